Background: an optimization exercise with open tools, aiming at small area, a short achievable clock period and few clock cycles per item. Do not read the settings as production practice. In this exercise RTL edits were held to simulation tests only and were not proved equivalent to the original. Runs are listed by start time; runs that overlapped did not see each other's results, and the first one shown may already differ from the original design. Not every run is shown, and edits may drop behaviour that the tests do not exercise. No activity file was given, so power comes from the tool's default toggle rates.

==> flow/design.v <==
module pixconv (
    input  wire        clk,
    input  wire        rst,
    input  wire        cfg_we,
    input  wire [3:0]  cfg_addr,
    input  wire [25:0] cfg_wdata,
    input  wire        in_valid,
    output wire        in_ready,
    input  wire        in_sof,
    input  wire        in_eol,
    input  wire [11:0] in_c0,
    input  wire [11:0] in_c1,
    input  wire [11:0] in_c2,
    output reg         out_valid,
    output reg  [11:0] out_c0,
    output reg  [11:0] out_c1,
    output reg  [11:0] out_c2,
    output wire [31:0] sig
);
    reg signed [17:0] m [0:8];
    reg signed [25:0] o [0:2];
    reg               bypass;
    reg        [1:0]  depth;
    integer i;
    always @(posedge clk) begin
        if (rst) begin
            for (i = 0; i < 9; i = i + 1) m[i] <= 18'sd0;
            for (i = 0; i < 3; i = i + 1) o[i] <= 26'sd0;
            bypass <= 1'b1;
            depth  <= 2'd0;
        end else if (cfg_we) begin
            if (cfg_addr < 4'd9)
                m[cfg_addr] <= cfg_wdata[17:0];
            else if (cfg_addr < 4'd12)
                o[cfg_addr - 4'd9] <= cfg_wdata;
            else if (cfg_addr == 4'd12) begin
                bypass <= cfg_wdata[0];
                depth  <= cfg_wdata[2:1];
            end
        end
    end
    reg [1:0] x_cnt, y_cnt;
    wire [1:0] px_x = in_sof ? 2'd0 : x_cnt;
    wire [1:0] px_y = in_sof ? 2'd0 : y_cnt;
    assign in_ready = 1'b1;
    wire accept = in_valid & in_ready;
    always @(posedge clk) begin
        if (rst) begin
            x_cnt <= 2'd0;
            y_cnt <= 2'd0;
        end else if (accept) begin
            if (in_eol) begin
                x_cnt <= 2'd0;
                y_cnt <= px_y + 2'd1;
            end else begin
                x_cnt <= px_x + 2'd1;
                y_cnt <= px_y;
            end
        end
    end
    reg        s1_valid;
    reg        s1_sof;
    reg [11:0] s1_v [0:2];
    reg [1:0]  s1_x, s1_y;
    always @(posedge clk) begin
        if (rst) begin
            s1_valid <= 1'b0;
        end else begin
            s1_valid <= accept;
        end
        if (accept) begin
            s1_sof  <= in_sof;
            s1_v[0] <= in_c0;
            s1_v[1] <= in_c1;
            s1_v[2] <= in_c2;
            s1_x    <= px_x;
            s1_y    <= px_y;
        end
    end
    function [11:0] mat_row;
        input signed [17:0] a0, a1, a2;
        input        [11:0] v0, v1, v2;
        input signed [25:0] off;
        reg signed [33:0] acc;
        reg signed [21:0] q;
        begin
            acc = a0 * $signed({1'b0, v0})
                + a1 * $signed({1'b0, v1})
                + a2 * $signed({1'b0, v2})
                + off + 34'sd2048;
            q = acc >>> 12;
            if (q < 0)
                mat_row = 12'd0;
            else if (q > 22'sd4095)
                mat_row = 12'd4095;
            else
                mat_row = q[11:0];
        end
    endfunction
    wire [11:0] conv [0:2];
    genvar r;
    generate
        for (r = 0; r < 3; r = r + 1) begin : g_row
            assign conv[r] = bypass ? s1_v[r]
                           : mat_row(m[3*r], m[3*r+1], m[3*r+2],
                                     s1_v[0], s1_v[1], s1_v[2], o[r]);
        end
    endgenerate
    function [3:0] bayer;
        input [1:0] x, y;
        begin
            case ({y, x})
                4'h0: bayer = 4'd0;  4'h1: bayer = 4'd8;  4'h2: bayer = 4'd2;  4'h3: bayer = 4'd10;
                4'h4: bayer = 4'd12; 4'h5: bayer = 4'd4;  4'h6: bayer = 4'd14; 4'h7: bayer = 4'd6;
                4'h8: bayer = 4'd3;  4'h9: bayer = 4'd11; 4'hA: bayer = 4'd1;  4'hB: bayer = 4'd9;
                4'hC: bayer = 4'd15; 4'hD: bayer = 4'd7;  4'hE: bayer = 4'd13; 4'hF: bayer = 4'd5;
                default: bayer = 4'd0;
            endcase
        end
    endfunction
    function [11:0] reduce;
        input [11:0] v;
        input [1:0]  dcode;
        input [3:0]  b;
        reg   [12:0] sum;
        reg   [5:0]  t;
        reg   [12:0] shifted;
        reg   [11:0] top;
        begin
            case (dcode)
                2'd0: begin t = 6'd0;             sum = {1'b0, v} + t; shifted = sum;      top = 12'hFFF; end
                2'd1: begin t = {4'd0, b[3:2]};   sum = {1'b0, v} + t; shifted = sum >> 2; top = 12'h3FF; end
                2'd2: begin t = {2'd0, b};        sum = {1'b0, v} + t; shifted = sum >> 4; top = 12'h0FF; end
                default: begin t = {b, 2'd0};     sum = {1'b0, v} + t; shifted = sum >> 6; top = 12'h03F; end
            endcase
            reduce = (shifted > {1'b0, top}) ? top : shifted[11:0];
        end
    endfunction
    wire [3:0]  dith = bayer(s1_x, s1_y);
    wire [11:0] red0 = reduce(conv[0], depth, dith);
    wire [11:0] red1 = reduce(conv[1], depth, dith);
    wire [11:0] red2 = reduce(conv[2], depth, dith);
    function [31:0] crc48;
        input [31:0] c;
        input [47:0] d;
        integer k;
        reg [31:0] n;
        begin
            n = c;
            for (k = 0; k < 48; k = k + 1)
                n = (n >> 1) ^ ((n[0] ^ d[k]) ? 32'h82F63B78 : 32'h0);
            crc48 = n;
        end
    endfunction
    reg [31:0] crc;
    wire [31:0] crc_base = s1_sof ? 32'hFFFFFFFF : crc;
    always @(posedge clk) begin
        if (rst) begin
            out_valid <= 1'b0;
            crc       <= 32'hFFFFFFFF;
        end else begin
            out_valid <= s1_valid;
            if (s1_valid)
                crc <= crc48(crc_base, {4'd0, red2, 4'd0, red1, 4'd0, red0});
        end
        if (s1_valid) begin
            out_c0 <= red0;
            out_c1 <= red1;
            out_c2 <= red2;
        end
    end
    assign sig = ~crc;
endmodule
==> flow/run.sh <==
#!/bin/bash
# synth_recipe.tcl (not shown) runs the flow's synth.tcl, then flattens the netlist and writes it again
# the make line also repeats each setting of config.mk as NAME=value (left out here)
make -C /OpenROAD-flow-scripts/flow DESIGN_CONFIG=/design/flow/config.mk WORK_HOME=/design/flow/orfs CLKGATE_MAP_FILE= SYNTH_SCRIPT=/design/flow/synth_recipe.tcl finish
==> flow/config.mk <==
export PLATFORM = sky130hd
export DESIGN_NAME = pixconv
export DESIGN_NICKNAME = pixconv
export VERILOG_FILES = /design/flow/design.v
export SDC_FILE = /design/flow/constraint.sdc
export NUM_CORES = 4
export LEC_CHECK = 0
export CAP_MARGIN = 20
export CORE_MARGIN = 2
export CORE_UTILIZATION = 40
export PLACE_DENSITY = 0.6
export SLEW_MARGIN = 20
==> flow/constraint.sdc <==
create_clock -name core_clock -period 18.0 [get_ports {clk}]
set_input_delay 3.6000 -clock core_clock [delete_from_list [all_inputs] [get_ports {clk}]]
set_output_delay 3.6000 -clock core_clock [all_outputs]
set_load 0.01 [all_outputs]
==> impl_metrics.csv, run 1 <==
group,metric,value,unit
critical_path,worstPathMaxFanout,9,
global_route,grt_pass1_wl,510,mm
sta,setup_tns,0,ns
critical_path,start_kind,"register",
sta,rsz0062_at_grt,"no",
synthesis,synth.yosys.seq_area_share,0.102,
clock_tree,insertion_delay,0.77,ns
detailed_routing,drc,0,
finish,nNetsFinal,13600,
worst_hold_path,holdPathStages,2,
synthesis,synth.distinct_cells,119,
place,dp_hpwl,280,mm
place,port_buffers,140,
detailed_routing,postRouteAntennaNets,0,
synthesis,syn_area,102000,um^2
sta,max_slew.worst_pin.slew,1.25,ns
detailed_routing,avgRoutedWirePerCell,23.8,um
synthesis,synthArstFlopShare,0,
sta,fmax,0.0577,GHz
sta,maxSlewViolCount,0,
die,start_util,0.402,
critical_path,critical-path-max-stage-delay,0.79,ns
global_route,grt-ovfl-total,0,
finish,area_delta_synth_final,10.1,%
clock_tree,h-tree-depth,2,
finish,mostFrequentLayoutCell,"inv_1",
clock_tree,cts_buffers,54,
synthesis,synth.top_cells.by_area,"fa_1 (45%), edfxtp_1 (9.3%), inv_1 (9.2%)",
synthesis,yosys.area.top_type,"fa_1",
sta,finalHoldViolCount,0,
clock_tree,cts.sinks,362,
global_route,grt_use_total,0.265,
die,die_height,509,um
sta,period_needed,17.33,ns
synthesis,synthesis.nets,13400,
synthesis,synthCells,10400,
finish,layout.cells.non_filler,14100,
detailed_routing,dr.pass1.iters,6,
synthesis,avgSynthCellArea,9.81,um^2
place,dpl.cell_count,13900,
finish,fillers,24300,
global_route,grt_pass1_vias,80200,
critical_path,crit_type,"reg2reg",
synthesis,synth_top_area_share,0.448,
die,rows,185,
critical_path,arrival,17.97,ns
die,core_area,254000,um^2
finish,regArea,10400,um^2
sta,finalSetupViolCount,0,
synthesis,yosysWarnings,2,
worst_hold_path,min-delay-path-class,"reg2reg",
critical_path,r2r_slack,0.67,ns
clock_tree,cts_buffer_depth,3,
synthesis,synthFlopType,"edfxtp_1",
critical_path,r2r_cells,61,
detailed_routing,routed_wl,335,mm
detailed_routing,drtIter0Drc,5410,
sta,fin_crit_sh,0.963,
synthesis,synth_edf_count,317,
critical_path,critPathSlowestCell,"fa_2",
die,die_area,259000,um^2
place,place_congestion,0.984,
sta,skew,0.0579,ns
clock_tree,cts-root-buf,"clkbuf_16",
detailed_routing,viasPerCell,5.18,
critical_path,worst_setup_path_end_kind,"register",
global_route,grt_max_degree,89,
finish,multi_input_area,80900,um^2
synthesis,synth_seq_cells,362,
die,io_pins,142,
run_status,status,"timing/DRC/antenna clean",
global_route,antenna_found_initial,47,
sta,slew_headroom,0.157,
finish,drive_above_1_share,0.0770,
detailed_routing,num_vias,72900,
flow_run,maxCapViolCount,0,
finish,final_cell_mix,"inv_1 (2,506), fa_1 (2,281), and2_1 (1,218), nand2_1 (1,158), ha_1 (609)",
die,die_w,509,um
critical_path,crit_required,18.64,ns
clock_tree,cts_tree,"done",
clock_tree,path_clk_slew,0.07,ns
-- cell type report --
cell class,count,share of cell area
diodes,40,0.000890
flip-flops and latches,362,0.0927
clock buffers,69,0.0134
well taps,3366,0.0375
multi-input cells,7050,0.719
inverters,2509,0.0838
clock inverters,33,0.00348
repair buffers,627,0.0492
-- cell families after synthesis --
group                      share of synthesized area
buffers and inverters                          0.111
AOI/OAI and AO/OA                             0.0483
xor gates and xnor gates                      0.0718
DFF                                            0.102
muxes                                        0.00314
other                                      0.0000367
adders and majority gates                      0.523
and+or+nand+nor                                0.141
-- layer usage --
| metal | part of all wire | up-vias | track usage |
|---|---|---|---|
| met4 | 0.049 | 8 | 0.114 |
| met5 | 0.00016 | - | 0 |
| met2 | 0.48 | 2853 | 0.441 |
| met1 | 0.39 | 38100 | 0.339 |
| li1 | - | 31300 | - |
| met3 | 0.080 | 591 | 0.0475 |
-- final timing paths --
| check | from | to |
|---|---|---|
| setup / recovery | s1_v[1][2]$_DFFE_PP_ | crc[8]$_SDFFE_PP1P_ |
| hold / removal | y_cnt[1]$_SDFFE_PP0P_ | y_cnt[1]$_SDFFE_PP0P_ |
| setup reg to reg | s1_v[1][2]$_DFFE_PP_ | crc[8]$_SDFFE_PP1P_ |
| hold reg to reg | y_cnt[1]$_SDFFE_PP0P_ | y_cnt[1]$_SDFFE_PP0P_ |
-- metrics by stage --
step,util,hold slack [ns],instance area [um^2],worst slack [ns]
finish,0.443,0.486,112000,0.671
global route,0.442,0.514,112000,0.00405
CTS,0.439,0.485,111000,0.00210
detailed placement,0.431,0.477,109000,-0.506
global placement,0.431,0.467,109000,-0.401
floorplan,-,0.454,102000,1.25
-- critical path: cells and delay by family, from the launching register on --
kind / cells / cell delay, ns
AOI/OAI and AO/OA: 17 / 3.91
adders and majority gates: 11 / 5.43
DFF: 1 / 0.32
buffers and inverters: 11 / 1.55
xor gates and xnor gates: 18 / 5.20
and+or+nand+nor: 4 / 0.77
-- timing repair --
item | in CTS | in global routing
pin swaps | 0 | 7
endpoints found under the setup margin | 27 | 31
gates resized for setup | 3 | 118
endpoints found under the hold margin | 0 | 0
gates cloned | 0 | 2
setup buffers | 6 | 46
hold buffers | 0 | 0
-- state kept, by name, summed over array words and instances (netlist names) --
signal and cells:
y_cnt 2, m 162, s1_sof 1, out_c0 12, bypass 1, s1_valid 1, depth 2, out_valid 1
s1_y 2, s1_x 2, x_cnt 2, s1_v 36, crc 32, dith 4, o 78, out_c2 12
out_c1 12
-- cells in the mapped netlist (11+ instances only) --
cell          n
inv_1      2506
fa_1       2286
and2_1     1218
nand2_1    1160
ha_1        615
clkbuf_1    471
xnor2_1     342
edfxtp_1    317
nor2_1      181
a21oi_1     151
o21ai_0     103
xor2_1      102
xnor3_1      83
dfxtp_1      45
o211ai_1     45
a21o_1       44
nand3_1      41
nor3_1       36
nand4_1      30
a211o_1      29
a31oi_1      28
nand2b_1     26
o21a_1       26
xnor2_2      25
a211oi_1     24
or3_1        24
o21ai_1      23
nor2b_1      21
or2_2        21
o22ai_1      18
o31ai_1      18
mux2i_1      17
o211a_1      15
nor4_1       13
xor3_1       13
o2111ai_1    12
buf_2        11
Testbench counts, summed over its fixed seeds: cycles 10,139, items 10,123.
Power of run 1 is not shown: default switching activity piles up to over one toggle a cycle in this logic, so the estimate is an artifact.
--- run 2: outline of the changes from run 1 ---
flow/design.v: 173 -> 4068 lines; modules unchanged: 0
  pixconv: edited, 173 -> 4058 lines, shown in part
  pixconv_fa: new, 10 lines
==> module pixconv, changes in run 2, first 45 of 4103 lines <==
@@ -19,11 +19,12 @@
 );
-    reg signed [17:0] m [0:8];
-    reg signed [25:0] o [0:2];
-    reg               bypass;
-    reg        [1:0]  depth;
-    integer i;
+    reg [17:0] m00, m01, m02, m10, m11, m12, m20, m21, m22;
+    reg [25:0] o0, o1, o2;
+    reg        bypass;
+    reg [1:0]  depth;
     always @(posedge clk) begin
         if (rst) begin
-            for (i = 0; i < 9; i = i + 1) m[i] <= 18'sd0;
-            for (i = 0; i < 3; i = i + 1) o[i] <= 26'sd0;
+            m00 <= 18'd0; m01 <= 18'd0; m02 <= 18'd0;
+            m10 <= 18'd0; m11 <= 18'd0; m12 <= 18'd0;
+            m20 <= 18'd0; m21 <= 18'd0; m22 <= 18'd0;
+            o0 <= 26'd0; o1 <= 26'd0; o2 <= 26'd0;
             bypass <= 1'b1;
@@ -31,12 +32,35 @@
         end else if (cfg_we) begin
-            if (cfg_addr < 4'd9)
-                m[cfg_addr] <= cfg_wdata[17:0];
-            else if (cfg_addr < 4'd12)
-                o[cfg_addr - 4'd9] <= cfg_wdata;
-            else if (cfg_addr == 4'd12) begin
-                bypass <= cfg_wdata[0];
-                depth  <= cfg_wdata[2:1];
-            end
+            case (cfg_addr)
+                4'd0:  m00 <= cfg_wdata[17:0];
+                4'd1:  m01 <= cfg_wdata[17:0];
+                4'd2:  m02 <= cfg_wdata[17:0];
+                4'd3:  m10 <= cfg_wdata[17:0];
+                4'd4:  m11 <= cfg_wdata[17:0];
+                4'd5:  m12 <= cfg_wdata[17:0];
+                4'd6:  m20 <= cfg_wdata[17:0];
+                4'd7:  m21 <= cfg_wdata[17:0];
+                4'd8:  m22 <= cfg_wdata[17:0];
+                4'd9:  o0  <= cfg_wdata;
+                4'd10: o1  <= cfg_wdata;
+                4'd11: o2  <= cfg_wdata;
+                4'd12: begin
+                    bypass <= cfg_wdata[0];
==> module pixconv_fa as of run 2 <==
module pixconv_fa (
    input  wire a,
    input  wire b,
    input  wire c,
    output wire s,
    output wire co
);
    assign s  = a ^ b ^ c;
    assign co = (a & b) | (a & c) | (b & c);
endmodule
--- a/flow/config.mk
+++ b/flow/config.mk
@@ -12 +12,3 @@
 export SLEW_MARGIN = 20
+export SYNTH_HIERARCHICAL = 1
+export SYNTH_MINIMUM_KEEP_SIZE = 0
==> run 2 against run 1 <==
Die area is 27% lower. Design area is 28% lower. Clock-buffer cell count is 6 higher. Sequential share of layout area is 2.1 points higher. Worst setup slack better by 6.5 ns. Cell count is 31% lower. Area after synthesis is 28% lower. Critical path depth is 35 lower. Maximum frequency is 59% higher. Global-route usage is 5.1 points higher. Flip-flop and latch count is 94 higher. Hold slack worse by 0.11 ns. Critical path type unchanged. Critical endpoint is now crc[10]$_SDFFE_PP1P_. Highest routed layer unchanged.
==> impl_metrics.csv, run 2 <==
group,metric,value,unit
flow_run,maxCapViolCount,0,
die,start_util,0.403,
critical_path,path_common_cell,"xnor2_1",
sta,setup_tns,0,ns
place,port_buffers,140,
die,die_area,188000,um^2
detailed_routing,routed_wl,294,mm
synthesis,synth_edf_count,0,
detailed_routing,drtIter0Drc,6770,
synthesis,synthesis.nets,9261,
synthesis,synthFlopType,"dfxtp_1",
critical_path,path_buf_inv,1,
die,io_pins,142,
worst_hold_path,min-delay-path-class,"reg2reg",
clock_tree,cts.sinks,456,
detailed_routing,postRouteAntennaNets,0,
clock_tree,cts_buffers,60,
detailed_routing,viasPerCell,5.88,
clock_tree,cts_buffer_depth,3,
synthesis,avgSynthCellArea,10.2,um^2
die,core_area,183000,um^2
clock_tree,hold_buffers,0,
sta,fin_crit_sh,0.604,
synthesis,synthArstFlopShare,0,
global_route,grt_pass1_vias,61800,
clock_tree,cts_tree,"done",
critical_path,crit_family,"XOR/XNOR gates",
synthesis,yosysWarnings,7,
global_route,grt_pass1_wl,427,mm
global_route,grt_use_total,0.316,
sta,fmax,0.0919,GHz
sta,max_slew.worst_pin.slew,1.23,ns
finish,final_cell_mix,"nand2_1 (2,395), fa_1 (1,902), dfxtp_1 (416), a21oi_1 (296), xnor2_1 (294)",
sta,whs,0.371,ns
global_route,antenna_found_initial,13,
synthesis,synth.yosys.seq_area_share,0.123,
finish,nNetsFinal,9163,
critical_path,arrival,11.55,ns
synthesis,synthCells,7217,
sta,rsz0062_at_grt,"no",
synthesis,yosys.area.top_type,"fa_1",
sta,finalSetupViolCount,0,
die,die_height,434,um
critical_path,crit_type,"reg2reg",
critical_path,start_kind,"register",
place,dp_hpwl,208,mm
synthesis,synth.top_cells.by_area,"fa_1 (52%), dfxtp_1 (12%), nand2_1 (12%)",
critical_path,critical-path-max-stage-delay,0.72,ns
synthesis,synth_seq_cells,456,
critical_path,worstPathMaxFanout,11,
synthesis,yosysMostFrequentCell,"nand2_1",
clock_tree,path_clk_slew,0.06,ns
finish,mostFrequentLayoutCell,"nand2_1",
critical_path,crit_required,18.67,ns
run_status,status,"timing/DRC/antenna clean",
synthesis,synthTopCellsByCount,"nand2_1 (2,396), fa_1 (1,902), clkbuf_1 (483), dfxtp_1 (456)",
die,die_w,434,um
finish,drive_above_1_share,0.0757,
critical_path,critPathSlowestCell,"or4_1",
finish,area_delta_synth_final,9.18,%
finish,regMostFlops,"crc",
detailed_routing,drc,0,
clock_tree,post_cts_resized,0,
global_route,grt_max_degree,94,
sta,finalHoldViolCount,0,
place,place_congestion,0.941,
global_route,grt-ovfl-total,0,
sta,skew,0.0620,ns
synthesis,synth.distinct_cells,99,
synthesis,synth_top_area_share,0.515,
die,rows,157,
sta,maxSlewViolCount,0,
sta,period_needed,10.88,ns
sta,slew_headroom,0.176,
detailed_routing,dr.pass1.iters,6,
detailed_routing,avgRoutedWirePerCell,30.5,um
clock_tree,h-tree-depth,2,
finish,largest_register_ffs,32,
synthesis,syn_area,73900,um^2
clock_tree,insertion_delay,0.79,ns
clock_tree,cts-root-buf,"clkbuf_16",
detailed_routing,num_vias,56800,
critical_path,worst_setup_path_end_kind,"register",
clock_tree,post_cts_buffers,0,
==> run 2: cell count changes in the layout (fill, tap and decap cells not counted), moves of 86 or more <==
cell and change:
dfxtp_1 +373, a21oi_1 +155, and2_1 -1101, edfxtp_1 -317, ha_1 -539, nand2_1 +1237, nor2b_1 +86, inv_1 -2361
fa_1 -379, buf_4 -207
==> run 2: final cells by class <==
cell class,count,area (um^2)
fill,17100,103000
multi-input combinational,6080,62500
sequential,456,9180
timing repair buffer,375,3200
tap,2464,3080
clock buffer,75,1650
clock inverter,38,572
inverter,146,548
antenna,12,30.0
==> run 2: worst paths after layout <==
kind | start | to | slack (ns) | cells after the start
max reg2reg | s1_a0[9]$_DFF_P_ | crc[10]$_SDFFE_PP1P_ | 7.12 | 26
min | s0_sof$_DFF_P_ | s1_sof$_DFF_P_ | 0.37 | 0
min reg2reg | s0_sof$_DFF_P_ | s1_sof$_DFF_P_ | 0.37 | 0
max | s1_a0[9]$_DFF_P_ | crc[10]$_SDFFE_PP1P_ | 7.12 | 26
==> run 2: metal layers <==
metal,up-vias,global-route usage,part of all wire
met5,-,0,0.00031
met1,29300,0.392,0.36
li1,22000,-,-
met3,1156,0.108,0.13
met2,4377,0.479,0.44
met4,12,0.180,0.069
==> run 2: Yosys stat by module (local to each module, per instance) <==
module      cells inside  copies in the design
pixconv             5315                     1
pixconv_fa             1                  1902
==> run 2: kinds of logic (layout without fill, tap and decap cells) <==
| kind of cell | count (synthesis) | count (layout) | synth area share |
|---|---|---|---|
| buffers and inverters | 681 | 634 | 0.0350 |
| adders and majority gates | 1972 | 1972 | 0.527 |
| other | 1 | 13 | 0.0000507 |
| AOI/OAI and AO/OA | 499 | 499 | 0.0409 |
| DFF | 456 | 456 | 0.123 |
| and+or+nand+nor | 3006 | 3006 | 0.170 |
| xor gates and xnor gates | 571 | 571 | 0.0990 |
| muxes | 31 | 31 | 0.00479 |
==> run 2: stage by stage <==
step / std cells / worst slack (ns) / util / cell area [um^2]
after CTS: 9632 / 7.19 / 0.440 / 80600
after detailed placement: 9519 / 7.19 / 0.428 / 78400
after floorplan: 7217 / 8.46 / - / 73900
after global routing: 9639 / 6.73 / 0.440 / 80700
after global placement: 9517 / 7.19 / 0.428 / 78400
final: 9646 / 7.12 / 0.440 / 80700
Testbench counts for the RTL of run 2, summed over its fixed seeds: cycles 10,147, items 10,123.
Power of run 2 is left out for the same reason.
--- run 3: outline of the changes from run 2 ---
flow/design.v: 4068 -> 4196 lines; modules unchanged: 1
  pixconv: edited, 4058 -> 4166 lines, shown in part
  pixconv_bs0: new, 10 lines
  pixconv_bs1: new, 10 lines
==> module pixconv, changes in run 3, first 45 of 6095 lines <==
@@ -21,3 +21,3 @@
     reg [25:0] o0, o1, o2;
-    reg        bypass;
+    reg [11:0] bypass;
     reg [1:0]  depth;
@@ -29,3 +29,3 @@
             o0 <= 26'd0; o1 <= 26'd0; o2 <= 26'd0;
-            bypass <= 1'b1;
+            bypass <= 12'hFFF;
             depth  <= 2'd0;
@@ -46,3 +46,3 @@
                 4'd12: begin
-                    bypass <= cfg_wdata[0];
+                    bypass <= {12{cfg_wdata[0]}};
                     depth  <= cfg_wdata[2:1];
@@ -53,14 +53,14 @@
     end
-    wire [17:0] me00 = bypass ? 18'd4096 : m00;
-    wire [17:0] me01 = bypass ? 18'd0    : m01;
-    wire [17:0] me02 = bypass ? 18'd0    : m02;
-    wire [17:0] me10 = bypass ? 18'd0    : m10;
-    wire [17:0] me11 = bypass ? 18'd4096 : m11;
-    wire [17:0] me12 = bypass ? 18'd0    : m12;
-    wire [17:0] me20 = bypass ? 18'd0    : m20;
-    wire [17:0] me21 = bypass ? 18'd0    : m21;
-    wire [17:0] me22 = bypass ? 18'd4096 : m22;
-    wire [25:0] oe0  = bypass ? 26'd0    : o0;
-    wire [25:0] oe1  = bypass ? 26'd0    : o1;
-    wire [25:0] oe2  = bypass ? 26'd0    : o2;
+    wire [17:0] me00 = bypass[0] ? 18'd4096 : m00;
+    wire [17:0] me01 = bypass[1] ? 18'd0    : m01;
+    wire [17:0] me02 = bypass[2] ? 18'd0    : m02;
+    wire [17:0] me10 = bypass[3] ? 18'd0    : m10;
+    wire [17:0] me11 = bypass[4] ? 18'd4096 : m11;
+    wire [17:0] me12 = bypass[5] ? 18'd0    : m12;
+    wire [17:0] me20 = bypass[6] ? 18'd0    : m20;
+    wire [17:0] me21 = bypass[7] ? 18'd0    : m21;
+    wire [17:0] me22 = bypass[8] ? 18'd4096 : m22;
+    wire [25:0] oe0  = bypass[9]  ? 26'd0   : o0;
+    wire [25:0] oe1  = bypass[10] ? 26'd0   : o1;
+    wire [25:0] oe2  = bypass[11] ? 26'd0   : o2;
     reg [1:0] x_cnt, y_cnt;
@@ -84,17 +84,5 @@
     end
-    reg        s0_valid, s0_sof;
==> module pixconv_bs0 as of run 3 <==
module pixconv_bs0 (
    input  wire one,
    input  wire two,
    input  wire neg,
    input  wire mi,
    input  wire mp,
    output wire p
);
    assign p = ((one & mi) | (two & mp)) ^ neg;
endmodule
==> module pixconv_bs1 as of run 3 <==
module pixconv_bs1 (
    input  wire one,
    input  wire two,
    input  wire neg,
    input  wire mi,
    input  wire mp,
    output wire p
);
    assign p = ~(((one & mi) | (two & mp)) ^ neg);
endmodule
==> run 3 against run 2 <==
Clock skew rose by 0.0095 ns. Area after synthesis rose by 5.3%. Global-route usage shrank 0.86 points. First-iteration DRC count fell by 2.0%. Register-to-register slack improved by 4.2 ns. Wire length grew 3.0%. Sequential share of layout area is 1.8 points higher. Flip-flop and latch count increased by 96. Via count rose by 5.8%. Largest cell class unchanged.
==> impl_metrics.csv, run 3 <==
group,metric,value,unit
run_status,status,"timing/DRC/antenna clean",
critical_path,r2r-start,"bypass[0]$_SDFFE_PP1P_",
critical_path,start_kind,"register",
clock_tree,post_cts_resized,0,
critical_path,worstPathMaxFanout,161,
synthesis,synth.yosys.seq_area_share,0.142,
finish,final_area,84400,um^2
die,die_height,445,um
power,peakVddDrop,114,uV
sta,maxSlewViolCount,0,
synthesis,synth_top_area_share,0.477,
worst_hold_path,hold_path.startpoint,"s0_sof$_DFF_P_",
synthesis,avgSynthCellArea,9.64,um^2
critical_path,crit_type,"reg2reg",
clock_tree,path_clk_slew,0.06,ns
detailed_routing,avgRoutedWirePerCell,28.9,um
place,port_buffers,140,
clock_tree,cts_buffer_depth,3,
detailed_routing,drtIter0Drc,6636,
synthesis,yosysMostFrequentCell,"nand2_1",
global_route,antenna_found_initial,14,
die,die_w,445,um
clock_tree,cts-root-buf,"clkbuf_16",
synthesis,synth.top_cells.by_area,"fa_1 (48%), dfxtp_1 (14%), nand2_1 (11%)",
clock_tree,cts.sinks,552,
place,dpl.cell_count,10300,
clock_tree,insertion_delay,0.74,ns
place,place_congestion,0.986,
synthesis,yosys.area.top_type,"fa_1",
synthesis,synthesis.nets,10200,
sta,finalHoldViolCount,0,
sta,max_slew.worst_pin.slew,1.26,ns
sta,period_needed,6.65,ns
finish,nNetsFinal,9984,
worst_hold_path,holdPathStages,0,
sta,fin_crit_sh,0.369,
detailed_routing,routed_wl,303,mm
power,p_leak,22.4,nW
sta,worst_slack,11.35,ns
synthesis,synthFlopType,"dfxtp_1",
clock_tree,post_cts_buffers,0,
finish,fillers,18400,
critical_path,worst_setup_path_end_kind,"register",
clock_tree,h-tree-depth,3,
power,clockPowerShare,0.203,
sta,slew_headroom,0.154,
critical_path,r2r_cells,11,
global_route,grt_pass1_wl,441,mm
power,p_per_area,92.6,nW/um^2
synthesis,synthCells,8076,
global_route,grt_pass1_vias,64800,
synthesis,synthArstFlopShare,0,
die,die_area,198000,um^2
critical_path,critPathSlowestCell,"nor2b_1",
place,place_ws,11.60,ns
detailed_routing,postRouteAntennaNets,0,
detailed_routing,num_vias,60100,
synthesis,synth_edf_count,0,
critical_path,path_common_cell,"fa_1",
critical_path,critical-path-max-stage-delay,1.16,ns
power,internal-power,4.37,mW
finish,largestRegisters,"s1_t0 x62, s1_t1 x62, s1_t2 x62",
sta,skew,0.0715,ns
power,combPwrFrac,0.605,
sta,setup_tns,0,ns
die,start_util,0.403,
clock_tree,hold_buffers,0,
synthesis,synth_seq_cells,552,
finish,fin_util,0.437,
die,core_area,193000,um^2
finish,mostFrequentLayoutCell,"nand2_1",
critical_path,crit_path_cell_trace,"buf_12, nor2b_1, nand2_1, fa_1, fa_1, fa_1, fa_1, fa_1, fa_1, fa_1, fa_1",
finish,area_delta_synth_final,8.35,%
clock_tree,cts_tree,"done",
sta,rsz0062_at_grt,"no",
finish,layout.cells.non_filler,10500,
place,dpl-instance-area,81700,um^2
critical_path,crit_required,18.59,ns
detailed_routing,dr.pass1.iters,6,
finish,final_cell_mix,"nand2_1 (2,360), fa_1 (1,857), dfxtp_1 (514), inv_1 (413), xnor2_1 (400)",
global_route,grt-ovfl-total,0,
place,dp_hpwl,223,mm
critical_path,crit_family,"adder cells",
sta,fmax,0.150,GHz
detailed_routing,drc,0,
power,switching_share,0.440,
synthesis,syn_area,77900,um^2
power,seq_power_share,0.191,
clock_tree,cts_buffers,76,
finish,drive_above_1_share,0.0611,
sta,finalSetupViolCount,0,
synthesis,yosysWarnings,7,
global_route,grt_max_degree,162,
die,rows,161,
critical_path,crit_cells,11,
power,power_switching,3.44,mW
worst_hold_path,min-delay-path-class,"reg2reg",
synthesis,synthTopCellsByCount,"nand2_1 (2,361), fa_1 (1,857), clkbuf_1 (556), dfxtp_1 (552), inv_1 (413)",
flow_run,maxCapViolCount,0,
synthesis,synth.distinct_cells,96,
critical_path,arrival,7.24,ns
critical_path,path_buf_inv,1,
detailed_routing,viasPerCell,5.73,
die,io_pins,142,
critical_path,crit_start,"bypass[0]$_SDFFE_PP1P_",
global_route,grt_use_total,0.307,
run 3: cell count changes after synthesis, sizes merged, moves of 36 or more:
cell	change
ha	+98
inv	+268
dfxtp	+96
a21oi	+79
clkbuf	+74
nand2	-36
nor3	+36
xnor3	-99
and2	+82
xnor2	+86
fa	-45
run 3: cell type report:
cell class                      instances  area, um^2  area share
Sequential cell                       552       11100       0.132
Clock inverter                         40         467     0.00553
Antenna cell                            5        12.5    0.000148
Multi-Input combinational cell       6514       63200       0.749
Timing Repair Buffer                  328        2820      0.0335
Clock buffer                           94        2070      0.0245
Tap cell                             2526        3160      0.0375
Inverter                              415        1560      0.0185
run 3: modules after synthesis, one instance, submodules excluded:
module      cell area, um^2  flip-flops and latches  times used
pixconv               40700                     552           1
pixconv_fa             20.0                       0        1857
run 3: final timing paths:
kind / endpoint / slack (ns)
setup / recovery: s1_t2[29]$_DFF_P_ / 11.35
hold / removal: s1_sof$_DFF_P_ / 0.33
setup reg to reg: s1_t2[29]$_DFF_P_ / 11.35
hold reg to reg: s1_sof$_DFF_P_ / 0.33
run 3: cell families after synthesis:
family | Yosys count | synth area share
other | 1 | 0.0000482
DFF | 552 | 0.142
buffers and inverters | 1010 | 0.0491
xor gates and xnor gates | 546 | 0.0663
adders and majority gates | 2025 | 0.504
AOI/OAI and AO/OA | 730 | 0.0595
and+or+nand+nor | 3184 | 0.174
muxes | 28 | 0.00432
run 3: power groups by stage:
stage	combinational (mW)	clock [mW]	sequential, mW
after floorplan	3.46	0	1.39
after detailed placement	4.65	0	1.51
after CTS	4.70	1.62	1.48
after global routing	5.02	1.67	1.50
after global placement	4.67	0	1.51
final	4.73	1.59	1.50
run 3: metrics by stage:
stage,total power [mW],hold slack (ns)
global route,8.19,0.341
floorplan,4.85,0.310
finish,7.82,0.329
global placement,6.18,0.311
detailed placement,6.16,0.323
CTS,7.80,0.335
run 3: per-layer routing:
metal / vias up / track usage / part of all wire
met5: - / 0 / 0.000092
met4: 4 / 0.182 / 0.069
met3: 903 / 0.0984 / 0.12
met2: 3918 / 0.461 / 0.44
met1: 30700 / 0.387 / 0.38
li1: 24500 / - / -
Testbench counts for the RTL of run 3, summed over its fixed seeds: cycles 10,147, items 10,123.
==> run 4: changes to the inputs <==
--- a/flow/design.v
+++ b/flow/design.v
@@ -23,2 +23,16 @@
     reg [1:0]  depth;
+    reg        w_we;
+    reg [3:0]  w_addr;
+    reg [25:0] w_data;
+    always @(posedge clk) begin
+        w_we   <= cfg_we & ~rst;
+        w_addr <= cfg_addr;
+        w_data <= cfg_wdata;
+    end
+    always @(posedge clk) begin
+        if (rst)
+            depth <= 2'd0;
+        else if (cfg_we && cfg_addr == 4'd12)
+            depth <= cfg_wdata[2:1];
+    end
     always @(posedge clk) begin
@@ -30,21 +44,17 @@
             bypass <= 12'hFFF;
-            depth  <= 2'd0;
-        end else if (cfg_we) begin
-            case (cfg_addr)
-                4'd0:  m00 <= cfg_wdata[17:0];
-                4'd1:  m01 <= cfg_wdata[17:0];
-                4'd2:  m02 <= cfg_wdata[17:0];
-                4'd3:  m10 <= cfg_wdata[17:0];
-                4'd4:  m11 <= cfg_wdata[17:0];
-                4'd5:  m12 <= cfg_wdata[17:0];
-                4'd6:  m20 <= cfg_wdata[17:0];
-                4'd7:  m21 <= cfg_wdata[17:0];
-                4'd8:  m22 <= cfg_wdata[17:0];
-                4'd9:  o0  <= cfg_wdata;
-                4'd10: o1  <= cfg_wdata;
-                4'd11: o2  <= cfg_wdata;
-                4'd12: begin
-                    bypass <= {12{cfg_wdata[0]}};
-                    depth  <= cfg_wdata[2:1];
-                end
+        end else if (w_we) begin
+            case (w_addr)
+                4'd0:  m00 <= w_data[17:0];
+                4'd1:  m01 <= w_data[17:0];
+                4'd2:  m02 <= w_data[17:0];
+                4'd3:  m10 <= w_data[17:0];
+                4'd4:  m11 <= w_data[17:0];
+                4'd5:  m12 <= w_data[17:0];
+                4'd6:  m20 <= w_data[17:0];
+                4'd7:  m21 <= w_data[17:0];
+                4'd8:  m22 <= w_data[17:0];
+                4'd9:  o0  <= w_data;
+                4'd10: o1  <= w_data;
+                4'd11: o2  <= w_data;
+                4'd12: bypass <= {12{w_data[0]}};
                 default: ;
@@ -4116,37 +4126,47 @@
     wire [11:0] red2 = reduce(u2, depth);
+    reg        s2_valid, s2_sof;
+    reg [11:0] r0, r1, r2;
+    always @(posedge clk) begin
+        s2_valid <= s1_valid & ~rst;
+        s2_sof   <= s1_sof;
+        r0 <= red0;
+        r1 <= red1;
+        r2 <= red2;
+    end
     reg [31:0] crc;
-    wire [47:0] cd = {4'd0, red2, 4'd0, red1, 4'd0, red0};
+    wire [47:0] cd = {4'd0, r2, 4'd0, r1, 4'd0, r0};
     wire [31:0] crc_next;
-    assign crc_next[0] = (s1_sof ? 1'b1 : (crc[0] ^ crc[1] ^ crc[2] ^ crc[3] ^ crc[5] ^ crc[6] ^ crc[11] ^ crc[12] ^ crc[13] ^ crc[17] ^ crc[18] ^ crc[20] ^ crc[21] ^ crc[22] ^ crc[23] ^ crc[25] ^ crc[27] ^ crc[30] ^ crc[31])) ^ cd[0] ^ cd[1] ^ cd[2] ^ cd[3] ^ cd[5] ^ cd[6] ^ cd[11] ^ cd[17] ^ cd[18] ^ cd[20] ^ cd[21] ^ cd[22] ^ cd[23] ^ cd[25] ^ cd[27] ^ cd[32] ^ cd[36] ^ cd[39] ^ cd[40] ^ cd[41] ^ cd[42] ^ cd[43];
-    assign crc_next[1] = (s1_sof ? 1'b0 : (crc[1] ^ crc[2] ^ crc[3] ^ crc[4] ^ crc[6] ^ crc[7] ^ crc[12] ^ crc[13] ^ crc[14] ^ crc[18] ^ crc[19] ^ crc[21] ^ crc[22] ^ crc[23] ^ crc[24] ^ crc[26] ^ crc[28] ^ crc[31])) ^ cd[1] ^ cd[2] ^ cd[3] ^ cd[4] ^ cd[6] ^ cd[7] ^ cd[18] ^ cd[19] ^ cd[21] ^ cd[22] ^ cd[23] ^ cd[24] ^ cd[26] ^ cd[32] ^ cd[33] ^ cd[37] ^ cd[40] ^ cd[41] ^ cd[42] ^ cd[43];
-    assign crc_next[2] = (s1_sof ? 1'b1 : (crc[2] ^ crc[3] ^ crc[4] ^ crc[5] ^ crc[7] ^ crc[8] ^ crc[13] ^ crc[14] ^ crc[15] ^ crc[19] ^ crc[20] ^ crc[22] ^ crc[23] ^ crc[24] ^ crc[25] ^ crc[27] ^ crc[29])) ^ cd[2] ^ cd[3] ^ cd[4] ^ cd[5] ^ cd[7] ^ cd[8] ^ cd[19] ^ cd[20] ^ cd[22] ^ cd[23] ^ cd[24] ^ cd[25] ^ cd[27] ^ cd[32] ^ cd[33] ^ cd[34] ^ cd[38] ^ cd[41] ^ cd[42] ^ cd[43];
-    assign crc_next[3] = (s1_sof ? 1'b0 : (crc[0] ^ crc[3] ^ crc[4] ^ crc[5] ^ crc[6] ^ crc[8] ^ crc[9] ^ crc[14] ^ crc[15] ^ crc[16] ^ crc[20] ^ crc[21] ^ crc[23] ^ crc[24] ^ crc[25] ^ crc[26] ^ crc[28] ^ crc[30])) ^ cd[0] ^ cd[3] ^ cd[4] ^ cd[5] ^ cd[6] ^ cd[8] ^ cd[9] ^ cd[16] ^ cd[20] ^ cd[21] ^ cd[23] ^ cd[24] ^ cd[25] ^ cd[26] ^ cd[33] ^ cd[34] ^ cd[35] ^ cd[39] ^ cd[42] ^ cd[43];
-    assign crc_next[4] = (s1_sof ? 1'b1 : (crc[0] ^ crc[2] ^ crc[3] ^ crc[4] ^ crc[7] ^ crc[9] ^ crc[10] ^ crc[11] ^ crc[12] ^ crc[13] ^ crc[15] ^ crc[16] ^ crc[18] ^ crc[20] ^ crc[23] ^ crc[24] ^ crc[26] ^ crc[29] ^ crc[30])) ^ cd[0] ^ cd[2] ^ cd[3] ^ cd[4] ^ cd[7] ^ cd[9] ^ cd[10] ^ cd[11] ^ cd[16] ^ cd[18] ^ cd[20] ^ cd[23] ^ cd[24] ^ cd[26] ^ cd[32] ^ cd[34] ^ cd[35] ^ cd[39] ^ cd[41] ^ cd[42];
-    assign crc_next[5] = (s1_sof ? 1'b1 : (crc[2] ^ crc[4] ^ crc[6] ^ crc[8] ^ crc[10] ^ crc[14] ^ crc[16] ^ crc[18] ^ crc[19] ^ crc[20] ^ crc[22] ^ crc[23] ^ crc[24])) ^ cd[2] ^ cd[4] ^ cd[6] ^ cd[8] ^ cd[10] ^ cd[16] ^ cd[18] ^ cd[19] ^ cd[20] ^ cd[22] ^ cd[23] ^ cd[24] ^ cd[32] ^ cd[33] ^ cd[35] ^ cd[39] ^ cd[41];
-    assign crc_next[6] = (s1_sof ? 1'b1 : (crc[1] ^ crc[2] ^ crc[6] ^ crc[7] ^ crc[9] ^ crc[12] ^ crc[13] ^ crc[15] ^ crc[18] ^ crc[19] ^ crc[22] ^ crc[24] ^ crc[27] ^ crc[30] ^ crc[31])) ^ cd[1] ^ cd[2] ^ cd[6] ^ cd[7] ^ cd[9] ^ cd[18] ^ cd[19] ^ cd[22] ^ cd[24] ^ cd[27] ^ cd[32] ^ cd[33] ^ cd[34] ^ cd[39] ^ cd[41] ^ cd[43];
-    assign crc_next[7] = (s1_sof ? 1'b0 : (crc[1] ^ crc[5] ^ crc[6] ^ crc[7] ^ crc[8] ^ crc[10] ^ crc[11] ^ crc[12] ^ crc[14] ^ crc[16] ^ crc[17] ^ crc[18] ^ crc[19] ^ crc[21] ^ crc[22] ^ crc[27] ^ crc[28] ^ crc[30])) ^ cd[1] ^ cd[5] ^ cd[6] ^ cd[7] ^ cd[8] ^ cd[10] ^ cd[11] ^ cd[16] ^ cd[17] ^ cd[18] ^ cd[19] ^ cd[21] ^ cd[22] ^ cd[27] ^ cd[33] ^ cd[34] ^ cd[35] ^ cd[36] ^ cd[39] ^ cd[41] ^ cd[43];
-    assign crc_next[8] = (s1_sof ? 1'b1 : (crc[0] ^ crc[2] ^ crc[6] ^ crc[7] ^ crc[8] ^ crc[9] ^ crc[11] ^ crc[12] ^ crc[13] ^ crc[15] ^ crc[17] ^ crc[18] ^ crc[19] ^ crc[20] ^ crc[22] ^ crc[23] ^ crc[28] ^ crc[29] ^ crc[31])) ^ cd[0] ^ cd[2] ^ cd[6] ^ cd[7] ^ cd[8] ^ cd[9] ^ cd[11] ^ cd[17] ^ cd[18] ^ cd[19] ^ cd[20] ^ cd[22] ^ cd[23] ^ cd[34] ^ cd[35] ^ cd[36] ^ cd[37] ^ cd[40] ^ cd[42];
-    assign crc_next[9] = (s1_sof ? 1'b1 : (crc[0] ^ crc[2] ^ crc[5] ^ crc[6] ^ crc[7] ^ crc[8] ^ crc[9] ^ crc[10] ^ crc[11] ^ crc[14] ^ crc[16] ^ crc[17] ^ crc[19] ^ crc[22] ^ crc[24] ^ crc[25] ^ crc[27] ^ crc[29] ^ crc[31])) ^ cd[0] ^ cd[2] ^ cd[5] ^ cd[6] ^ cd[7] ^ cd[8] ^ cd[9] ^ cd[10] ^ cd[11] ^ cd[16] ^ cd[17] ^ cd[19] ^ cd[22] ^ cd[24] ^ cd[25] ^ cd[27] ^ cd[35] ^ cd[37] ^ cd[38] ^ cd[39] ^ cd[40] ^ cd[42];
-    assign crc_next[10] = (s1_sof ? 1'b0 : (crc[2] ^ crc[5] ^ crc[7] ^ crc[8] ^ crc[9] ^ crc[10] ^ crc[13] ^ crc[15] ^ crc[21] ^ crc[22] ^ crc[26] ^ crc[27] ^ crc[28] ^ crc[31])) ^ cd[2] ^ cd[5] ^ cd[7] ^ cd[8] ^ cd[9] ^ cd[10] ^ cd[21] ^ cd[22] ^ cd[26] ^ cd[27] ^ cd[38] ^ cd[42];
-    assign crc_next[11] = (s1_sof ? 1'b0 : (crc[0] ^ crc[3] ^ crc[6] ^ crc[8] ^ crc[9] ^ crc[10] ^ crc[11] ^ crc[14] ^ crc[16] ^ crc[22] ^ crc[23] ^ crc[27] ^ crc[28] ^ crc[29])) ^ cd[0] ^ cd[3] ^ cd[6] ^ cd[8] ^ cd[9] ^ cd[10] ^ cd[11] ^ cd[16] ^ cd[22] ^ cd[23] ^ cd[27] ^ cd[32] ^ cd[39] ^ cd[43];
-    assign crc_next[12] = (s1_sof ? 1'b0 : (crc[2] ^ crc[3] ^ crc[4] ^ crc[5] ^ crc[6] ^ crc[7] ^ crc[9] ^ crc[10] ^ crc[13] ^ crc[15] ^ crc[18] ^ crc[20] ^ crc[21] ^ crc[22] ^ crc[24] ^ crc[25] ^ crc[27] ^ crc[28] ^ crc[29] ^ crc[31])) ^ cd[2] ^ cd[3] ^ cd[4] ^ cd[5] ^ cd[6] ^ cd[7] ^ cd[9] ^ cd[10] ^ cd[18] ^ cd[20] ^ cd[21] ^ cd[22] ^ cd[24] ^ cd[25] ^ cd[27] ^ cd[32] ^ cd[33] ^ cd[36] ^ cd[39] ^ cd[41] ^ cd[42] ^ cd[43];
-    assign crc_next[13] = (s1_sof ? 1'b0 : (crc[0] ^ crc[1] ^ crc[2] ^ crc[4] ^ crc[7] ^ crc[8] ^ crc[10] ^ crc[12] ^ crc[13] ^ crc[14] ^ crc[16] ^ crc[17] ^ crc[18] ^ crc[19] ^ crc[20] ^ crc[26] ^ crc[27] ^ crc[28] ^ crc[29] ^ crc[31])) ^ cd[0] ^ cd[1] ^ cd[2] ^ cd[4] ^ cd[7] ^ cd[8] ^ cd[10] ^ cd[16] ^ cd[17] ^ cd[18] ^ cd[19] ^ cd[20] ^ cd[26] ^ cd[27] ^ cd[33] ^ cd[34] ^ cd[36] ^ cd[37] ^ cd[39] ^ cd[41];
-    assign crc_next[14] = (s1_sof ? 1'b0 : (crc[0] ^ crc[6] ^ crc[8] ^ crc[9] ^ crc[12] ^ crc[14] ^ crc[15] ^ crc[19] ^ crc[22] ^ crc[23] ^ crc[25] ^ crc[28] ^ crc[29] ^ crc[31])) ^ cd[0] ^ cd[6] ^ cd[8] ^ cd[9] ^ cd[19] ^ cd[22] ^ cd[23] ^ cd[25] ^ cd[34] ^ cd[35] ^ cd[36] ^ cd[37] ^ cd[38] ^ cd[39] ^ cd[41] ^ cd[43];
-    assign crc_next[15] = (s1_sof ? 1'b1 : (crc[1] ^ crc[7] ^ crc[9] ^ crc[10] ^ crc[13] ^ crc[15] ^ crc[16] ^ crc[20] ^ crc[23] ^ crc[24] ^ crc[26] ^ crc[29] ^ crc[30])) ^ cd[1] ^ cd[7] ^ cd[9] ^ cd[10] ^ cd[16] ^ cd[20] ^ cd[23] ^ cd[24] ^ cd[26] ^ cd[32] ^ cd[35] ^ cd[36] ^ cd[37] ^ cd[38] ^ cd[39] ^ cd[40] ^ cd[42];
-    assign crc_next[16] = (s1_sof ? 1'b1 : (crc[2] ^ crc[8] ^ crc[10] ^ crc[11] ^ crc[14] ^ crc[16] ^ crc[17] ^ crc[21] ^ crc[24] ^ crc[25] ^ crc[27] ^ crc[30] ^ crc[31])) ^ cd[2] ^ cd[8] ^ cd[10] ^ cd[11] ^ cd[16] ^ cd[17] ^ cd[21] ^ cd[24] ^ cd[25] ^ cd[27] ^ cd[33] ^ cd[36] ^ cd[37] ^ cd[38] ^ cd[39] ^ cd[40] ^ cd[41] ^ cd[43];
-    assign crc_next[17] = (s1_sof ? 1'b0 : (crc[3] ^ crc[9] ^ crc[11] ^ crc[12] ^ crc[15] ^ crc[17] ^ crc[18] ^ crc[22] ^ crc[25] ^ crc[26] ^ crc[28] ^ crc[31])) ^ cd[3] ^ cd[9] ^ cd[11] ^ cd[17] ^ cd[18] ^ cd[22] ^ cd[25] ^ cd[26] ^ cd[32] ^ cd[34] ^ cd[37] ^ cd[38] ^ cd[39] ^ cd[40] ^ cd[41] ^ cd[42];
-    assign crc_next[18] = (s1_sof ? 1'b1 : (crc[1] ^ crc[2] ^ crc[3] ^ crc[4] ^ crc[5] ^ crc[6] ^ crc[10] ^ crc[11] ^ crc[16] ^ crc[17] ^ crc[19] ^ crc[20] ^ crc[21] ^ crc[22] ^ crc[25] ^ crc[26] ^ crc[29] ^ crc[30] ^ crc[31])) ^ cd[1] ^ cd[2] ^ cd[3] ^ cd[4] ^ cd[5] ^ cd[6] ^ cd[10] ^ cd[11] ^ cd[16] ^ cd[17] ^ cd[19] ^ cd[20] ^ cd[21] ^ cd[22] ^ cd[25] ^ cd[26] ^ cd[33] ^ cd[35] ^ cd[36] ^ cd[38];
-    assign crc_next[19] = (s1_sof ? 1'b0 : (crc[1] ^ crc[4] ^ crc[7] ^ crc[13] ^ crc[25] ^ crc[26])) ^ cd[1] ^ cd[4] ^ cd[7] ^ cd[25] ^ cd[26] ^ cd[34] ^ cd[37] ^ cd[40] ^ cd[41] ^ cd[42] ^ cd[43];
-    assign crc_next[20] = (s1_sof ? 1'b1 : (crc[0] ^ crc[2] ^ crc[5] ^ crc[8] ^ crc[14] ^ crc[26] ^ crc[27])) ^ cd[0] ^ cd[2] ^ cd[5] ^ cd[8] ^ cd[26] ^ cd[27] ^ cd[35] ^ cd[38] ^ cd[41] ^ cd[42] ^ cd[43];
-    assign crc_next[21] = (s1_sof ? 1'b0 : (crc[0] ^ crc[2] ^ crc[5] ^ crc[9] ^ crc[11] ^ crc[12] ^ crc[13] ^ crc[15] ^ crc[17] ^ crc[18] ^ crc[20] ^ crc[21] ^ crc[22] ^ crc[23] ^ crc[25] ^ crc[28] ^ crc[30] ^ crc[31])) ^ cd[0] ^ cd[2] ^ cd[5] ^ cd[9] ^ cd[11] ^ cd[17] ^ cd[18] ^ cd[20] ^ cd[21] ^ cd[22] ^ cd[23] ^ cd[25] ^ cd[32] ^ cd[40] ^ cd[41];
-    assign crc_next[22] = (s1_sof ? 1'b1 : (crc[2] ^ crc[5] ^ crc[10] ^ crc[11] ^ crc[14] ^ crc[16] ^ crc[17] ^ crc[19] ^ crc[20] ^ crc[24] ^ crc[25] ^ crc[26] ^ crc[27] ^ crc[29] ^ crc[30])) ^ cd[2] ^ cd[5] ^ cd[10] ^ cd[11] ^ cd[16] ^ cd[17] ^ cd[19] ^ cd[20] ^ cd[24] ^ cd[25] ^ cd[26] ^ cd[27] ^ cd[33] ^ cd[36] ^ cd[39] ^ cd[40] ^ cd[43];
-    assign crc_next[23] = (s1_sof ? 1'b1 : (crc[1] ^ crc[2] ^ crc[5] ^ crc[13] ^ crc[15] ^ crc[22] ^ crc[23] ^ crc[26] ^ crc[28])) ^ cd[1] ^ cd[2] ^ cd[5] ^ cd[22] ^ cd[23] ^ cd[26] ^ cd[32] ^ cd[34] ^ cd[36] ^ cd[37] ^ cd[39] ^ cd[42] ^ cd[43];
-    assign crc_next[24] = (s1_sof ? 1'b0 : (crc[0] ^ crc[1] ^ crc[5] ^ crc[11] ^ crc[12] ^ crc[13] ^ crc[14] ^ crc[16] ^ crc[17] ^ crc[18] ^ crc[20] ^ crc[21] ^ crc[22] ^ crc[24] ^ crc[25] ^ crc[29] ^ crc[30] ^ crc[31])) ^ cd[0] ^ cd[1] ^ cd[5] ^ cd[11] ^ cd[16] ^ cd[17] ^ cd[18] ^ cd[20] ^ cd[21] ^ cd[22] ^ cd[24] ^ cd[25] ^ cd[32] ^ cd[33] ^ cd[35] ^ cd[36] ^ cd[37] ^ cd[38] ^ cd[39] ^ cd[41] ^ cd[42];
-    assign crc_next[25] = (s1_sof ? 1'b0 : (crc[0] ^ crc[1] ^ crc[2] ^ crc[6] ^ crc[12] ^ crc[13] ^ crc[14] ^ crc[15] ^ crc[17] ^ crc[18] ^ crc[19] ^ crc[21] ^ crc[22] ^ crc[23] ^ crc[25] ^ crc[26] ^ crc[30] ^ crc[31])) ^ cd[0] ^ cd[1] ^ cd[2] ^ cd[6] ^ cd[17] ^ cd[18] ^ cd[19] ^ cd[21] ^ cd[22] ^ cd[23] ^ cd[25] ^ cd[26] ^ cd[32] ^ cd[33] ^ cd[34] ^ cd[36] ^ cd[37] ^ cd[38] ^ cd[39] ^ cd[40] ^ cd[42] ^ cd[43];
-    assign crc_next[26] = (s1_sof ? 1'b0 : (crc[0] ^ crc[5] ^ crc[6] ^ crc[7] ^ crc[11] ^ crc[12] ^ crc[14] ^ crc[15] ^ crc[16] ^ crc[17] ^ crc[19] ^ crc[21] ^ crc[24] ^ crc[25] ^ crc[26] ^ crc[30])) ^ cd[0] ^ cd[5] ^ cd[6] ^ cd[7] ^ cd[11] ^ cd[16] ^ cd[17] ^ cd[19] ^ cd[21] ^ cd[24] ^ cd[25] ^ cd[26] ^ cd[33] ^ cd[34] ^ cd[35] ^ cd[36] ^ cd[37] ^ cd[38] ^ cd[42];
-    assign crc_next[27] = (s1_sof ? 1'b1 : (crc[0] ^ crc[1] ^ crc[6] ^ crc[7] ^ crc[8] ^ crc[12] ^ crc[13] ^ crc[15] ^ crc[16] ^ crc[17] ^ crc[18] ^ crc[20] ^ crc[22] ^ crc[25] ^ crc[26] ^ crc[27] ^ crc[31])) ^ cd[0] ^ cd[1] ^ cd[6] ^ cd[7] ^ cd[8] ^ cd[16] ^ cd[17] ^ cd[18] ^ cd[20] ^ cd[22] ^ cd[25] ^ cd[26] ^ cd[27] ^ cd[34] ^ cd[35] ^ cd[36] ^ cd[37] ^ cd[38] ^ cd[39] ^ cd[43];
-    assign crc_next[28] = (s1_sof ? 1'b0 : (crc[1] ^ crc[2] ^ crc[7] ^ crc[8] ^ crc[9] ^ crc[13] ^ crc[14] ^ crc[16] ^ crc[17] ^ crc[18] ^ crc[19] ^ crc[21] ^ crc[23] ^ crc[26] ^ crc[27] ^ crc[28])) ^ cd[1] ^ cd[2] ^ cd[7] ^ cd[8] ^ cd[9] ^ cd[16] ^ cd[17] ^ cd[18] ^ cd[19] ^ cd[21] ^ cd[23] ^ cd[26] ^ cd[27] ^ cd[32] ^ cd[35] ^ cd[36] ^ cd[37] ^ cd[38] ^ cd[39] ^ cd[40];
-    assign crc_next[29] = (s1_sof ? 1'b1 : (crc[0] ^ crc[2] ^ crc[3] ^ crc[8] ^ crc[9] ^ crc[10] ^ crc[14] ^ crc[15] ^ crc[17] ^ crc[18] ^ crc[19] ^ crc[20] ^ crc[22] ^ crc[24] ^ crc[27] ^ crc[28] ^ crc[29])) ^ cd[0] ^ cd[2] ^ cd[3] ^ cd[8] ^ cd[9] ^ cd[10] ^ cd[17] ^ cd[18] ^ cd[19] ^ cd[20] ^ cd[22] ^ cd[24] ^ cd[27] ^ cd[33] ^ cd[36] ^ cd[37] ^ cd[38] ^ cd[39] ^ cd[40] ^ cd[41];
-    assign crc_next[30] = (s1_sof ? 1'b0 : (crc[0] ^ crc[1] ^ crc[3] ^ crc[4] ^ crc[9] ^ crc[10] ^ crc[11] ^ crc[15] ^ crc[16] ^ crc[18] ^ crc[19] ^ crc[20] ^ crc[21] ^ crc[23] ^ crc[25] ^ crc[28] ^ crc[29] ^ crc[30])) ^ cd[0] ^ cd[1] ^ cd[3] ^ cd[4] ^ cd[9] ^ cd[10] ^ cd[11] ^ cd[16] ^ cd[18] ^ cd[19] ^ cd[20] ^ cd[21] ^ cd[23] ^ cd[25] ^ cd[34] ^ cd[37] ^ cd[38] ^ cd[39] ^ cd[40] ^ cd[41] ^ cd[42];
-    assign crc_next[31] = (s1_sof ? 1'b1 : (crc[0] ^ crc[1] ^ crc[2] ^ crc[4] ^ crc[5] ^ crc[10] ^ crc[11] ^ crc[12] ^ crc[16] ^ crc[17] ^ crc[19] ^ crc[20] ^ crc[21] ^ crc[22] ^ crc[24] ^ crc[26] ^ crc[29] ^ crc[30] ^ crc[31])) ^ cd[0] ^ cd[1] ^ cd[2] ^ cd[4] ^ cd[5] ^ cd[10] ^ cd[11] ^ cd[16] ^ cd[17] ^ cd[19] ^ cd[20] ^ cd[21] ^ cd[22] ^ cd[24] ^ cd[26] ^ cd[35] ^ cd[38] ^ cd[39] ^ cd[40] ^ cd[41] ^ cd[42] ^ cd[43];
+    assign crc_next[0] = (s2_sof ? 1'b1 : (crc[0] ^ crc[1] ^ crc[2] ^ crc[3] ^ crc[5] ^ crc[6] ^ crc[11] ^ crc[12] ^ crc[13] ^ crc[17] ^ crc[18] ^ crc[20] ^ crc[21] ^ crc[22] ^ crc[23] ^ crc[25] ^ crc[27] ^ crc[30] ^ crc[31])) ^ cd[0] ^ cd[1] ^ cd[2] ^ cd[3] ^ cd[5] ^ cd[6] ^ cd[11] ^ cd[17] ^ cd[18] ^ cd[20] ^ cd[21] ^ cd[22] ^ cd[23] ^ cd[25] ^ cd[27] ^ cd[32] ^ cd[36] ^ cd[39] ^ cd[40] ^ cd[41] ^ cd[42] ^ cd[43];
+    assign crc_next[1] = (s2_sof ? 1'b0 : (crc[1] ^ crc[2] ^ crc[3] ^ crc[4] ^ crc[6] ^ crc[7] ^ crc[12] ^ crc[13] ^ crc[14] ^ crc[18] ^ crc[19] ^ crc[21] ^ crc[22] ^ crc[23] ^ crc[24] ^ crc[26] ^ crc[28] ^ crc[31])) ^ cd[1] ^ cd[2] ^ cd[3] ^ cd[4] ^ cd[6] ^ cd[7] ^ cd[18] ^ cd[19] ^ cd[21] ^ cd[22] ^ cd[23] ^ cd[24] ^ cd[26] ^ cd[32] ^ cd[33] ^ cd[37] ^ cd[40] ^ cd[41] ^ cd[42] ^ cd[43];
+    assign crc_next[2] = (s2_sof ? 1'b1 : (crc[2] ^ crc[3] ^ crc[4] ^ crc[5] ^ crc[7] ^ crc[8] ^ crc[13] ^ crc[14] ^ crc[15] ^ crc[19] ^ crc[20] ^ crc[22] ^ crc[23] ^ crc[24] ^ crc[25] ^ crc[27] ^ crc[29])) ^ cd[2] ^ cd[3] ^ cd[4] ^ cd[5] ^ cd[7] ^ cd[8] ^ cd[19] ^ cd[20] ^ cd[22] ^ cd[23] ^ cd[24] ^ cd[25] ^ cd[27] ^ cd[32] ^ cd[33] ^ cd[34] ^ cd[38] ^ cd[41] ^ cd[42] ^ cd[43];
+    assign crc_next[3] = (s2_sof ? 1'b0 : (crc[0] ^ crc[3] ^ crc[4] ^ crc[5] ^ crc[6] ^ crc[8] ^ crc[9] ^ crc[14] ^ crc[15] ^ crc[16] ^ crc[20] ^ crc[21] ^ crc[23] ^ crc[24] ^ crc[25] ^ crc[26] ^ crc[28] ^ crc[30])) ^ cd[0] ^ cd[3] ^ cd[4] ^ cd[5] ^ cd[6] ^ cd[8] ^ cd[9] ^ cd[16] ^ cd[20] ^ cd[21] ^ cd[23] ^ cd[24] ^ cd[25] ^ cd[26] ^ cd[33] ^ cd[34] ^ cd[35] ^ cd[39] ^ cd[42] ^ cd[43];
+    assign crc_next[4] = (s2_sof ? 1'b1 : (crc[0] ^ crc[2] ^ crc[3] ^ crc[4] ^ crc[7] ^ crc[9] ^ crc[10] ^ crc[11] ^ crc[12] ^ crc[13] ^ crc[15] ^ crc[16] ^ crc[18] ^ crc[20] ^ crc[23] ^ crc[24] ^ crc[26] ^ crc[29] ^ crc[30])) ^ cd[0] ^ cd[2] ^ cd[3] ^ cd[4] ^ cd[7] ^ cd[9] ^ cd[10] ^ cd[11] ^ cd[16] ^ cd[18] ^ cd[20] ^ cd[23] ^ cd[24] ^ cd[26] ^ cd[32] ^ cd[34] ^ cd[35] ^ cd[39] ^ cd[41] ^ cd[42];
+    assign crc_next[5] = (s2_sof ? 1'b1 : (crc[2] ^ crc[4] ^ crc[6] ^ crc[8] ^ crc[10] ^ crc[14] ^ crc[16] ^ crc[18] ^ crc[19] ^ crc[20] ^ crc[22] ^ crc[23] ^ crc[24])) ^ cd[2] ^ cd[4] ^ cd[6] ^ cd[8] ^ cd[10] ^ cd[16] ^ cd[18] ^ cd[19] ^ cd[20] ^ cd[22] ^ cd[23] ^ cd[24] ^ cd[32] ^ cd[33] ^ cd[35] ^ cd[39] ^ cd[41];
+    assign crc_next[6] = (s2_sof ? 1'b1 : (crc[1] ^ crc[2] ^ crc[6] ^ crc[7] ^ crc[9] ^ crc[12] ^ crc[13] ^ crc[15] ^ crc[18] ^ crc[19] ^ crc[22] ^ crc[24] ^ crc[27] ^ crc[30] ^ crc[31])) ^ cd[1] ^ cd[2] ^ cd[6] ^ cd[7] ^ cd[9] ^ cd[18] ^ cd[19] ^ cd[22] ^ cd[24] ^ cd[27] ^ cd[32] ^ cd[33] ^ cd[34] ^ cd[39] ^ cd[41] ^ cd[43];
+    assign crc_next[7] = (s2_sof ? 1'b0 : (crc[1] ^ crc[5] ^ crc[6] ^ crc[7] ^ crc[8] ^ crc[10] ^ crc[11] ^ crc[12] ^ crc[14] ^ crc[16] ^ crc[17] ^ crc[18] ^ crc[19] ^ crc[21] ^ crc[22] ^ crc[27] ^ crc[28] ^ crc[30])) ^ cd[1] ^ cd[5] ^ cd[6] ^ cd[7] ^ cd[8] ^ cd[10] ^ cd[11] ^ cd[16] ^ cd[17] ^ cd[18] ^ cd[19] ^ cd[21] ^ cd[22] ^ cd[27] ^ cd[33] ^ cd[34] ^ cd[35] ^ cd[36] ^ cd[39] ^ cd[41] ^ cd[43];
+    assign crc_next[8] = (s2_sof ? 1'b1 : (crc[0] ^ crc[2] ^ crc[6] ^ crc[7] ^ crc[8] ^ crc[9] ^ crc[11] ^ crc[12] ^ crc[13] ^ crc[15] ^ crc[17] ^ crc[18] ^ crc[19] ^ crc[20] ^ crc[22] ^ crc[23] ^ crc[28] ^ crc[29] ^ crc[31])) ^ cd[0] ^ cd[2] ^ cd[6] ^ cd[7] ^ cd[8] ^ cd[9] ^ cd[11] ^ cd[17] ^ cd[18] ^ cd[19] ^ cd[20] ^ cd[22] ^ cd[23] ^ cd[34] ^ cd[35] ^ cd[36] ^ cd[37] ^ cd[40] ^ cd[42];
+    assign crc_next[9] = (s2_sof ? 1'b1 : (crc[0] ^ crc[2] ^ crc[5] ^ crc[6] ^ crc[7] ^ crc[8] ^ crc[9] ^ crc[10] ^ crc[11] ^ crc[14] ^ crc[16] ^ crc[17] ^ crc[19] ^ crc[22] ^ crc[24] ^ crc[25] ^ crc[27] ^ crc[29] ^ crc[31])) ^ cd[0] ^ cd[2] ^ cd[5] ^ cd[6] ^ cd[7] ^ cd[8] ^ cd[9] ^ cd[10] ^ cd[11] ^ cd[16] ^ cd[17] ^ cd[19] ^ cd[22] ^ cd[24] ^ cd[25] ^ cd[27] ^ cd[35] ^ cd[37] ^ cd[38] ^ cd[39] ^ cd[40] ^ cd[42];
+    assign crc_next[10] = (s2_sof ? 1'b0 : (crc[2] ^ crc[5] ^ crc[7] ^ crc[8] ^ crc[9] ^ crc[10] ^ crc[13] ^ crc[15] ^ crc[21] ^ crc[22] ^ crc[26] ^ crc[27] ^ crc[28] ^ crc[31])) ^ cd[2] ^ cd[5] ^ cd[7] ^ cd[8] ^ cd[9] ^ cd[10] ^ cd[21] ^ cd[22] ^ cd[26] ^ cd[27] ^ cd[38] ^ cd[42];
+    assign crc_next[11] = (s2_sof ? 1'b0 : (crc[0] ^ crc[3] ^ crc[6] ^ crc[8] ^ crc[9] ^ crc[10] ^ crc[11] ^ crc[14] ^ crc[16] ^ crc[22] ^ crc[23] ^ crc[27] ^ crc[28] ^ crc[29])) ^ cd[0] ^ cd[3] ^ cd[6] ^ cd[8] ^ cd[9] ^ cd[10] ^ cd[11] ^ cd[16] ^ cd[22] ^ cd[23] ^ cd[27] ^ cd[32] ^ cd[39] ^ cd[43];
+    assign crc_next[12] = (s2_sof ? 1'b0 : (crc[2] ^ crc[3] ^ crc[4] ^ crc[5] ^ crc[6] ^ crc[7] ^ crc[9] ^ crc[10] ^ crc[13] ^ crc[15] ^ crc[18] ^ crc[20] ^ crc[21] ^ crc[22] ^ crc[24] ^ crc[25] ^ crc[27] ^ crc[28] ^ crc[29] ^ crc[31])) ^ cd[2] ^ cd[3] ^ cd[4] ^ cd[5] ^ cd[6] ^ cd[7] ^ cd[9] ^ cd[10] ^ cd[18] ^ cd[20] ^ cd[21] ^ cd[22] ^ cd[24] ^ cd[25] ^ cd[27] ^ cd[32] ^ cd[33] ^ cd[36] ^ cd[39] ^ cd[41] ^ cd[42] ^ cd[43];
+    assign crc_next[13] = (s2_sof ? 1'b0 : (crc[0] ^ crc[1] ^ crc[2] ^ crc[4] ^ crc[7] ^ crc[8] ^ crc[10] ^ crc[12] ^ crc[13] ^ crc[14] ^ crc[16] ^ crc[17] ^ crc[18] ^ crc[19] ^ crc[20] ^ crc[26] ^ crc[27] ^ crc[28] ^ crc[29] ^ crc[31])) ^ cd[0] ^ cd[1] ^ cd[2] ^ cd[4] ^ cd[7] ^ cd[8] ^ cd[10] ^ cd[16] ^ cd[17] ^ cd[18] ^ cd[19] ^ cd[20] ^ cd[26] ^ cd[27] ^ cd[33] ^ cd[34] ^ cd[36] ^ cd[37] ^ cd[39] ^ cd[41];
+    assign crc_next[14] = (s2_sof ? 1'b0 : (crc[0] ^ crc[6] ^ crc[8] ^ crc[9] ^ crc[12] ^ crc[14] ^ crc[15] ^ crc[19] ^ crc[22] ^ crc[23] ^ crc[25] ^ crc[28] ^ crc[29] ^ crc[31])) ^ cd[0] ^ cd[6] ^ cd[8] ^ cd[9] ^ cd[19] ^ cd[22] ^ cd[23] ^ cd[25] ^ cd[34] ^ cd[35] ^ cd[36] ^ cd[37] ^ cd[38] ^ cd[39] ^ cd[41] ^ cd[43];
+    assign crc_next[15] = (s2_sof ? 1'b1 : (crc[1] ^ crc[7] ^ crc[9] ^ crc[10] ^ crc[13] ^ crc[15] ^ crc[16] ^ crc[20] ^ crc[23] ^ crc[24] ^ crc[26] ^ crc[29] ^ crc[30])) ^ cd[1] ^ cd[7] ^ cd[9] ^ cd[10] ^ cd[16] ^ cd[20] ^ cd[23] ^ cd[24] ^ cd[26] ^ cd[32] ^ cd[35] ^ cd[36] ^ cd[37] ^ cd[38] ^ cd[39] ^ cd[40] ^ cd[42];
+    assign crc_next[16] = (s2_sof ? 1'b1 : (crc[2] ^ crc[8] ^ crc[10] ^ crc[11] ^ crc[14] ^ crc[16] ^ crc[17] ^ crc[21] ^ crc[24] ^ crc[25] ^ crc[27] ^ crc[30] ^ crc[31])) ^ cd[2] ^ cd[8] ^ cd[10] ^ cd[11] ^ cd[16] ^ cd[17] ^ cd[21] ^ cd[24] ^ cd[25] ^ cd[27] ^ cd[33] ^ cd[36] ^ cd[37] ^ cd[38] ^ cd[39] ^ cd[40] ^ cd[41] ^ cd[43];
+    assign crc_next[17] = (s2_sof ? 1'b0 : (crc[3] ^ crc[9] ^ crc[11] ^ crc[12] ^ crc[15] ^ crc[17] ^ crc[18] ^ crc[22] ^ crc[25] ^ crc[26] ^ crc[28] ^ crc[31])) ^ cd[3] ^ cd[9] ^ cd[11] ^ cd[17] ^ cd[18] ^ cd[22] ^ cd[25] ^ cd[26] ^ cd[32] ^ cd[34] ^ cd[37] ^ cd[38] ^ cd[39] ^ cd[40] ^ cd[41] ^ cd[42];
+    assign crc_next[18] = (s2_sof ? 1'b1 : (crc[1] ^ crc[2] ^ crc[3] ^ crc[4] ^ crc[5] ^ crc[6] ^ crc[10] ^ crc[11] ^ crc[16] ^ crc[17] ^ crc[19] ^ crc[20] ^ crc[21] ^ crc[22] ^ crc[25] ^ crc[26] ^ crc[29] ^ crc[30] ^ crc[31])) ^ cd[1] ^ cd[2] ^ cd[3] ^ cd[4] ^ cd[5] ^ cd[6] ^ cd[10] ^ cd[11] ^ cd[16] ^ cd[17] ^ cd[19] ^ cd[20] ^ cd[21] ^ cd[22] ^ cd[25] ^ cd[26] ^ cd[33] ^ cd[35] ^ cd[36] ^ cd[38];
+    assign crc_next[19] = (s2_sof ? 1'b0 : (crc[1] ^ crc[4] ^ crc[7] ^ crc[13] ^ crc[25] ^ crc[26])) ^ cd[1] ^ cd[4] ^ cd[7] ^ cd[25] ^ cd[26] ^ cd[34] ^ cd[37] ^ cd[40] ^ cd[41] ^ cd[42] ^ cd[43];
+    assign crc_next[20] = (s2_sof ? 1'b1 : (crc[0] ^ crc[2] ^ crc[5] ^ crc[8] ^ crc[14] ^ crc[26] ^ crc[27])) ^ cd[0] ^ cd[2] ^ cd[5] ^ cd[8] ^ cd[26] ^ cd[27] ^ cd[35] ^ cd[38] ^ cd[41] ^ cd[42] ^ cd[43];
+    assign crc_next[21] = (s2_sof ? 1'b0 : (crc[0] ^ crc[2] ^ crc[5] ^ crc[9] ^ crc[11] ^ crc[12] ^ crc[13] ^ crc[15] ^ crc[17] ^ crc[18] ^ crc[20] ^ crc[21] ^ crc[22] ^ crc[23] ^ crc[25] ^ crc[28] ^ crc[30] ^ crc[31])) ^ cd[0] ^ cd[2] ^ cd[5] ^ cd[9] ^ cd[11] ^ cd[17] ^ cd[18] ^ cd[20] ^ cd[21] ^ cd[22] ^ cd[23] ^ cd[25] ^ cd[32] ^ cd[40] ^ cd[41];
+    assign crc_next[22] = (s2_sof ? 1'b1 : (crc[2] ^ crc[5] ^ crc[10] ^ crc[11] ^ crc[14] ^ crc[16] ^ crc[17] ^ crc[19] ^ crc[20] ^ crc[24] ^ crc[25] ^ crc[26] ^ crc[27] ^ crc[29] ^ crc[30])) ^ cd[2] ^ cd[5] ^ cd[10] ^ cd[11] ^ cd[16] ^ cd[17] ^ cd[19] ^ cd[20] ^ cd[24] ^ cd[25] ^ cd[26] ^ cd[27] ^ cd[33] ^ cd[36] ^ cd[39] ^ cd[40] ^ cd[43];
+    assign crc_next[23] = (s2_sof ? 1'b1 : (crc[1] ^ crc[2] ^ crc[5] ^ crc[13] ^ crc[15] ^ crc[22] ^ crc[23] ^ crc[26] ^ crc[28])) ^ cd[1] ^ cd[2] ^ cd[5] ^ cd[22] ^ cd[23] ^ cd[26] ^ cd[32] ^ cd[34] ^ cd[36] ^ cd[37] ^ cd[39] ^ cd[42] ^ cd[43];
+    assign crc_next[24] = (s2_sof ? 1'b0 : (crc[0] ^ crc[1] ^ crc[5] ^ crc[11] ^ crc[12] ^ crc[13] ^ crc[14] ^ crc[16] ^ crc[17] ^ crc[18] ^ crc[20] ^ crc[21] ^ crc[22] ^ crc[24] ^ crc[25] ^ crc[29] ^ crc[30] ^ crc[31])) ^ cd[0] ^ cd[1] ^ cd[5] ^ cd[11] ^ cd[16] ^ cd[17] ^ cd[18] ^ cd[20] ^ cd[21] ^ cd[22] ^ cd[24] ^ cd[25] ^ cd[32] ^ cd[33] ^ cd[35] ^ cd[36] ^ cd[37] ^ cd[38] ^ cd[39] ^ cd[41] ^ cd[42];
+    assign crc_next[25] = (s2_sof ? 1'b0 : (crc[0] ^ crc[1] ^ crc[2] ^ crc[6] ^ crc[12] ^ crc[13] ^ crc[14] ^ crc[15] ^ crc[17] ^ crc[18] ^ crc[19] ^ crc[21] ^ crc[22] ^ crc[23] ^ crc[25] ^ crc[26] ^ crc[30] ^ crc[31])) ^ cd[0] ^ cd[1] ^ cd[2] ^ cd[6] ^ cd[17] ^ cd[18] ^ cd[19] ^ cd[21] ^ cd[22] ^ cd[23] ^ cd[25] ^ cd[26] ^ cd[32] ^ cd[33] ^ cd[34] ^ cd[36] ^ cd[37] ^ cd[38] ^ cd[39] ^ cd[40] ^ cd[42] ^ cd[43];
+    assign crc_next[26] = (s2_sof ? 1'b0 : (crc[0] ^ crc[5] ^ crc[6] ^ crc[7] ^ crc[11] ^ crc[12] ^ crc[14] ^ crc[15] ^ crc[16] ^ crc[17] ^ crc[19] ^ crc[21] ^ crc[24] ^ crc[25] ^ crc[26] ^ crc[30])) ^ cd[0] ^ cd[5] ^ cd[6] ^ cd[7] ^ cd[11] ^ cd[16] ^ cd[17] ^ cd[19] ^ cd[21] ^ cd[24] ^ cd[25] ^ cd[26] ^ cd[33] ^ cd[34] ^ cd[35] ^ cd[36] ^ cd[37] ^ cd[38] ^ cd[42];
+    assign crc_next[27] = (s2_sof ? 1'b1 : (crc[0] ^ crc[1] ^ crc[6] ^ crc[7] ^ crc[8] ^ crc[12] ^ crc[13] ^ crc[15] ^ crc[16] ^ crc[17] ^ crc[18] ^ crc[20] ^ crc[22] ^ crc[25] ^ crc[26] ^ crc[27] ^ crc[31])) ^ cd[0] ^ cd[1] ^ cd[6] ^ cd[7] ^ cd[8] ^ cd[16] ^ cd[17] ^ cd[18] ^ cd[20] ^ cd[22] ^ cd[25] ^ cd[26] ^ cd[27] ^ cd[34] ^ cd[35] ^ cd[36] ^ cd[37] ^ cd[38] ^ cd[39] ^ cd[43];
+    assign crc_next[28] = (s2_sof ? 1'b0 : (crc[1] ^ crc[2] ^ crc[7] ^ crc[8] ^ crc[9] ^ crc[13] ^ crc[14] ^ crc[16] ^ crc[17] ^ crc[18] ^ crc[19] ^ crc[21] ^ crc[23] ^ crc[26] ^ crc[27] ^ crc[28])) ^ cd[1] ^ cd[2] ^ cd[7] ^ cd[8] ^ cd[9] ^ cd[16] ^ cd[17] ^ cd[18] ^ cd[19] ^ cd[21] ^ cd[23] ^ cd[26] ^ cd[27] ^ cd[32] ^ cd[35] ^ cd[36] ^ cd[37] ^ cd[38] ^ cd[39] ^ cd[40];
+    assign crc_next[29] = (s2_sof ? 1'b1 : (crc[0] ^ crc[2] ^ crc[3] ^ crc[8] ^ crc[9] ^ crc[10] ^ crc[14] ^ crc[15] ^ crc[17] ^ crc[18] ^ crc[19] ^ crc[20] ^ crc[22] ^ crc[24] ^ crc[27] ^ crc[28] ^ crc[29])) ^ cd[0] ^ cd[2] ^ cd[3] ^ cd[8] ^ cd[9] ^ cd[10] ^ cd[17] ^ cd[18] ^ cd[19] ^ cd[20] ^ cd[22] ^ cd[24] ^ cd[27] ^ cd[33] ^ cd[36] ^ cd[37] ^ cd[38] ^ cd[39] ^ cd[40] ^ cd[41];
+    assign crc_next[30] = (s2_sof ? 1'b0 : (crc[0] ^ crc[1] ^ crc[3] ^ crc[4] ^ crc[9] ^ crc[10] ^ crc[11] ^ crc[15] ^ crc[16] ^ crc[18] ^ crc[19] ^ crc[20] ^ crc[21] ^ crc[23] ^ crc[25] ^ crc[28] ^ crc[29] ^ crc[30])) ^ cd[0] ^ cd[1] ^ cd[3] ^ cd[4] ^ cd[9] ^ cd[10] ^ cd[11] ^ cd[16] ^ cd[18] ^ cd[19] ^ cd[20] ^ cd[21] ^ cd[23] ^ cd[25] ^ cd[34] ^ cd[37] ^ cd[38] ^ cd[39] ^ cd[40] ^ cd[41] ^ cd[42];
+    assign crc_next[31] = (s2_sof ? 1'b1 : (crc[0] ^ crc[1] ^ crc[2] ^ crc[4] ^ crc[5] ^ crc[10] ^ crc[11] ^ crc[12] ^ crc[16] ^ crc[17] ^ crc[19] ^ crc[20] ^ crc[21] ^ crc[22] ^ crc[24] ^ crc[26] ^ crc[29] ^ crc[30] ^ crc[31])) ^ cd[0] ^ cd[1] ^ cd[2] ^ cd[4] ^ cd[5] ^ cd[10] ^ cd[11] ^ cd[16] ^ cd[17] ^ cd[19] ^ cd[20] ^ cd[21] ^ cd[22] ^ cd[24] ^ cd[26] ^ cd[35] ^ cd[38] ^ cd[39] ^ cd[40] ^ cd[41] ^ cd[42] ^ cd[43];
+    reg [31:0] sig_r;
     always @(posedge clk) begin
@@ -4156,11 +4176,12 @@
         end else begin
-            out_valid <= s1_valid;
-            if (s1_valid)
+            out_valid <= s2_valid;
+            if (s2_valid)
                 crc <= crc_next;
         end
-        out_c0 <= red0;
-        out_c1 <= red1;
-        out_c2 <= red2;
+        sig_r  <= ~crc_next;
+        out_c0 <= r0;
+        out_c1 <= r1;
+        out_c2 <= r2;
     end
-    assign sig = ~crc;
+    assign sig = sig_r;
 endmodule
==> run 4 against run 3 <==
Critical path depth grew 2. Synthesized cell count shrank 3.5%. Wire length shrank 9.4%. Sequential power grew 29%. Die area shrank 0.64%. Clock-buffer cell count grew 10. Largest cell class unchanged. Largest power group unchanged.
==> impl_metrics.csv, run 4 <==
group,metric,value,unit
die,core_area,192000,um^2
finish,fin_util,0.437,
detailed_routing,num_vias,56700,
sta,maxSlewViolCount,0,
finish,final_area,84000,um^2
detailed_routing,highest_layer,"met5",
critical_path,critical-path-max-stage-delay,0.82,ns
sta,max_slew.worst_pin.slew,1.24,ns
detailed_routing,postRouteAntennaNets,0,
finish,largestRegisters,"s1_t0 x62, s1_t1 x62, s1_t2 x62",
die,die_height,444,um
critical_path,worst_setup_path_end_kind,"register",
clock_tree,post_cts_resized,0,
sta,finalHoldViolCount,0,
die,io_pins,142,
global_route,grt-ovfl-total,0,
synthesis,avgSynthCellArea,9.92,um^2
synthesis,synthFlopType,"dfxtp_1",
synthesis,synth.distinct_cells,77,
critical_path,worstPathMaxFanout,79,
global_route,grt_max_degree,166,
synthesis,synth_seq_cells,653,
detailed_routing,drtIter0Drc,5487,
clock_tree,cts_buffers,84,
synthesis,synth_edf_count,0,
die,die_area,197000,um^2
clock_tree,cts_buffer_depth,3,
power,p_leak,22.1,nW
place,dp_hpwl,202,mm
global_route,grt_pass1_vias,62300,
finish,final_cell_mix,"nand2_1 (2,306), fa_1 (1,857), dfxtp_1 (613), xnor2_1 (438), a21oi_1 (356)",
synthesis,synthArstFlopShare,0,
synthesis,synth.yosys.seq_area_share,0.169,
place,place_congestion,0.947,
critical_path,path_common_cell,"fa_1",
die,rows,161,
synthesis,synth_top_area_share,0.481,
power,finalPower,8.60,mW
run_status,status,"timing/DRC/antenna clean",
critical_path,crit_path_cell_trace,"buf_4, buf_4, buf_4, nor2b_1, nand2_1, fa_1, fa_1, fa_1, fa_1, fa_1, fa_1, fa_1, fa_1",
critical_path,r2r-start,"bypass[0]$_SDFFE_PP1P_",
sta,skew,0.0391,ns
sta,whs,0.331,ns
sta,period_needed,7.64,ns
worst_hold_path,min-delay-path-class,"reg2reg",
place,dpl-instance-area,81200,um^2
synthesis,synthCells,7795,
clock_tree,cts_tree,"done",
finish,nNetsFinal,9701,
critical_path,crit_type,"reg2reg",
sta,slew_headroom,0.168,
sta,fin_crit_sh,0.424,
critical_path,arrival,8.22,ns
finish,drive_above_1_share,0.0614,
finish,area_delta_synth_final,8.58,%
finish,mostFrequentLayoutCell,"nand2_1",
detailed_routing,routed_wl,275,mm
critical_path,start_kind,"register",
synthesis,syn_area,77400,um^2
synthesis,yosys.area.top_type,"fa_1",
detailed_routing,dr.pass1.iters,8,
sta,setup_tns,0,ns
synthesis,synth.top_cells.by_area,"fa_1 (48%), dfxtp_1 (17%), nand2_1 (11%)",
clock_tree,cts.sinks,653,
synthesis,synthTopCellsByCount,"nand2_1 (2,306), fa_1 (1,857), dfxtp_1 (653), clkbuf_1 (525), xnor2_1 (438)",
critical_path,crit_required,18.59,ns
sta,fmax,0.131,GHz
detailed_routing,wl_met1,106,mm
synthesis,synthesis.nets,9892,
clock_tree,path_clk_slew,0.06,ns
sta,finalSetupViolCount,0,
clock_tree,cts-root-buf,"clkbuf_16",
sta,rsz0062_at_grt,"no",
detailed_routing,dr_wl_met2,125,mm
global_route,grt_pass1_wl,408,mm
die,start_util,0.402,
place,port_buffers,140,
synthesis,yosysMostFrequentCell,"nand2_1",
detailed_routing,drc,0,
global_route,grt_use_total,0.280,
critical_path,crit_start,"bypass[0]$_SDFFE_PP1P_",
detailed_routing,viasPerCell,5.56,
global_route,antenna_found_initial,13,
clock_tree,post_cts_buffers,0,
worst_hold_path,hold_path.startpoint,"s1_sof$_DFF_P_",
flow_run,maxCapViolCount,0,
clock_tree,insertion_delay,0.73,ns
detailed_routing,met3_length,28.4,mm
critical_path,critPathSlowestCell,"buf_4",
synthesis,yosysWarnings,7,
die,die_w,444,um
clock_tree,h-tree-depth,3,
power,p_per_area,102,nW/um^2
power,peakVddDrop,154,uV
clock_tree,hold_buffers,0,
detailed_routing,avgRoutedWirePerCell,26.9,um
-- run 4: report_power, final --
group          total, mW  internal [mW]  switching [mW]
clock               1.73          0.979           0.752
sequential          1.94           1.67           0.274
combinational       4.92           2.11            2.82
total               8.60           4.76            3.84
-- run 4: final timing paths --
check	to	slack (ns)	cells past startpoint
max	s1_t0[33]$_DFF_P_	10.36	13
min	s2_sof$_DFF_P_	0.33	0
max reg2reg	s1_t0[33]$_DFF_P_	10.36	13
min reg2reg	s2_sof$_DFF_P_	0.33	0
-- run 4: critical path, delay by kind of cell, from the launching register on --
kind | cells | cell delay [ns]
buffers and inverters | 3 | 2.16
AND/OR/NAND/NOR | 2 | 0.64
flip-flops | 1 | 0.65
adder cells (fa/ha/maj) | 8 | 3.88
-- run 4: modules after synthesis, one instance, submodules excluded --
module      cells  copies in the design
pixconv      5938                     1
pixconv_fa      1                  1857
-- run 4: cell type report --
type | count | area [um^2]
Multi-Input combinational cell | 6211 | 60900
Fill cell | 18100 | 108000
Tap cell | 2526 | 3160
Inverter | 356 | 1340
Timing Repair Buffer | 298 | 2610
Clock inverter | 50 | 509
Sequential cell | 653 | 13100
Clock buffer | 104 | 2300
Antenna cell | 5 | 12.5
-- run 4: kinds of logic after synthesis --
| family | share of synthesized area |
|---|---|
| and+or+nand+nor | 0.166 |
| DFF | 0.169 |
| buffers and inverters | 0.0457 |
| xor gates and xnor gates | 0.0660 |
| other | 0.0000485 |
| AOI/OAI and AO/OA | 0.0416 |
| adders and majority gates | 0.508 |
| muxes | 0.00414 |
-- run 4: per-layer routing --
metal,up-vias,global-route usage
li1,23200,-
met1,29300,0.357
met2,3366,0.444
met3,786,0.0762
met4,12,0.131
met5,-,0
-- run 4: through the flow --
step | cells | worst slack, ns
2_1_floorplan | 7795 | 12.88
3_5_place_dp | 10000 | 10.49
3_3_place_gp | 10000 | 10.56
5_1_grt | 10200 | 10.12
4_1_cts | 10200 | 10.49
6_report | 10200 | 10.36
Testbench counts for the RTL of run 4, summed over its fixed seeds: cycles 10,155, items 10,123.
==> run 5: changes to the inputs <==
--- a/flow/design.v
+++ b/flow/design.v
@@ -21,3 +21,3 @@
     reg [25:0] o0, o1, o2;
-    reg [11:0] bypass;
+    reg        bypass;
     reg [1:0]  depth;
@@ -43,3 +43,3 @@
             o0 <= 26'd0; o1 <= 26'd0; o2 <= 26'd0;
-            bypass <= 12'hFFF;
+            bypass <= 1'b1;
         end else if (w_we) begin
@@ -58,3 +58,3 @@
                 4'd11: o2  <= w_data;
-                4'd12: bypass <= {12{w_data[0]}};
+                4'd12: bypass <= w_data[0];
                 default: ;
@@ -63,14 +63,6 @@
     end
-    wire [17:0] me00 = bypass[0] ? 18'd4096 : m00;
-    wire [17:0] me01 = bypass[1] ? 18'd0    : m01;
-    wire [17:0] me02 = bypass[2] ? 18'd0    : m02;
-    wire [17:0] me10 = bypass[3] ? 18'd0    : m10;
-    wire [17:0] me11 = bypass[4] ? 18'd4096 : m11;
-    wire [17:0] me12 = bypass[5] ? 18'd0    : m12;
-    wire [17:0] me20 = bypass[6] ? 18'd0    : m20;
-    wire [17:0] me21 = bypass[7] ? 18'd0    : m21;
-    wire [17:0] me22 = bypass[8] ? 18'd4096 : m22;
-    wire [25:0] oe0  = bypass[9]  ? 26'd0   : o0;
-    wire [25:0] oe1  = bypass[10] ? 26'd0   : o1;
-    wire [25:0] oe2  = bypass[11] ? 26'd0   : o2;
+    wire [17:0] me00 = m00, me01 = m01, me02 = m02;
+    wire [17:0] me10 = m10, me11 = m11, me12 = m12;
+    wire [17:0] me20 = m20, me21 = m21, me22 = m22;
+    wire [25:0] oe0 = o0, oe1 = o1, oe2 = o2;
     reg [1:0] x_cnt, y_cnt;
@@ -1381,64 +1373,3 @@
     pixconv_fa u_t0_615 (.a(t0_k529), .b(t0_k530), .c(t0_k584), .s(t0_s615), .co(t0_k615));
-    wire t0_s616, t0_k616;
-    assign t0_s616 = ~(s0_c2[0] & me02[0]) ^ ~oe0[0] ^ 1'b1;
-    assign t0_k616 = (~(s0_c2[0] & me02[0]) & ~oe0[0]) | (~(s0_c2[0] & me02[0]) & 1'b1) | (~oe0[0] & 1'b1);
-    wire t0_s617, t0_k617;
-    pixconv_fa u_t0_617 (.a(t0_k586), .b(t0_s451), .c(t0_s587), .s(t0_s617), .co(t0_k617));
-    wire t0_s618, t0_k618;
-    pixconv_fa u_t0_618 (.a(t0_k587), .b(t0_s533), .c(t0_s588), .s(t0_s618), .co(t0_k618));
-    wire t0_s619, t0_k619;
-    pixconv_fa u_t0_619 (.a(t0_k588), .b(t0_s589), .c(t0_s535), .s(t0_s619), .co(t0_k619));
-    wire t0_s620, t0_k620;
-    pixconv_fa u_t0_620 (.a(t0_k589), .b(t0_s537), .c(t0_s590), .s(t0_s620), .co(t0_k620));
-    wire t0_s621, t0_k621;
-    pixconv_fa u_t0_621 (.a(t0_k590), .b(t0_s591), .c(t0_s539), .s(t0_s621), .co(t0_k621));
-    wire t0_s622, t0_k622;
-    pixconv_fa u_t0_622 (.a(t0_k591), .b(t0_s541), .c(t0_s592), .s(t0_s622), .co(t0_k622));
-    wire t0_s623, t0_k623;
-    pixconv_fa u_t0_623 (.a(t0_k592), .b(t0_s593), .c(t0_s543), .s(t0_s623), .co(t0_k623));
-    wire t0_s624, t0_k624;
-    pixconv_fa u_t0_624 (.a(t0_k593), .b(t0_s545), .c(t0_s594), .s(t0_s624), .co(t0_k624));
-    wire t0_s625, t0_k625;
-    pixconv_fa u_t0_625 (.a(t0_s547), .b(t0_k594), .c(t0_s595), .s(t0_s625), .co(t0_k625));
-    wire t0_s626, t0_k626;
-    pixconv_fa u_t0_626 (.a(t0_s549), .b(t0_k595), .c(t0_s596), .s(t0_s626), .co(t0_k626));
-    wire t0_s627, t0_k627;
-    pixconv_fa u_t0_627 (.a(t0_k596), .b(t0_s597), .c(t0_s551), .s(t0_s627), .co(t0_k627));
-    wire t0_s628, t0_k628;
-    pixconv_fa u_t0_628 (.a(t0_k597), .b(t0_s553), .c(t0_s598), .s(t0_s628), .co(t0_k628));
-    wire t0_s629, t0_k629;
-    pixconv_fa u_t0_629 (.a(t0_s555), .b(t0_k598), .c(t0_s599), .s(t0_s629), .co(t0_k629));
-    wire t0_s630, t0_k630;
-    pixconv_fa u_t0_630 (.a(t0_s557), .b(t0_k599), .c(t0_s600), .s(t0_s630), .co(t0_k630));
-    wire t0_s631, t0_k631;
-    pixconv_fa u_t0_631 (.a(t0_s559), .b(t0_k600), .c(t0_s601), .s(t0_s631), .co(t0_k631));
-    wire t0_s632, t0_k632;
-    pixconv_fa u_t0_632 (.a(t0_s561), .b(t0_k601), .c(t0_s602), .s(t0_s632), .co(t0_k632));
-    wire t0_s633, t0_k633;
-    pixconv_fa u_t0_633 (.a(t0_s563), .b(t0_k602), .c(t0_s603), .s(t0_s633), .co(t0_k633));
-    wire t0_s634, t0_k634;
-    pixconv_fa u_t0_634 (.a(t0_s565), .b(t0_k603), .c(t0_s604), .s(t0_s634), .co(t0_k634));
-    wire t0_s635, t0_k635;
-    pixconv_fa u_t0_635 (.a(t0_s567), .b(t0_k604), .c(t0_s605), .s(t0_s635), .co(t0_k635));
-    wire t0_s636, t0_k636;
-    pixconv_fa u_t0_636 (.a(t0_s569), .b(t0_k605), .c(t0_s606), .s(t0_s636), .co(t0_k636));
-    wire t0_s637, t0_k637;
-    pixconv_fa u_t0_637 (.a(t0_s571), .b(t0_k606), .c(t0_s607), .s(t0_s637), .co(t0_k637));
-    wire t0_s638, t0_k638;
-    pixconv_fa u_t0_638 (.a(t0_s573), .b(t0_k607), .c(t0_s608), .s(t0_s638), .co(t0_k638));
-    wire t0_s639, t0_k639;
-    pixconv_fa u_t0_639 (.a(t0_s575), .b(t0_k608), .c(t0_s609), .s(t0_s639), .co(t0_k639));
-    wire t0_s640, t0_k640;
-    pixconv_fa u_t0_640 (.a(t0_k575), .b(t0_s610), .c(t0_k609), .s(t0_s640), .co(t0_k640));
-    wire t0_s641, t0_k641;
-    pixconv_fa u_t0_641 (.a(t0_s579), .b(t0_k610), .c(t0_s611), .s(t0_s641), .co(t0_k641));
-    wire t0_s642, t0_k642;
-    pixconv_fa u_t0_642 (.a(t0_s581), .b(t0_k611), .c(t0_s612), .s(t0_s642), .co(t0_k642));
-    wire t0_s643, t0_k643;
-    pixconv_fa u_t0_643 (.a(t0_k581), .b(t0_s613), .c(t0_k612), .s(t0_s643), .co(t0_k643));
-    wire t0_s644, t0_k644;
-    pixconv_fa u_t0_644 (.a(t0_s585), .b(t0_k613), .c(t0_s614), .s(t0_s644), .co(t0_k644));
-    wire t0_s645, t0_k645;
-    pixconv_fa u_t0_645 (.a(t0_k585), .b(t0_s615), .c(t0_k614), .s(t0_s645), .co(t0_k645));
-    wire [62:0] t0_out = {1'b0, t0_k645, t0_k615, t0_s645, t0_k644, t0_k643, t0_s644, t0_s643, t0_k642, t0_s642, t0_k641, t0_k640, t0_s641, t0_s640, t0_k639, t0_s639, t0_k638, t0_s638, t0_k637, t0_s637, t0_k636, t0_s636, t0_k635, t0_s635, t0_k634, t0_s634, t0_k633, t0_s633, t0_k632, t0_s632, t0_k631, t0_s631, t0_k630, t0_s630, t0_k629, t0_s629, t0_k628, t0_s628, t0_k627, t0_s627, t0_k626, t0_s626, t0_k625, t0_s625, t0_k624, t0_s624, t0_k623, t0_s623, t0_k622, t0_s622, t0_k621, t0_s621, t0_k620, t0_s620, t0_k619, t0_s619, t0_k618, t0_s618, t0_k617, t0_s617, t0_k616, t0_s586, t0_s616};
+    wire [91:0] t0_out = {1'b0, t0_k615, t0_k614, t0_s615, t0_k585, t0_s614, t0_k613, t0_s585, t0_k612, t0_s613, t0_k581, t0_s612, t0_k611, t0_s581, t0_s611, t0_k610, t0_s579, t0_k609, t0_s610, t0_k575, t0_s609, t0_k608, t0_s575, t0_s608, t0_k607, t0_s573, t0_s607, t0_k606, t0_s571, t0_s606, t0_k605, t0_s569, t0_s605, t0_k604, t0_s567, t0_s604, t0_k603, t0_s565, t0_s603, t0_k602, t0_s563, t0_s602, t0_k601, t0_s561, t0_s601, t0_k600, t0_s559, t0_s600, t0_k599, t0_s557, t0_s599, t0_k598, t0_s555, t0_s598, t0_s553, t0_k597, t0_s551, t0_s597, t0_k596, t0_s596, t0_k595, t0_s549, t0_s595, t0_k594, t0_s547, t0_s594, t0_s545, t0_k593, t0_s543, t0_s593, t0_k592, t0_s592, t0_s541, t0_k591, t0_s539, t0_s591, t0_k590, t0_s590, t0_s537, t0_k589, t0_s535, t0_s589, t0_k588, t0_s588, t0_s533, t0_k587, t0_s587, t0_s451, t0_k586, t0_s586, ~oe0[0], ~(s0_c2[0] & me02[0])};
     wire t1_s0, t1_k0;
@@ -2701,64 +2632,3 @@
     pixconv_fa u_t1_615 (.a(t1_k529), .b(t1_k530), .c(t1_k584), .s(t1_s615), .co(t1_k615));
-    wire t1_s616, t1_k616;
-    assign t1_s616 = ~(s0_c2[0] & me12[0]) ^ ~oe1[0] ^ 1'b1;
-    assign t1_k616 = (~(s0_c2[0] & me12[0]) & ~oe1[0]) | (~(s0_c2[0] & me12[0]) & 1'b1) | (~oe1[0] & 1'b1);
-    wire t1_s617, t1_k617;
-    pixconv_fa u_t1_617 (.a(t1_k586), .b(t1_s451), .c(t1_s587), .s(t1_s617), .co(t1_k617));
-    wire t1_s618, t1_k618;
-    pixconv_fa u_t1_618 (.a(t1_k587), .b(t1_s533), .c(t1_s588), .s(t1_s618), .co(t1_k618));
-    wire t1_s619, t1_k619;
-    pixconv_fa u_t1_619 (.a(t1_k588), .b(t1_s589), .c(t1_s535), .s(t1_s619), .co(t1_k619));
-    wire t1_s620, t1_k620;
-    pixconv_fa u_t1_620 (.a(t1_k589), .b(t1_s537), .c(t1_s590), .s(t1_s620), .co(t1_k620));
-    wire t1_s621, t1_k621;
-    pixconv_fa u_t1_621 (.a(t1_k590), .b(t1_s591), .c(t1_s539), .s(t1_s621), .co(t1_k621));
-    wire t1_s622, t1_k622;
-    pixconv_fa u_t1_622 (.a(t1_k591), .b(t1_s541), .c(t1_s592), .s(t1_s622), .co(t1_k622));
-    wire t1_s623, t1_k623;
-    pixconv_fa u_t1_623 (.a(t1_k592), .b(t1_s593), .c(t1_s543), .s(t1_s623), .co(t1_k623));
-    wire t1_s624, t1_k624;
-    pixconv_fa u_t1_624 (.a(t1_k593), .b(t1_s545), .c(t1_s594), .s(t1_s624), .co(t1_k624));
-    wire t1_s625, t1_k625;
-    pixconv_fa u_t1_625 (.a(t1_s547), .b(t1_k594), .c(t1_s595), .s(t1_s625), .co(t1_k625));
-    wire t1_s626, t1_k626;
-    pixconv_fa u_t1_626 (.a(t1_s549), .b(t1_k595), .c(t1_s596), .s(t1_s626), .co(t1_k626));
-    wire t1_s627, t1_k627;
-    pixconv_fa u_t1_627 (.a(t1_k596), .b(t1_s597), .c(t1_s551), .s(t1_s627), .co(t1_k627));
-    wire t1_s628, t1_k628;
-    pixconv_fa u_t1_628 (.a(t1_k597), .b(t1_s553), .c(t1_s598), .s(t1_s628), .co(t1_k628));
-    wire t1_s629, t1_k629;
-    pixconv_fa u_t1_629 (.a(t1_s555), .b(t1_k598), .c(t1_s599), .s(t1_s629), .co(t1_k629));
-    wire t1_s630, t1_k630;
-    pixconv_fa u_t1_630 (.a(t1_s557), .b(t1_k599), .c(t1_s600), .s(t1_s630), .co(t1_k630));
-    wire t1_s631, t1_k631;
-    pixconv_fa u_t1_631 (.a(t1_s559), .b(t1_k600), .c(t1_s601), .s(t1_s631), .co(t1_k631));
-    wire t1_s632, t1_k632;
-    pixconv_fa u_t1_632 (.a(t1_s561), .b(t1_k601), .c(t1_s602), .s(t1_s632), .co(t1_k632));
-    wire t1_s633, t1_k633;
-    pixconv_fa u_t1_633 (.a(t1_s563), .b(t1_k602), .c(t1_s603), .s(t1_s633), .co(t1_k633));
-    wire t1_s634, t1_k634;
-    pixconv_fa u_t1_634 (.a(t1_s565), .b(t1_k603), .c(t1_s604), .s(t1_s634), .co(t1_k634));
-    wire t1_s635, t1_k635;
-    pixconv_fa u_t1_635 (.a(t1_s567), .b(t1_k604), .c(t1_s605), .s(t1_s635), .co(t1_k635));
-    wire t1_s636, t1_k636;
-    pixconv_fa u_t1_636 (.a(t1_s569), .b(t1_k605), .c(t1_s606), .s(t1_s636), .co(t1_k636));
-    wire t1_s637, t1_k637;
-    pixconv_fa u_t1_637 (.a(t1_s571), .b(t1_k606), .c(t1_s607), .s(t1_s637), .co(t1_k637));
-    wire t1_s638, t1_k638;
-    pixconv_fa u_t1_638 (.a(t1_s573), .b(t1_k607), .c(t1_s608), .s(t1_s638), .co(t1_k638));
-    wire t1_s639, t1_k639;
-    pixconv_fa u_t1_639 (.a(t1_s575), .b(t1_k608), .c(t1_s609), .s(t1_s639), .co(t1_k639));
-    wire t1_s640, t1_k640;
-    pixconv_fa u_t1_640 (.a(t1_k575), .b(t1_s610), .c(t1_k609), .s(t1_s640), .co(t1_k640));
-    wire t1_s641, t1_k641;
-    pixconv_fa u_t1_641 (.a(t1_s579), .b(t1_k610), .c(t1_s611), .s(t1_s641), .co(t1_k641));
-    wire t1_s642, t1_k642;
-    pixconv_fa u_t1_642 (.a(t1_s581), .b(t1_k611), .c(t1_s612), .s(t1_s642), .co(t1_k642));
-    wire t1_s643, t1_k643;
-    pixconv_fa u_t1_643 (.a(t1_k581), .b(t1_s613), .c(t1_k612), .s(t1_s643), .co(t1_k643));
-    wire t1_s644, t1_k644;
-    pixconv_fa u_t1_644 (.a(t1_s585), .b(t1_k613), .c(t1_s614), .s(t1_s644), .co(t1_k644));
-    wire t1_s645, t1_k645;
-    pixconv_fa u_t1_645 (.a(t1_k585), .b(t1_s615), .c(t1_k614), .s(t1_s645), .co(t1_k645));
-    wire [62:0] t1_out = {1'b0, t1_k645, t1_k615, t1_s645, t1_k644, t1_k643, t1_s644, t1_s643, t1_k642, t1_s642, t1_k641, t1_k640, t1_s641, t1_s640, t1_k639, t1_s639, t1_k638, t1_s638, t1_k637, t1_s637, t1_k636, t1_s636, t1_k635, t1_s635, t1_k634, t1_s634, t1_k633, t1_s633, t1_k632, t1_s632, t1_k631, t1_s631, t1_k630, t1_s630, t1_k629, t1_s629, t1_k628, t1_s628, t1_k627, t1_s627, t1_k626, t1_s626, t1_k625, t1_s625, t1_k624, t1_s624, t1_k623, t1_s623, t1_k622, t1_s622, t1_k621, t1_s621, t1_k620, t1_s620, t1_k619, t1_s619, t1_k618, t1_s618, t1_k617, t1_s617, t1_k616, t1_s586, t1_s616};
+    wire [91:0] t1_out = {1'b0, t1_k615, t1_k614, t1_s615, t1_k585, t1_s614, t1_k613, t1_s585, t1_k612, t1_s613, t1_k581, t1_s612, t1_k611, t1_s581, t1_s611, t1_k610, t1_s579, t1_k609, t1_s610, t1_k575, t1_s609, t1_k608, t1_s575, t1_s608, t1_k607, t1_s573, t1_s607, t1_k606, t1_s571, t1_s606, t1_k605, t1_s569, t1_s605, t1_k604, t1_s567, t1_s604, t1_k603, t1_s565, t1_s603, t1_k602, t1_s563, t1_s602, t1_k601, t1_s561, t1_s601, t1_k600, t1_s559, t1_s600, t1_k599, t1_s557, t1_s599, t1_k598, t1_s555, t1_s598, t1_s553, t1_k597, t1_s551, t1_s597, t1_k596, t1_s596, t1_k595, t1_s549, t1_s595, t1_k594, t1_s547, t1_s594, t1_s545, t1_k593, t1_s543, t1_s593, t1_k592, t1_s592, t1_s541, t1_k591, t1_s539, t1_s591, t1_k590, t1_s590, t1_s537, t1_k589, t1_s535, t1_s589, t1_k588, t1_s588, t1_s533, t1_k587, t1_s587, t1_s451, t1_k586, t1_s586, ~oe1[0], ~(s0_c2[0] & me12[0])};
     wire t2_s0, t2_k0;
@@ -4021,68 +3891,8 @@
     pixconv_fa u_t2_615 (.a(t2_k529), .b(t2_k530), .c(t2_k584), .s(t2_s615), .co(t2_k615));
-    wire t2_s616, t2_k616;
-    assign t2_s616 = ~(s0_c2[0] & me22[0]) ^ ~oe2[0] ^ 1'b1;
-    assign t2_k616 = (~(s0_c2[0] & me22[0]) & ~oe2[0]) | (~(s0_c2[0] & me22[0]) & 1'b1) | (~oe2[0] & 1'b1);
-    wire t2_s617, t2_k617;
-    pixconv_fa u_t2_617 (.a(t2_k586), .b(t2_s451), .c(t2_s587), .s(t2_s617), .co(t2_k617));
-    wire t2_s618, t2_k618;
-    pixconv_fa u_t2_618 (.a(t2_k587), .b(t2_s533), .c(t2_s588), .s(t2_s618), .co(t2_k618));
-    wire t2_s619, t2_k619;
-    pixconv_fa u_t2_619 (.a(t2_k588), .b(t2_s589), .c(t2_s535), .s(t2_s619), .co(t2_k619));
-    wire t2_s620, t2_k620;
-    pixconv_fa u_t2_620 (.a(t2_k589), .b(t2_s537), .c(t2_s590), .s(t2_s620), .co(t2_k620));
-    wire t2_s621, t2_k621;
-    pixconv_fa u_t2_621 (.a(t2_k590), .b(t2_s591), .c(t2_s539), .s(t2_s621), .co(t2_k621));
-    wire t2_s622, t2_k622;
-    pixconv_fa u_t2_622 (.a(t2_k591), .b(t2_s541), .c(t2_s592), .s(t2_s622), .co(t2_k622));
-    wire t2_s623, t2_k623;
-    pixconv_fa u_t2_623 (.a(t2_k592), .b(t2_s593), .c(t2_s543), .s(t2_s623), .co(t2_k623));
-    wire t2_s624, t2_k624;
-    pixconv_fa u_t2_624 (.a(t2_k593), .b(t2_s545), .c(t2_s594), .s(t2_s624), .co(t2_k624));
-    wire t2_s625, t2_k625;
-    pixconv_fa u_t2_625 (.a(t2_s547), .b(t2_k594), .c(t2_s595), .s(t2_s625), .co(t2_k625));
-    wire t2_s626, t2_k626;
-    pixconv_fa u_t2_626 (.a(t2_s549), .b(t2_k595), .c(t2_s596), .s(t2_s626), .co(t2_k626));
-    wire t2_s627, t2_k627;
-    pixconv_fa u_t2_627 (.a(t2_k596), .b(t2_s597), .c(t2_s551), .s(t2_s627), .co(t2_k627));
-    wire t2_s628, t2_k628;
-    pixconv_fa u_t2_628 (.a(t2_k597), .b(t2_s553), .c(t2_s598), .s(t2_s628), .co(t2_k628));
-    wire t2_s629, t2_k629;
-    pixconv_fa u_t2_629 (.a(t2_s555), .b(t2_k598), .c(t2_s599), .s(t2_s629), .co(t2_k629));
-    wire t2_s630, t2_k630;
-    pixconv_fa u_t2_630 (.a(t2_s557), .b(t2_k599), .c(t2_s600), .s(t2_s630), .co(t2_k630));
-    wire t2_s631, t2_k631;
-    pixconv_fa u_t2_631 (.a(t2_s559), .b(t2_k600), .c(t2_s601), .s(t2_s631), .co(t2_k631));
-    wire t2_s632, t2_k632;
-    pixconv_fa u_t2_632 (.a(t2_s561), .b(t2_k601), .c(t2_s602), .s(t2_s632), .co(t2_k632));
-    wire t2_s633, t2_k633;
-    pixconv_fa u_t2_633 (.a(t2_s563), .b(t2_k602), .c(t2_s603), .s(t2_s633), .co(t2_k633));
-    wire t2_s634, t2_k634;
-    pixconv_fa u_t2_634 (.a(t2_s565), .b(t2_k603), .c(t2_s604), .s(t2_s634), .co(t2_k634));
-    wire t2_s635, t2_k635;
-    pixconv_fa u_t2_635 (.a(t2_s567), .b(t2_k604), .c(t2_s605), .s(t2_s635), .co(t2_k635));
-    wire t2_s636, t2_k636;
-    pixconv_fa u_t2_636 (.a(t2_s569), .b(t2_k605), .c(t2_s606), .s(t2_s636), .co(t2_k636));
-    wire t2_s637, t2_k637;
-    pixconv_fa u_t2_637 (.a(t2_s571), .b(t2_k606), .c(t2_s607), .s(t2_s637), .co(t2_k637));
-    wire t2_s638, t2_k638;
-    pixconv_fa u_t2_638 (.a(t2_s573), .b(t2_k607), .c(t2_s608), .s(t2_s638), .co(t2_k638));
-    wire t2_s639, t2_k639;
-    pixconv_fa u_t2_639 (.a(t2_s575), .b(t2_k608), .c(t2_s609), .s(t2_s639), .co(t2_k639));
-    wire t2_s640, t2_k640;
-    pixconv_fa u_t2_640 (.a(t2_k575), .b(t2_s610), .c(t2_k609), .s(t2_s640), .co(t2_k640));
-    wire t2_s641, t2_k641;
-    pixconv_fa u_t2_641 (.a(t2_s579), .b(t2_k610), .c(t2_s611), .s(t2_s641), .co(t2_k641));
-    wire t2_s642, t2_k642;
-    pixconv_fa u_t2_642 (.a(t2_s581), .b(t2_k611), .c(t2_s612), .s(t2_s642), .co(t2_k642));
-    wire t2_s643, t2_k643;
-    pixconv_fa u_t2_643 (.a(t2_k581), .b(t2_s613), .c(t2_k612), .s(t2_s643), .co(t2_k643));
-    wire t2_s644, t2_k644;
-    pixconv_fa u_t2_644 (.a(t2_s585), .b(t2_k613), .c(t2_s614), .s(t2_s644), .co(t2_k644));
-    wire t2_s645, t2_k645;
-    pixconv_fa u_t2_645 (.a(t2_k585), .b(t2_s615), .c(t2_k614), .s(t2_s645), .co(t2_k645));
-    wire [62:0] t2_out = {1'b0, t2_k645, t2_k615, t2_s645, t2_k644, t2_k643, t2_s644, t2_s643, t2_k642, t2_s642, t2_k641, t2_k640, t2_s641, t2_s640, t2_k639, t2_s639, t2_k638, t2_s638, t2_k637, t2_s637, t2_k636, t2_s636, t2_k635, t2_s635, t2_k634, t2_s634, t2_k633, t2_s633, t2_k632, t2_s632, t2_k631, t2_s631, t2_k630, t2_s630, t2_k629, t2_s629, t2_k628, t2_s628, t2_k627, t2_s627, t2_k626, t2_s626, t2_k625, t2_s625, t2_k624, t2_s624, t2_k623, t2_s623, t2_k622, t2_s622, t2_k621, t2_s621, t2_k620, t2_s620, t2_k619, t2_s619, t2_k618, t2_s618, t2_k617, t2_s617, t2_k616, t2_s586, t2_s616};
+    wire [91:0] t2_out = {1'b0, t2_k615, t2_k614, t2_s615, t2_k585, t2_s614, t2_k613, t2_s585, t2_k612, t2_s613, t2_k581, t2_s612, t2_k611, t2_s581, t2_s611, t2_k610, t2_s579, t2_k609, t2_s610, t2_k575, t2_s609, t2_k608, t2_s575, t2_s608, t2_k607, t2_s573, t2_s607, t2_k606, t2_s571, t2_s606, t2_k605, t2_s569, t2_s605, t2_k604, t2_s567, t2_s604, t2_k603, t2_s565, t2_s603, t2_k602, t2_s563, t2_s602, t2_k601, t2_s561, t2_s601, t2_k600, t2_s559, t2_s600, t2_k599, t2_s557, t2_s599, t2_k598, t2_s555, t2_s598, t2_s553, t2_k597, t2_s551, t2_s597, t2_k596, t2_s596, t2_k595, t2_s549, t2_s595, t2_k594, t2_s547, t2_s594, t2_s545, t2_k593, t2_s543, t2_s593, t2_k592, t2_s592, t2_s541, t2_k591, t2_s539, t2_s591, t2_k590, t2_s590, t2_s537, t2_k589, t2_s535, t2_s589, t2_k588, t2_s588, t2_s533, t2_k587, t2_s587, t2_s451, t2_k586, t2_s586, ~oe2[0], ~(s0_c2[0] & me22[0])};
     reg        s1_valid, s1_sof;
-    reg [62:0] s1_t0;
-    reg [62:0] s1_t1;
-    reg [62:0] s1_t2;
+    reg [91:0] s1_t0;
+    reg [91:0] s1_t1;
+    reg [91:0] s1_t2;
+    reg [12:0] s1_ct0, s1_ct1, s1_ct2;    
     always @(posedge clk) begin
@@ -4093,15 +3903,201 @@
         s1_t2  <= t2_out;
+        s1_ct0 <= {1'b0, s0_c0} + {7'd0, dt};
+        s1_ct1 <= {1'b0, s0_c1} + {7'd0, dt};
+        s1_ct2 <= {1'b0, s0_c2} + {7'd0, dt};
     end
-    wire [31:0] a00 = ~{s1_t0[62], s1_t0[60], s1_t0[58], s1_t0[56], s1_t0[54], s1_t0[52], s1_t0[50], s1_t0[48], s1_t0[46], s1_t0[44], s1_t0[42], s1_t0[40], s1_t0[38], s1_t0[36], s1_t0[34], s1_t0[32], s1_t0[30], s1_t0[28], s1_t0[26], s1_t0[24], s1_t0[22], s1_t0[20], s1_t0[18], s1_t0[16], s1_t0[14], s1_t0[12], s1_t0[10], s1_t0[8], s1_t0[6], s1_t0[4], s1_t0[2], s1_t0[0]};
-    wire [31:0] a01 = ~{1'b1, s1_t0[61], s1_t0[59], s1_t0[57], s1_t0[55], s1_t0[53], s1_t0[51], s1_t0[49], s1_t0[47], s1_t0[45], s1_t0[43], s1_t0[41], s1_t0[39], s1_t0[37], s1_t0[35], s1_t0[33], s1_t0[31], s1_t0[29], s1_t0[27], s1_t0[25], s1_t0[23], s1_t0[21], s1_t0[19], s1_t0[17], s1_t0[15], s1_t0[13], s1_t0[11], s1_t0[9], s1_t0[7], s1_t0[5], s1_t0[3], s1_t0[1]};
+    wire f0_s0, f0_k0;
+    assign f0_s0 = s1_t0[0] ^ s1_t0[1] ^ 1'b1;
+    assign f0_k0 = (s1_t0[0] & s1_t0[1]) | (s1_t0[0] & 1'b1) | (s1_t0[1] & 1'b1);
+    wire f0_s1, f0_k1;
+    pixconv_fa u_f0_1 (.a(s1_t0[3]), .b(s1_t0[4]), .c(s1_t0[5]), .s(f0_s1), .co(f0_k1));
+    wire f0_s2, f0_k2;
+    pixconv_fa u_f0_2 (.a(s1_t0[6]), .b(s1_t0[7]), .c(s1_t0[8]), .s(f0_s2), .co(f0_k2));
+    wire f0_s3, f0_k3;
+    pixconv_fa u_f0_3 (.a(s1_t0[9]), .b(s1_t0[10]), .c(s1_t0[11]), .s(f0_s3), .co(f0_k3));
+    wire f0_s4, f0_k4;
+    pixconv_fa u_f0_4 (.a(s1_t0[12]), .b(s1_t0[13]), .c(s1_t0[14]), .s(f0_s4), .co(f0_k4));
+    wire f0_s5, f0_k5;
+    pixconv_fa u_f0_5 (.a(s1_t0[15]), .b(s1_t0[16]), .c(s1_t0[17]), .s(f0_s5), .co(f0_k5));
+    wire f0_s6, f0_k6;
+    pixconv_fa u_f0_6 (.a(s1_t0[18]), .b(s1_t0[19]), .c(s1_t0[20]), .s(f0_s6), .co(f0_k6));
+    wire f0_s7, f0_k7;
+    pixconv_fa u_f0_7 (.a(s1_t0[21]), .b(s1_t0[22]), .c(s1_t0[23]), .s(f0_s7), .co(f0_k7));
+    wire f0_s8, f0_k8;
+    pixconv_fa u_f0_8 (.a(s1_t0[24]), .b(s1_t0[25]), .c(s1_t0[26]), .s(f0_s8), .co(f0_k8));
+    wire f0_s9, f0_k9;
+    pixconv_fa u_f0_9 (.a(s1_t0[27]), .b(s1_t0[28]), .c(s1_t0[29]), .s(f0_s9), .co(f0_k9));
+    wire f0_s10, f0_k10;
+    pixconv_fa u_f0_10 (.a(s1_t0[30]), .b(s1_t0[31]), .c(s1_t0[32]), .s(f0_s10), .co(f0_k10));
+    wire f0_s11, f0_k11;
+    pixconv_fa u_f0_11 (.a(s1_t0[33]), .b(s1_t0[34]), .c(s1_t0[35]), .s(f0_s11), .co(f0_k11));
+    wire f0_s12, f0_k12;
+    pixconv_fa u_f0_12 (.a(s1_t0[36]), .b(s1_t0[37]), .c(s1_t0[38]), .s(f0_s12), .co(f0_k12));
+    wire f0_s13, f0_k13;
+    pixconv_fa u_f0_13 (.a(s1_t0[39]), .b(s1_t0[40]), .c(s1_t0[41]), .s(f0_s13), .co(f0_k13));
+    wire f0_s14, f0_k14;
+    pixconv_fa u_f0_14 (.a(s1_t0[42]), .b(s1_t0[43]), .c(s1_t0[44]), .s(f0_s14), .co(f0_k14));
+    wire f0_s15, f0_k15;
+    pixconv_fa u_f0_15 (.a(s1_t0[45]), .b(s1_t0[46]), .c(s1_t0[47]), .s(f0_s15), .co(f0_k15));
+    wire f0_s16, f0_k16;
+    pixconv_fa u_f0_16 (.a(s1_t0[48]), .b(s1_t0[49]), .c(s1_t0[50]), .s(f0_s16), .co(f0_k16));
+    wire f0_s17, f0_k17;
+    pixconv_fa u_f0_17 (.a(s1_t0[51]), .b(s1_t0[52]), .c(s1_t0[53]), .s(f0_s17), .co(f0_k17));
+    wire f0_s18, f0_k18;
+    pixconv_fa u_f0_18 (.a(s1_t0[54]), .b(s1_t0[55]), .c(s1_t0[56]), .s(f0_s18), .co(f0_k18));
+    wire f0_s19, f0_k19;
+    pixconv_fa u_f0_19 (.a(s1_t0[57]), .b(s1_t0[58]), .c(s1_t0[59]), .s(f0_s19), .co(f0_k19));
+    wire f0_s20, f0_k20;
+    pixconv_fa u_f0_20 (.a(s1_t0[60]), .b(s1_t0[61]), .c(s1_t0[62]), .s(f0_s20), .co(f0_k20));
+    wire f0_s21, f0_k21;
+    pixconv_fa u_f0_21 (.a(s1_t0[63]), .b(s1_t0[64]), .c(s1_t0[65]), .s(f0_s21), .co(f0_k21));
+    wire f0_s22, f0_k22;
+    pixconv_fa u_f0_22 (.a(s1_t0[66]), .b(s1_t0[67]), .c(s1_t0[68]), .s(f0_s22), .co(f0_k22));
+    wire f0_s23, f0_k23;
+    pixconv_fa u_f0_23 (.a(s1_t0[69]), .b(s1_t0[70]), .c(s1_t0[71]), .s(f0_s23), .co(f0_k23));
+    wire f0_s24, f0_k24;
+    pixconv_fa u_f0_24 (.a(s1_t0[72]), .b(s1_t0[73]), .c(s1_t0[74]), .s(f0_s24), .co(f0_k24));
+    wire f0_s25, f0_k25;
+    pixconv_fa u_f0_25 (.a(s1_t0[75]), .b(s1_t0[76]), .c(s1_t0[77]), .s(f0_s25), .co(f0_k25));
+    wire f0_s26, f0_k26;
+    pixconv_fa u_f0_26 (.a(s1_t0[78]), .b(s1_t0[79]), .c(s1_t0[80]), .s(f0_s26), .co(f0_k26));
+    wire f0_s27, f0_k27;
+    pixconv_fa u_f0_27 (.a(s1_t0[81]), .b(s1_t0[82]), .c(s1_t0[83]), .s(f0_s27), .co(f0_k27));
+    wire f0_s28, f0_k28;
+    pixconv_fa u_f0_28 (.a(s1_t0[84]), .b(s1_t0[85]), .c(s1_t0[86]), .s(f0_s28), .co(f0_k28));
+    wire f0_s29, f0_k29;
+    pixconv_fa u_f0_29 (.a(s1_t0[87]), .b(s1_t0[88]), .c(s1_t0[89]), .s(f0_s29), .co(f0_k29));
+    wire [31:0] a00 = ~{s1_t0[91], f0_k29, f0_k28, f0_k27, f0_k26, f0_k25, f0_k24, f0_k23, f0_k22, f0_k21, f0_k20, f0_k19, f0_k18, f0_k17, f0_k16, f0_k15, f0_k14, f0_k13, f0_k12, f0_k11, f0_k10, f0_k9, f0_k8, f0_k7, f0_k6, f0_k5, f0_k4, f0_k3, f0_k2, f0_k1, f0_k0, f0_s0};
+    wire [31:0] a01 = ~{1'b1, s1_t0[90], f0_s29, f0_s28, f0_s27, f0_s26, f0_s25, f0_s24, f0_s23, f0_s22, f0_s21, f0_s20, f0_s19, f0_s18, f0_s17, f0_s16, f0_s15, f0_s14, f0_s13, f0_s12, f0_s11, f0_s10, f0_s9, f0_s8, f0_s7, f0_s6, f0_s5, f0_s4, f0_s3, f0_s2, f0_s1, s1_t0[2]};
     wire [31:0] acc0 = a00 + a01;
-    wire [19:0] u0 = acc0[31:12];
-    wire [31:0] a10 = ~{s1_t1[62], s1_t1[60], s1_t1[58], s1_t1[56], s1_t1[54], s1_t1[52], s1_t1[50], s1_t1[48], s1_t1[46], s1_t1[44], s1_t1[42], s1_t1[40], s1_t1[38], s1_t1[36], s1_t1[34], s1_t1[32], s1_t1[30], s1_t1[28], s1_t1[26], s1_t1[24], s1_t1[22], s1_t1[20], s1_t1[18], s1_t1[16], s1_t1[14], s1_t1[12], s1_t1[10], s1_t1[8], s1_t1[6], s1_t1[4], s1_t1[2], s1_t1[0]};
-    wire [31:0] a11 = ~{1'b1, s1_t1[61], s1_t1[59], s1_t1[57], s1_t1[55], s1_t1[53], s1_t1[51], s1_t1[49], s1_t1[47], s1_t1[45], s1_t1[43], s1_t1[41], s1_t1[39], s1_t1[37], s1_t1[35], s1_t1[33], s1_t1[31], s1_t1[29], s1_t1[27], s1_t1[25], s1_t1[23], s1_t1[21], s1_t1[19], s1_t1[17], s1_t1[15], s1_t1[13], s1_t1[11], s1_t1[9], s1_t1[7], s1_t1[5], s1_t1[3], s1_t1[1]};
+    wire [19:0] u0 = bypass ? {7'd0, s1_ct0} : acc0[31:12];
+    wire f1_s0, f1_k0;
+    assign f1_s0 = s1_t1[0] ^ s1_t1[1] ^ 1'b1;
+    assign f1_k0 = (s1_t1[0] & s1_t1[1]) | (s1_t1[0] & 1'b1) | (s1_t1[1] & 1'b1);
+    wire f1_s1, f1_k1;
+    pixconv_fa u_f1_1 (.a(s1_t1[3]), .b(s1_t1[4]), .c(s1_t1[5]), .s(f1_s1), .co(f1_k1));
+    wire f1_s2, f1_k2;
+    pixconv_fa u_f1_2 (.a(s1_t1[6]), .b(s1_t1[7]), .c(s1_t1[8]), .s(f1_s2), .co(f1_k2));
+    wire f1_s3, f1_k3;
+    pixconv_fa u_f1_3 (.a(s1_t1[9]), .b(s1_t1[10]), .c(s1_t1[11]), .s(f1_s3), .co(f1_k3));
+    wire f1_s4, f1_k4;
+    pixconv_fa u_f1_4 (.a(s1_t1[12]), .b(s1_t1[13]), .c(s1_t1[14]), .s(f1_s4), .co(f1_k4));
+    wire f1_s5, f1_k5;
+    pixconv_fa u_f1_5 (.a(s1_t1[15]), .b(s1_t1[16]), .c(s1_t1[17]), .s(f1_s5), .co(f1_k5));
+    wire f1_s6, f1_k6;
+    pixconv_fa u_f1_6 (.a(s1_t1[18]), .b(s1_t1[19]), .c(s1_t1[20]), .s(f1_s6), .co(f1_k6));
+    wire f1_s7, f1_k7;
+    pixconv_fa u_f1_7 (.a(s1_t1[21]), .b(s1_t1[22]), .c(s1_t1[23]), .s(f1_s7), .co(f1_k7));
+    wire f1_s8, f1_k8;
+    pixconv_fa u_f1_8 (.a(s1_t1[24]), .b(s1_t1[25]), .c(s1_t1[26]), .s(f1_s8), .co(f1_k8));
+    wire f1_s9, f1_k9;
+    pixconv_fa u_f1_9 (.a(s1_t1[27]), .b(s1_t1[28]), .c(s1_t1[29]), .s(f1_s9), .co(f1_k9));
+    wire f1_s10, f1_k10;
+    pixconv_fa u_f1_10 (.a(s1_t1[30]), .b(s1_t1[31]), .c(s1_t1[32]), .s(f1_s10), .co(f1_k10));
+    wire f1_s11, f1_k11;
+    pixconv_fa u_f1_11 (.a(s1_t1[33]), .b(s1_t1[34]), .c(s1_t1[35]), .s(f1_s11), .co(f1_k11));
+    wire f1_s12, f1_k12;
+    pixconv_fa u_f1_12 (.a(s1_t1[36]), .b(s1_t1[37]), .c(s1_t1[38]), .s(f1_s12), .co(f1_k12));
+    wire f1_s13, f1_k13;
+    pixconv_fa u_f1_13 (.a(s1_t1[39]), .b(s1_t1[40]), .c(s1_t1[41]), .s(f1_s13), .co(f1_k13));
+    wire f1_s14, f1_k14;
+    pixconv_fa u_f1_14 (.a(s1_t1[42]), .b(s1_t1[43]), .c(s1_t1[44]), .s(f1_s14), .co(f1_k14));
+    wire f1_s15, f1_k15;
+    pixconv_fa u_f1_15 (.a(s1_t1[45]), .b(s1_t1[46]), .c(s1_t1[47]), .s(f1_s15), .co(f1_k15));
+    wire f1_s16, f1_k16;
+    pixconv_fa u_f1_16 (.a(s1_t1[48]), .b(s1_t1[49]), .c(s1_t1[50]), .s(f1_s16), .co(f1_k16));
+    wire f1_s17, f1_k17;
+    pixconv_fa u_f1_17 (.a(s1_t1[51]), .b(s1_t1[52]), .c(s1_t1[53]), .s(f1_s17), .co(f1_k17));
+    wire f1_s18, f1_k18;
+    pixconv_fa u_f1_18 (.a(s1_t1[54]), .b(s1_t1[55]), .c(s1_t1[56]), .s(f1_s18), .co(f1_k18));
+    wire f1_s19, f1_k19;
+    pixconv_fa u_f1_19 (.a(s1_t1[57]), .b(s1_t1[58]), .c(s1_t1[59]), .s(f1_s19), .co(f1_k19));
+    wire f1_s20, f1_k20;
+    pixconv_fa u_f1_20 (.a(s1_t1[60]), .b(s1_t1[61]), .c(s1_t1[62]), .s(f1_s20), .co(f1_k20));
+    wire f1_s21, f1_k21;
+    pixconv_fa u_f1_21 (.a(s1_t1[63]), .b(s1_t1[64]), .c(s1_t1[65]), .s(f1_s21), .co(f1_k21));
+    wire f1_s22, f1_k22;
+    pixconv_fa u_f1_22 (.a(s1_t1[66]), .b(s1_t1[67]), .c(s1_t1[68]), .s(f1_s22), .co(f1_k22));
+    wire f1_s23, f1_k23;
+    pixconv_fa u_f1_23 (.a(s1_t1[69]), .b(s1_t1[70]), .c(s1_t1[71]), .s(f1_s23), .co(f1_k23));
+    wire f1_s24, f1_k24;
+    pixconv_fa u_f1_24 (.a(s1_t1[72]), .b(s1_t1[73]), .c(s1_t1[74]), .s(f1_s24), .co(f1_k24));
+    wire f1_s25, f1_k25;
+    pixconv_fa u_f1_25 (.a(s1_t1[75]), .b(s1_t1[76]), .c(s1_t1[77]), .s(f1_s25), .co(f1_k25));
+    wire f1_s26, f1_k26;
+    pixconv_fa u_f1_26 (.a(s1_t1[78]), .b(s1_t1[79]), .c(s1_t1[80]), .s(f1_s26), .co(f1_k26));
+    wire f1_s27, f1_k27;
+    pixconv_fa u_f1_27 (.a(s1_t1[81]), .b(s1_t1[82]), .c(s1_t1[83]), .s(f1_s27), .co(f1_k27));
+    wire f1_s28, f1_k28;
+    pixconv_fa u_f1_28 (.a(s1_t1[84]), .b(s1_t1[85]), .c(s1_t1[86]), .s(f1_s28), .co(f1_k28));
+    wire f1_s29, f1_k29;
+    pixconv_fa u_f1_29 (.a(s1_t1[87]), .b(s1_t1[88]), .c(s1_t1[89]), .s(f1_s29), .co(f1_k29));
+    wire [31:0] a10 = ~{s1_t1[91], f1_k29, f1_k28, f1_k27, f1_k26, f1_k25, f1_k24, f1_k23, f1_k22, f1_k21, f1_k20, f1_k19, f1_k18, f1_k17, f1_k16, f1_k15, f1_k14, f1_k13, f1_k12, f1_k11, f1_k10, f1_k9, f1_k8, f1_k7, f1_k6, f1_k5, f1_k4, f1_k3, f1_k2, f1_k1, f1_k0, f1_s0};
+    wire [31:0] a11 = ~{1'b1, s1_t1[90], f1_s29, f1_s28, f1_s27, f1_s26, f1_s25, f1_s24, f1_s23, f1_s22, f1_s21, f1_s20, f1_s19, f1_s18, f1_s17, f1_s16, f1_s15, f1_s14, f1_s13, f1_s12, f1_s11, f1_s10, f1_s9, f1_s8, f1_s7, f1_s6, f1_s5, f1_s4, f1_s3, f1_s2, f1_s1, s1_t1[2]};
     wire [31:0] acc1 = a10 + a11;
-    wire [19:0] u1 = acc1[31:12];
-    wire [31:0] a20 = ~{s1_t2[62], s1_t2[60], s1_t2[58], s1_t2[56], s1_t2[54], s1_t2[52], s1_t2[50], s1_t2[48], s1_t2[46], s1_t2[44], s1_t2[42], s1_t2[40], s1_t2[38], s1_t2[36], s1_t2[34], s1_t2[32], s1_t2[30], s1_t2[28], s1_t2[26], s1_t2[24], s1_t2[22], s1_t2[20], s1_t2[18], s1_t2[16], s1_t2[14], s1_t2[12], s1_t2[10], s1_t2[8], s1_t2[6], s1_t2[4], s1_t2[2], s1_t2[0]};
-    wire [31:0] a21 = ~{1'b1, s1_t2[61], s1_t2[59], s1_t2[57], s1_t2[55], s1_t2[53], s1_t2[51], s1_t2[49], s1_t2[47], s1_t2[45], s1_t2[43], s1_t2[41], s1_t2[39], s1_t2[37], s1_t2[35], s1_t2[33], s1_t2[31], s1_t2[29], s1_t2[27], s1_t2[25], s1_t2[23], s1_t2[21], s1_t2[19], s1_t2[17], s1_t2[15], s1_t2[13], s1_t2[11], s1_t2[9], s1_t2[7], s1_t2[5], s1_t2[3], s1_t2[1]};
+    wire [19:0] u1 = bypass ? {7'd0, s1_ct1} : acc1[31:12];
+    wire f2_s0, f2_k0;
+    assign f2_s0 = s1_t2[0] ^ s1_t2[1] ^ 1'b1;
+    assign f2_k0 = (s1_t2[0] & s1_t2[1]) | (s1_t2[0] & 1'b1) | (s1_t2[1] & 1'b1);
+    wire f2_s1, f2_k1;
+    pixconv_fa u_f2_1 (.a(s1_t2[3]), .b(s1_t2[4]), .c(s1_t2[5]), .s(f2_s1), .co(f2_k1));
+    wire f2_s2, f2_k2;
+    pixconv_fa u_f2_2 (.a(s1_t2[6]), .b(s1_t2[7]), .c(s1_t2[8]), .s(f2_s2), .co(f2_k2));
+    wire f2_s3, f2_k3;
+    pixconv_fa u_f2_3 (.a(s1_t2[9]), .b(s1_t2[10]), .c(s1_t2[11]), .s(f2_s3), .co(f2_k3));
+    wire f2_s4, f2_k4;
+    pixconv_fa u_f2_4 (.a(s1_t2[12]), .b(s1_t2[13]), .c(s1_t2[14]), .s(f2_s4), .co(f2_k4));
+    wire f2_s5, f2_k5;
+    pixconv_fa u_f2_5 (.a(s1_t2[15]), .b(s1_t2[16]), .c(s1_t2[17]), .s(f2_s5), .co(f2_k5));
+    wire f2_s6, f2_k6;
+    pixconv_fa u_f2_6 (.a(s1_t2[18]), .b(s1_t2[19]), .c(s1_t2[20]), .s(f2_s6), .co(f2_k6));
+    wire f2_s7, f2_k7;
+    pixconv_fa u_f2_7 (.a(s1_t2[21]), .b(s1_t2[22]), .c(s1_t2[23]), .s(f2_s7), .co(f2_k7));
+    wire f2_s8, f2_k8;
+    pixconv_fa u_f2_8 (.a(s1_t2[24]), .b(s1_t2[25]), .c(s1_t2[26]), .s(f2_s8), .co(f2_k8));
+    wire f2_s9, f2_k9;
+    pixconv_fa u_f2_9 (.a(s1_t2[27]), .b(s1_t2[28]), .c(s1_t2[29]), .s(f2_s9), .co(f2_k9));
+    wire f2_s10, f2_k10;
+    pixconv_fa u_f2_10 (.a(s1_t2[30]), .b(s1_t2[31]), .c(s1_t2[32]), .s(f2_s10), .co(f2_k10));
+    wire f2_s11, f2_k11;
+    pixconv_fa u_f2_11 (.a(s1_t2[33]), .b(s1_t2[34]), .c(s1_t2[35]), .s(f2_s11), .co(f2_k11));
+    wire f2_s12, f2_k12;
+    pixconv_fa u_f2_12 (.a(s1_t2[36]), .b(s1_t2[37]), .c(s1_t2[38]), .s(f2_s12), .co(f2_k12));
+    wire f2_s13, f2_k13;
+    pixconv_fa u_f2_13 (.a(s1_t2[39]), .b(s1_t2[40]), .c(s1_t2[41]), .s(f2_s13), .co(f2_k13));
+    wire f2_s14, f2_k14;
+    pixconv_fa u_f2_14 (.a(s1_t2[42]), .b(s1_t2[43]), .c(s1_t2[44]), .s(f2_s14), .co(f2_k14));
+    wire f2_s15, f2_k15;
+    pixconv_fa u_f2_15 (.a(s1_t2[45]), .b(s1_t2[46]), .c(s1_t2[47]), .s(f2_s15), .co(f2_k15));
+    wire f2_s16, f2_k16;
+    pixconv_fa u_f2_16 (.a(s1_t2[48]), .b(s1_t2[49]), .c(s1_t2[50]), .s(f2_s16), .co(f2_k16));
+    wire f2_s17, f2_k17;
+    pixconv_fa u_f2_17 (.a(s1_t2[51]), .b(s1_t2[52]), .c(s1_t2[53]), .s(f2_s17), .co(f2_k17));
+    wire f2_s18, f2_k18;
+    pixconv_fa u_f2_18 (.a(s1_t2[54]), .b(s1_t2[55]), .c(s1_t2[56]), .s(f2_s18), .co(f2_k18));
+    wire f2_s19, f2_k19;
+    pixconv_fa u_f2_19 (.a(s1_t2[57]), .b(s1_t2[58]), .c(s1_t2[59]), .s(f2_s19), .co(f2_k19));
+    wire f2_s20, f2_k20;
+    pixconv_fa u_f2_20 (.a(s1_t2[60]), .b(s1_t2[61]), .c(s1_t2[62]), .s(f2_s20), .co(f2_k20));
+    wire f2_s21, f2_k21;
+    pixconv_fa u_f2_21 (.a(s1_t2[63]), .b(s1_t2[64]), .c(s1_t2[65]), .s(f2_s21), .co(f2_k21));
+    wire f2_s22, f2_k22;
+    pixconv_fa u_f2_22 (.a(s1_t2[66]), .b(s1_t2[67]), .c(s1_t2[68]), .s(f2_s22), .co(f2_k22));
+    wire f2_s23, f2_k23;
+    pixconv_fa u_f2_23 (.a(s1_t2[69]), .b(s1_t2[70]), .c(s1_t2[71]), .s(f2_s23), .co(f2_k23));
+    wire f2_s24, f2_k24;
+    pixconv_fa u_f2_24 (.a(s1_t2[72]), .b(s1_t2[73]), .c(s1_t2[74]), .s(f2_s24), .co(f2_k24));
+    wire f2_s25, f2_k25;
+    pixconv_fa u_f2_25 (.a(s1_t2[75]), .b(s1_t2[76]), .c(s1_t2[77]), .s(f2_s25), .co(f2_k25));
+    wire f2_s26, f2_k26;
+    pixconv_fa u_f2_26 (.a(s1_t2[78]), .b(s1_t2[79]), .c(s1_t2[80]), .s(f2_s26), .co(f2_k26));
+    wire f2_s27, f2_k27;
+    pixconv_fa u_f2_27 (.a(s1_t2[81]), .b(s1_t2[82]), .c(s1_t2[83]), .s(f2_s27), .co(f2_k27));
+    wire f2_s28, f2_k28;
+    pixconv_fa u_f2_28 (.a(s1_t2[84]), .b(s1_t2[85]), .c(s1_t2[86]), .s(f2_s28), .co(f2_k28));
+    wire f2_s29, f2_k29;
+    pixconv_fa u_f2_29 (.a(s1_t2[87]), .b(s1_t2[88]), .c(s1_t2[89]), .s(f2_s29), .co(f2_k29));
+    wire [31:0] a20 = ~{s1_t2[91], f2_k29, f2_k28, f2_k27, f2_k26, f2_k25, f2_k24, f2_k23, f2_k22, f2_k21, f2_k20, f2_k19, f2_k18, f2_k17, f2_k16, f2_k15, f2_k14, f2_k13, f2_k12, f2_k11, f2_k10, f2_k9, f2_k8, f2_k7, f2_k6, f2_k5, f2_k4, f2_k3, f2_k2, f2_k1, f2_k0, f2_s0};
+    wire [31:0] a21 = ~{1'b1, s1_t2[90], f2_s29, f2_s28, f2_s27, f2_s26, f2_s25, f2_s24, f2_s23, f2_s22, f2_s21, f2_s20, f2_s19, f2_s18, f2_s17, f2_s16, f2_s15, f2_s14, f2_s13, f2_s12, f2_s11, f2_s10, f2_s9, f2_s8, f2_s7, f2_s6, f2_s5, f2_s4, f2_s3, f2_s2, f2_s1, s1_t2[2]};
     wire [31:0] acc2 = a20 + a21;
-    wire [19:0] u2 = acc2[31:12];
+    wire [19:0] u2 = bypass ? {7'd0, s1_ct2} : acc2[31:12];
     function [11:0] reduce;
==> run 5 against run 4 <==
Core utilization down 0.14 points. Global-route usage up 0.27 points. Maximum frequency up 41%. Total power down 11%. Area after synthesis up 3.4%. Worst setup slack better by 2.2 ns. Hold slack worse by 0.0042 ns.
==> impl_metrics.csv, run 5 <==
group,metric,value,unit
synthesis,synthCells,7899,
place,dpl-instance-area,83400,um^2
finish,multi_input_area,60700,um^2
die,die_height,451,um
finish,fin_util,0.435,
clock_tree,insertion_delay,0.77,ns
synthesis,synth.distinct_cells,80,
synthesis,synth_edf_count,0,
place,dpl.cell_count,10200,
critical_path,path_buf_inv,1,
clock_tree,hold_buffers,0,
die,io_pins,142,
critical_path,arrival,6.02,ns
die,core_area,199000,um^2
critical_path,crit_start,"s0_c1[5]$_DFF_P_",
sta,period_needed,5.43,ns
clock_tree,post_cts_resized,0,
synthesis,yosysWarnings,7,
die,die_area,204000,um^2
detailed_routing,postRouteAntennaNets,0,
global_route,antenna_found_initial,13,
critical_path,path_common_cell,"fa_1",
synthesis,yosys.area.top_type,"fa_1",
synthesis,synthArstFlopShare,0,
sta,skew,0.0670,ns
clock_tree,path_clk_slew,0.06,ns
run_status,status,"timing/DRC/antenna clean",
critical_path,worstPathMaxFanout,36,
finish,regArea,15600,um^2
critical_path,crit_cells,9,
place,port_buffers,140,
synthesis,synth_seq_cells,779,
synthesis,synth_top_area_share,0.466,
sta,finalSetupViolCount,0,
global_route,grt_max_degree,102,
sta,finalHoldViolCount,0,
critical_path,cp-endpoint,"s1_t0[62]$_DFF_P_",
critical_path,r2r_cells,9,
clock_tree,cts_buffer_depth,3,
detailed_routing,routed_wl,286,mm
critical_path,crit_family,"adder cells",
sta,maxSlewViolCount,0,
clock_tree,cts-root-buf,"clkbuf_16",
clock_tree,cts_tree,"done",
clock_tree,cts.sinks,779,
global_route,grt_pass1_vias,63600,
global_route,grt_pass1_wl,421,mm
synthesis,yosysMostFrequentCell,"nand2_1",
finish,drive_above_1_share,0.0487,
worst_hold_path,min-delay-path-class,"reg2reg",
clock_tree,cts_buffers,92,
global_route,grt-ovfl-total,0,
critical_path,critPathSlowestCell,"dfxtp_2",
synthesis,synth.top_cells.by_area,"fa_1 (47%), dfxtp_1 (19%), nand2_1 (11%)",
synthesis,synthFlopType,"dfxtp_1",
synthesis,avgSynthCellArea,10.1,um^2
sta,slew_headroom,0.143,
critical_path,crit_type,"reg2reg",
global_route,grt_use_total,0.283,
sta,setup_tns,0,ns
detailed_routing,avgRoutedWirePerCell,27.5,um
die,rows,164,
sta,fmax,0.184,GHz
synthesis,synthTopCellsByCount,"nand2_1 (2,327), fa_1 (1,860), dfxtp_1 (779), clkbuf_1 (506), xnor2_1 (487)",
detailed_routing,drc,0,
sta,rsz0062_at_grt,"no",
critical_path,start_kind,"register",
detailed_routing,viasPerCell,5.60,
synthesis,syn_area,80000,um^2
synthesis,synthesis.nets,10000,
place,place_congestion,0.952,
finish,final_cell_mix,"nand2_1 (2,326), fa_1 (1,860), dfxtp_1 (739), xnor2_1 (487), inv_1 (438)",
finish,nNetsFinal,9791,
critical_path,crit_path_cell_trace,"buf_4, nand2_1, fa_1, fa_1, fa_1, fa_1, fa_1, fa_1, fa_1",
critical_path,r2r_slack,12.57,ns
die,start_util,0.401,
power,p_per_area,88.7,nW/um^2
detailed_routing,num_vias,58300,
flow_run,maxCapViolCount,0,
detailed_routing,dr.pass1.iters,6,
finish,largestRegisters,"s1_t0 x91, s1_t1 x91, s1_t2 x91",
finish,layout.cells.non_filler,10400,
critical_path,worst_setup_path_end_kind,"register",
critical_path,r2r_end,"s1_t0[62]$_DFF_P_",
power,p_leak,23.2,nW
sta,fin_crit_sh,0.302,
sta,max_slew.worst_pin.slew,1.29,ns
synthesis,synth.yosys.seq_area_share,0.195,
clock_tree,h-tree-depth,3,
place,dp_hpwl,204,mm
die,die_w,451,um
finish,final_area,86700,um^2
detailed_routing,drtIter0Drc,6118,
power,peakVddDrop,111,uV
finish,mostFrequentLayoutCell,"nand2_1",
critical_path,crit_required,18.59,ns
critical_path,critical-path-max-stage-delay,0.83,ns
finish,fillers,18700,
critical_path,r2r-start,"s0_c1[5]$_DFF_P_",
clock_tree,post_cts_buffers,0,
finish,area_delta_synth_final,8.43,%
[run 5: metrics by stage]
| step | setup WS (ns) | total power [mW] | hold WS [ns] |
|---|---|---|---|
| after floorplan | 13.30 | 4.50 | 0.310 |
| after global placement | 12.63 | 5.70 | 0.311 |
| after detailed placement | 12.61 | 5.70 | 0.313 |
| after CTS | 12.69 | 7.71 | 0.327 |
| after global routing | 12.52 | 8.06 | 0.328 |
| final | 12.57 | 7.69 | 0.327 |
[run 5: layout make-up]
| class | count | share of cell area |
|---|---|---|
| well taps | 2656 | 0.0383 |
| flip-flops and latches | 779 | 0.180 |
| clock inverters | 55 | 0.00799 |
| clock buffers | 114 | 0.0295 |
| multi-input cells | 6128 | 0.700 |
| inverters | 440 | 0.0190 |
| diodes | 4 | 0.000115 |
| repair buffers | 232 | 0.0243 |
[run 5: where the power goes]
part	leakage [nW]	internal, mW	total, mW	switching, mW
Combinational	15.2	1.46	3.58	2.12
Clock	1.56	1.14	1.99	0.849
Sequential	6.39	1.91	2.12	0.207
[run 5: metal layers]
metal,vias to the layer above,wire [um],track usage
li1,23600,-,-
met1,30000,107000,0.353
met2,3825,130000,0.442
met3,910,30600,0.0755
met4,14,19100,0.164
met5,-,92,0
[run 5: worst min-delay path by stage]
stage / startpoint / to / cells after the start
2_1_floorplan: s0_sof$_DFF_P_ / s1_sof$_DFF_P_ / 0
3_3_place_gp: s0_sof$_DFF_P_ / s1_sof$_DFF_P_ / 0
3_5_place_dp: s0_sof$_DFF_P_ / s1_sof$_DFF_P_ / 0
4_1_cts: s0_sof$_DFF_P_ / s1_sof$_DFF_P_ / 0
5_1_grt: s0_sof$_DFF_P_ / s1_sof$_DFF_P_ / 0
6_report: s0_sof$_DFF_P_ / s1_sof$_DFF_P_ / 0
[run 5: logic make-up (layout without fill, tap and decap cells)]
group | after synthesis | after routing | synth area share
and+or+nand+nor | 2841 | 2841 | 0.145
muxes | 51 | 51 | 0.00782
adders and majority gates | 2046 | 2046 | 0.495
buffers and inverters | 992 | 841 | 0.0467
xor gates and xnor gates | 608 | 608 | 0.0671
other | 1 | 5 | 0.0000469
DFF | 779 | 779 | 0.195
AOI/OAI and AO/OA | 581 | 581 | 0.0436
[run 5: worst reg2reg max path: stages (launching register included)]
cell	delay, ns
dfxtp_2	0.83
buf_4	0.80
nand2_1	0.25
fa_1	0.57
fa_1	0.49
fa_1	0.50
fa_1	0.54
fa_1	0.46
fa_1	0.40
fa_1	0.42
[run 5: Yosys stat by module (local to each module, per instance)]
| module | times used | cells inside | flip-flops and latches |
|---|---|---|---|
| pixconv_fa | 1857 | 1 | 0 |
| pixconv | 1 | 6042 | 779 |
Testbench counts for the RTL of run 5, summed over its fixed seeds: cycles 10,155, items 10,123.
==> run 6: changes to the inputs <==
==> flow/flow/run.sh (new file) <==
#!/bin/bash
# The standard layout (standard.sh: ORFS synthesis to final layout,
# unchanged), with one change: the port buffers that ORFS's buffer_ports
# inserts on every input and output are sky130_fd_sc_hd__buf_4 instead of
# the slow delay buffer it picks by default.  The make output goes to
# flow_own.log in the work folder; ORFS keeps each step's log under orfs/logs.
set -euo pipefail
W=$(pwd)
cp config.mk config_own.mk
echo 'export BUFFER_PORTS_ARGS = -buffer_cell sky130_fd_sc_hd__buf_4' >> config_own.mk
sed "s#DESIGN_CONFIG=[^ ]*#DESIGN_CONFIG=$W/config_own.mk#" standard.sh > standard_own.sh
grep -q "DESIGN_CONFIG=$W/config_own.mk" standard_own.sh
bash standard_own.sh > flow_own.log 2>&1
==> flow/standard.sh (new file) <==
#!/bin/bash
# synth_recipe.tcl (not shown) runs the flow's synth.tcl, then flattens the netlist and writes it again
# the make line also repeats each setting of config.mk as NAME=value (left out here)
make -C /OpenROAD-flow-scripts/flow DESIGN_CONFIG=/design/flow/config.mk WORK_HOME=/design/flow/orfs CLKGATE_MAP_FILE= SYNTH_SCRIPT=/design/flow/synth_recipe.tcl "${@:-finish}"
removed: flow/run.sh
==> run 6 against run 5 <==
Still clean. Design area is 0.33% lower. Critical path depth rose by 4. Total power up 0.29%. Wire length increased by 0.48%. Largest cell class unchanged. Largest power group unchanged. Highest routed layer unchanged.
==> impl_metrics.csv, run 6 <==
group,metric,value,unit
sta,skew,0.0736,ns
place,place_ws,11.99,ns
die,rows,164,
clock_tree,h-tree-depth,3,
critical_path,worst_setup_path_end_kind,"register",
power,p_per_area,89.2,nW/um^2
detailed_routing,routed_wl,288,mm
critical_path,r2r_cells,13,
sta,rsz0062_at_grt,"no",
power,finalPower,7.71,mW
clock_tree,post_cts_resized,0,
finish,nNetsFinal,9798,
run_status,status,"timing/DRC/antenna clean",
global_route,grt_max_degree,148,
finish,final_area,86400,um^2
place,place_congestion,0.986,
clock_tree,post_cts_buffers,0,
sta,finalHoldViolCount,0,
clock_tree,cts-root-buf,"clkbuf_16",
sta,slew_headroom,0.185,
worst_hold_path,holdPathStages,0,
synthesis,synthesis.nets,10000,
synthesis,synthFlopType,"dfxtp_1",
finish,mostFrequentLayoutCell,"nand2_1",
place,port_buffers,140,
power,p_leak,23.4,nW
detailed_routing,avgRoutedWirePerCell,27.6,um
place,dp_hpwl,205,mm
synthesis,synth_edf_count,0,
die,core_area,199000,um^2
global_route,antenna_found_initial,10,
clock_tree,cts_buffers,92,
die,die_height,451,um
synthesis,synth.yosys.seq_area_share,0.195,
clock_tree,cts_tree,"done",
critical_path,start_kind,"register",
finish,drive_above_1_share,0.0658,
sta,setup_tns,0,ns
finish,largestRegisters,"s1_t0 x91, s1_t1 x91, s1_t2 x91",
clock_tree,insertion_delay,0.79,ns
critical_path,worstPathMaxFanout,4,
finish,fillers,18800,
die,die_w,451,um
sta,max_slew.worst_pin.slew,1.22,ns
sta,worst_slack,12.35,ns
critical_path,crit_start,"s1_t0[12]$_DFF_P_",
sta,fmax,0.177,GHz
worst_hold_path,min-delay-path-class,"reg2reg",
clock_tree,hold_buffers,0,
detailed_routing,viasPerCell,5.65,
synthesis,synthCells,7899,
synthesis,avgSynthCellArea,10.1,um^2
critical_path,r2r-start,"s1_t0[12]$_DFF_P_",
clock_tree,path_clk_slew,0.06,ns
global_route,grt_use_total,0.284,
die,start_util,0.401,
synthesis,synthArstFlopShare,0,
sta,period_needed,5.65,ns
critical_path,crit_type,"reg2reg",
sta,fin_crit_sh,0.314,
detailed_routing,dr.pass1.iters,6,
detailed_routing,postRouteAntennaNets,0,
place,dpl.cell_count,10200,
synthesis,synthTopCellsByCount,"nand2_1 (2,327), fa_1 (1,860), dfxtp_1 (779), clkbuf_1 (506), xnor2_1 (487)",
detailed_routing,drc,0,
place,dpl-instance-area,83200,um^2
synthesis,yosysWarnings,7,
sta,maxSlewViolCount,0,
finish,layout.cells.non_filler,10400,
sta,finalSetupViolCount,0,
finish,area_delta_synth_final,8.07,%
finish,final_cell_mix,"nand2_1 (2,326), fa_1 (1,860), dfxtp_1 (739), xnor2_1 (487), inv_1 (438)",
worst_hold_path,hold_path.startpoint,"s1_sof$_DFF_P_",
clock_tree,cts_buffer_depth,3,
flow_run,maxCapViolCount,0,
power,peakVddDrop,104,uV
global_route,grt-ovfl-total,0,
clock_tree,cts.sinks,779,
critical_path,arrival,6.29,ns
die,io_pins,142,
synthesis,synth.top_cells.by_area,"fa_1 (47%), dfxtp_1 (19%), nand2_1 (11%)",
synthesis,synth_seq_cells,779,
global_route,grt_pass1_vias,64000,
detailed_routing,num_vias,58900,
detailed_routing,drtIter0Drc,7127,
global_route,grt_pass1_wl,424,mm
synthesis,yosysMostFrequentCell,"nand2_1",
critical_path,crit_required,18.64,ns
die,die_area,204000,um^2
synthesis,yosys.area.top_type,"fa_1",
synthesis,synth_top_area_share,0.466,
synthesis,synth.distinct_cells,80,
synthesis,syn_area,80000,um^2
## run 6: final cells by class
| cell class | count | area [um^2] | share of cell area |
|---|---|---|---|
| multi-input combinational | 6128 | 60700 | 0.703 |
| sequential | 779 | 15700 | 0.181 |
| tap | 2656 | 3320 | 0.0384 |
| clock buffer | 119 | 2470 | 0.0286 |
| timing repair buffer | 239 | 1810 | 0.0209 |
| inverter | 440 | 1650 | 0.0191 |
| clock inverter | 51 | 768 | 0.00889 |
| antenna | 5 | 12.5 | 0.000145 |
## run 6: cells by family after synthesis
kind of cell,share of synthesized area
simple gates,0.145
fa+ha+maj,0.495
buf+inv,0.0467
flops,0.195
xor+xnor,0.0671
compound gates,0.0436
mux,0.00782
other cells,0.0000469
## run 6: critical path, stage by stage (launching register included)
cell      delay (ns)
dfxtp_1         0.32
fa_1            0.52
inv_1           0.04
ha_1            0.28
a211oi_1        0.42
o211ai_1        0.26
o211ai_1        0.95
nand2_1         0.25
a31oi_1         0.97
xnor2_1         0.50
mux2i_1         0.56
mux2i_1         0.19
mux2i_1         0.18
a21oi_1         0.09
## run 6: worst paths after layout
path | endpoint | slack, ns
max reg2reg | r0[2]$_SDFF_PP0_ | 12.35
min reg2reg | s2_sof$_DFF_P_ | 0.33
max | r0[2]$_SDFF_PP0_ | 12.35
min | s2_sof$_DFF_P_ | 0.33
## run 6: modules after synthesis (local to each module, per instance)
module / copies in the design / cells inside / cell area, um^2
pixconv: 1 / 6042 / 42800
pixconv_fa: 1857 / 1 / 20.0
## run 6: report_power, final
group	total (mW)	switching [mW]	internal [mW]	leakage (nW)
combinational	3.58	2.14	1.44	15.4
clock	2.01	0.853	1.16	1.56
sequential	2.12	0.208	1.91	6.39
## run 6: metrics by stage
stage | utilization | hold WS [ns]
after global routing | 0.434 | 0.348
after floorplan | - | 0.310
final | 0.434 | 0.333
after CTS | 0.434 | 0.339
after global placement | 0.417 | 0.313
after detailed placement | 0.417 | 0.329
## run 6: layer usage
| metal | up-vias | routed length, um | global-route usage | part of all wire |
|---|---|---|---|---|
| met4 | 14 | 17900 | 0.157 | 0.062 |
| met2 | 4011 | 129000 | 0.437 | 0.45 |
| li1 | 23600 | - | - | - |
| met3 | 941 | 33900 | 0.0830 | 0.12 |
| met5 | - | 267 | 0.00734 | 0.00093 |
| met1 | 30300 | 107000 | 0.358 | 0.37 |
==> run 7: changes to the inputs <==
==> flow/run.sh (new file) <==
#!/bin/bash
# synth_recipe.tcl (not shown) runs the flow's synth.tcl, then flattens the netlist and writes it again
# the make line also repeats each setting of config.mk as NAME=value (left out here)
make -C /OpenROAD-flow-scripts/flow DESIGN_CONFIG=/design/flow/config.mk WORK_HOME=/design/flow/orfs CLKGATE_MAP_FILE= SYNTH_SCRIPT=/design/flow/synth_recipe.tcl finish
--- a/flow/config.mk
+++ b/flow/config.mk
@@ -7,3 +7,3 @@
 export LEC_CHECK = 0
-export CAP_MARGIN = 20
+export CAP_MARGIN = 50
 export CORE_MARGIN = 2
@@ -11,3 +11,3 @@
 export PLACE_DENSITY = 0.6
-export SLEW_MARGIN = 20
+export SLEW_MARGIN = 70
 export SYNTH_HIERARCHICAL = 1
removed: flow/flow/run.sh
removed: flow/standard.sh
==> run 7 against run 6 <==
Highest routed layer unchanged. Global-route usage about the same. Total power grew 4.0%. Critical path type is now reg2out. Hold slack got worse by 0.0061 ns. Still clean. Combinational power increased by 9.8%. Area after synthesis is the same. Largest cell class unchanged.
==> impl_metrics.csv, run 7 <==
group,metric,value,unit
sta,skew,0.0595,ns
synthesis,synth_seq_cells,779,
synthesis,yosys.area.top_type,"fa_1",
sta,maxSlewViolCount,0,
critical_path,crit_start,"out_c1[2]$_DFF_P_",
synthesis,synth.top_cells.by_area,"fa_1 (47%), dfxtp_1 (19%), nand2_1 (11%)",
clock_tree,post_cts_buffers,0,
critical_path,path_buf_inv,1,
place,port_buffers,140,
synthesis,synth_compound_area_frac,0.0436,
synthesis,synth.distinct_cells,80,
power,internal-power,4.71,mW
global_route,grt_max_degree,66,
global_route,grt_use_total,0.284,
synthesis,synthFlopType,"dfxtp_1",
worst_hold_path,min-delay-path-class,"reg2reg",
power,power_switching,3.31,mW
clock_tree,insertion_delay,0.76,ns
finish,mostFrequentLayoutCell,"nand2_1",
sta,fin_crit_sh,0.289,
finish,final_cell_mix,"nand2_1 (2,321), fa_1 (1,860), dfxtp_1 (529), inv_1 (432), xnor2_1 (405)",
clock_tree,cts_tree,"done",
critical_path,cp-endpoint,"out_c1[2]",
power,combPwrFrac,0.490,
sta,fmax,0.192,GHz
synthesis,synthSimpleGateAreaFrac,0.145,
sta,worst_slack,12.79,ns
sta,period_needed,5.21,ns
critical_path,crit_family,"buffers and inverters",
place,dpl.cell_count,10300,
power,clockPowerShare,0.246,
synthesis,synth_top_area_share,0.466,
power,seq_power_share,0.265,
sta,max_slew.worst_pin.slew,0.512,ns
sta,rsz0062_at_grt,"no",
die,io_pins,142,
power,p_per_area,89.0,nW/um^2
clock_tree,cts_buffer_depth,3,
critical_path,crit_cells,1,
critical_path,r2r_slack,13.08,ns
critical_path,worstPathMaxFanout,1,
critical_path,crit_required,14.40,ns
place,place_ws,12.73,ns
critical_path,worst_setup_path_end_kind,"primary output",
synthesis,synth_edf_count,0,
critical_path,crit_path_cell_trace,"clkdlybuf4s50_1",
finish,drive_above_1_share,0.104,
synthesis,syn_area,80000,um^2
sta,finalHoldViolCount,0,
synthesis,yosysWarnings,7,
synthesis,avgSynthCellArea,10.1,um^2
flow_run,maxCapViolCount,0,
synthesis,synth.yosys.seq_area_share,0.195,
critical_path,arrival,1.61,ns
synthesis,synthCells,7899,
clock_tree,post_cts_resized,0,
critical_path,r2r-start,"s0_c1[6]$_DFF_P_",
detailed_routing,postRouteAntennaNets,0,
synthesis,yosysMostFrequentCell,"nand2_1",
run_status,status,"timing/DRC/antenna clean",
synthesis,muxShareOfSynthArea,0.00782,
critical_path,r2r_end,"s1_t2[47]$_DFF_P_",
detailed_routing,routed_wl,287,mm
place,dp_hpwl,212,mm
detailed_routing,num_vias,58700,
critical_path,critPathSlowestCell,"clkdlybuf4s50_1",
critical_path,critical-path-max-stage-delay,0.53,ns
clock_tree,cts.sinks,779,
power,p_leak,24.7,nW
finish,largestRegisters,"s1_t0 x91, s1_t1 x91, s1_t2 x91",
sta,whs,0.327,ns
critical_path,crit_type,"reg2out",
global_route,grt_pass1_wl,423,mm
synthesis,synthXorXnorAreaFrac,0.0671,
power,finalPower,8.02,mW
clock_tree,hold_buffers,0,
clock_tree,cts_buffers,93,
detailed_routing,drtIter0Drc,6480,
die,die_height,451,um
synthesis,synthTopCellsByCount,"nand2_1 (2,327), fa_1 (1,860), dfxtp_1 (779), clkbuf_1 (506), xnor2_1 (487)",
global_route,antenna_found_initial,7,
clock_tree,path_clk_slew,0.07,ns
sta,slew_headroom,0.657,
synthesis,synthesis.nets,10000,
finish,layout.cells.non_filler,10500,
power,peakVddDrop,102,uV
die,die_area,204000,um^2
finish,area_delta_synth_final,12.6,%
critical_path,start_kind,"register",
finish,nNetsFinal,9876,
power,switching_share,0.412,
critical_path,r2r_cells,10,
synthesis,synth_fa_ha_area_frac,0.495,
synthesis,synthArstFlopShare,0,
die,core_area,199000,um^2
die,start_util,0.401,
detailed_routing,viasPerCell,5.59,
die,rows,164,
sta,finalSetupViolCount,0,
clock_tree,cts-root-buf,"clkbuf_16",
clock_tree,h-tree-depth,3,
detailed_routing,drc,0,
detailed_routing,dr.pass1.iters,6,
place,place_congestion,0.952,
synthesis,synth_comb_area_leader,"adder cells",
global_route,grt-ovfl-total,0,
sta,setup_tns,0,ns
die,die_w,451,um
detailed_routing,avgRoutedWirePerCell,27.3,um
global_route,grt_pass1_vias,64100,
-- run 7: changes by cell type in the layout (fill, tap and decap cells not counted), moves of 14 or more --
cell	before	now
buf_16	0	14
clkdlybuf4s50_1	0	140
buf_12	0	35
dfxtp_2	38	169
buf_2	0	21
xnor2_2	3	78
xor2_2	1	17
xor2_1	116	94
buf_4	237	49
buf_8	2	33
buf_6	0	20
dfxtp_1	739	529
dfxtp_4	2	81
xnor2_1	487	405
-- run 7: through the flow --
| stage | cell area (um^2) | util |
|---|---|---|
| floorplan | 80000 | - |
| global placement | 83400 | 0.419 |
| detailed placement | 86400 | 0.434 |
| CTS | 89600 | 0.450 |
| global route | 90100 | 0.452 |
| finish | 90100 | 0.452 |
-- run 7: power by group through the flow --
stage	sequential (mW)	combinational [mW]	clock [mW]
finish	2.12	3.93	1.97
global placement	2.15	3.55	0
CTS	2.12	3.86	2.01
floorplan	2.03	2.47	0
global route	2.14	4.19	2.08
detailed placement	2.16	3.85	0
-- run 7: how the worst min path moves through the flow --
stage | from | endpoint | slack, ns | depth (start not counted)
detailed placement | s0_sof$_DFF_P_ | s1_sof$_DFF_P_ | 0.31 | 0
global placement | s0_sof$_DFF_P_ | s1_sof$_DFF_P_ | 0.31 | 0
CTS | s0_sof$_DFF_P_ | s1_sof$_DFF_P_ | 0.33 | 0
floorplan | s0_sof$_DFF_P_ | s1_sof$_DFF_P_ | 0.31 | 0
global route | s0_sof$_DFF_P_ | s1_sof$_DFF_P_ | 0.33 | 0
finish | s0_sof$_DFF_P_ | s1_sof$_DFF_P_ | 0.33 | 0
-- run 7: cell type report --
| class | instances | area [um^2] |
|---|---|---|
| tap | 2656 | 3320 |
| multi-input combinational | 6128 | 62000 |
| fill | 18400 | 109000 |
| clock buffer | 123 | 2650 |
| timing repair buffer | 316 | 3720 |
| antenna | 7 | 17.5 |
| inverter | 440 | 1660 |
| sequential | 779 | 16100 |
| clock inverter | 51 | 566 |
-- run 7: cell families after synthesis --
group | after synthesis
AO/OA/AOI/OAI | 581
XOR/XNOR | 608
adder cells (fa/ha/maj) | 2046
buffers and inverters | 992
flip-flops | 779
multiplexers | 51
other | 1
AND/OR/NAND/NOR | 2841
-- run 7: worst register-to-register path, cell delays in order (launching register included) --
cell	delay, ns
dfxtp_2	0.34
buf_8	0.35
buf_6	0.46
nand2_1	0.19
fa_1	0.48
fa_1	0.54
fa_1	0.47
fa_1	0.58
fa_1	0.44
fa_1	0.46
fa_1	0.45
-- run 7: modules after synthesis (local to each module, per instance) --
module,cell area [um^2],flip-flops and latches,cells inside,times used
pixconv_fa,20.0,0,1,1857
pixconv,42800,779,6042,1
-- run 7: routing by layer --
layer  up-vias  global-route usage  part of all wire
met4         4               0.164             0.067
met5         -                   0          0.000073
met2      3825               0.443              0.45
li1      23800                   -                 -
met1     30100               0.354              0.37
met3       924              0.0771              0.11
==> run 8: changes to the inputs <==
==> flow/flow/run.sh (new file) <==
#!/bin/bash
# The standard layout (standard.sh: ORFS synthesis to final layout,
# unchanged), with one change: the port buffers that ORFS's buffer_ports
# inserts on every input and output are sky130_fd_sc_hd__buf_4 instead of
# the slow delay buffer it picks by default.  The make output goes to
# flow_own.log in the work folder; ORFS keeps each step's log under orfs/logs.
set -euo pipefail
W=$(pwd)
cp config.mk config_own.mk
echo 'export BUFFER_PORTS_ARGS = -buffer_cell sky130_fd_sc_hd__buf_4' >> config_own.mk
sed "s#DESIGN_CONFIG=[^ ]*#DESIGN_CONFIG=$W/config_own.mk#" standard.sh > standard_own.sh
grep -q "DESIGN_CONFIG=$W/config_own.mk" standard_own.sh
bash standard_own.sh > flow_own.log 2>&1
==> flow/standard.sh (new file) <==
#!/bin/bash
# synth_recipe.tcl (not shown) runs the flow's synth.tcl, then flattens the netlist and writes it again
# the make line also repeats each setting of config.mk as NAME=value (left out here)
make -C /OpenROAD-flow-scripts/flow DESIGN_CONFIG=/design/flow/config.mk WORK_HOME=/design/flow/orfs CLKGATE_MAP_FILE= SYNTH_SCRIPT=/design/flow/synth_recipe.tcl "${@:-finish}"
removed: flow/run.sh
==> run 8 against run 7 <==
Still clean. Combinational power fell by 1%. Maximum frequency increased by 3.2%. Via count up 0.69%. Critical path type is now reg2reg.
==> impl_metrics.csv, run 8 <==
group,metric,value,unit
die,die_height,451,um
clock_tree,insertion_delay,0.78,ns
synthesis,synth.distinct_cells,80,
synthesis,synth.yosys.seq_area_share,0.195,
synthesis,muxShareOfSynthArea,0.00782,
power,seq_power_share,0.267,
die,start_util,0.401,
synthesis,synthFlopType,"dfxtp_1",
power,p_leak,24.8,nW
global_route,grt_max_degree,64,
global_route,grt_pass1_vias,64800,
finish,fillers,18500,
clock_tree,post_cts_resized,0,
sta,setup_tns,0,ns
critical_path,critPathSlowestCell,"fa_1",
clock_tree,cts.sinks,779,
critical_path,crit_path_cell_trace,"buf_8, buf_16, buf_12, nand2_1, fa_1, fa_1, fa_1, fa_1, fa_1, fa_1, fa_1",
synthesis,synthesis.nets,10000,
sta,skew,0.0891,ns
sta,period_needed,5.05,ns
clock_tree,cts_buffer_depth,3,
synthesis,yosysMostFrequentCell,"nand2_1",
critical_path,critical-path-max-stage-delay,0.62,ns
worst_hold_path,min-delay-path-class,"reg2reg",
global_route,antenna_found_initial,11,
sta,slew_headroom,0.666,
finish,largestRegisters,"s1_t0 x91, s1_t1 x91, s1_t2 x91",
critical_path,worst_setup_path_end_kind,"register",
synthesis,synth_seq_cells,779,
power,power_switching,3.30,mW
die,die_area,204000,um^2
critical_path,r2r_cells,11,
power,internal-power,4.62,mW
synthesis,yosysWarnings,7,
sta,fin_crit_sh,0.280,
critical_path,start_kind,"register",
global_route,grt-ovfl-total,0,
clock_tree,post_cts_buffers,0,
synthesis,synthCells,7899,
sta,max_slew.worst_pin.slew,0.499,ns
critical_path,crit_required,18.58,ns
detailed_routing,viasPerCell,5.62,
place,dp_hpwl,215,mm
die,core_area,199000,um^2
place,place_congestion,0.986,
sta,maxSlewViolCount,0,
synthesis,synthArstFlopShare,0,
critical_path,arrival,5.62,ns
clock_tree,h-tree-depth,3,
die,die_w,451,um
power,clockPowerShare,0.241,
worst_hold_path,hold_path.startpoint,"s1_sof$_DFF_P_",
critical_path,path_common_cell,"fa_1",
critical_path,r2r-start,"s0_c1[4]$_DFF_P_",
clock_tree,hold_buffers,0,
critical_path,r2r_slack,12.95,ns
sta,finalSetupViolCount,0,
sta,worst_slack,12.95,ns
worst_hold_path,holdPathStages,0,
critical_path,worstPathMaxFanout,24,
finish,nNetsFinal,9886,
sta,fmax,0.198,GHz
sta,finalHoldViolCount,0,
finish,final_cell_mix,"nand2_1 (2,319), fa_1 (1,860), dfxtp_1 (535), inv_1 (432), xnor2_1 (416)",
synthesis,synth_fa_ha_area_frac,0.495,
synthesis,synth_top_area_share,0.466,
synthesis,synthSimpleGateAreaFrac,0.145,
detailed_routing,routed_wl,288,mm
synthesis,avgSynthCellArea,10.1,um^2
run_status,status,"timing/DRC/antenna clean",
clock_tree,cts_buffers,91,
finish,mostFrequentLayoutCell,"nand2_1",
synthesis,synth_compound_area_frac,0.0436,
clock_tree,cts-root-buf,"clkbuf_16",
power,peakVddDrop,108,uV
die,io_pins,142,
detailed_routing,drtIter0Drc,6844,
flow_run,maxCapViolCount,0,
synthesis,synth_comb_area_leader,"adder cells",
worst_hold_path,hold_end,"s2_sof$_DFF_P_",
detailed_routing,postRouteAntennaNets,0,
global_route,grt_use_total,0.284,
power,combPwrFrac,0.492,
clock_tree,cts_tree,"done",
critical_path,crit_type,"reg2reg",
power,switching_share,0.417,
synthesis,synthXorXnorAreaFrac,0.0671,
synthesis,syn_area,80000,um^2
synthesis,synth_edf_count,0,
critical_path,r2r_end,"s1_t2[53]$_DFF_P_",
die,rows,164,
synthesis,synth.top_cells.by_area,"fa_1 (47%), dfxtp_1 (19%), nand2_1 (11%)",
synthesis,synthTopCellsByCount,"nand2_1 (2,327), fa_1 (1,860), dfxtp_1 (779), clkbuf_1 (506), xnor2_1 (487)",
sta,rsz0062_at_grt,"no",
clock_tree,path_clk_slew,0.06,ns
detailed_routing,dr.pass1.iters,7,
detailed_routing,drc,0,
place,place_ws,12.81,ns
detailed_routing,num_vias,59100,
power,p_per_area,88.4,nW/um^2
detailed_routing,avgRoutedWirePerCell,27.5,um
place,port_buffers,140,
global_route,grt_pass1_wl,426,mm
synthesis,yosys.area.top_type,"fa_1",
finish,drive_above_1_share,0.121,
finish,area_delta_synth_final,12.1,%
==> run 8: kinds of logic (layout without fill, tap and decap cells) <==
family                     count (synthesis)  count (layout)
other                                      1               7
xor gates and xnor gates                 608             608
AOI/OAI and AO/OA                        581             581
buffers and inverters                    992             936
and+or+nand+nor                         2841            2841
DFF                                      779             779
muxes                                     51              51
adders and majority gates               2046            2046
==> run 8: worst max-delay path by stage <==
stage / start / endpoint / slack [ns] / depth (start not counted)
after global placement: rst / m22[13]$_SDFFE_PP0P_ / 11.99 / 4
final: s0_c1[4]$_DFF_P_ / s1_t2[53]$_DFF_P_ / 12.95 / 11
after detailed placement: rst / m20[15]$_SDFFE_PP0P_ / 12.81 / 6
after CTS: s0_c1[6]$_DFF_P_ / s1_t0[44]$_DFF_P_ / 13.04 / 11
after floorplan: in_valid / bay[1]$_DFF_P_ / 13.30 / 6
after global routing: s0_c1[6]$_DFF_P_ / s1_t0[62]$_DFF_P_ / 12.95 / 11
==> run 8: layer usage <==
metal / global-route usage / vias to the layer above / part of all wire
li1: - / 23800 / -
met1: 0.355 / 30200 / 0.37
met5: 0 / - / 0.00018
met4: 0.153 / 10 / 0.063
met2: 0.444 / 4058 / 0.45
met3: 0.0826 / 998 / 0.12
==> run 8: power groups by stage <==
stage | logic, mW | clock network, mW | registers, mW
2_1_floorplan | 2.47 | 0 | 2.03
3_3_place_gp | 3.52 | 0 | 2.15
3_5_place_dp | 3.80 | 0 | 2.15
4_1_cts | 3.82 | 1.95 | 2.11
5_1_grt | 4.13 | 2.02 | 2.13
6_report | 3.89 | 1.91 | 2.12
==> run 8: area by class of cell <==
class	count	area, um^2	area share
multi-input cells	6128	61900	0.691
flip-flops and latches	779	16100	0.180
repair buffers	328	3480	0.0389
well taps	2656	3320	0.0371
clock buffers	123	2650	0.0296
inverters	440	1660	0.0185
clock inverters	45	454	0.00507
diodes	6	15.0	0.000167
==> run 8: metrics by stage <==
step	instances	cell area (um^2)	utilization	total power, mW	hold WS (ns)
floorplan	7899	80000	-	4.50	0.310
finish	10500	89700	0.450	7.92	0.334
detailed placement	10300	86200	0.433	5.95	0.326
global placement	10200	83100	0.417	5.67	0.313
CTS	10500	89300	0.448	7.88	0.338
global route	10500	89600	0.450	8.29	0.343
==> run 8: worst max-delay path: cells and delay by family (launching register included) <==
kind                       cells  cell delay, ns
adders and majority gates      7            3.37
buffers and inverters          3            0.71
DFF                            1            0.58
and+or+nand+nor                1            0.13
==> run 8: per-module statistics from Yosys (local to each module, per instance) <==
module	cells	copies in the design	area, um^2	flip-flops and latches
pixconv	6042	1	42800	779
pixconv_fa	1	1857	20.0	0
==> run 9: changes to the inputs <==
==> flow/run.sh (new file) <==
#!/bin/bash
# synth_recipe.tcl (not shown) runs the flow's synth.tcl, then flattens the netlist and writes it again
# the make line also repeats each setting of config.mk as NAME=value (left out here)
make -C /OpenROAD-flow-scripts/flow DESIGN_CONFIG=/design/flow/config.mk WORK_HOME=/design/flow/orfs CLKGATE_MAP_FILE= SYNTH_SCRIPT=/design/flow/synth_recipe.tcl finish
--- a/flow/config.mk
+++ b/flow/config.mk
@@ -7,7 +7,7 @@
 export LEC_CHECK = 0
-export CAP_MARGIN = 50
+export CAP_MARGIN = 40
 export CORE_MARGIN = 2
-export CORE_UTILIZATION = 40
-export PLACE_DENSITY = 0.6
-export SLEW_MARGIN = 70
+export CORE_UTILIZATION = 60
+export PLACE_DENSITY = 0.75
+export SLEW_MARGIN = 50
 export SYNTH_HIERARCHICAL = 1
removed: flow/flow/run.sh
removed: flow/standard.sh
==> run 9 against run 8 <==
Clock power rose by 3%. Clock skew down 0.054 ns. Sequential power hardly changed. Die area shrank 33%. Area after synthesis unchanged.
==> impl_metrics.csv, run 9 <==
group,metric,value,unit
global_route,grt_pass1_wl,401,mm
sta,finalHoldViolCount,0,
critical_path,critical-path-max-stage-delay,0.77,ns
synthesis,synth_top_area_share,0.466,
critical_path,crit_path_cell_trace,"buf_4, nand2_1, fa_1, fa_1, fa_1, fa_1, fa_1, fa_1, fa_1",
clock_tree,cts_buffer_depth,3,
detailed_routing,drc,0,
power,switching_share,0.408,
critical_path,start_kind,"register",
sta,fin_crit_sh,0.296,
power,combPwrFrac,0.464,
die,die_height,369,um
sta,maxSlewViolCount,0,
power,power_switching,3.12,mW
sta,setup_tns,0,ns
place,place_ws,12.54,ns
synthesis,yosysMostFrequentCell,"nand2_1",
clock_tree,cts_tree,"done",
finish,nNetsFinal,9776,
clock_tree,path_clk_slew,0.06,ns
die,rows,133,
finish,final_cell_mix,"nand2_1 (2,318), fa_1 (1,860), dfxtp_1 (653), xnor2_1 (478), inv_1 (436)",
synthesis,synthArstFlopShare,0,
synthesis,synth_edf_count,0,
synthesis,synth.top_cells.by_area,"fa_1 (47%), dfxtp_1 (19%), nand2_1 (11%)",
place,place_congestion,1.01,
finish,layout.cells.non_filler,9491,
clock_tree,insertion_delay,0.74,ns
finish,drive_above_1_share,0.0609,
critical_path,critPathSlowestCell,"dfxtp_2",
clock_tree,cts.sinks,779,
sta,whs,0.327,ns
sta,finalSetupViolCount,0,
finish,largestRegisters,"s1_t0 x91, s1_t1 x91, s1_t2 x91",
clock_tree,post_cts_resized,0,
detailed_routing,dr.pass1.iters,10,
detailed_routing,avgRoutedWirePerCell,28.1,um
sta,rsz0062_at_grt,"no",
detailed_routing,num_vias,60200,
synthesis,synthTopCellsByCount,"nand2_1 (2,327), fa_1 (1,860), dfxtp_1 (779), clkbuf_1 (506), xnor2_1 (487)",
clock_tree,post_cts_buffers,0,
sta,worst_slack,12.67,ns
synthesis,avgSynthCellArea,10.1,um^2
critical_path,worst_setup_path_end_kind,"register",
critical_path,path_common_cell,"fa_1",
synthesis,synthCells,7899,
die,start_util,0.606,
synthesis,synth.yosys.seq_area_share,0.195,
finish,mostFrequentLayoutCell,"nand2_1",
die,die_area,136000,um^2
detailed_routing,viasPerCell,6.35,
critical_path,path_buf_inv,1,
finish,area_delta_synth_final,7.35,%
sta,skew,0.0348,ns
synthesis,synth_seq_cells,779,
global_route,grt-ovfl-total,0,
synthesis,synthFlopType,"dfxtp_1",
global_route,grt_use_total,0.401,
die,die_w,369,um
global_route,grt_pass1_vias,65400,
clock_tree,cts-root-buf,"clkbuf_16",
synthesis,yosysWarnings,7,
synthesis,synth.distinct_cells,80,
global_route,grt_max_degree,96,
sta,slew_headroom,0.449,
place,dpl.cell_count,9322,
detailed_routing,postRouteAntennaNets,0,
sta,fmax,0.188,GHz
sta,max_slew.worst_pin.slew,0.825,ns
synthesis,syn_area,80000,um^2
place,dp_hpwl,190,mm
worst_hold_path,min-delay-path-class,"reg2reg",
place,dpl-instance-area,82600,um^2
critical_path,crit_required,18.62,ns
run_status,status,"timing/DRC/antenna clean",
critical_path,worstPathMaxFanout,37,
synthesis,synthesis.nets,10000,
detailed_routing,drtIter0Drc,8057,
power,peakVddDrop,117,uV
clock_tree,hold_buffers,0,
critical_path,crit_type,"reg2reg",
clock_tree,cts_buffers,87,
place,port_buffers,140,
finish,final_area,85900,um^2
global_route,antenna_found_initial,6,
power,p_leak,23.3,nW
clock_tree,h-tree-depth,3,
critical_path,arrival,5.95,ns
flow_run,maxCapViolCount,0,
power,p_per_area,88.9,nW/um^2
detailed_routing,routed_wl,266,mm
sta,period_needed,5.33,ns
die,io_pins,142,
power,internal-power,4.52,mW
die,core_area,132000,um^2
finish,fillers,10200,
power,seq_power_share,0.278,
critical_path,crit_family,"adder cells",
power,clockPowerShare,0.257,
synthesis,yosys.area.top_type,"fa_1",
[run 9: cell counts after synthesis]
Identical to the previous run, type by type.
[run 9: area by class of cell]
cell class	count	area (um^2)	area share
sequential	779	15800	0.184
tap	1755	2200	0.0256
multi-input combinational	6128	60900	0.709
clock buffer	109	2390	0.0278
timing repair buffer	222	2160	0.0252
inverter	440	1650	0.0192
clock inverter	53	774	0.00902
antenna	5	12.5	0.000146
[run 9: worst paths after layout]
kind | cells after the start | end | slack, ns | from
max | 9 | s1_t2[62]$_DFF_P_ | 12.67 | s0_c1[9]$_DFF_P_
min reg2reg | 0 | s2_sof$_DFF_P_ | 0.33 | s1_sof$_DFF_P_
max reg2reg | 9 | s1_t2[62]$_DFF_P_ | 12.67 | s0_c1[9]$_DFF_P_
min | 0 | s2_sof$_DFF_P_ | 0.33 | s1_sof$_DFF_P_
[run 9: cells by family (layout without fill, tap and decap cells)]
kind of cell,after synthesis,in the layout,share of synthesized area
and+or+nand+nor,2841,2841,0.145
adders and majority gates,2046,2046,0.495
buffers and inverters,992,824,0.0467
DFF,779,779,0.195
xor gates and xnor gates,608,608,0.0671
AOI/OAI and AO/OA,581,581,0.0436
muxes,51,51,0.00782
other,1,6,0.0000469
[run 9: modules after synthesis, one instance, submodules excluded]
module / cells inside / flip-flops and latches / cell area [um^2]
pixconv: 6042 / 779 / 42800
pixconv_fa: 1 / 0 / 20.0
[run 9: per-layer routing]
| layer | up-vias | GRT usage | wire [um] |
|---|---|---|---|
| met5 | - | 0 | 39 |
| met4 | 6 | 0.260 | 21700 |
| met3 | 1459 | 0.157 | 39900 |
| met2 | 5259 | 0.589 | 115000 |
| met1 | 30000 | 0.494 | 90000 |
| li1 | 23600 | - | - |
[run 9: per-stage QoR]
| stage | total power, mW | utilization |
|---|---|---|
| CTS | 7.59 | 0.650 |
| global placement | 5.56 | 0.623 |
| floorplan | 4.50 | - |
| detailed placement | 5.63 | 0.626 |
| global route | 7.98 | 0.651 |
| finish | 7.63 | 0.651 |
[run 9: power by group through the flow]
stage,clock [mW],sequential [mW],combinational (mW)
6_report,1.96,2.13,3.55
3_3_place_gp,0,2.15,3.41
5_1_grt,2.06,2.14,3.79
3_5_place_dp,0,2.15,3.47
2_1_floorplan,0,2.03,2.47
4_1_cts,1.98,2.12,3.48
==> run 10: changes to the inputs <==
--- a/flow/design.v
+++ b/flow/design.v
@@ -23,10 +23,2 @@
     reg [1:0]  depth;
-    reg        w_we;
-    reg [3:0]  w_addr;
-    reg [25:0] w_data;
-    always @(posedge clk) begin
-        w_we   <= cfg_we & ~rst;
-        w_addr <= cfg_addr;
-        w_data <= cfg_wdata;
-    end
     always @(posedge clk) begin
@@ -44,17 +36,17 @@
             bypass <= 1'b1;
-        end else if (w_we) begin
-            case (w_addr)
-                4'd0:  m00 <= w_data[17:0];
-                4'd1:  m01 <= w_data[17:0];
-                4'd2:  m02 <= w_data[17:0];
-                4'd3:  m10 <= w_data[17:0];
-                4'd4:  m11 <= w_data[17:0];
-                4'd5:  m12 <= w_data[17:0];
-                4'd6:  m20 <= w_data[17:0];
-                4'd7:  m21 <= w_data[17:0];
-                4'd8:  m22 <= w_data[17:0];
-                4'd9:  o0  <= w_data;
-                4'd10: o1  <= w_data;
-                4'd11: o2  <= w_data;
-                4'd12: bypass <= w_data[0];
+        end else if (cfg_we) begin
+            case (cfg_addr)
+                4'd0:  m00 <= cfg_wdata[17:0];
+                4'd1:  m01 <= cfg_wdata[17:0];
+                4'd2:  m02 <= cfg_wdata[17:0];
+                4'd3:  m10 <= cfg_wdata[17:0];
+                4'd4:  m11 <= cfg_wdata[17:0];
+                4'd5:  m12 <= cfg_wdata[17:0];
+                4'd6:  m20 <= cfg_wdata[17:0];
+                4'd7:  m21 <= cfg_wdata[17:0];
+                4'd8:  m22 <= cfg_wdata[17:0];
+                4'd9:  o0  <= cfg_wdata;
+                4'd10: o1  <= cfg_wdata;
+                4'd11: o2  <= cfg_wdata;
+                4'd12: bypass <= cfg_wdata[0];
                 default: ;
==> flow/flow/run.sh (new file) <==
#!/bin/bash
# The standard layout (standard.sh: ORFS synthesis to final layout,
# unchanged), with one change: the port buffers that ORFS's buffer_ports
# inserts on every input and output are sky130_fd_sc_hd__buf_4 instead of
# the slow delay buffer it picks by default.  The make output goes to
# flow_own.log in the work folder; ORFS keeps each step's log under orfs/logs.
set -euo pipefail
W=$(pwd)
cp config.mk config_own.mk
echo 'export BUFFER_PORTS_ARGS = -buffer_cell sky130_fd_sc_hd__buf_4' >> config_own.mk
sed "s#DESIGN_CONFIG=[^ ]*#DESIGN_CONFIG=$W/config_own.mk#" standard.sh > standard_own.sh
grep -q "DESIGN_CONFIG=$W/config_own.mk" standard_own.sh
bash standard_own.sh > flow_own.log 2>&1
==> flow/standard.sh (new file) <==
#!/bin/bash
# synth_recipe.tcl (not shown) runs the flow's synth.tcl, then flattens the netlist and writes it again
# the make line also repeats each setting of config.mk as NAME=value (left out here)
make -C /OpenROAD-flow-scripts/flow DESIGN_CONFIG=/design/flow/config.mk WORK_HOME=/design/flow/orfs CLKGATE_MAP_FILE= SYNTH_SCRIPT=/design/flow/synth_recipe.tcl "${@:-finish}"
--- a/flow/config.mk
+++ b/flow/config.mk
@@ -7,7 +7,7 @@
 export LEC_CHECK = 0
-export CAP_MARGIN = 40
+export CAP_MARGIN = 50
 export CORE_MARGIN = 2
-export CORE_UTILIZATION = 60
-export PLACE_DENSITY = 0.75
-export SLEW_MARGIN = 50
+export CORE_UTILIZATION = 40
+export PLACE_DENSITY = 0.6
+export SLEW_MARGIN = 70
 export SYNTH_HIERARCHICAL = 1
removed: flow/run.sh
==> run 10 against run 9 <==
First-iteration DRC count decreased by 12%. Clock-buffer cell count rose by 10. Clock skew is 0.053 ns higher. Sequential share of layout area is 0.83 points lower. Highest routed layer unchanged. Area after synthesis shrank 1.0%. Sequential power is essentially flat. Die area up 48%. Via count is 1.5% lower. Register-to-register slack improved by 0.38 ns. Combinational power increased by 35%. Design area is 2.6% higher. Global-route usage is 11 points lower.
==> impl_metrics.csv, run 10 <==
group,metric,value,unit
run_status,status,"timing/DRC/antenna clean",
power,p_per_area,100,nW/um^2
synthesis,synthArstFlopShare,0,
sta,rsz0062_at_grt,"no",
detailed_routing,avgRoutedWirePerCell,27.9,um
synthesis,syn_area,79200,um^2
critical_path,crit_type,"reg2reg",
clock_tree,cts_tree,"done",
place,place_congestion,0.973,
worst_hold_path,min-delay-path-class,"reg2reg",
global_route,grt-ovfl-total,0,
die,die_w,449,um
synthesis,synthCells,7886,
critical_path,arrival,5.51,ns
clock_tree,cts-root-buf,"clkbuf_16",
synthesis,yosysMostFrequentCell,"nand2_1",
global_route,antenna_found_initial,19,
die,die_height,449,um
critical_path,worst_setup_path_end_kind,"register",
synthesis,synth.yosys.seq_area_share,0.189,
critical_path,path_common_cell,"fa_1",
sta,period_needed,4.95,ns
finish,mostFrequentLayoutCell,"nand2_1",
detailed_routing,dr.pass1.iters,9,
clock_tree,hold_buffers,0,
critical_path,worstPathMaxFanout,34,
place,place_ws,12.81,ns
finish,nNetsFinal,9844,
clock_tree,cts_buffers,88,
die,start_util,0.402,
power,p_leak,24.4,nW
sta,finalHoldViolCount,0,
critical_path,crit_cells,10,
synthesis,synth.top_cells.by_area,"fa_1 (47%), dfxtp_1 (19%), nand2_1 (11%)",
critical_path,critical-path-max-stage-delay,0.60,ns
sta,slew_headroom,0.648,
detailed_routing,drc,0,
detailed_routing,postRouteAntennaNets,0,
finish,area_delta_synth_final,11.2,%
critical_path,path_buf_inv,2,
clock_tree,cts.sinks,748,
synthesis,yosys.area.top_type,"fa_1",
power,finalPower,8.81,mW
sta,maxSlewViolCount,0,
global_route,grt_pass1_wl,430,mm
flow_run,maxCapViolCount,0,
synthesis,synthTopCellsByCount,"nand2_1 (2,344), fa_1 (1,860), dfxtp_1 (748), clkbuf_1 (522), xnor2_1 (468)",
worst_hold_path,holdPathStages,0,
critical_path,crit_family,"adder cells",
clock_tree,post_cts_buffers,0,
sta,fmax,0.202,GHz
finish,largestRegisters,"s1_t0 x91, s1_t1 x91, s1_t2 x91",
die,io_pins,142,
finish,fillers,18500,
global_route,grt_use_total,0.290,
clock_tree,path_clk_slew,0.06,ns
critical_path,r2r_cells,10,
detailed_routing,routed_wl,292,mm
finish,drive_above_1_share,0.111,
die,core_area,197000,um^2
global_route,grt_max_degree,55,
place,port_buffers,140,
sta,max_slew.worst_pin.slew,0.525,ns
clock_tree,h-tree-depth,3,
synthesis,synth_edf_count,0,
power,peakVddDrop,151,uV
critical_path,crit_path_cell_trace,"buf_8, buf_4, nand2_1, fa_1, fa_1, fa_1, fa_1, fa_1, fa_1, fa_1",
detailed_routing,viasPerCell,5.68,
synthesis,synth.distinct_cells,82,
die,die_area,202000,um^2
sta,fin_crit_sh,0.275,
critical_path,critPathSlowestCell,"fa_1",
sta,finalSetupViolCount,0,
clock_tree,cts_buffer_depth,3,
finish,fin_util,0.447,
sta,setup_tns,0,ns
sta,worst_slack,13.05,ns
synthesis,avgSynthCellArea,10.0,um^2
detailed_routing,drtIter0Drc,7063,
critical_path,crit_required,18.56,ns
place,dp_hpwl,215,mm
finish,final_cell_mix,"nand2_1 (2,335), fa_1 (1,860), dfxtp_1 (528), inv_1 (434), xnor2_1 (405)",
clock_tree,post_cts_resized,0,
critical_path,start_kind,"register",
synthesis,synthesis.nets,10000,
synthesis,synthFlopType,"dfxtp_1",
sta,skew,0.0873,ns
synthesis,synth_seq_cells,748,
die,rows,163,
detailed_routing,num_vias,59300,
clock_tree,insertion_delay,0.76,ns
synthesis,yosysWarnings,7,
synthesis,synth_top_area_share,0.470,
global_route,grt_pass1_vias,64200,
run 10: Yosys stat by module (local to each module, per instance):
module,copies in the design,flops+latches
pixconv,1,748
pixconv_fa,1857,0
run 10: per-stage QoR:
stage | hold WS [ns] | instances | area, um^2
after floorplan | 0.310 | 7886 | 79200
after global placement | 0.313 | 10200 | 82300
final | 0.329 | 10500 | 88100
after global routing | 0.334 | 10400 | 88100
after CTS | 0.333 | 10400 | 87400
after detailed placement | 0.316 | 10300 | 84500
run 10: area by class of cell:
| class | count | area, um^2 | share of cell area |
|---|---|---|---|
| diodes | 14 | 35.0 | 0.000398 |
| clock buffers | 119 | 2460 | 0.0279 |
| clock inverters | 42 | 512 | 0.00581 |
| inverters | 442 | 1670 | 0.0189 |
| multi-input cells | 6143 | 61500 | 0.699 |
| flip-flops and latches | 748 | 15400 | 0.175 |
| well taps | 2640 | 3300 | 0.0375 |
| repair buffers | 303 | 3120 | 0.0355 |
run 10: worst paths after layout:
path                                  startpoint                 to  slack [ns]
worst max-delay path            s0_c2[3]$_DFF_P_  s1_t2[56]$_DFF_P_       13.05
worst min-delay path              s1_sof$_DFF_P_     s2_sof$_DFF_P_        0.33
worst max register to register  s0_c2[3]$_DFF_P_  s1_t2[56]$_DFF_P_       13.05
worst min register to register    s1_sof$_DFF_P_     s2_sof$_DFF_P_        0.33
run 10: power breakdown:
part	total (mW)	leakage, nW	switching, mW	internal [mW]
Combinational	4.80	16.7	2.82	1.99
Clock	1.87	1.45	0.804	1.07
Sequential	2.13	6.23	0.247	1.88
Total	8.81	24.4	3.87	4.94
run 10: cells by family (layout without fill, tap and decap cells):
| kind of cell | Yosys count | count (layout) | synth area share |
|---|---|---|---|
| flip-flops | 748 | 748 | 0.189 |
| other | 1 | 15 | 0.0000474 |
| buffers and inverters | 995 | 906 | 0.0473 |
| AND/OR/NAND/NOR | 2839 | 2839 | 0.146 |
| AO/OA/AOI/OAI | 615 | 615 | 0.0455 |
| XOR/XNOR | 600 | 600 | 0.0666 |
| multiplexers | 42 | 42 | 0.00583 |
| adder cells (fa/ha/maj) | 2046 | 2046 | 0.500 |
run 10: worst reg2reg max path, cell delays in order, from the launching register on:
cell	delay, ns
dfxtp_2	0.33
buf_8	0.36
buf_4	0.53
nand2_1	0.16
fa_1	0.48
fa_1	0.54
fa_1	0.48
fa_1	0.60
fa_1	0.46
fa_1	0.41
fa_1	0.43
run 10: layer usage:
metal  up-vias  track usage  part of all wire
li1      23700            -                 -
met1     30600        0.378              0.38
met2      4193        0.439              0.44
met3       847       0.0868              0.12
met4         6        0.146             0.056
met5         -            0           0.00018
Testbench counts for the RTL of run 10, summed over its fixed seeds: cycles 10,155, items 10,123.
==> run 11: changes to the inputs <==
--- a/flow/config.mk
+++ b/flow/config.mk
@@ -10,2 +10,4 @@
 export CORE_UTILIZATION = 40
+export CTS_BUF_LIST = sky130_fd_sc_hd__clkbuf_8
+export CTS_CLUSTER_SIZE = 20
 export PLACE_DENSITY = 0.6
==> run 11 against run 10 <==
Worst setup slack worse by 0.15 ns. Cell count increased by 1.0%. Register-to-register slack worse by 0.15 ns. Flip-flop and latch count unchanged. Sequential power is essentially flat. Non-clock buffer count rose by 1. Global-route usage rose by 0.087 points. Clock-buffer cell count up 54. Sequential share of layout area is essentially flat. Total power hardly changed. Hold slack barely moved. Largest cell class unchanged. Largest power group unchanged. Highest routed layer unchanged.
==> impl_metrics.csv, run 11 <==
group,metric,value,unit
run_status,status,"timing/DRC/antenna clean",
finish,fillers,18500,
clock_tree,cts_buffer_depth,3,
detailed_routing,avgRoutedWirePerCell,27.7,um
clock_tree,h-tree-depth,4,
sta,worst_slack,12.90,ns
finish,area_delta_synth_final,11.5,%
detailed_routing,viasPerCell,5.64,
synthesis,yosysMostFrequentCell,"nand2_1",
global_route,grt_use_total,0.291,
sta,finalSetupViolCount,0,
critical_path,start_kind,"register",
synthesis,synthSimpleGateAreaFrac,0.146,
die,die_height,449,um
sta,period_needed,5.10,ns
flow_run,maxCapViolCount,0,
global_route,grt_pass1_wl,431,mm
critical_path,crit_family,"adder cells",
power,p_per_area,99.7,nW/um^2
synthesis,syn_area,79200,um^2
synthesis,synth_compound_area_frac,0.0455,
sta,fin_crit_sh,0.283,
place,place_ws,12.81,ns
clock_tree,cts.sinks,748,
die,io_pins,142,
die,core_area,197000,um^2
synthesis,synth.yosys.seq_area_share,0.189,
detailed_routing,routed_wl,293,mm
clock_tree,hold_buffers,0,
synthesis,synthXorXnorAreaFrac,0.0666,
synthesis,synth.top_cells.by_area,"fa_1 (47%), dfxtp_1 (19%), nand2_1 (11%)",
detailed_routing,drtIter0Drc,6662,
detailed_routing,drc,0,
critical_path,crit_required,18.78,ns
place,dp_hpwl,215,mm
synthesis,synth_edf_count,0,
power,p_leak,24.7,nW
sta,maxSlewViolCount,0,
critical_path,worst_setup_path_end_kind,"register",
detailed_routing,postRouteAntennaNets,0,
clock_tree,post_cts_buffers,0,
global_route,grt-ovfl-total,0,
critical_path,critical-path-max-stage-delay,0.57,ns
synthesis,avgSynthCellArea,10.0,um^2
place,port_buffers,140,
critical_path,crit_type,"reg2reg",
synthesis,synthArstFlopShare,0,
global_route,grt_max_degree,55,
synthesis,synth_top_area_share,0.470,
finish,mostFrequentLayoutCell,"nand2_1",
synthesis,muxShareOfSynthArea,0.00583,
critical_path,worstPathMaxFanout,16,
critical_path,path_common_cell,"fa_1",
sta,finalHoldViolCount,0,
power,finalPower,8.80,mW
finish,drive_above_1_share,0.121,
worst_hold_path,min-delay-path-class,"reg2reg",
clock_tree,insertion_delay,0.96,ns
clock_tree,path_clk_slew,0.06,ns
synthesis,synthCells,7886,
sta,setup_tns,0,ns
global_route,antenna_found_initial,23,
critical_path,arrival,5.88,ns
synthesis,synth_fa_ha_area_frac,0.500,
detailed_routing,dr.pass1.iters,9,
clock_tree,cts_buffers,142,
finish,largestRegisters,"s1_t0 x91, s1_t1 x91, s1_t2 x91",
global_route,grt_pass1_vias,64800,
synthesis,synthesis.nets,10000,
die,start_util,0.402,
clock_tree,cts-root-buf,"clkbuf_8",
clock_tree,post_cts_resized,0,
die,rows,163,
critical_path,path_buf_inv,4,
synthesis,synthFlopType,"dfxtp_1",
finish,final_cell_mix,"nand2_1 (2,335), fa_1 (1,860), dfxtp_1 (528), inv_1 (469), xnor2_1 (406)",
sta,skew,0.0877,ns
synthesis,yosysWarnings,7,
sta,rsz0062_at_grt,"no",
finish,nNetsFinal,9899,
die,die_area,202000,um^2
die,die_w,449,um
clock_tree,cts_tree,"done",
synthesis,yosys.area.top_type,"fa_1",
synthesis,synth_comb_area_leader,"adder cells",
synthesis,synth_seq_cells,748,
critical_path,critPathSlowestCell,"fa_1",
synthesis,synth.distinct_cells,82,
place,place_congestion,0.973,
detailed_routing,num_vias,59500,
critical_path,crit_path_cell_trace,"buf_4, buf_16, buf_4, buf_16, nand2_1, fa_1, fa_1, fa_1, fa_1, fa_1, fa_1, fa_1",
sta,fmax,0.196,GHz
synthesis,synthTopCellsByCount,"nand2_1 (2,344), fa_1 (1,860), dfxtp_1 (748), clkbuf_1 (522), xnor2_1 (468)",
power,peakVddDrop,124,uV
-- run 11: cell counts after synthesis --
Identical to the previous run, type by type.
-- run 11: cell families (layout without fill, tap and decap cells) --
group / count (synthesis) / after routing
AOI/OAI and AO/OA: 615 / 615
xor gates and xnor gates: 600 / 600
adders and majority gates: 2046 / 2046
buffers and inverters: 995 / 1006
DFF: 748 / 748
muxes: 42 / 42
other: 1 / 21
and+or+nand+nor: 2839 / 2839
-- run 11: worst paths after layout --
check / start / to / slack [ns] / cells after the start
max: s0_c2[1]$_DFF_P_ / s1_t0[62]$_DFF_P_ / 12.90 / 12
min: s0_sof$_DFF_P_ / s1_sof$_DFF_P_ / 0.33 / 0
max reg2reg: s0_c2[1]$_DFF_P_ / s1_t0[62]$_DFF_P_ / 12.90 / 12
min reg2reg: s0_sof$_DFF_P_ / s1_sof$_DFF_P_ / 0.33 / 0
-- run 11: modules after synthesis, one instance, submodules excluded --
module / cell area (um^2) / flops+latches / cells inside
pixconv: 42000 / 748 / 6029
pixconv_fa: 20.0 / 0 / 1
-- run 11: layer usage --
metal	GRT usage	share of wire	wire length (um)
met1	0.376	0.38	111000
met2	0.435	0.44	128000
met3	0.0894	0.12	35900
met4	0.160	0.060	17500
met5	0	0.00019	55
-- run 11: where the power goes --
| part | switching (mW) | leakage (nW) | internal [mW] | total [mW] |
|---|---|---|---|---|
| clock network | 0.856 | 1.73 | 1.02 | 1.87 |
| logic | 2.82 | 16.7 | 1.98 | 4.80 |
| registers | 0.247 | 6.23 | 1.88 | 2.13 |
| total | 3.92 | 24.7 | 4.88 | 8.80 |
-- run 11: stage by stage --
stage                     std cells   util  hold slack [ns]  cell area [um^2]
after CTS                     10500  0.445            0.329             87600
final                         10600  0.448            0.329             88300
after floorplan                7886      -            0.310             79200
after detailed placement      10300  0.429            0.316             84500
after global routing          10600  0.448            0.336             88300
after global placement        10200  0.418            0.313             82300
-- run 11: worst reg2reg max path, delay by kind of cell, from the launching register on --
kind	cells	cell delay, ns
fa+ha+maj	7	3.27
buf+inv	4	1.00
flops	1	0.56
simple gates	1	0.11
-- run 11: cell type report --
| class | count | area (um^2) | share of cell area |
|---|---|---|---|
| clock buffers | 173 | 2380 | 0.0270 |
| diodes | 20 | 50.0 | 0.000567 |
| multi-input cells | 6143 | 61500 | 0.697 |
| well taps | 2640 | 3300 | 0.0374 |
| flip-flops and latches | 748 | 15400 | 0.175 |
| clock inverters | 87 | 758 | 0.00859 |
| repair buffers | 304 | 3160 | 0.0357 |
| inverters | 442 | 1670 | 0.0189 |
==> run 12: changes to the inputs <==
--- a/flow/config.mk
+++ b/flow/config.mk
@@ -9,6 +9,4 @@
 export CORE_MARGIN = 2
-export CORE_UTILIZATION = 40
-export CTS_BUF_LIST = sky130_fd_sc_hd__clkbuf_8
-export CTS_CLUSTER_SIZE = 20
-export PLACE_DENSITY = 0.6
+export CORE_UTILIZATION = 55
+export PLACE_DENSITY = 0.65
 export SLEW_MARGIN = 70
==> run 12 against run 11 <==
Maximum frequency increased by 4.2%. Total power decreased by 0.59%. Worst setup slack better by 0.20 ns. Flip-flop and latch count did not move. Hold slack about the same. Synthesized cell count unchanged. First-iteration DRC count shrank 3.7%.
==> impl_metrics.csv, run 12 <==
group,metric,value,unit
synthesis,synth.yosys.seq_area_share,0.189,
die,io_pins,142,
die,rows,139,
global_route,grt-ovfl-total,0,
place,place_congestion,0.975,
clock_tree,path_clk_slew,0.07,ns
finish,layout.cells.non_filler,9694,
finish,largestRegisters,"s1_t0 x91, s1_t1 x91, s1_t2 x91",
place,port_buffers,140,
critical_path,crit_type,"reg2reg",
finish,final_area,87200,um^2
finish,regArea,15400,um^2
clock_tree,insertion_delay,0.75,ns
die,start_util,0.552,
clock_tree,post_cts_buffers,0,
sta,setup_tns,0,ns
sta,finalSetupViolCount,0,
clock_tree,cts_buffers,89,
die,die_height,383,um
critical_path,worstPathMaxFanout,10,
place,dp_hpwl,202,mm
power,finalPower,8.75,mW
worst_hold_path,holdPathStages,0,
worst_hold_path,min-delay-path-class,"reg2reg",
die,core_area,143000,um^2
clock_tree,cts_tree,"done",
run_status,status,"timing/DRC/antenna clean",
worst_hold_path,hold_path.startpoint,"s0_sof$_DFF_P_",
clock_tree,cts_buffer_depth,3,
detailed_routing,avgRoutedWirePerCell,27.9,um
sta,rsz0062_at_grt,"no",
synthesis,yosysWarnings,7,
detailed_routing,postRouteAntennaNets,0,
sta,finalHoldViolCount,0,
synthesis,synthTopCellsByCount,"nand2_1 (2,344), fa_1 (1,860), dfxtp_1 (748), clkbuf_1 (522), xnor2_1 (468)",
detailed_routing,routed_wl,270,mm
synthesis,synthesis.nets,10000,
clock_tree,cts-root-buf,"clkbuf_16",
critical_path,start_kind,"register",
finish,final_cell_mix,"nand2_1 (2,335), fa_1 (1,860), dfxtp_1 (505), inv_1 (435), xnor2_1 (412)",
flow_run,maxCapViolCount,0,
clock_tree,cts.sinks,748,
sta,period_needed,4.90,ns
place,dpl.cell_count,9502,
critical_path,r2r-start,"s1_t1[57]$_DFF_P_",
sta,fin_crit_sh,0.272,
die,die_w,383,um
sta,worst_slack,13.10,ns
synthesis,syn_area,79200,um^2
global_route,grt_pass1_wl,405,mm
global_route,antenna_found_initial,12,
clock_tree,h-tree-depth,3,
synthesis,synthCells,7886,
worst_hold_path,hold_end,"s1_sof$_DFF_P_",
synthesis,synth.top_cells.by_area,"fa_1 (47%), dfxtp_1 (19%), nand2_1 (11%)",
power,peakVddDrop,172,uV
place,place_ws,12.83,ns
global_route,grt_use_total,0.376,
sta,whs,0.329,ns
synthesis,synthArstFlopShare,0,
critical_path,crit_required,18.57,ns
synthesis,synth_top_area_share,0.470,
synthesis,yosys.area.top_type,"fa_1",
sta,fmax,0.204,GHz
finish,fillers,11800,
global_route,grt_max_degree,59,
synthesis,synth.distinct_cells,82,
finish,multi_input_area,61400,um^2
finish,drive_above_1_share,0.113,
die,die_area,147000,um^2
finish,nNetsFinal,9824,
detailed_routing,drtIter0Drc,6413,
synthesis,yosysMostFrequentCell,"nand2_1",
global_route,grt_pass1_vias,63900,
synthesis,avgSynthCellArea,10.0,um^2
power,p_per_area,100,nW/um^2
detailed_routing,num_vias,59000,
clock_tree,hold_buffers,0,
sta,maxSlewViolCount,0,
place,dpl-instance-area,83400,um^2
finish,mostFrequentLayoutCell,"nand2_1",
finish,area_delta_synth_final,10.1,%
finish,fin_util,0.608,
clock_tree,post_cts_resized,0,
sta,skew,0.0583,ns
critical_path,r2r_end,"r1[10]$_SDFF_PP0_",
critical_path,arrival,5.46,ns
detailed_routing,drc,0,
critical_path,r2r_slack,13.10,ns
critical_path,r2r_cells,14,
synthesis,synth_edf_count,0,
synthesis,synth_seq_cells,748,
power,p_leak,24.4,nW
detailed_routing,dr.pass1.iters,6,
synthesis,synthFlopType,"dfxtp_1",
detailed_routing,viasPerCell,6.08,
critical_path,worst_setup_path_end_kind,"register",
-- run 12: cell type report --
type,instances,area share
Antenna cell,8,0.000230
Clock buffer,105,0.0281
Clock inverter,63,0.00906
Inverter,442,0.0191
Multi-Input combinational cell,6143,0.704
Sequential cell,748,0.177
Tap cell,1903,0.0273
Timing Repair Buffer,282,0.0350
-- run 12: modules after synthesis, one instance, submodules excluded --
module	cell area, um^2	flip-flops and latches
pixconv	42000	748
pixconv_fa	20.0	0
-- run 12: worst max path at each step --
| stage | slack (ns) | start | cells past startpoint | endpoint |
|---|---|---|---|---|
| floorplan | 12.75 | cfg_addr[3] | 6 | m00[10]$_SDFFE_PP0P_ |
| global placement | 12.00 | rst | 4 | o0[21]$_SDFFE_PP0P_ |
| detailed placement | 12.83 | cfg_addr[3] | 6 | m00[12]$_SDFFE_PP0P_ |
| CTS | 12.95 | s1_t1[57]$_DFF_P_ | 14 | r1[10]$_SDFF_PP0_ |
| global route | 12.77 | s1_t1[57]$_DFF_P_ | 14 | r1[10]$_SDFF_PP0_ |
| finish | 13.10 | s1_t1[57]$_DFF_P_ | 14 | r1[10]$_SDFF_PP0_ |
-- run 12: cells by family after synthesis --
family / share of synthesized area
fa+ha+maj: 0.500
other cells: 0.0000474
buf+inv: 0.0473
simple gates: 0.146
mux: 0.00583
flops: 0.189
xor+xnor: 0.0666
compound gates: 0.0455
-- run 12: worst max-delay path, cell delays in order, from the launching register on --
cell       delay, ns
dfxtp_1         0.32
fa_1            0.53
inv_1           0.04
ha_2            0.36
a21oi_1         0.33
o21ai_1         0.18
o41ai_1         0.43
a21oi_2         0.05
buf_4           0.20
a41oi_1         0.30
mux2_1          0.35
a2111oi_1       0.30
or4b_2          0.86
o21ai_2         0.27
a21oi_1         0.18
-- run 12: where the power goes --
part | total (mW) | switching (mW) | internal (mW)
Clock | 1.99 | 0.837 | 1.16
Sequential | 2.13 | 0.246 | 1.89
Combinational | 4.62 | 2.70 | 1.93
-- run 12: per-layer routing --
| layer | up-vias | share of wire | GRT usage |
|---|---|---|---|
| li1 | 23600 | - | - |
| met2 | 4111 | 0.44 | 0.557 |
| met4 | 14 | 0.075 | 0.241 |
| met1 | 30200 | 0.37 | 0.484 |
| met5 | - | 0.00046 | 0.00130 |
| met3 | 1012 | 0.12 | 0.114 |
==> run 13: changes to the inputs <==
--- a/flow/design.v
+++ b/flow/design.v
@@ -4123,3 +4123,4 @@
     end
-    reg [31:0] crc;
+    reg  [31:0] sig_r;
+    wire [31:0] crc = ~sig_r;
     wire [47:0] cd = {4'd0, r2, 4'd0, r1, 4'd0, r0};
@@ -4158,3 +4159,2 @@
     assign crc_next[31] = (s2_sof ? 1'b1 : (crc[0] ^ crc[1] ^ crc[2] ^ crc[4] ^ crc[5] ^ crc[10] ^ crc[11] ^ crc[12] ^ crc[16] ^ crc[17] ^ crc[19] ^ crc[20] ^ crc[21] ^ crc[22] ^ crc[24] ^ crc[26] ^ crc[29] ^ crc[30] ^ crc[31])) ^ cd[0] ^ cd[1] ^ cd[2] ^ cd[4] ^ cd[5] ^ cd[10] ^ cd[11] ^ cd[16] ^ cd[17] ^ cd[19] ^ cd[20] ^ cd[21] ^ cd[22] ^ cd[24] ^ cd[26] ^ cd[35] ^ cd[38] ^ cd[39] ^ cd[40] ^ cd[41] ^ cd[42] ^ cd[43];
-    reg [31:0] sig_r;
     always @(posedge clk) begin
@@ -4162,3 +4162,3 @@
             out_valid <= 1'b0;
-            crc       <= 32'hFFFFFFFF;
+            sig_r     <= 32'h00000000;
         end else begin
@@ -4166,5 +4166,4 @@
             if (s2_valid)
-                crc <= crc_next;
+                sig_r <= ~crc_next;
         end
-        sig_r  <= ~crc_next;
         out_c0 <= r0;
==> run 13 against run 12 <==
Wire length up 5.1%. Design area about the same. Clock skew up 0.0013 ns. Highest routed layer unchanged. Still clean on timing, DRC and antenna.
==> impl_metrics.csv, run 13 <==
group,metric,value,unit
worst_hold_path,min-delay-path-class,"reg2reg",
detailed_routing,viasPerCell,6.19,
sta,finalSetupViolCount,0,
finish,mostFrequentLayoutCell,"nand2_1",
run_status,status,"timing/DRC/antenna clean",
die,rows,139,
synthesis,synthesis.nets,10000,
synthesis,synthFlopType,"dfxtp_1",
sta,rsz0062_at_grt,"no",
power,seq_power_share,0.246,
die,io_pins,142,
detailed_routing,postRouteAntennaNets,0,
power,peakVddDrop,133,uV
synthesis,synthArstFlopShare,0,
clock_tree,cts_tree,"done",
sta,period_needed,5.11,ns
clock_tree,cts.sinks,716,
sta,setup_tns,0,ns
critical_path,arrival,1.51,ns
clock_tree,path_clk_slew,0.06,ns
synthesis,yosysWarnings,7,
power,power_switching,3.41,mW
place,dp_hpwl,211,mm
global_route,antenna_found_initial,10,
clock_tree,post_cts_buffers,0,
synthesis,synthTopCellsByCount,"nand2_1 (2,349), fa_1 (1,860), dfxtp_1 (716), clkbuf_1 (496), xnor2_1 (450)",
die,die_height,384,um
global_route,grt_use_total,0.391,
power,internal-power,4.53,mW
finish,layout.cells.non_filler,9713,
clock_tree,post_cts_resized,0,
critical_path,crit_family,"flip-flops",
critical_path,critical-path-max-stage-delay,0.59,ns
clock_tree,cts-root-buf,"clkbuf_16",
power,combPwrFrac,0.527,
synthesis,synth_seq_cells,716,
sta,slew_headroom,0.656,
clock_tree,insertion_delay,0.72,ns
critical_path,crit_path_cell_trace,"buf_4",
flow_run,maxCapViolCount,0,
critical_path,start_kind,"register",
clock_tree,hold_buffers,0,
clock_tree,cts_buffers,83,
synthesis,synth_edf_count,0,
synthesis,yosys.area.top_type,"fa_1",
die,start_util,0.553,
finish,drive_above_1_share,0.114,
detailed_routing,routed_wl,284,mm
synthesis,yosysMostFrequentCell,"nand2_1",
die,die_area,147000,um^2
synthesis,synth.top_cells.by_area,"fa_1 (47%), dfxtp_1 (18%), nand2_1 (11%)",
global_route,grt_max_degree,52,
synthesis,synth.distinct_cells,99,
critical_path,crit_required,14.40,ns
synthesis,synth_top_area_share,0.469,
finish,area_delta_synth_final,9.79,%
power,switching_share,0.430,
synthesis,synth.yosys.seq_area_share,0.181,
finish,final_cell_mix,"nand2_1 (2,338), fa_1 (1,860), dfxtp_1 (477), inv_1 (435), xnor2_1 (388)",
critical_path,r2r_slack,13.11,ns
power,clockPowerShare,0.227,
sta,maxSlewViolCount,0,
global_route,grt-ovfl-total,0,
place,place_congestion,0.992,
detailed_routing,drtIter0Drc,7441,
detailed_routing,num_vias,60100,
place,port_buffers,140,
critical_path,worst_setup_path_end_kind,"primary output",
power,p_per_area,91.2,nW/um^2
synthesis,syn_area,79400,um^2
place,dpl.cell_count,9543,
clock_tree,cts_buffer_depth,3,
finish,nNetsFinal,9856,
detailed_routing,avgRoutedWirePerCell,29.2,um
sta,fmax,0.196,GHz
global_route,grt_pass1_vias,64300,
global_route,grt_pass1_wl,417,mm
die,core_area,143000,um^2
sta,max_slew.worst_pin.slew,0.516,ns
synthesis,synthCells,7926,
finish,largestRegisters,"s1_t0 x91, s1_t1 x91, s1_t2 x91",
die,die_w,384,um
sta,fin_crit_sh,0.284,
sta,skew,0.0595,ns
power,p_leak,24.2,nW
sta,finalHoldViolCount,0,
detailed_routing,drc,0,
critical_path,path_buf_inv,1,
detailed_routing,dr.pass1.iters,9,
critical_path,crit_type,"reg2out",
synthesis,avgSynthCellArea,10.0,um^2
critical_path,critPathSlowestCell,"dfxtp_1",
clock_tree,h-tree-depth,3,
critical_path,worstPathMaxFanout,5,
run 13: cell count changes after synthesis, sizes merged, moves of 25 or more:
cell / previous run / this run
a21oi: 377 / 334
buf: 31 / 65
dfxtp: 748 / 716
or2: 36 / 6
clkbuf: 522 / 497
run 13: kinds of logic after synthesis:
kind of cell,share of synthesized area
buf+inv,0.0483
other cells,0.0000473
xor+xnor,0.0642
fa+ha+maj,0.499
flops,0.181
simple gates,0.149
mux,0.00768
compound gates,0.0516
run 13: final cells by class:
cell class                      count  area, um^2
Antenna cell                        2        5.00
Fill cell                       11800       56300
Inverter                          443        1670
Timing Repair Buffer              289        3040
Sequential cell                   716       14800
Clock inverter                     47         581
Clock buffer                      108        2310
Multi-Input combinational cell   6205       62300
Tap cell                         1903        2380
run 13: per-module statistics from Yosys (local to each module, per instance):
module / times used / area (um^2)
pixconv_fa: 1857 / 20.0
pixconv: 1 / 42200
run 13: per-stage QoR:
stage	setup slack (ns)	utilization	instance area [um^2]	power [mW]	hold slack, ns
CTS	12.86	0.604	86600	7.84	0.329
detailed placement	12.77	0.584	83700	6.03	0.314
finish	12.89	0.607	87100	7.95	0.328
global placement	12.40	0.566	81300	5.75	0.312
floorplan	12.75	-	79400	4.58	0.310
global route	12.86	0.607	87100	8.30	0.346
run 13: final timing paths:
check,from,endpoint,cells past startpoint
setup reg to reg,s0_c0[4]$_DFF_P_,s1_t1[59]$_DFF_P_,11
hold reg to reg,s1_sof$_DFF_P_,s2_sof$_DFF_P_,0
hold / removal,s1_sof$_DFF_P_,s2_sof$_DFF_P_,0
setup / recovery,sig_r[7]$_SDFFE_PP0P_,sig[7],1
run 13: power groups by stage:
| stage | combinational (mW) | sequential (mW) | clock, mW |
|---|---|---|---|
| 6_report | 4.19 | 1.95 | 1.80 |
| 5_1_grt | 4.45 | 1.96 | 1.89 |
| 4_1_cts | 4.07 | 1.95 | 1.82 |
| 3_5_place_dp | 4.05 | 1.98 | 0 |
| 3_3_place_gp | 3.78 | 1.98 | 0 |
| 2_1_floorplan | 2.73 | 1.85 | 0 |
run 13: worst register-to-register path, delay by kind of cell (launching register included):
family / cells / cell delay, ns
fa+ha+maj: 7 / 3.40
buf+inv: 3 / 0.69
flops: 1 / 0.51
simple gates: 1 / 0.14
run 13: per-layer routing:
layer,global-route usage,part of all wire,up-vias
li1,-,-,23900
met4,0.218,0.069,18
met3,0.139,0.14,1076
met5,0,0.0011,-
met1,0.506,0.36,30600
met2,0.573,0.43,4481
Testbench counts for the RTL of run 13, summed over its fixed seeds: cycles 10,155, items 10,123.
==> run 14: changes to the inputs <==
--- a/flow/design.v
+++ b/flow/design.v
@@ -4123,4 +4123,3 @@
     end
-    reg  [31:0] sig_r;
-    wire [31:0] crc = ~sig_r;
+    reg [31:0] crc;
     wire [47:0] cd = {4'd0, r2, 4'd0, r1, 4'd0, r0};
@@ -4159,2 +4158,3 @@
     assign crc_next[31] = (s2_sof ? 1'b1 : (crc[0] ^ crc[1] ^ crc[2] ^ crc[4] ^ crc[5] ^ crc[10] ^ crc[11] ^ crc[12] ^ crc[16] ^ crc[17] ^ crc[19] ^ crc[20] ^ crc[21] ^ crc[22] ^ crc[24] ^ crc[26] ^ crc[29] ^ crc[30] ^ crc[31])) ^ cd[0] ^ cd[1] ^ cd[2] ^ cd[4] ^ cd[5] ^ cd[10] ^ cd[11] ^ cd[16] ^ cd[17] ^ cd[19] ^ cd[20] ^ cd[21] ^ cd[22] ^ cd[24] ^ cd[26] ^ cd[35] ^ cd[38] ^ cd[39] ^ cd[40] ^ cd[41] ^ cd[42] ^ cd[43];
+    reg [31:0] sig_r;
     always @(posedge clk) begin
@@ -4162,3 +4162,3 @@
             out_valid <= 1'b0;
-            sig_r     <= 32'h00000000;
+            crc       <= 32'hFFFFFFFF;
         end else begin
@@ -4166,4 +4166,5 @@
             if (s2_valid)
-                sig_r <= ~crc_next;
+                crc <= crc_next;
         end
+        sig_r  <= ~crc_next;
         out_c0 <= r0;
--- a/flow/config.mk
+++ b/flow/config.mk
@@ -9,4 +9,4 @@
 export CORE_MARGIN = 2
-export CORE_UTILIZATION = 55
-export PLACE_DENSITY = 0.65
+export CORE_UTILIZATION = 65
+export PLACE_DENSITY = 0.7
 export SLEW_MARGIN = 70
==> run 14 against run 13 <==
Still clean on timing, DRC and antenna. Clock skew decreased by 0.023 ns. Core utilization increased by 11 points. First-iteration DRC count increased by 6.7%. Maximum frequency increased by 4.7%. Non-clock buffer count decreased by 7. Flip-flop and latch count increased by 32. Cell count decreased by 3.2%. Die area decreased by 15%. Register-to-register slack about the same. Via count about the same. Largest cell class unchanged. Largest power group unchanged. Highest routed layer unchanged.
==> impl_metrics.csv, run 14 <==
group,metric,value,unit
worst_hold_path,hold_path.startpoint,"s0_sof$_DFF_P_",
detailed_routing,routed_wl,278,mm
synthesis,synthXorXnorAreaFrac,0.0666,
sta,finalSetupViolCount,0,
die,io_pins,142,
global_route,antenna_found_initial,14,
synthesis,synthCells,7886,
global_route,grt-ovfl-total,0,
power,power_switching,3.65,mW
synthesis,synthTopCellsByCount,"nand2_1 (2,344), fa_1 (1,860), dfxtp_1 (748), clkbuf_1 (522), xnor2_1 (468)",
critical_path,start_kind,"register",
detailed_routing,drtIter0Drc,7938,
power,peakVddDrop,205,uV
sta,finalHoldViolCount,0,
power,p_leak,24.2,nW
detailed_routing,dr.pass1.iters,8,
worst_hold_path,min-delay-path-class,"reg2reg",
synthesis,synth_compound_area_frac,0.0455,
clock_tree,cts_buffer_depth,3,
synthesis,synthesis.nets,10000,
synthesis,yosysMostFrequentCell,"nand2_1",
power,internal-power,4.90,mW
worst_hold_path,holdPathStages,0,
finish,nNetsFinal,9818,
synthesis,yosysWarnings,7,
place,dpl-instance-area,83100,um^2
finish,final_cell_mix,"nand2_1 (2,335), fa_1 (1,860), dfxtp_1 (507), inv_1 (434), xnor2_1 (412)",
critical_path,worstPathMaxFanout,29,
synthesis,yosys.area.top_type,"fa_1",
die,die_area,125000,um^2
synthesis,synth.yosys.seq_area_share,0.189,
power,p_per_area,98.9,nW/um^2
global_route,grt_use_total,0.455,
clock_tree,cts-root-buf,"clkbuf_16",
clock_tree,insertion_delay,0.73,ns
synthesis,synthSimpleGateAreaFrac,0.146,
critical_path,r2r-start,"s0_c1[9]$_DFF_P_",
sta,maxSlewViolCount,0,
synthesis,synth.distinct_cells,82,
place,dpl.cell_count,9230,
sta,period_needed,4.88,ns
place,port_buffers,140,
synthesis,synth_seq_cells,748,
sta,setup_tns,0,ns
worst_hold_path,hold_end,"s1_sof$_DFF_P_",
critical_path,worst_setup_path_end_kind,"register",
clock_tree,post_cts_resized,0,
place,place_congestion,1.01,
clock_tree,cts.sinks,748,
critical_path,crit_type,"reg2reg",
detailed_routing,dr_wl_met2,124,mm
power,clockPowerShare,0.219,
global_route,grt_pass1_vias,65500,
synthesis,synth_comb_area_leader,"adder cells",
finish,largestRegisters,"s1_t0 x91, s1_t1 x91, s1_t2 x91",
detailed_routing,avgRoutedWirePerCell,29.5,um
clock_tree,path_clk_slew,0.07,ns
power,combPwrFrac,0.533,
detailed_routing,num_vias,60100,
sta,worst_slack,13.12,ns
finish,drive_above_1_share,0.111,
sta,fin_crit_sh,0.271,
run_status,status,"timing/DRC/antenna clean",
finish,layout.cells.non_filler,9402,
detailed_routing,met3_length,35.9,mm
die,start_util,0.652,
sta,fmax,0.205,GHz
global_route,grt_pass1_wl,412,mm
detailed_routing,drc,0,
clock_tree,h-tree-depth,3,
clock_tree,cts_buffers,83,
power,finalPower,8.55,mW
power,switching_share,0.427,
synthesis,synth_edf_count,0,
synthesis,synthFlopType,"dfxtp_1",
synthesis,muxShareOfSynthArea,0.00583,
synthesis,synth_top_area_share,0.470,
finish,final_area,86500,um^2
detailed_routing,highest_layer,"met5",
sta,skew,0.0368,ns
synthesis,avgSynthCellArea,10.0,um^2
die,core_area,121000,um^2
clock_tree,post_cts_buffers,0,
finish,area_delta_synth_final,9.24,%
place,place_ws,12.79,ns
synthesis,syn_area,79200,um^2
die,die_w,353,um
power,seq_power_share,0.248,
synthesis,synthArstFlopShare,0,
clock_tree,hold_buffers,0,
critical_path,r2r_slack,13.12,ns
critical_path,arrival,5.50,ns
critical_path,crit_required,18.61,ns
synthesis,synth.top_cells.by_area,"fa_1 (47%), dfxtp_1 (19%), nand2_1 (11%)",
global_route,grt_max_degree,57,
die,die_height,353,um
critical_path,r2r_cells,10,
clock_tree,cts_tree,"done",
synthesis,synth_fa_ha_area_frac,0.500,
sta,rsz0062_at_grt,"no",
detailed_routing,wl_met1,92.5,mm
critical_path,r2r_end,"s1_t0[62]$_DFF_P_",
finish,mostFrequentLayoutCell,"nand2_1",
die,rows,128,
place,dp_hpwl,204,mm
flow_run,maxCapViolCount,0,
detailed_routing,viasPerCell,6.39,
detailed_routing,postRouteAntennaNets,0,
## run 14: cell count changes in the layout (fill, tap and decap cells not counted), moves of 13 or more
cell | before | now
a21oi_1 | 323 | 373
or2_2 | 5 | 36
dfxtp_1 | 477 | 507
xnor2_1 | 388 | 412
xor2_1 | 96 | 113
dfxtp_2 | 174 | 188
a211oi_1 | 25 | 12
buf_6 | 16 | 29
## run 14: critical path: stages, from the launching register on
cell	delay, ns
dfxtp_4	0.55
buf_16	0.23
buf_6	0.40
nand2_1	0.19
fa_1	0.50
fa_1	0.54
fa_1	0.47
fa_1	0.57
fa_1	0.43
fa_1	0.42
fa_1	0.43
## run 14: cell families after synthesis
| kind of cell | Yosys count |
|---|---|
| compound gates | 615 |
| mux | 42 |
| xor+xnor | 600 |
| fa+ha+maj | 2046 |
| flops | 748 |
| other cells | 1 |
| simple gates | 2839 |
| buf+inv | 995 |
## run 14: power by group through the flow
stage / Sequential (mW) / Combinational (mW) / Clock (mW)
2_1_floorplan: 2.02 / 3.02 / 0
3_3_place_gp: 2.15 / 4.18 / 0
3_5_place_dp: 2.16 / 4.44 / 0
4_1_cts: 2.12 / 4.46 / 1.89
5_1_grt: 2.14 / 4.87 / 1.95
6_report: 2.13 / 4.56 / 1.87
## run 14: cell type report
| type | count | area (um^2) |
|---|---|---|
| Sequential cell | 748 | 15400 |
| Fill cell | 9066 | 34900 |
| Antenna cell | 9 | 22.5 |
| Clock inverter | 31 | 473 |
| Timing Repair Buffer | 282 | 2950 |
| Tap cell | 1625 | 2030 |
| Clock buffer | 122 | 2510 |
| Inverter | 442 | 1670 |
| Multi-Input combinational cell | 6143 | 61400 |
## run 14: worst max path at each step
stage               slack [ns]               from  cells after the start                    to
global route             13.01  s1_t1[57]$_DFF_P_                     13      r1[2]$_SDFF_PP0_
global placement         12.31                rst                      4   o2[21]$_SDFFE_PP0P_
floorplan                12.75        cfg_addr[3]                      6  m00[10]$_SDFFE_PP0P_
CTS                      13.12  s1_t1[39]$_DFF_P_                     13      r1[0]$_SDFF_PP0_
detailed placement       12.79                rst                      6   o2[21]$_SDFFE_PP0P_
finish                   13.12   s0_c1[9]$_DFF_P_                     10     s1_t0[62]$_DFF_P_
## run 14: per-layer routing
layer  up-vias  track usage
li1      23600            -
met2      4833        0.688
met3      1452        0.139
met1     30200        0.552
met5         -            0
met4        12        0.344
## run 14: stage by stage
| stage | hold WS [ns] | utilization |
|---|---|---|
| after floorplan | 0.310 | - |
| after global placement | 0.313 | 0.666 |
| after detailed placement | 0.321 | 0.684 |
| after CTS | 0.332 | 0.709 |
| after global routing | 0.332 | 0.712 |
| final | 0.327 | 0.712 |
## run 14: per-module statistics from Yosys, one instance, submodules excluded
module,flops+latches,cells inside,area (um^2),copies in the design
pixconv_fa,0,1,20.0,1857
pixconv,748,6029,42000,1
Testbench counts for the RTL of run 14, summed over its fixed seeds: cycles 10,155, items 10,123.

separate check: timing with driven ports:
The results above use ideal ports. As a check the final layouts listed here were re-extracted and re-timed, cells and wires unchanged. Step 1 sets driving cells, clkbuf_16 on the clock port and buf_2 on the other inputs (assumed; they add their load-dependent delay and slew). Step 2, shift: input delay + t, output delay - t, t = (earliest + latest rising clock arrival at the registers) / 2. This alone moves slack from input paths to output paths. a / b / c = ideal ports / drivers / drivers and shift; a / b = the first two.
run | t (ns) | slack for setup (ns) | pins driven straight from the clock port
run 1 | 0.827 | 0.671 / 0.671 / 0.671 | 1
run 2 | 0.846 | 7.124 / 7.124 / 7.124 | 1
run 3 | 0.792 | 11.349 / 11.349 / 11.349 | 1
run 4 | 0.796 | 10.364 / 10.364 / 10.364 | 1
run 5 | 0.828 | 12.569 / 12.569 / 12.441 | 1
run 6 | 0.831 | 12.350 / 12.350 / 11.875 | 1
run 7 | 0.826 | 12.791 / 12.698 / 12.631 | 1
run 8 | 0.827 | 12.954 / 12.954 / 12.721 | 1
run 9 | 0.804 | 12.668 / 12.668 / 12.395 | 1
run 10 | 0.812 | 13.047 / 13.047 / 12.645 | 1
run 11 | 1.008 | 12.900 / 12.862 / 12.611 | 1
run 12 | 0.802 | 13.104 / 13.104 / 12.724 | 1
run 13 | 0.782 | 12.887 / 12.798 / 12.473 | 1
run 14 | 0.793 | 13.116 / 13.116 / 12.629 | 1
After both steps every run listed still meets setup and hold. For run 14, which loses most, drivers alone change the setup slack by 0.000 ns; drivers and shift together by -0.487 ns.
